Background: an optimization exercise with open tools, aiming at small area, a short achievable clock period and few clock cycles. Do not read the settings as production practice.
In this exercise RTL edits were held to simulation tests only and were not proved equivalent to the original.
The runs stand in the order in which they began. Some may have run side by side, so a run need not build on the results above it, and the first need not be the original design.
The series may have gaps, and a smaller design here may also do less where the tests do not look.

==> flow/design.v <==
module fir_channel (
    input  wire        clk,
    input  wire        rst,
    input  wire        in_valid,
    input  wire [23:0] in_data,
    output wire        in_ready,
    input  wire        cfg_we,
    input  wire [5:0]  cfg_addr,
    input  wire [31:0] cfg_wdata,
    output wire        idle,
    output reg         out_valid,
    output reg  [23:0] out_y,
    output reg         out_invalid,
    output reg         out_sat,
    output reg  [1:0]  thr_on,
    output reg  [1:0]  thr_chg,
    output reg  [1:0]  thr_pip,
    output reg  [15:0] sat_cnt
);
    localparam NTAP = 32;
    localparam [2:0] S_IDLE  = 3'd0,
                     S_SHIFT = 3'd1,
                     S_MAC   = 3'd2,
                     S_ACC   = 3'd3,
                     S_ROUND = 3'd4,
                     S_OUT   = 3'd5;
    reg [1:0]  stages;
    reg [5:0]  taps  [0:2];
    reg [6:0]  dec   [0:2];
    reg [5:0]  shift [0:2];
    reg [23:0] thr_level   [0:1];
    reg [23:0] thr_hyst    [0:1];
    reg [15:0] thr_persist [0:1];
    reg        thr_dir     [0:1];
    reg [1:0]  thr_edge    [0:1];
    reg        thr_en      [0:1];
    reg [23:0] coef [0:NTAP-1];
    reg [23:0] dl [0:NTAP-1];      
    reg [5:0]  vrun  [0:2];        
    reg [6:0]  phase [0:2];        
    reg [15:0] thr_cnt [0:1];
    reg [2:0]  state;
    reg [1:0]  stg;                
    reg [23:0] x_cur;              
    reg        inv_cur;
    reg        sat_cur;
    reg [5:0]  k;                  
    reg signed [47:0] prod;
    reg        prod_v;
    reg signed [53:0] acc;
    reg        res_inv;
    assign in_ready = (state == S_IDLE);
    assign idle     = (state == S_IDLE);
    wire accept = in_valid && in_ready;
    wire [6:0] base1 = {1'b0, taps[0]};
    wire [6:0] base2 = {1'b0, taps[0]} + {1'b0, taps[1]};
    wire [6:0] base  = (stg == 2'd0) ? 7'd0 : (stg == 2'd1) ? base1 : base2;
    wire [5:0] tcur  = taps[stg];
    wire [6:0] bend  = base + {1'b0, tcur};
    wire [6:0] idx   = base + {1'b0, k};
    wire [5:0] vrun_nxt  = inv_cur ? 6'd0 :
                           (vrun[stg] == 6'd63) ? 6'd63 : vrun[stg] + 6'd1;
    wire [6:0] phase_inc = phase[stg] + 7'd1;
    wire       emit      = (phase_inc == dec[stg]);
    localparam signed [53:0] MAX48 = 54'sd140737488355327;     
    localparam signed [53:0] MIN48 = -54'sd140737488355328;    
    wire sat48_hi = (acc > MAX48);
    wire sat48_lo = (acc < MIN48);
    wire signed [47:0] acc48 = sat48_hi ? MAX48[47:0] :
                               sat48_lo ? MIN48[47:0] : acc[47:0];
    wire [5:0] sh = shift[stg];
    wire signed [48:0] half  = (sh == 6'd0) ? 49'sd0 : (49'sd1 <<< (sh - 6'd1));
    wire signed [48:0] bias  = (sh == 6'd0) ? 49'sd0 :
                               acc48[47] ? (half - 49'sd1) : half;
    wire signed [48:0] summ  = {acc48[47], acc48} + bias;
    wire signed [48:0] q     = summ >>> sh;
    wire sat24_hi = (q > 49'sd8388607);
    wire sat24_lo = (q < -49'sd8388608);
    wire [23:0] r24 = sat24_hi ? 24'h7fffff :
                      sat24_lo ? 24'h800000 : q[23:0];
    wire r_sat = sat48_hi | sat48_lo | sat24_hi | sat24_lo;
    reg [1:0]  t_on_n, t_chg_n, t_pip_n;
    reg [15:0] t_cnt_n [0:1];
    reg signed [25:0] ys, lv, lo_lim, hi_lim;
    reg        t_test;
    reg [16:0] cnt_inc;
    integer    t;
    always @* begin
        ys = {{2{x_cur[23]}}, x_cur};
        for (t = 0; t < 2; t = t + 1) begin
            lv     = {{2{thr_level[t][23]}}, thr_level[t]};
            lo_lim = lv - {2'b00, thr_hyst[t]};
            hi_lim = lv + {2'b00, thr_hyst[t]};
            if (!thr_on[t])
                t_test = thr_dir[t] ? (ys <= lv) : (ys >= lv);
            else
                t_test = thr_dir[t] ? (ys > hi_lim) : (ys < lo_lim);
            cnt_inc    = {1'b0, thr_cnt[t]} + 17'd1;
            t_on_n[t]  = thr_on[t];
            t_chg_n[t] = 1'b0;
            t_cnt_n[t] = thr_cnt[t];
            if (thr_en[t] && !inv_cur) begin
                if (t_test) begin
                    if (cnt_inc == {1'b0, thr_persist[t]}) begin
                        t_on_n[t]  = ~thr_on[t];
                        t_chg_n[t] = 1'b1;
                        t_cnt_n[t] = 16'd0;
                    end else begin
                        t_cnt_n[t] = cnt_inc[15:0];
                    end
                end else begin
                    t_cnt_n[t] = 16'd0;
                end
            end
            case (thr_edge[t])
                2'd0:    t_pip_n[t] = t_chg_n[t] &  t_on_n[t];
                2'd1:    t_pip_n[t] = t_chg_n[t] & ~t_on_n[t];
                default: t_pip_n[t] = t_chg_n[t];
            endcase
        end
    end
    wire wr_cfg   = cfg_we && (cfg_addr == 6'h00);
    wire wr_ctrl  = cfg_we && (cfg_addr == 6'h01);
    wire wr_stage = cfg_we && (cfg_addr == 6'h02 || cfg_addr == 6'h03 ||
                               cfg_addr == 6'h04);
    wire sync     = wr_cfg || wr_stage || (wr_ctrl && cfg_wdata[0]);
    integer s;
    always @(posedge clk) begin
        if (rst) begin
            stages <= 2'd1;
            for (s = 0; s < 3; s = s + 1) begin
                taps[s]  <= 6'd1;
                dec[s]   <= 7'd1;
                shift[s] <= 6'd0;
            end
            for (s = 0; s < 2; s = s + 1) begin
                thr_level[s]   <= 24'd0;
                thr_hyst[s]    <= 24'd0;
                thr_persist[s] <= 16'd1;
                thr_dir[s]     <= 1'b0;
                thr_edge[s]    <= 2'd0;
                thr_en[s]      <= 1'b0;
            end
        end else if (cfg_we) begin
            case (cfg_addr)
                6'h00: stages <= (cfg_wdata[17:16] == 2'd0) ? 2'd1 : cfg_wdata[17:16];
                6'h02, 6'h03, 6'h04: begin
                    taps[cfg_addr[1:0] - 2'd2]  <= cfg_wdata[5:0];
                    dec[cfg_addr[1:0] - 2'd2]   <= cfg_wdata[22:16];
                    shift[cfg_addr[1:0] - 2'd2] <= cfg_wdata[29:24];
                end
                6'h08, 6'h0C: thr_level[cfg_addr[2]] <= cfg_wdata[23:0];
                6'h09, 6'h0D: thr_hyst[cfg_addr[2]]  <= cfg_wdata[23:0];
                6'h0A, 6'h0E: begin
                    thr_persist[cfg_addr[2]] <= (cfg_wdata[15:0] == 16'd0) ? 16'd1
                                                                          : cfg_wdata[15:0];
                    thr_dir[cfg_addr[2]]     <= cfg_wdata[16];
                    thr_edge[cfg_addr[2]]    <= cfg_wdata[18:17];
                    thr_en[cfg_addr[2]]      <= cfg_wdata[19];
                end
                default: ;
            endcase
        end
    end
    always @(posedge clk) begin
        if (cfg_we && cfg_addr[5])
            coef[cfg_addr[4:0]] <= cfg_wdata[23:0];
    end
    integer j;
    always @(posedge clk) begin
        if (rst || sync) begin
            for (j = 0; j < NTAP; j = j + 1)
                dl[j] <= 24'd0;
            for (s = 0; s < 3; s = s + 1) begin
                vrun[s]  <= 6'd0;
                phase[s] <= 7'd0;
            end
            for (s = 0; s < 2; s = s + 1)
                thr_cnt[s] <= 16'd0;
            thr_on <= 2'b00;
        end else if (state == S_SHIFT) begin
            for (j = 0; j < NTAP; j = j + 1) begin
                if (j == base)
                    dl[j] <= x_cur;
                else if (j > base && j < bend)
                    dl[j] <= dl[j-1];
            end
            vrun[stg]  <= vrun_nxt;
            phase[stg] <= emit ? 7'd0 : phase_inc;
        end else if (state == S_OUT) begin
            thr_on     <= t_on_n;
            thr_cnt[0] <= t_cnt_n[0];
            thr_cnt[1] <= t_cnt_n[1];
        end
    end
    always @(posedge clk) begin
        if (rst) begin
            state     <= S_IDLE;
            stg       <= 2'd0;
            x_cur     <= 24'd0;
            inv_cur   <= 1'b0;
            sat_cur   <= 1'b0;
            k         <= 6'd0;
            prod      <= 48'sd0;
            prod_v    <= 1'b0;
            acc       <= 54'sd0;
            res_inv   <= 1'b0;
            out_valid <= 1'b0;
            out_y     <= 24'd0;
            out_invalid <= 1'b1;
            out_sat   <= 1'b0;
            thr_chg   <= 2'b00;
            thr_pip   <= 2'b00;
            sat_cnt   <= 16'd0;
        end else begin
            out_valid <= 1'b0;
            case (state)
                S_IDLE: begin
                    if (accept) begin
                        x_cur   <= in_data;
                        inv_cur <= 1'b0;
                        stg     <= 2'd0;
                        state   <= S_SHIFT;
                    end
                end
                S_SHIFT: begin
                    if (emit) begin
                        k       <= 6'd0;
                        acc     <= 54'sd0;
                        prod_v  <= 1'b0;
                        res_inv <= (vrun_nxt < tcur);
                        state   <= S_MAC;
                    end else begin
                        state   <= S_IDLE;
                    end
                end
                S_MAC: begin
                    prod   <= $signed(coef[idx[4:0]]) * $signed(dl[idx[4:0]]);
                    prod_v <= 1'b1;
                    if (prod_v)
                        acc <= acc + {{6{prod[47]}}, prod};
                    k <= k + 6'd1;
                    if (k == tcur - 6'd1)
                        state <= S_ACC;
                end
                S_ACC: begin
                    acc   <= acc + {{6{prod[47]}}, prod};
                    state <= S_ROUND;
                end
                S_ROUND: begin
                    x_cur   <= r24;
                    inv_cur <= res_inv;
                    sat_cur <= r_sat;
                    if (r_sat && sat_cnt != 16'hffff)
                        sat_cnt <= sat_cnt + 16'd1;
                    if ({1'b0, stg} + 3'd1 == {1'b0, stages}) begin
                        state <= S_OUT;
                    end else begin
                        stg   <= stg + 2'd1;
                        state <= S_SHIFT;
                    end
                end
                S_OUT: begin
                    out_valid   <= 1'b1;
                    out_y       <= x_cur;
                    out_invalid <= inv_cur;
                    out_sat     <= sat_cur;
                    thr_chg     <= t_chg_n;
                    thr_pip     <= t_pip_n;
                    state       <= S_IDLE;
                end
                default: state <= S_IDLE;
            endcase
        end
    end
endmodule
==> flow/run.sh <==
#!/bin/bash
# synth_recipe.tcl (not shown) runs the flow's synth.tcl, then flattens the netlist and writes it again
# the make line also repeats each setting of config.mk as NAME=value (left out here)
make -C /OpenROAD-flow-scripts/flow DESIGN_CONFIG=/design/flow/config.mk WORK_HOME=/design/flow/orfs CLKGATE_MAP_FILE= SYNTH_SCRIPT=/design/flow/synth_recipe.tcl finish
==> flow/config.mk <==
export PLATFORM = sky130hd
export DESIGN_NAME = fir_channel
export DESIGN_NICKNAME = fir_channel
export VERILOG_FILES = /design/flow/design.v
export SDC_FILE = /design/flow/constraint.sdc
export NUM_CORES = 4
export LEC_CHECK = 0
export CAP_MARGIN = 20
export CORE_MARGIN = 2
export CORE_UTILIZATION = 30
export PLACE_DENSITY = 0.5
export SLEW_MARGIN = 20
==> flow/constraint.sdc <==
create_clock -name core_clock -period 13.0 [get_ports {clk}]
set_input_delay 2.6000 -clock core_clock [delete_from_list [all_inputs] [get_ports {clk}]]
set_output_delay 2.6000 -clock core_clock [all_outputs]
set_load 0.01 [all_outputs]
==> notes.md, run 1 <==
Setup Crit Path Kind reg -> reg; GP Congestion 0.9571; HPWL after DPL 337100 um; Reg2Reg Setup Slack 500 ps; Die W 661.1 um; Arr. time, crit path 13330 ps; post-synthesis sequential area ratio 0.3929; slowest CP cell nor2_2; antenna-violating nets left 0; row count 241; Starting Density 0.3010; CP delay by family, top adder cells; grt ovf 0; via total after detailed routing 102100; initial DRC count 10780; FMAX 80.03 MHz; Least-Margin Pin Slew 1296 ps; Largest stage delay, worst path 710 ps; Core ar. 430300 um2; Cell variety after synth 103; placed cell area 140000 um2; Final Net Count 13860; Min-Delay Endpoint inv_cur; share of layout cells above drive strength 1 0.1178; vias per cell 5.501; Startpoint Class flop; Die H 661.1 um; drt total wl 503700 um; synthesis warning total 4; Worst Path Required 13830 ps; top_reg_cell synth edfxtp_1; FF-to-FF Start taps[0][0]; pin count of the biggest net entering global routing 209; Worst path most repeated cell fa_1; Commonest cells post-synth 1322 x nor2_1, 1032 x edfxtp_1, 1014 x nand2_1; worst r2r dst prod[47]; status finished clean; Tot GR Track Use 0.2242; Worst R2R Path Depth 49; clock sinks 2026; top cell type's share of synthesized area 0.2393; Mapped Area 129500 um2; RSZ-0062 raised after global routing no; crit-path max FO 9; CTS clk-pin slew, worst paths 70 ps; cells after synthesis 12690; fraction of registers with async set/reset 0; H-tree levels 4; design area 148000 um2; Slew HR 0.1357; max_cap viols 0; CTS tree built; Seq cells post-synth 2026; DRC viols 0; drt wl/cell 27.13 um; P&R area growth vs syn 14.30%; Crit. End Element flop; worst path bufs/invs 8; HP Start res_inv; Clk Latency, worst-skew pair 940 ps; EDFF count, synth 1032; TritonRoute pass-1 iters 9; pre-CTS setup slack -86.47 ps; most common cell in the netlist nor2_1; clock skew 74.34 ps; top cells by area, synth edfxtp_1 24%, dfxtp_1 15%, fa_1 9.5%; Worst Slack Setup Final 504.9 ps; Hold Violations, Final 0; Clock Root Buffer clkbuf_16; Fin Setup TNS 0 ps; Max clock buf depth 4; Synth area leader edfxtp_1; die area 437000 um2; CTS Buf Count 222; Setup violations, final 0; Final Critical Period 12500 ps; number of top-level pins 117; Worst Hold Class reg -> reg; Tcrit/Tclk final 0.9612; initial antenna violation count 24; # port buffers 114; first-pass GRT wire length 719400 um; count of pins over their slew limit 0; number of global-route vias before repair 98880; Hold Crit Depth 2; mean area per synthesized cell 10.20 um2; # hold bufs at CTS 0
## area by class of cell
type,instances,area [um2]
timing repair buffer,650,6178
clock inverter,112,1111
sequential,2026,50920
inverter,863,3239
clock buffer,297,6123
multi-input combinational,8899,73300
tap,5710,7144
antenna,11,27.53
fill,43210,282300
## layout by cell type, fill, tap and decap left out, drive strengths merged, types with 87 or more instances in the layout
cell type,count
a211oi,785
a21o,151
a21oi,509
a221oi,155
a22o,126
a22oi,173
and2,341
buf,552
clkbuf,298
clkdlybuf4s50,97
dfxtp,994
edfxtp,1032
fa,616
ha,516
inv,871
mux2i,784
mux4,276
nand2,1014
nand3,223
nand4,120
nor2,1323
nor3,143
o21a,87
o21ai,258
xnor2,233
## sequential cells by signal (all words and copies together) (netlist names), 32 cells and up, named ones only
signal / flops
acc: 54
coef: 768
thr_cnt: 32
prod: 48
thr_persist: 32
thr_level: 48
thr_hyst: 48
dl: 768
## worst max-delay path by stage
stage | end | slack, ps | start | depth (start not counted)
global placement | prod[46] | -60 | taps[0][0] | 49
detailed placement | prod[46] | -90 | taps[0][0] | 50
global route | prod[47] | 5 | taps[0][0] | 54
CTS | prod[46] | 10 | taps[0][0] | 46
floorplan | prod[46] | 600 | taps[0][1] | 53
finish | prod[47] | 500 | taps[0][0] | 49
## cell families after synthesis
logic type               synth area share
buffers and inverters             0.05212
XOR/XNOR                          0.02177
AO/OA/AOI/OAI                      0.1506
AND/OR/NAND/NOR                    0.1252
adder cells (fa/ha/maj)            0.1451
multiplexers                       0.1124
flip-flops                         0.3929
other                          0.00002895
## timing repair
item	4_1_cts	5_1_grt
endpoints found under the hold margin	0	0
setup buffers	12	25
endpoints found under the setup margin	3	7
gates resized for setup	1	30
pin swaps	4	13
gates cloned	0	0
## layer usage
layer / part of all wire / GRT usage / routed length (um)
met1: 0.42 / 0.2988 / 213700
met2: 0.44 / 0.3518 / 223300
met5: 0.000046 / 0 / 23
met4: 0.051 / 0.09636 / 25760
met3: 0.081 / 0.04581 / 40950
## tightest hold or removal path, cell delays in order, from the launching register on
cell and delay, ps:
dfxtp_1 310, nand2_1 50, a21oi_1 50
## per-stage QoR
step                utilization  hold slack, ps  cells
finish                   0.3441           422.7  18570
global route             0.3440           443.2  18560
CTS                      0.3426           424.5  18530
detailed placement       0.3254           443.1  18100
global placement         0.3251           439.6  18100
floorplan                     -           431.6  12710
Testbench counts, summed over its fixed seeds: cycles 55,135.
Power of run 1 is not shown: the default activity estimate is doubtful for this run.
## Run 2: large edit since run 1, in outline
flow/design.v: 276 -> 7026 lines; modules unchanged: 0
  fir_channel: edited, 276 -> 476 lines
  fir_mac_tree: new, 6550 lines, shown in part
==> module fir_channel as of run 2 <==
module fir_channel (
    input  wire        clk,
    input  wire        rst,
    input  wire        in_valid,
    input  wire [23:0] in_data,
    output wire        in_ready,
    input  wire        cfg_we,
    input  wire [5:0]  cfg_addr,
    input  wire [31:0] cfg_wdata,
    output wire        idle,
    output reg         out_valid,
    output reg  [23:0] out_y,
    output reg         out_invalid,
    output reg         out_sat,
    output reg  [1:0]  thr_on,
    output reg  [1:0]  thr_chg,
    output reg  [1:0]  thr_pip,
    output reg  [15:0] sat_cnt
);
    localparam FD = 3;       
    integer s, j;
    reg        wr1, wr2;
    reg [5:0]  wa1;
    reg [29:0] wd1;
    always @(posedge clk) begin
        if (rst) begin
            wr1 <= 1'b0;
            wr2 <= 1'b0;
        end else begin
            wr1 <= cfg_we;
            wr2 <= wr1;
        end
        wa1 <= cfg_addr;
        wd1 <= cfg_wdata[29:0];
    end
    wire sync0 = cfg_we && ((cfg_addr == 6'h00) || (cfg_addr == 6'h02) ||
                            (cfg_addr == 6'h03) || (cfg_addr == 6'h04) ||
                            ((cfg_addr == 6'h01) && cfg_wdata[0]));
    wire sync1 = wr1 && ((wa1 == 6'h00) || (wa1 == 6'h02) || (wa1 == 6'h03) ||
                         (wa1 == 6'h04) || ((wa1 == 6'h01) && wd1[0]));
    wire cfg_blk = wr1 | wr2;
    reg [1:0]  stages;
    reg [5:0]  taps  [0:2];
    reg [6:0]  dec   [0:2];
    reg [5:0]  shift [0:2];
    reg [23:0] thr_level   [0:1];
    reg [23:0] thr_hyst    [0:1];
    reg [15:0] thr_persist [0:1];
    reg        thr_dir     [0:1];
    reg [1:0]  thr_edge    [0:1];
    reg        thr_en      [0:1];
    reg [23:0] coef [0:31];
    always @(posedge clk) begin
        if (rst) begin
            stages <= 2'd1;
            for (s = 0; s < 3; s = s + 1) begin
                taps[s]  <= 6'd1;
                dec[s]   <= 7'd1;
                shift[s] <= 6'd0;
            end
            for (s = 0; s < 2; s = s + 1) begin
                thr_level[s]   <= 24'd0;
                thr_hyst[s]    <= 24'd0;
                thr_persist[s] <= 16'd1;
                thr_dir[s]     <= 1'b0;
                thr_edge[s]    <= 2'd0;
                thr_en[s]      <= 1'b0;
            end
        end else if (wr1) begin
            case (wa1)
                6'h00: stages <= (wd1[17:16] == 2'd0) ? 2'd1 : wd1[17:16];
                6'h02, 6'h03, 6'h04: begin
                    taps[wa1[1:0] - 2'd2]  <= wd1[5:0];
                    dec[wa1[1:0] - 2'd2]   <= wd1[22:16];
                    shift[wa1[1:0] - 2'd2] <= wd1[29:24];
                end
                6'h08, 6'h0C: thr_level[wa1[2]] <= wd1[23:0];
                6'h09, 6'h0D: thr_hyst[wa1[2]]  <= wd1[23:0];
                6'h0A, 6'h0E: begin
                    thr_persist[wa1[2]] <= (wd1[15:0] == 16'd0) ? 16'd1 : wd1[15:0];
                    thr_dir[wa1[2]]     <= wd1[16];
                    thr_edge[wa1[2]]    <= wd1[18:17];
                    thr_en[wa1[2]]      <= wd1[19];
                end
                default: ;
            endcase
        end
    end
    always @(posedge clk) begin
        if (wr1 && wa1[5])
            coef[wa1[4:0]] <= wd1[23:0];
    end
    reg [5:0] e0, e1, e2;          
    reg [5:0] bs  [0:2];           
    reg [3:0] nch [0:2];           
    reg [1:0] last;                
    always @(posedge clk) begin
        e0 <= taps[0];
        e1 <= (stages != 2'd1) ? taps[0] + taps[1] : taps[0];
        e2 <= (stages == 2'd3) ? taps[0] + taps[1] + taps[2]
            : (stages != 2'd1) ? taps[0] + taps[1] : taps[0];
        bs[0] <= 6'd0;
        bs[1] <= taps[0];
        bs[2] <= taps[0] + taps[1];
        for (s = 0; s < 3; s = s + 1)
            nch[s] <= ({1'b0, taps[s][5:2]}) + (taps[s][1:0] != 2'd0);
        last <= stages - 2'd1;
    end
    reg [23:0] fq0, fq1;
    reg [1:0]  fcnt;
    reg        in_rdy_r;
    assign in_ready = in_rdy_r;
    wire accept = in_valid & in_rdy_r;
    reg [24:0] fb1 [0:FD-1];
    reg [24:0] fb2 [0:FD-1];
    reg [1:0]  fc1, fc2;
    reg [1:0]  cred1, cred2;
    reg [6:0] phase [0:2];
    reg [5:0] fill  [0:2];
    reg [5:0] vrun  [0:2];
    reg [1:0] js    [0:2];       
    reg [2:0] jj    [0:2];       
    reg [5:0] jq    [0:2];       
    reg [5:0] jp    [0:2];       
    reg [4:0] joff  [0:2];       
    reg [5:0] jfill [0:2];       
    reg       jinv  [0:2];
    reg [23:0] dl_r [0:31];      
    wire cr_ok1 = (cred1 < FD);
    wire cr_ok2 = (cred2 < FD);
    wire [2:0] iss_st = {js[2] == 2'd2, js[1] == 2'd2, js[0] == 2'd2};
    wire iss_any = |iss_st;
    wire [2:0] pok;
    assign pok[0] = (js[0] == 2'd1) && ((last == 2'd0) || cr_ok1);
    assign pok[1] = (js[1] == 2'd1) && ((last == 2'd1) || cr_ok2);
    assign pok[2] = (js[2] == 2'd1);
    wire [2:0] isu = iss_any ? iss_st :
                     pok[2] ? 3'b100 : pok[1] ? 3'b010 : pok[0] ? 3'b001 : 3'b000;
    wire       isu_v = |isu;
    wire [1:0] isx = isu[2] ? 2'd2 : isu[1] ? 2'd1 : 2'd0;
    wire [2:0] c_jj   = jj[isx];
    wire [5:0] c_jq   = jq[isx];
    wire [5:0] c_jp   = jp[isx];
    wire [4:0] c_joff = joff[isx];
    wire [5:0] c_fill = jfill[isx];
    wire [5:0] c_taps = taps[isx];
    reg  [2:0]  rq [0:3];
    reg  [2:0]  rp [0:3];
    reg  [23:0] cq [0:3];
    reg  [23:0] xq [0:3];
    reg  [23:0] aq [0:3];
    reg  [3:0]  lv;
    reg  [5:0]  kk;
    reg  [1:0]  ri;
    always @* begin
        for (j = 0; j < 4; j = j + 1) begin
            rq[j] = c_jq[4:2] + ((j < c_jq[1:0]) ? 3'd1 : 3'd0);
            rp[j] = c_jp[4:2] + ((j < c_jp[1:0]) ? 3'd1 : 3'd0);
            cq[j] = coef[{rq[j], j[1:0]}];
            xq[j] = dl_r[{rp[j], j[1:0]}];
            ri    = j[1:0] - c_jp[1:0];
            kk    = {1'b0, c_jj, 2'b00} + {4'd0, ri};
            lv[j] = isu_v && (kk < c_taps) && (kk < c_fill);
        end
        for (j = 0; j < 4; j = j + 1) begin
            ri    = j[1:0] - c_joff[1:0];
            aq[j] = cq[ri];
        end
    end
    wire [23:0] xin [0:2];
    wire        iin [0:2];
    assign xin[0] = fq0;
    assign iin[0] = 1'b0;
    assign xin[1] = fb1[0][23:0];
    assign iin[1] = fb1[0][24];
    assign xin[2] = fb2[0][23:0];
    assign iin[2] = fb2[0][24];
    wire [2:0] avail = {fc2 != 2'd0, fc1 != 2'd0, (fcnt != 2'd0) && !cfg_blk};
    reg [2:0] em, ok, cont;
    reg [6:0] ph_inc [0:2];
    reg [6:0] tq;
    always @* begin
        for (s = 0; s < 3; s = s + 1) begin
            ph_inc[s] = phase[s] + 7'd1;
            em[s]     = (ph_inc[s] == dec[s]);
            tq        = {2'b00, joff[s]} + {2'b00, jj[s], 2'b00};
            cont[s]   = isu[s] && (jj[s] != 3'd0);
            ok[s]     = isu[s] ? ((jj[s] == 3'd0) || (!em[s] && (tq < {1'b0, taps[s]})))
                               : (js[s] == 2'd0);
        end
    end
    wire [2:0] push;
    assign push[0] = avail[0] & ok[0];
    assign push[2] = avail[2] & ok[2];
    assign push[1] = avail[1] & ok[1] & ~push[2];
    wire [23:0] rbus = push[2] ? xin[2] : xin[1];
    always @(posedge clk) begin
        if (push[0])
            dl_r[0] <= fq0;
        for (j = 1; j < 32; j = j + 1) begin
            if (((j < e0) && push[0]) ||
                ((j >= e0) && (j < e1) && push[1]) ||
                ((j >= e1) && (j < e2) && push[2]))
                dl_r[j] <= ((j == e0) || (j == e1)) ? rbus : dl_r[j-1];
        end
    end
    reg [5:0] fill_n [0:2];
    reg [5:0] vrun_n [0:2];
    reg [2:0] jsb_n;
    always @* begin
        for (s = 0; s < 3; s = s + 1) begin
            fill_n[s] = (fill[s] == 6'd32) ? 6'd32 : fill[s] + 6'd1;
            vrun_n[s] = iin[s] ? 6'd0 : (vrun[s] == 6'd63) ? 6'd63 : vrun[s] + 6'd1;
            jsb_n[s]  = (push[s] & em[s]) | (isu[s] ? (jj[s] != 3'd0) : (js[s] != 2'd0));
        end
    end
    always @(posedge clk) begin
        for (s = 0; s < 3; s = s + 1) begin
            if (isu[s]) begin
                if (jj[s] == 3'd0) begin
                    js[s] <= 2'd0;
                end else begin
                    js[s] <= 2'd2;
                    jj[s] <= jj[s] - 3'd1;
                    jq[s] <= jq[s] - 6'd4;
                end
            end
            if (push[s]) begin
                phase[s] <= em[s] ? 7'd0 : ph_inc[s];
                fill[s]  <= fill_n[s];
                vrun[s]  <= vrun_n[s];
            end
            if (push[s] && em[s]) begin
                js[s]    <= 2'd1;
                jj[s]    <= nch[s][2:0] - 3'd1;
                jq[s]    <= bs[s] + {nch[s][2:0] - 3'd1, 2'b00};
                jp[s]    <= bs[s] + {nch[s][2:0] - 3'd1, 2'b00};
                joff[s]  <= 5'd0;
                jfill[s] <= fill_n[s];
                jinv[s]  <= (vrun_n[s] < taps[s]);
            end else if (cont[s]) begin
                jp[s]   <= jp[s] - (push[s] ? 6'd3 : 6'd4);
                if (push[s])
                    joff[s] <= joff[s] + 5'd1;
            end
            if (rst || sync1) begin
                phase[s] <= 7'd0;
                fill[s]  <= 6'd0;
                vrun[s]  <= 6'd0;
                js[s]    <= 2'd0;
            end
        end
    end
    reg [23:0] op_a [0:3];
    reg [23:0] op_x [0:3];
    reg [3:0]  op_v;
    reg        p_v, p_first, p_last, p_inv;
    reg [1:0]  p_s;
    always @(posedge clk) begin
        for (j = 0; j < 4; j = j + 1) begin
            op_a[j] <= aq[j];
            op_x[j] <= xq[j];
        end
        p_first <= !iss_any;
        p_last  <= (c_jj == 3'd0);
        p_inv   <= jinv[isx];
        p_s     <= isx;
        if (rst) begin
            op_v <= 4'd0;
            p_v  <= 1'b0;
        end else begin
            op_v <= lv;
            p_v  <= isu_v;
        end
    end
    reg  [53:0] acc_s, acc_c;
    wire [53:0] t_s, t_c;
    wire        keep = !(p_v && p_first);
    fir_mac_tree u_tree (
        .v(op_v),
        .a0(op_a[0]), .x0(op_x[0]), .a1(op_a[1]), .x1(op_x[1]),
        .a2(op_a[2]), .x2(op_x[2]), .a3(op_a[3]), .x3(op_x[3]),
        .accs(acc_s & {54{keep}}), .accc(acc_c & {54{keep}}),
        .s(t_s), .c(t_c)
    );
    reg        m_v, m_inv;
    reg [1:0]  m_s;
    always @(posedge clk) begin
        acc_s <= t_s;
        acc_c <= t_c;
        m_inv <= p_inv;
        m_s   <= p_s;
        if (rst) m_v <= 1'b0;
        else     m_v <= p_v & p_last;
    end
    reg [53:0] f1_acc;
    reg        f1_v, f1_inv;
    reg [1:0]  f1_s;
    always @(posedge clk) begin
        f1_acc <= acc_s + acc_c;
        f1_inv <= m_inv;
        f1_s   <= m_s;
        if (rst) f1_v <= 1'b0;
        else     f1_v <= m_v;
    end
    localparam signed [53:0] MAX48 = 54'sd140737488355327;
    localparam signed [53:0] MIN48 = -54'sd140737488355328;
    wire sat48_hi = !f1_acc[53] && (f1_acc[52:47] != 6'd0);
    wire sat48_lo =  f1_acc[53] && (f1_acc[52:47] != 6'h3f);
    wire [47:0] acc48 = sat48_hi ? MAX48[47:0] : sat48_lo ? MIN48[47:0] : f1_acc[47:0];
    wire [5:0]  f1_sh = shift[f1_s];
    wire [48:0] half  = (f1_sh == 6'd0) ? 49'd0 : (49'd1 << (f1_sh - 6'd1));
    wire [48:0] bias  = (f1_sh == 6'd0) ? 49'd0 : acc48[47] ? (half - 49'd1) : half;
    reg [48:0] f2_sum;
    reg        f2_v, f2_inv, f2_sat;
    reg [1:0]  f2_s;
    reg [5:0]  f2_sh;
    always @(posedge clk) begin
        f2_sum <= {acc48[47], acc48} + bias;
        f2_sat <= sat48_hi | sat48_lo;
        f2_inv <= f1_inv;
        f2_s   <= f1_s;
        f2_sh  <= f1_sh;
        if (rst) f2_v <= 1'b0;
        else     f2_v <= f1_v;
    end
    wire signed [48:0] q = $signed(f2_sum) >>> f2_sh;
    wire sat24_hi = !q[48] && (q[47:23] != 25'd0);
    wire sat24_lo =  q[48] && (q[47:23] != 25'h1ffffff);
    wire [23:0] r24 = sat24_hi ? 24'h7fffff : sat24_lo ? 24'h800000 : q[23:0];
    wire r_sat = f2_sat | sat24_hi | sat24_lo;
    wire to_out = f2_v && (f2_s == last);
    wire wr_f1  = f2_v && (f2_s == 2'd0) && (last != 2'd0);
    wire wr_f2  = f2_v && (f2_s == 2'd1) && (last == 2'd2);
    wire [1:0] fc1_n = fc1 + {1'b0, wr_f1} - {1'b0, push[1]};
    wire [1:0] fc2_n = fc2 + {1'b0, wr_f2} - {1'b0, push[2]};
    always @(posedge clk) begin
        for (j = 0; j < FD; j = j + 1) begin
            if (wr_f1 && (j == fc1 - {1'b0, push[1]}))
                fb1[j] <= {f2_inv, r24};
            else if (push[1] && (j < FD - 1))
                fb1[j] <= fb1[(j < FD - 1) ? j + 1 : j];
            if (wr_f2 && (j == fc2 - {1'b0, push[2]}))
                fb2[j] <= {f2_inv, r24};
            else if (push[2] && (j < FD - 1))
                fb2[j] <= fb2[(j < FD - 1) ? j + 1 : j];
        end
        if (rst) begin
            fc1   <= 2'd0;
            fc2   <= 2'd0;
            cred1 <= 2'd0;
            cred2 <= 2'd0;
        end else begin
            fc1   <= fc1_n;
            fc2   <= fc2_n;
            cred1 <= cred1 + {1'b0, (isu[0] && !iss_any && (last != 2'd0))} - {1'b0, push[1]};
            cred2 <= cred2 + {1'b0, (isu[1] && !iss_any && (last == 2'd2))} - {1'b0, push[2]};
        end
    end
    wire [1:0] fcnt_n = fcnt + {1'b0, accept} - {1'b0, push[0]};
    always @(posedge clk) begin
        if (push[0])
            fq0 <= (fcnt == 2'd2) ? fq1 : in_data;
        else if (fcnt == 2'd0)
            fq0 <= in_data;
        if (((fcnt == 2'd1) && !push[0]) || ((fcnt == 2'd2) && push[0]))
            fq1 <= in_data;
        if (rst) begin
            fcnt     <= 2'd0;
            in_rdy_r <= 1'b1;
        end else begin
            fcnt     <= fcnt_n;
            in_rdy_r <= (fcnt_n != 2'd2);
        end
    end
    reg        res_v, res_inv, res_sat;
    reg [23:0] res_y;
    always @(posedge clk) begin
        res_y   <= r24;
        res_inv <= f2_inv;
        res_sat <= r_sat;
        if (rst) begin
            res_v   <= 1'b0;
            sat_cnt <= 16'd0;
        end else begin
            res_v <= to_out;
            if (f2_v && r_sat && (sat_cnt != 16'hffff))
                sat_cnt <= sat_cnt + 16'd1;
        end
    end
    reg        o1_v, o1_inv, o1_sat;
    reg [23:0] o1_y;
    reg [1:0]  o1_toff, o1_ton;
    reg signed [25:0] ys, lvl, lo_lim, hi_lim;
    reg [1:0]  t_off, t_on;
    integer t;
    always @* begin
        ys = {{2{res_y[23]}}, res_y};
        for (t = 0; t < 2; t = t + 1) begin
            lvl    = {{2{thr_level[t][23]}}, thr_level[t]};
            lo_lim = lvl - {2'b00, thr_hyst[t]};
            hi_lim = lvl + {2'b00, thr_hyst[t]};
            t_off[t] = thr_dir[t] ? (ys <= lvl) : (ys >= lvl);
            t_on[t]  = thr_dir[t] ? (ys > hi_lim) : (ys < lo_lim);
        end
    end
    always @(posedge clk) begin
        o1_y    <= res_y;
        o1_inv  <= res_inv;
        o1_sat  <= res_sat;
        o1_toff <= t_off;
        o1_ton  <= t_on;
        if (rst) o1_v <= 1'b0;
        else     o1_v <= res_v;
    end
    reg [15:0] thr_cnt [0:1];
    reg [1:0]  t_on_n, t_chg_n, t_pip_n;
    reg [15:0] t_cnt_n [0:1];
    reg        t_test;
    reg [16:0] cnt_inc;
    always @* begin
        for (t = 0; t < 2; t = t + 1) begin
            t_test     = thr_on[t] ? o1_ton[t] : o1_toff[t];
            cnt_inc    = {1'b0, thr_cnt[t]} + 17'd1;
            t_on_n[t]  = thr_on[t];
            t_chg_n[t] = 1'b0;
            t_cnt_n[t] = thr_cnt[t];
            if (thr_en[t] && !o1_inv) begin
                if (t_test) begin
                    if (cnt_inc == {1'b0, thr_persist[t]}) begin
                        t_on_n[t]  = ~thr_on[t];
                        t_chg_n[t] = 1'b1;
                        t_cnt_n[t] = 16'd0;
                    end else begin
                        t_cnt_n[t] = cnt_inc[15:0];
                    end
                end else begin
                    t_cnt_n[t] = 16'd0;
                end
            end
            case (thr_edge[t])
                2'd0:    t_pip_n[t] = t_chg_n[t] &  t_on_n[t];
                2'd1:    t_pip_n[t] = t_chg_n[t] & ~t_on_n[t];
                default: t_pip_n[t] = t_chg_n[t];
            endcase
        end
    end
    always @(posedge clk) begin
        out_y       <= o1_y;
        out_invalid <= o1_inv;
        out_sat     <= o1_sat;
        thr_chg     <= t_chg_n;
        thr_pip     <= t_pip_n;
        if (rst) out_valid <= 1'b0;
        else     out_valid <= o1_v;
        if (rst || sync0) begin
            thr_on     <= 2'b00;
            thr_cnt[0] <= 16'd0;
            thr_cnt[1] <= 16'd0;
        end else if (o1_v) begin
            thr_on     <= t_on_n;
            thr_cnt[0] <= t_cnt_n[0];
            thr_cnt[1] <= t_cnt_n[1];
        end
    end
    reg idle_r;
    assign idle = idle_r;
    always @(posedge clk) begin
        if (rst)
            idle_r <= 1'b1;
        else
            idle_r <= !((fcnt_n != 2'd0) || (|jsb_n) || isu_v || (p_v && p_last) ||
                        m_v || f1_v || (fc1_n != 2'd0) || (fc2_n != 2'd0) ||
                        to_out || res_v);
    end
endmodule
==> module fir_mac_tree as of run 2, first 152 of 6550 lines <==
module fir_mac_tree (
    input  wire [3:0] v,
    input  wire [23:0] a0, x0,
    input  wire [23:0] a1, x1,
    input  wire [23:0] a2, x2,
    input  wire [23:0] a3, x3,
    input  wire [53:0] accs, accc,
    output wire [53:0] s, c
);
wire on0_0, tw0_0, ng0_0;
wire w1;
wire w2;
wire w3;
wire w4;
wire w5;
wire w6;
wire w7;
wire w8;
wire w9;
wire w10;
wire w11;
wire w12;
wire w13;
wire w14;
wire w15;
wire w16;
wire w17;
wire w18;
wire w19;
wire w20;
wire w21;
wire w22;
wire w23;
wire w24;
wire w25;
wire on0_1, tw0_1, ng0_1;
wire w26;
wire w27;
wire w28;
wire w29;
wire w30;
wire w31;
wire w32;
wire w33;
wire w34;
wire w35;
wire w36;
wire w37;
wire w38;
wire w39;
wire w40;
wire w41;
wire w42;
wire w43;
wire w44;
wire w45;
wire w46;
wire w47;
wire w48;
wire w49;
wire w50;
wire on0_2, tw0_2, ng0_2;
wire w51;
wire w52;
wire w53;
wire w54;
wire w55;
wire w56;
wire w57;
wire w58;
wire w59;
wire w60;
wire w61;
wire w62;
wire w63;
wire w64;
wire w65;
wire w66;
wire w67;
wire w68;
wire w69;
wire w70;
wire w71;
wire w72;
wire w73;
wire w74;
wire w75;
wire on0_3, tw0_3, ng0_3;
wire w76;
wire w77;
wire w78;
wire w79;
wire w80;
wire w81;
wire w82;
wire w83;
wire w84;
wire w85;
wire w86;
wire w87;
wire w88;
wire w89;
wire w90;
wire w91;
wire w92;
wire w93;
wire w94;
wire w95;
wire w96;
wire w97;
wire w98;
wire w99;
wire w100;
wire on0_4, tw0_4, ng0_4;
wire w101;
wire w102;
wire w103;
wire w104;
wire w105;
wire w106;
wire w107;
wire w108;
wire w109;
wire w110;
wire w111;
wire w112;
wire w113;
wire w114;
wire w115;
wire w116;
wire w117;
wire w118;
wire w119;
wire w120;
wire w121;
wire w122;
wire w123;
wire w124;
wire w125;
wire on0_5, tw0_5, ng0_5;
wire w126;
wire w127;
wire w128;
wire w129;
wire w130;
wire w131;
wire w132;
wire w133;
wire w134;
wire w135;
wire w136;
wire w137;
==> notes.md, run 2 <==
status finished clean; Cell variety after synth 110; H-tree levels 5; Tot GR Track Use 0.2295; Max clock buf depth 4; top_reg_cell synth edfxtp_1; via total after detailed routing 137600; top cells by area, synth edfxtp_1 33%, fa_1 13%, dfxtp_1 7.9%; fraction of registers with async set/reset 0; EDFF count, synth 1989; Clk Latency, worst-skew pair 980 ps; postcts setup bufs 0; first-pass GRT wire length 1020000 um; P&R area growth vs syn 12.21%; top cell type's share of synthesized area 0.3260; Worst Path Required 13780 ps; row count 287; Slew HR 0.1169; # port buffers 114; grt ovf 0; antenna-violating nets left 0; Starting Density 0.3005; Startpoint Class flop; cells after synthesis 17080; Setup Crit Path Kind reg -> reg; Mapped Area 183200 um2; CTS clk-pin slew, worst paths 60 ps; Least-Margin Pin Slew 1322 ps; Crit. End Element flop; initial antenna violation count 74; Commonest cells post-synth 1989 x edfxtp_1, 1425 x inv_1, 1406 x nor2_1; Worst Hold Class reg -> reg; Die H 785.5 um; pin count of the biggest net entering global routing 71; Clock Root Buffer clkbuf_16; share of layout cells above drive strength 1 0.1120; Fin Setup TNS 0 ps; initial DRC count 18330; most frequent cells in the layout 1989 x edfxtp_1, 1425 x inv_1, 1367 x nor2_1, 1256 x a21oi_1, 1234 x fa_1; FMAX 113.9 MHz; clock sinks 2709; commonest non-fill, non-tap cell in the layout edfxtp_1; die area 617000 um2; RSZ-0062 raised after global routing no; Synth area leader edfxtp_1; drt wl/cell 28.93 um; HPWL after DPL 495500 um; Arr. time, crit path 9560 ps; Setup violations, final 0; number of top-level pins 117; GP Congestion 0.9635; count of pins over their slew limit 0; mean area per synthesized cell 10.73 um2; HP Start o1_sat; Seq cells post-synth 2709; synthesis warning total 55; number of global-route vias before repair 133900; Core ar. 609700 um2; TritonRoute pass-1 iters 8; post-cts sizing count 0; Final Net Count 18570; FF-to-FF Start f1_s[0]; Die W 785.5 um; Tcrit/Tclk final 0.6752; Critical path origin f1_s[0]; crit-path max FO 18; Final Critical Period 8778 ps; Hold Violations, Final 0; CTS tree built; CTS Buf Count 318; drt total wl 728300 um; DRC viols 0; # hold bufs at CTS 0; vias per cell 5.465; post-synthesis sequential area ratio 0.4047; most common cell in the netlist edfxtp_1; clock skew 84.96 ps; max_cap viols 0
[run 2: critical path, cell delays in order (launching register included)]
cell      delay, ps
dfxtp_1         890
mux2_2          440
o21ai_4         660
inv_1           600
or4_1           920
nor2_2          400
nor3_1          160
nand3_1         140
ha_1            270
and2_1          370
o21ai_1         310
nor2_1          210
a31oi_1          50
o21ai_0         260
ha_1            260
nand2_1         110
nor3_1          430
nand4_1         170
a2111o_1        460
a21boi_0        200
o31a_1          440
o31a_1          360
o21ai_0         340
xor2_1          120
[run 2: final timing paths]
path	depth (start not counted)	slack, ps	to
min reg2reg	0	320	out_sat
max	23	4220	f2_sum[48]
max reg2reg	23	4220	f2_sum[48]
min	0	320	out_sat
[run 2: logic make-up after synthesis]
logic type / Yosys count / synth area share
other cells: 1 / 0.00002047
mux: 880 / 0.06935
flops: 2709 / 0.4047
simple gates: 3724 / 0.09420
compound gates: 3715 / 0.1298
buf+inv: 2768 / 0.05817
fa+ha+maj: 1768 / 0.1713
xor+xnor: 1515 / 0.07252
[run 2: area by class of cell]
cell class	count	area (um2)
Clock inverter	152	1505
Sequential cell	2709	74200
Inverter	1443	5419
Fill cell	61490	404200
Clock buffer	426	8942
Tap cell	8092	10120
Antenna cell	93	232.7
Multi-Input combinational cell	11610	99810
Timing Repair Buffer	651	5360
[run 2: per-layer routing]
layer / track usage / wire [um] / vias to the layer above
li1: - / - / 58790
met1: 0.3092 / 297400 / 69050
met2: 0.3410 / 308600 / 7927
met3: 0.06860 / 84420 / 1778
met4: 0.09850 / 37330 / 44
met5: 0.003649 / 579 / -
[run 2: stage by stage]
| stage | setup WS (ps) | hold slack [ps] | util | area, um2 | instances |
|---|---|---|---|---|---|
| detailed placement | 4419 | 312.1 | 0.3194 | 194800 | 24500 |
| CTS | 4404 | 325.1 | 0.3366 | 205200 | 25080 |
| floorplan | 5688 | 309.6 | - | 183200 | 17090 |
| global placement | 4425 | 311.8 | 0.3192 | 194600 | 24490 |
| global route | 3862 | 326.3 | 0.3370 | 205500 | 25140 |
| finish | 4222 | 324.3 | 0.3372 | 205600 | 25170 |
Testbench counts for the RTL of run 2, summed over its fixed seeds: cycles 10,249.
Power of run 2 is not shown: the default activity estimate is doubtful for this run.
==> run 3: too many edits to list; what changed since run 2 <==
flow/design.v: 7026 -> 3434 lines; modules unchanged: 0
  fir_channel: edited, 476 -> 548 lines
  fir_lane: new, 1509 lines, not shown
  fir_sum: new, 1377 lines, shown in part
  removed: fir_mac_tree
==> module fir_channel, changes in run 3 <==
@@ -128,45 +128,15 @@
     reg [23:0] dl_r [0:31];      
     wire cr_ok1 = (cred1 < FD);
     wire cr_ok2 = (cred2 < FD);
-    wire [2:0] iss_st = {js[2] == 2'd2, js[1] == 2'd2, js[0] == 2'd2};
-    wire iss_any = |iss_st;
-    wire [2:0] pok;
-    assign pok[0] = (js[0] == 2'd1) && ((last == 2'd0) || cr_ok1);
-    assign pok[1] = (js[1] == 2'd1) && ((last == 2'd1) || cr_ok2);
-    assign pok[2] = (js[2] == 2'd1);
-    wire [2:0] isu = iss_any ? iss_st :
-                     pok[2] ? 3'b100 : pok[1] ? 3'b010 : pok[0] ? 3'b001 : 3'b000;
+    wire [2:0] isu = {js[2] == 2'd2, js[1] == 2'd2, js[0] == 2'd2};
     wire       isu_v = |isu;
     wire [1:0] isx = isu[2] ? 2'd2 : isu[1] ? 2'd1 : 2'd0;
     wire [2:0] c_jj   = jj[isx];
     wire [5:0] c_jq   = jq[isx];
     wire [5:0] c_jp   = jp[isx];
-    wire [4:0] c_joff = joff[isx];
     wire [5:0] c_fill = jfill[isx];
     wire [5:0] c_taps = taps[isx];
-    reg  [2:0]  rq [0:3];
-    reg  [2:0]  rp [0:3];
-    reg  [23:0] cq [0:3];
-    reg  [23:0] xq [0:3];
-    reg  [23:0] aq [0:3];
-    reg  [3:0]  lv;
-    reg  [5:0]  kk;
-    reg  [1:0]  ri;
-    always @* begin
-        for (j = 0; j < 4; j = j + 1) begin
-            rq[j] = c_jq[4:2] + ((j < c_jq[1:0]) ? 3'd1 : 3'd0);
-            rp[j] = c_jp[4:2] + ((j < c_jp[1:0]) ? 3'd1 : 3'd0);
-            cq[j] = coef[{rq[j], j[1:0]}];
-            xq[j] = dl_r[{rp[j], j[1:0]}];
-            ri    = j[1:0] - c_jp[1:0];
-            kk    = {1'b0, c_jj, 2'b00} + {4'd0, ri};
-            lv[j] = isu_v && (kk < c_taps) && (kk < c_fill);
-        end
-        for (j = 0; j < 4; j = j + 1) begin
-            ri    = j[1:0] - c_joff[1:0];
-            aq[j] = cq[ri];
-        end
-    end
+    wire [3:0] c_nch  = nch[isx];
     wire [23:0] xin [0:2];
     wire        iin [0:2];
     assign xin[0] = fq0;
@@ -183,9 +153,9 @@
         for (s = 0; s < 3; s = s + 1) begin
             ph_inc[s] = phase[s] + 7'd1;
             em[s]     = (ph_inc[s] == dec[s]);
-            tq        = {2'b00, joff[s]} + {2'b00, jj[s], 2'b00};
+            tq        = {2'b00, joff[s]} + {2'b00, jj[s], 2'b00} + 7'd4;
             cont[s]   = isu[s] && (jj[s] != 3'd0);
-            ok[s]     = isu[s] ? ((jj[s] == 3'd0) || (!em[s] && (tq < {1'b0, taps[s]})))
+            ok[s]     = isu[s] ? ((tq < {1'b0, taps[s]}) && (!em[s] || (jj[s] == 3'd0)))
                                : (js[s] == 2'd0);
         end
     end
@@ -204,6 +174,36 @@
                 dl_r[j] <= ((j == e0) || (j == e1)) ? rbus : dl_r[j-1];
         end
     end
+    wire       c_push = |(push & isu);
+    wire [5:0] c_pr   = c_jp + {5'd0, c_push};
+    reg  [2:0] rq_n [0:3];
+    reg  [2:0] rp_n [0:3];
+    reg  [3:0] lv_n;
+    reg  [5:0] kk;
+    reg  [1:0] ri;
+    always @* begin
+        for (j = 0; j < 4; j = j + 1) begin
+            rq_n[j] = c_jq[4:2] + ((j < c_jq[1:0]) ? 3'd1 : 3'd0);
+            rp_n[j] = c_pr[4:2] + ((j < c_pr[1:0]) ? 3'd1 : 3'd0);
+            ri      = j[1:0] - c_pr[1:0];
+            kk      = {1'b0, c_jj, 2'b00} + {4'd0, ri};
+            lv_n[j] = isu_v && (kk < c_taps) && (kk < c_fill);
+        end
+    end
+    reg [2:0] pend_n, sel;
+    always @* begin
+        for (s = 0; s < 3; s = s + 1)
+            pend_n[s] = (js[s] == 2'd1) || (push[s] && em[s]);
+        sel = 3'b000;
+        if (!(isu_v && (c_jj != 3'd0))) begin
+            if (pend_n[2])
+                sel = 3'b100;
+            else if (pend_n[1] && ((last == 2'd1) || cr_ok2))
+                sel = 3'b010;
+            else if (pend_n[0] && ((last == 2'd0) || cr_ok1))
+                sel = 3'b001;
+        end
+    end
     reg [5:0] fill_n [0:2];
     reg [5:0] vrun_n [0:2];
     reg [2:0] jsb_n;
@@ -231,17 +231,21 @@
                 vrun[s]  <= vrun_n[s];
             end
             if (push[s] && em[s]) begin
-                js[s]    <= 2'd1;
+                js[s]    <= sel[s] ? 2'd2 : 2'd1;
                 jj[s]    <= nch[s][2:0] - 3'd1;
                 jq[s]    <= bs[s] + {nch[s][2:0] - 3'd1, 2'b00};
                 jp[s]    <= bs[s] + {nch[s][2:0] - 3'd1, 2'b00};
                 joff[s]  <= 5'd0;
                 jfill[s] <= fill_n[s];
                 jinv[s]  <= (vrun_n[s] < taps[s]);
-            end else if (cont[s]) begin
+            end else begin
+                if (sel[s])
+                    js[s] <= 2'd2;
+                if (cont[s]) begin
                 jp[s]   <= jp[s] - (push[s] ? 6'd3 : 6'd4);
                 if (push[s])
                     joff[s] <= joff[s] + 5'd1;
+                end
             end
             if (rst || sync1) begin
                 phase[s] <= 7'd0;
@@ -251,6 +255,44 @@
             end
         end
     end
+    reg [2:0] ra_rq [0:3];
+    reg [2:0] ra_rp [0:3];
+    reg [1:0] ra_rot;
+    reg [3:0] ra_lv;
+    reg       ra_v, ra_first, ra_last, ra_inv;
+    reg [1:0] ra_s;
+    always @(posedge clk) begin
+        for (j = 0; j < 4; j = j + 1) begin
+            ra_rq[j] <= rq_n[j];
+            ra_rp[j] <= rp_n[j];
+        end
+        ra_rot   <= c_pr[1:0] - c_jq[1:0];
+        ra_first <= ({1'b0, c_jj} == c_nch - 4'd1);
+        ra_last  <= (c_jj == 3'd0);
+        ra_inv   <= jinv[isx];
+        ra_s     <= isx;
+        if (rst) begin
+            ra_lv <= 4'd0;
+            ra_v  <= 1'b0;
+        end else begin
+            ra_lv <= lv_n;
+            ra_v  <= isu_v;
+        end
+    end
+    reg [23:0] cq [0:3];
+    reg [23:0] aq [0:3];
+    reg [23:0] xq [0:3];
+    reg [1:0]  rr;
+    always @* begin
+        for (j = 0; j < 4; j = j + 1) begin
+            cq[j] = coef[{ra_rq[j], j[1:0]}];
+            xq[j] = dl_r[{ra_rp[j], j[1:0]}];
+        end
+        for (j = 0; j < 4; j = j + 1) begin
+            rr    = j[1:0] - ra_rot;
+            aq[j] = cq[rr];
+        end
+    end
     reg [23:0] op_a [0:3];
     reg [23:0] op_x [0:3];
     reg [3:0]  op_v;
@@ -261,45 +303,75 @@
             op_a[j] <= aq[j];
             op_x[j] <= xq[j];
         end
-        p_first <= !iss_any;
-        p_last  <= (c_jj == 3'd0);
-        p_inv   <= jinv[isx];
-        p_s     <= isx;
+        p_first <= ra_first;
+        p_last  <= ra_last;
+        p_inv   <= ra_inv;
+        p_s     <= ra_s;
         if (rst) begin
             op_v <= 4'd0;
             p_v  <= 1'b0;
         end else begin
-            op_v <= lv;
-            p_v  <= isu_v;
+            op_v <= ra_lv;
+            p_v  <= ra_v;
+        end
+    end
+    wire [47:0] ln_s [0:3];
+    wire [47:0] ln_c [0:3];
+    genvar gl;
+    generate
+        for (gl = 0; gl < 4; gl = gl + 1) begin : g_lane
+            fir_lane u_lane (
+                .v(op_v[gl]), .a(op_a[gl]), .x(op_x[gl]),
+                .s(ln_s[gl]), .c(ln_c[gl])
+            );
+        end
+    endgenerate
+    reg [47:0] l_s [0:3];
+    reg [47:0] l_c [0:3];
+    reg        l_v, l_first, l_last, l_inv;
+    reg [1:0]  l_s_st;
+    always @(posedge clk) begin
+        for (j = 0; j < 4; j = j + 1) begin
+            l_s[j] <= ln_s[j];
+            l_c[j] <= ln_c[j];
         end
+        l_first <= p_first;
+        l_last  <= p_last;
+        l_inv   <= p_inv;
+        l_s_st  <= p_s;
+        if (rst) l_v <= 1'b0;
+        else     l_v <= p_v;
     end
     reg  [53:0] acc_s, acc_c;
     wire [53:0] t_s, t_c;
-    wire        keep = !(p_v && p_first);
-    fir_mac_tree u_tree (
-        .v(op_v),
-        .a0(op_a[0]), .x0(op_x[0]), .a1(op_a[1]), .x1(op_x[1]),
-        .a2(op_a[2]), .x2(op_x[2]), .a3(op_a[3]), .x3(op_x[3]),
+    wire        keep = !(l_v && l_first);
+    fir_sum u_sum (
+        .s0(l_s[0]), .c0(l_c[0]), .s1(l_s[1]), .c1(l_c[1]),
+        .s2(l_s[2]), .c2(l_c[2]), .s3(l_s[3]), .c3(l_c[3]),
         .accs(acc_s & {54{keep}}), .accc(acc_c & {54{keep}}),
         .s(t_s), .c(t_c)
     );
     reg        m_v, m_inv;
     reg [1:0]  m_s;
+    reg [5:0]  m_sh;
     always @(posedge clk) begin
         acc_s <= t_s;
         acc_c <= t_c;
-        m_inv <= p_inv;
-        m_s   <= p_s;
+        m_inv <= l_inv;
+        m_s   <= l_s_st;
+        m_sh  <= shift[l_s_st];
         if (rst) m_v <= 1'b0;
-        else     m_v <= p_v & p_last;
+        else     m_v <= l_v & l_last;
     end
     reg [53:0] f1_acc;
     reg        f1_v, f1_inv;
     reg [1:0]  f1_s;
+    reg [5:0]  f1_sh;
     always @(posedge clk) begin
         f1_acc <= acc_s + acc_c;
         f1_inv <= m_inv;
         f1_s   <= m_s;
+        f1_sh  <= m_sh;
         if (rst) f1_v <= 1'b0;
         else     f1_v <= m_v;
     end
@@ -308,7 +380,6 @@
     wire sat48_hi = !f1_acc[53] && (f1_acc[52:47] != 6'd0);
     wire sat48_lo =  f1_acc[53] && (f1_acc[52:47] != 6'h3f);
     wire [47:0] acc48 = sat48_hi ? MAX48[47:0] : sat48_lo ? MIN48[47:0] : f1_acc[47:0];
-    wire [5:0]  f1_sh = shift[f1_s];
     wire [48:0] half  = (f1_sh == 6'd0) ? 49'd0 : (49'd1 << (f1_sh - 6'd1));
     wire [48:0] bias  = (f1_sh == 6'd0) ? 49'd0 : acc48[47] ? (half - 49'd1) : half;
     reg [48:0] f2_sum;
@@ -353,8 +424,8 @@
         end else begin
             fc1   <= fc1_n;
             fc2   <= fc2_n;
-            cred1 <= cred1 + {1'b0, (isu[0] && !iss_any && (last != 2'd0))} - {1'b0, push[1]};
-            cred2 <= cred2 + {1'b0, (isu[1] && !iss_any && (last == 2'd2))} - {1'b0, push[2]};
+            cred1 <= cred1 + {1'b0, (sel[0] && (last != 2'd0))} - {1'b0, push[1]};
+            cred2 <= cred2 + {1'b0, (sel[1] && (last == 2'd2))} - {1'b0, push[2]};
         end
     end
     wire [1:0] fcnt_n = fcnt + {1'b0, accept} - {1'b0, push[0]};
@@ -469,7 +540,8 @@
         if (rst)
             idle_r <= 1'b1;
         else
-            idle_r <= !((fcnt_n != 2'd0) || (|jsb_n) || isu_v || (p_v && p_last) ||
+            idle_r <= !((fcnt_n != 2'd0) || (|jsb_n) || isu_v || (ra_v && ra_last) ||
+                        (p_v && p_last) || (l_v && l_last) ||
                         m_v || f1_v || (fc1_n != 2'd0) || (fc2_n != 2'd0) ||
                         to_out || res_v);
     end
==> module fir_sum as of run 3, first 108 of 1377 lines <==
module fir_sum (
    input  wire [47:0] s0, c0,
    input  wire [47:0] s1, c1,
    input  wire [47:0] s2, c2,
    input  wire [47:0] s3, c3,
    input  wire [53:0] accs, accc,
    output wire [53:0] s, c
);
wire w1, w2;
wire w3, w4;
wire w5, w6;
wire w7, w8;
wire w9, w10;
wire w11, w12;
wire w13, w14;
wire w15, w16;
wire w17, w18;
wire w19, w20;
wire w21, w22;
wire w23, w24;
wire w25, w26;
wire w27, w28;
wire w29, w30;
wire w31, w32;
wire w33, w34;
wire w35, w36;
wire w37, w38;
wire w39, w40;
wire w41, w42;
wire w43, w44;
wire w45, w46;
wire w47, w48;
wire w49, w50;
wire w51, w52;
wire w53, w54;
wire w55, w56;
wire w57, w58;
wire w59, w60;
wire w61, w62;
wire w63, w64;
wire w65, w66;
wire w67, w68;
wire w69, w70;
wire w71, w72;
wire w73, w74;
wire w75, w76;
wire w77, w78;
wire w79, w80;
wire w81, w82;
wire w83, w84;
wire w85, w86;
wire w87, w88;
wire w89, w90;
wire w91, w92;
wire w93, w94;
wire w95, w96;
wire w97, w98;
wire w99, w100;
wire w101, w102;
wire w103, w104;
wire w105, w106;
wire w107, w108;
wire w109, w110;
wire w111, w112;
wire w113, w114;
wire w115, w116;
wire w117, w118;
wire w119, w120;
wire w121, w122;
wire w123, w124;
wire w125, w126;
wire w127, w128;
wire w129, w130;
wire w131, w132;
wire w133, w134;
wire w135, w136;
wire w137, w138;
wire w139, w140;
wire w141, w142;
wire w143, w144;
wire w145, w146;
wire w147, w148;
wire w149, w150;
wire w151, w152;
wire w153, w154;
wire w155, w156;
wire w157, w158;
wire w159, w160;
wire w161, w162;
wire w163, w164;
wire w165, w166;
wire w167, w168;
wire w169, w170;
wire w171, w172;
wire w173, w174;
wire w175, w176;
wire w177, w178;
wire w179, w180;
wire w181, w182;
wire w183, w184;
wire w185, w186;
wire w187, w188;
wire w189, w190;
wire w191, w192;
wire w193, w194;
wire w195, w196;
wire w197, w198;
wire w199, w200;
--- a/flow/config.mk
+++ b/flow/config.mk
@@ -7,6 +7,6 @@
 export LEC_CHECK = 0
 export CAP_MARGIN = 20
 export CORE_MARGIN = 2
-export CORE_UTILIZATION = 30
-export PLACE_DENSITY = 0.5
+export CORE_UTILIZATION = 45
+export PLACE_DENSITY = 0.6
 export SLEW_MARGIN = 20
==> notes.md, run 3 <==
crit-path max FO 23; Least-Margin Pin Slew 1456 ps; Starting Density 0.4521; max_cap viols 0; slowest CP cell dfxtp_1; Worst Path Required 13830 ps; initial antenna violation count 75; Hold Violations, Final 0; Clock Root Buffer clkbuf_16; via total after detailed routing 143000; Final Net Count 19860; commonest non-fill, non-tap cell in the layout edfxtp_1; post-synthesis sequential area ratio 0.4222; Arr. time, crit path 7770 ps; Worst Hold Class reg -> reg; worst path bufs/invs 0; Tcrit/Tclk final 0.5336; top cell type's share of synthesized area 0.3038; Slew HR 0.02590; postcts setup bufs 0; Met1 Routed Length 265200 um; Seq cells post-synth 3151; Die W 665.0 um; # port buffers 114; die area 442200 um2; # hold bufs at CTS 0; P&R area growth vs syn 10.36%; Setup violations, final 0; uppermost layer routed met5; top cells by area, synth edfxtp_1 30%, fa_1 13%, dfxtp_1 12%; clock skew 109.6 ps; HPWL after DPL 459500 um; TritonRoute pass-1 iters 9; vias per cell 5.946; most common cell in the netlist edfxtp_1; routed wl met3 77400 um; drt wl/cell 28.33 um; Core Util, Final 0.4990; FMAX 144.2 MHz; Synth area leader edfxtp_1; EDFF count, synth 1989; first-pass GRT wire length 978900 um; status finished clean; mean area per synthesized cell 10.79 um2; row count 242; fraction of registers with async set/reset 0; most frequent cells in the layout 1989 x edfxtp_1, 1927 x inv_1, 1413 x nor2_1, 1303 x a21oi_1, 1237 x fa_1; number of top-level pins 117; clock sinks 3151; CTS clk-pin slew, worst paths 60 ps; Final Hold Slack 312.9 ps; Die H 665.0 um; Clk Latency, worst-skew pair 1000 ps; Max clock buf depth 4; Cell variety after synth 100; cells after synthesis 18210; top_reg_cell synth edfxtp_1; share of layout cells above drive strength 1 0.1058; number of global-route vias before repair 139400; Tot GR Track Use 0.3017; Crit. End Element flop; antenna-violating nets left 0; pin count of the biggest net entering global routing 85; post-cts sizing count 0; DRC viols 0; RSZ-0062 raised after global routing no; grt ovf 0; GP Congestion 0.9554; Largest stage delay, worst path 880 ps; drt total wl 681300 um; Fin Setup TNS 0 ps; CTS tree built; sequence of cells on the critical path nor2_1 > nand2_1 > nor2_1 > nand2_1 > ha_1 > nand2_1 > a21oi_1 > nor3_1 > o21ai_0 > o21ai_0 > ha_1 > nand2_1 > nor4_1 > o41ai_1 > a211oi_1 > o21ai_0 > a211oi_1 > nor2_1 > a221oi_1 > a211o_1 > a21oi_1 > xnor2_1; count of pins over their slew limit 0; CTS Buf Count 345; WL met2 294600 um; Worst path most repeated cell nand2_1; Startpoint Class flop; Mapped Area 196600 um2; Commonest cells post-synth 1989 x edfxtp_1, 1931 x inv_1, 1453 x nor2_1; H-tree levels 5; CP delay by family, top compound AO/OA/AOI/OAI gates; Core ar. 434800 um2; Final Critical Period 6936 ps; initial DRC count 17970; Setup Crit Path Kind reg -> reg; synthesis warning total 63
-- run 3: path summary, 6_finish.rpt --
| path | startpoint | end | slack, ps | cells past startpoint |
|---|---|---|---|---|
| worst min register to register | m_s[1] | f1_s[1] | 310 | 0 |
| worst min-delay path | m_s[1] | f1_s[1] | 310 | 0 |
| worst max register to register | f1_sh[4] | f2_sum[47] | 6060 | 22 |
| worst max-delay path | f1_sh[4] | f2_sum[47] | 6060 | 22 |
-- run 3: logic make-up (layout without fill, tap and decap cells) --
logic type | Yosys count | after routing | synth area share
compound gates | 3798 | 3798 | 0.1216
xor+xnor | 1479 | 1479 | 0.06596
simple gates | 3774 | 3774 | 0.08997
mux | 785 | 785 | 0.06595
fa+ha+maj | 1953 | 1953 | 0.1715
buf+inv | 3271 | 3190 | 0.06284
other cells | 1 | 184 | 0.00001908
flops | 3151 | 3151 | 0.4222
-- run 3: metrics by stage --
| stage | setup WS [ps] | cell area [um2] | std cells |
|---|---|---|---|
| CTS | 6066 | 216400 | 23870 |
| floorplan | 6817 | 196600 | 18220 |
| global placement | 6091 | 204700 | 23220 |
| finish | 6064 | 217000 | 24050 |
| detailed placement | 6088 | 204900 | 23230 |
| global route | 5449 | 216700 | 23940 |
-- run 3: routing by layer --
| layer | GRT usage | vias up |
|---|---|---|
| met5 | 0 | - |
| met3 | 0.07693 | 1716 |
| met1 | 0.4010 | 71020 |
| met2 | 0.4518 | 8146 |
| li1 | - | 62040 |
| met4 | 0.1646 | 66 |
-- run 3: cell type report --
type | count | area (um2)
Inverter | 1947 | 7311
Timing Repair Buffer | 604 | 4977
Multi-Input combinational cell | 11800 | 102400
Antenna cell | 178 | 445.4
Sequential cell | 3151 | 83090
Fill cell | 39040 | 217900
Clock inverter | 174 | 1819
Tap cell | 5734 | 7174
Clock buffer | 465 | 9708
Testbench counts for the RTL of run 3, summed over its fixed seeds: cycles 10,915.
Power of run 3 is not shown: the default activity estimate is doubtful for this run.
==> run 4: changes to the inputs <==
--- a/flow/design.v
+++ b/flow/design.v
@@ -17,7 +17,7 @@
     output reg  [1:0]  thr_pip,
     output reg  [15:0] sat_cnt
 );
-    localparam FD = 3;       
+    localparam FD = 4;       
     integer s, j;
     reg        wr1, wr2;
     reg [5:0]  wa1;
@@ -90,10 +90,21 @@
         if (wr1 && wa1[5])
             coef[wa1[4:0]] <= wd1[23:0];
     end
+    reg [3:0] nch_c [0:2];
+    reg [5:0] bs_c  [0:2];
+    always @* begin
+        for (s = 0; s < 3; s = s + 1)
+            nch_c[s] = ({1'b0, taps[s][5:2]}) + (taps[s][1:0] != 2'd0);
+        bs_c[0] = 6'd0;
+        bs_c[1] = taps[0];
+        bs_c[2] = taps[0] + taps[1];
+    end
     reg [5:0] e0, e1, e2;          
     reg [5:0] bs  [0:2];           
     reg [3:0] nch [0:2];           
     reg [1:0] last;                
+    reg [5:0] bq  [0:2];           
+    reg signed [6:0] slc [0:2];    
     always @(posedge clk) begin
         e0 <= taps[0];
         e1 <= (stages != 2'd1) ? taps[0] + taps[1] : taps[0];
@@ -102,8 +113,11 @@
         bs[0] <= 6'd0;
         bs[1] <= taps[0];
         bs[2] <= taps[0] + taps[1];
-        for (s = 0; s < 3; s = s + 1)
+        for (s = 0; s < 3; s = s + 1) begin
             nch[s] <= ({1'b0, taps[s][5:2]}) + (taps[s][1:0] != 2'd0);
+            slc[s] <= $signed({1'b0, taps[s]}) - $signed({1'b0, nch_c[s], 2'b00});
+            bq[s]  <= bs_c[s] + {nch_c[s][2:0] - 3'd1, 2'b00};
+        end
         last <= stages - 2'd1;
     end
     reg [23:0] fq0, fq1;
@@ -113,9 +127,11 @@
     wire accept = in_valid & in_rdy_r;
     reg [24:0] fb1 [0:FD-1];
     reg [24:0] fb2 [0:FD-1];
-    reg [1:0]  fc1, fc2;
-    reg [1:0]  cred1, cred2;
+    reg [2:0]  fc1, fc2;
+    reg [2:0]  cred1, cred2;
     reg [6:0] phase [0:2];
+    reg       em_r  [0:2];       
+    reg signed [6:0] sl [0:2];   
     reg [5:0] fill  [0:2];
     reg [5:0] vrun  [0:2];
     reg [1:0] js    [0:2];       
@@ -128,15 +144,8 @@
     reg [23:0] dl_r [0:31];      
     wire cr_ok1 = (cred1 < FD);
     wire cr_ok2 = (cred2 < FD);
-    wire [2:0] isu = {js[2] == 2'd2, js[1] == 2'd2, js[0] == 2'd2};
-    wire       isu_v = |isu;
-    wire [1:0] isx = isu[2] ? 2'd2 : isu[1] ? 2'd1 : 2'd0;
-    wire [2:0] c_jj   = jj[isx];
-    wire [5:0] c_jq   = jq[isx];
-    wire [5:0] c_jp   = jp[isx];
-    wire [5:0] c_fill = jfill[isx];
-    wire [5:0] c_taps = taps[isx];
-    wire [3:0] c_nch  = nch[isx];
+    wire [2:0] isc   = {js[2] == 2'd2, js[1] == 2'd2, js[0] == 2'd2};
+    wire       isc_v = |isc;
     wire [23:0] xin [0:2];
     wire        iin [0:2];
     assign xin[0] = fq0;
@@ -145,17 +154,14 @@
     assign iin[1] = fb1[0][24];
     assign xin[2] = fb2[0][23:0];
     assign iin[2] = fb2[0][24];
-    wire [2:0] avail = {fc2 != 2'd0, fc1 != 2'd0, (fcnt != 2'd0) && !cfg_blk};
-    reg [2:0] em, ok, cont;
+    wire [2:0] avail = {fc2 != 3'd0, fc1 != 3'd0, (fcnt != 2'd0) && !cfg_blk};
+    reg [2:0] em, ok;
     reg [6:0] ph_inc [0:2];
-    reg [6:0] tq;
     always @* begin
         for (s = 0; s < 3; s = s + 1) begin
             ph_inc[s] = phase[s] + 7'd1;
-            em[s]     = (ph_inc[s] == dec[s]);
-            tq        = {2'b00, joff[s]} + {2'b00, jj[s], 2'b00} + 7'd4;
-            cont[s]   = isu[s] && (jj[s] != 3'd0);
-            ok[s]     = isu[s] ? ((tq < {1'b0, taps[s]}) && (!em[s] || (jj[s] == 3'd0)))
+            em[s]     = em_r[s];
+            ok[s]     = isc[s] ? ((sl[s] > 7'sd0) && (!em[s] || (jj[s] == 3'd0)))
                                : (js[s] == 2'd0);
         end
     end
@@ -164,6 +170,7 @@
     assign push[2] = avail[2] & ok[2];
     assign push[1] = avail[1] & ok[1] & ~push[2];
     wire [23:0] rbus = push[2] ? xin[2] : xin[1];
+    wire [2:0] nw = push & em;       
     always @(posedge clk) begin
         if (push[0])
             dl_r[0] <= fq0;
@@ -174,7 +181,58 @@
                 dl_r[j] <= ((j == e0) || (j == e1)) ? rbus : dl_r[j-1];
         end
     end
-    wire       c_push = |(push & isu);
+    reg [2:0] fs;
+    always @* begin
+        fs = 3'b000;
+        if (!isc_v) begin
+            if ((js[2] == 2'd1) || nw[2])
+                fs = 3'b100;
+            else if (((js[1] == 2'd1) || nw[1]) && ((last == 2'd1) || cr_ok2))
+                fs = 3'b010;
+            else if (((js[0] == 2'd1) || nw[0]) && ((last == 2'd0) || cr_ok1))
+                fs = 3'b001;
+        end
+    end
+    wire [2:0] isu   = isc | fs;
+    wire       isu_v = |isu;
+    wire [1:0] isx   = isu[2] ? 2'd2 : isu[1] ? 2'd1 : 2'd0;
+    reg [5:0] fill_n [0:2];
+    reg [5:0] vrun_n [0:2];
+    reg [2:0] k_jj   [0:2];
+    reg [5:0] k_jq   [0:2];
+    reg [5:0] k_jp   [0:2];
+    reg [5:0] k_fill [0:2];
+    reg       k_inv  [0:2];
+    reg signed [6:0] k_sl [0:2];
+    always @* begin
+        for (s = 0; s < 3; s = s + 1) begin
+            fill_n[s] = (fill[s] == 6'd32) ? 6'd32 : fill[s] + 6'd1;
+            vrun_n[s] = iin[s] ? 6'd0 : (vrun[s] == 6'd63) ? 6'd63 : vrun[s] + 6'd1;
+            if (nw[s] && !isc[s]) begin
+                k_jj[s]   = nch[s][2:0] - 3'd1;
+                k_jq[s]   = bq[s];
+                k_jp[s]   = bq[s];
+                k_fill[s] = fill_n[s];
+                k_inv[s]  = (vrun_n[s] < taps[s]);
+                k_sl[s]   = slc[s];
+            end else begin
+                k_jj[s]   = jj[s];
+                k_jq[s]   = jq[s];
+                k_jp[s]   = jp[s];
+                k_fill[s] = jfill[s];
+                k_inv[s]  = jinv[s];
+                k_sl[s]   = sl[s];
+            end
+        end
+    end
+    wire [2:0] c_jj   = k_jj[isx];
+    wire [5:0] c_jq   = k_jq[isx];
+    wire [5:0] c_jp   = k_jp[isx];
+    wire [5:0] c_fill = k_fill[isx];
+    wire       c_inv  = k_inv[isx];
+    wire [5:0] c_taps = taps[isx];
+    wire [3:0] c_nch  = nch[isx];
+    wire       c_push = |(push & isc);
     wire [5:0] c_pr   = c_jp + {5'd0, c_push};
     reg  [2:0] rq_n [0:3];
     reg  [2:0] rp_n [0:3];
@@ -190,62 +248,51 @@
             lv_n[j] = isu_v && (kk < c_taps) && (kk < c_fill);
         end
     end
-    reg [2:0] pend_n, sel;
-    always @* begin
-        for (s = 0; s < 3; s = s + 1)
-            pend_n[s] = (js[s] == 2'd1) || (push[s] && em[s]);
-        sel = 3'b000;
-        if (!(isu_v && (c_jj != 3'd0))) begin
-            if (pend_n[2])
-                sel = 3'b100;
-            else if (pend_n[1] && ((last == 2'd1) || cr_ok2))
-                sel = 3'b010;
-            else if (pend_n[0] && ((last == 2'd0) || cr_ok1))
-                sel = 3'b001;
-        end
-    end
-    reg [5:0] fill_n [0:2];
-    reg [5:0] vrun_n [0:2];
     reg [2:0] jsb_n;
     always @* begin
-        for (s = 0; s < 3; s = s + 1) begin
-            fill_n[s] = (fill[s] == 6'd32) ? 6'd32 : fill[s] + 6'd1;
-            vrun_n[s] = iin[s] ? 6'd0 : (vrun[s] == 6'd63) ? 6'd63 : vrun[s] + 6'd1;
-            jsb_n[s]  = (push[s] & em[s]) | (isu[s] ? (jj[s] != 3'd0) : (js[s] != 2'd0));
-        end
+        for (s = 0; s < 3; s = s + 1)
+            jsb_n[s] = nw[s] | (js[s] != 2'd0);
     end
     always @(posedge clk) begin
         for (s = 0; s < 3; s = s + 1) begin
-            if (isu[s]) begin
-                if (jj[s] == 3'd0) begin
-                    js[s] <= 2'd0;
-                end else begin
-                    js[s] <= 2'd2;
-                    jj[s] <= jj[s] - 3'd1;
-                    jq[s] <= jq[s] - 6'd4;
-                end
-            end
+            em_r[s] <= push[s] ? (em[s] ? (dec[s] == 7'd1) : (ph_inc[s] + 7'd1 == dec[s]))
+                               : (ph_inc[s] == dec[s]);
             if (push[s]) begin
                 phase[s] <= em[s] ? 7'd0 : ph_inc[s];
                 fill[s]  <= fill_n[s];
                 vrun[s]  <= vrun_n[s];
             end
-            if (push[s] && em[s]) begin
-                js[s]    <= sel[s] ? 2'd2 : 2'd1;
+            if (isu[s]) begin
+                js[s]   <= (k_jj[s] == 3'd0) ? 2'd0 : 2'd2;
+                jj[s]   <= k_jj[s] - 3'd1;
+                jq[s]   <= k_jq[s] - 6'd4;
+                jp[s]   <= k_jp[s] - ((push[s] && isc[s]) ? 6'd3 : 6'd4);
+                sl[s]   <= k_sl[s] + ((push[s] && isc[s]) ? 7'sd3 : 7'sd4);
+                jfill[s] <= k_fill[s];
+                jinv[s]  <= k_inv[s];
+                if (!isc[s])
+                    joff[s] <= 5'd0;
+                else if (push[s])
+                    joff[s] <= joff[s] + 5'd1;
+            end
+            if (nw[s] && isc[s]) begin
+                js[s]    <= 2'd1;
                 jj[s]    <= nch[s][2:0] - 3'd1;
-                jq[s]    <= bs[s] + {nch[s][2:0] - 3'd1, 2'b00};
-                jp[s]    <= bs[s] + {nch[s][2:0] - 3'd1, 2'b00};
+                jq[s]    <= bq[s];
+                jp[s]    <= bq[s];
                 joff[s]  <= 5'd0;
                 jfill[s] <= fill_n[s];
                 jinv[s]  <= (vrun_n[s] < taps[s]);
-            end else begin
-                if (sel[s])
-                    js[s] <= 2'd2;
-                if (cont[s]) begin
-                jp[s]   <= jp[s] - (push[s] ? 6'd3 : 6'd4);
-                if (push[s])
-                    joff[s] <= joff[s] + 5'd1;
-                end
+                sl[s]    <= slc[s];
+            end else if (nw[s] && !isu[s]) begin
+                js[s]    <= 2'd1;
+                jj[s]    <= nch[s][2:0] - 3'd1;
+                jq[s]    <= bq[s];
+                jp[s]    <= bq[s];
+                joff[s]  <= 5'd0;
+                jfill[s] <= fill_n[s];
+                jinv[s]  <= (vrun_n[s] < taps[s]);
+                sl[s]    <= slc[s];
             end
             if (rst || sync1) begin
                 phase[s] <= 7'd0;
@@ -269,7 +316,7 @@
         ra_rot   <= c_pr[1:0] - c_jq[1:0];
         ra_first <= ({1'b0, c_jj} == c_nch - 4'd1);
         ra_last  <= (c_jj == 3'd0);
-        ra_inv   <= jinv[isx];
+        ra_inv   <= c_inv;
         ra_s     <= isx;
         if (rst) begin
             ra_lv <= 4'd0;
@@ -380,8 +427,11 @@
     wire sat48_hi = !f1_acc[53] && (f1_acc[52:47] != 6'd0);
     wire sat48_lo =  f1_acc[53] && (f1_acc[52:47] != 6'h3f);
     wire [47:0] acc48 = sat48_hi ? MAX48[47:0] : sat48_lo ? MIN48[47:0] : f1_acc[47:0];
-    wire [48:0] half  = (f1_sh == 6'd0) ? 49'd0 : (49'd1 << (f1_sh - 6'd1));
-    wire [48:0] bias  = (f1_sh == 6'd0) ? 49'd0 : acc48[47] ? (half - 49'd1) : half;
+    reg  [48:0] bias;
+    always @* begin
+        for (j = 0; j < 49; j = j + 1)
+            bias[j] = f1_acc[53] ? (j + 1 < f1_sh) : (j + 1 == f1_sh);
+    end
     reg [48:0] f2_sum;
     reg        f2_v, f2_inv, f2_sat;
     reg [1:0]  f2_s;
@@ -403,29 +453,29 @@
     wire to_out = f2_v && (f2_s == last);
     wire wr_f1  = f2_v && (f2_s == 2'd0) && (last != 2'd0);
     wire wr_f2  = f2_v && (f2_s == 2'd1) && (last == 2'd2);
-    wire [1:0] fc1_n = fc1 + {1'b0, wr_f1} - {1'b0, push[1]};
-    wire [1:0] fc2_n = fc2 + {1'b0, wr_f2} - {1'b0, push[2]};
+    wire [2:0] fc1_n = fc1 + {2'b0, wr_f1} - {2'b0, push[1]};
+    wire [2:0] fc2_n = fc2 + {2'b0, wr_f2} - {2'b0, push[2]};
     always @(posedge clk) begin
         for (j = 0; j < FD; j = j + 1) begin
-            if (wr_f1 && (j == fc1 - {1'b0, push[1]}))
+            if (wr_f1 && (j == fc1 - {2'b0, push[1]}))
                 fb1[j] <= {f2_inv, r24};
             else if (push[1] && (j < FD - 1))
                 fb1[j] <= fb1[(j < FD - 1) ? j + 1 : j];
-            if (wr_f2 && (j == fc2 - {1'b0, push[2]}))
+            if (wr_f2 && (j == fc2 - {2'b0, push[2]}))
                 fb2[j] <= {f2_inv, r24};
             else if (push[2] && (j < FD - 1))
                 fb2[j] <= fb2[(j < FD - 1) ? j + 1 : j];
         end
         if (rst) begin
-            fc1   <= 2'd0;
-            fc2   <= 2'd0;
-            cred1 <= 2'd0;
-            cred2 <= 2'd0;
+            fc1   <= 3'd0;
+            fc2   <= 3'd0;
+            cred1 <= 3'd0;
+            cred2 <= 3'd0;
         end else begin
             fc1   <= fc1_n;
             fc2   <= fc2_n;
-            cred1 <= cred1 + {1'b0, (sel[0] && (last != 2'd0))} - {1'b0, push[1]};
-            cred2 <= cred2 + {1'b0, (sel[1] && (last == 2'd2))} - {1'b0, push[2]};
+            cred1 <= cred1 + {2'b0, (fs[0] && (last != 2'd0))} - {2'b0, push[1]};
+            cred2 <= cred2 + {2'b0, (fs[1] && (last == 2'd2))} - {2'b0, push[2]};
         end
     end
     wire [1:0] fcnt_n = fcnt + {1'b0, accept} - {1'b0, push[0]};
@@ -542,7 +592,7 @@
         else
             idle_r <= !((fcnt_n != 2'd0) || (|jsb_n) || isu_v || (ra_v && ra_last) ||
                         (p_v && p_last) || (l_v && l_last) ||
-                        m_v || f1_v || (fc1_n != 2'd0) || (fc2_n != 2'd0) ||
+                        m_v || f1_v || (fc1_n != 3'd0) || (fc2_n != 3'd0) ||
                         to_out || res_v);
     end
 endmodule
==> notes.md, run 4 <==
pin count of the biggest net entering global routing 94; Cell variety after synth 99; worst path bufs/invs 3; CTS tree built; crit-path max FO 49; antenna-violating nets left 0; top cell type's share of synthesized area 0.3059; number of global-route vias before repair 144400; max_cap viols 0; RSZ-0062 raised after global routing no; most frequent cells in the layout 2060 x edfxtp_1, 1906 x inv_1, 1459 x nor2_1, 1303 x a21oi_1, 1241 x fa_1; grt ovf 0; initial antenna violation count 94; Worst Path Required 13860 ps; fillcell total 40350; share of layout cells above drive strength 1 0.1092; P&R area growth vs syn 10.39%; most common cell in the netlist edfxtp_1; CP Depth 16; status finished clean; Tcrit/Tclk final 0.4362; # hold bufs at CTS 0; Core ar. 448200 um2; Clock Root Buffer clkbuf_16; initial DRC count 18170; Seq cells post-synth 3241; top_reg_cell synth edfxtp_1; postcts setup bufs 0; Startpoint Class flop; Starting Density 0.4513; Largest stage delay, worst path 770 ps; Fin Setup TNS 0 ps; sequence of cells on the critical path buf_4 > inv_1 > nand3_1 > o21ai_0 > inv_1 > fa_1 > nor2b_1 > o31a_1 > o41ai_1 > o211ai_1 > a31o_2 > a211oi_1 > nor3_1 > a2111oi_0 > a21oi_1 > xor2_1; post-synthesis sequential area ratio 0.4228; EDFF count, synth 2060; top cells by area, synth edfxtp_1 31%, fa_1 12%, dfxtp_1 12%; Final Net Count 20440; GP Congestion 0.9618; first-pass GRT wire length 1013000 um; cells after synthesis 18810; Setup Crit Path Kind reg -> reg; via total after detailed routing 148800; HPWL after DPL 469700 um; Die W 674.4 um; number of top-level pins 117; H-tree levels 5; Setup violations, final 0; count of pins over their slew limit 0; mean area per synthesized cell 10.75 um2; Worst Hold Class reg -> reg; CP delay by family, top compound AO/OA/AOI/OAI gates; Slew HR 0.07744; clock skew 116.3 ps; Arr. time, crit path 6530 ps; Synth area leader edfxtp_1; Clk Latency, worst-skew pair 1040 ps; TritonRoute pass-1 iters 8; # port buffers 114; Worst path most repeated cell inv_1; commonest non-fill, non-tap cell in the layout edfxtp_1; die area 454800 um2; Least-Margin Pin Slew 1379 ps; synthesis warning total 87; row count 246; fraction of registers with async set/reset 0; Tot GR Track Use 0.3049; post-cts sizing count 0; Hold Violations, Final 0; Mapped Area 202300 um2; drt wl/cell 28.47 um; CTS clk-pin slew, worst paths 60 ps; Commonest cells post-synth 2060 x edfxtp_1, 1908 x inv_1, 1494 x nor2_1; FMAX 176.4 MHz; Die H 674.4 um; Reg2Reg Setup Slack 7330 ps; Crit. End Element flop; Hold Crit Depth 0; clock sinks 3241; vias per cell 6.000; DRC viols 0; Max clock buf depth 4; Worst R2R Path Depth 16; drt total wl 706100 um; CTS Buf Count 359; Final Critical Period 5671 ps; slowest CP cell a2111oi_0
==> run 4: changes by cell type in the layout (fill, tap and decap cells not counted), moves of 21 or more <==
cell	change
nand2_1	+158
edfxtp_1	+71
nor3_1	+26
mux2_2	+61
or3_1	+21
nor2_1	+46
mux2i_1	+53
a211oi_1	+27
diode_2	-53
inv_1	-21
nand3_1	+30
==> run 4: worst register-to-register path, cell delays in order, from the launching register on <==
cell and delay, ps:
dfxtp_1 300, buf_4 450, inv_1 530, nand3_1 400
o21ai_0 300, inv_1 160, fa_1 230, nor2b_1 70
o31a_1 280, o41ai_1 660, o211ai_1 300, a31o_2 330
a211oi_1 330, nor3_1 100, a2111oi_0 770, a21oi_1 170
xor2_1 180
==> run 4: logic make-up (layout without fill, tap and decap cells) <==
group,count (synthesis),in the layout,share of synthesized area
simple gates,4074,4074,0.09371
xor+xnor,1473,1473,0.06379
buf+inv,3291,3200,0.06163
mux,892,892,0.06983
compound gates,3889,3889,0.1216
flops,3241,3241,0.4228
other cells,1,131,0.00001854
fa+ha+maj,1949,1949,0.1666
==> run 4: final timing paths <==
| path | startpoint | endpoint |
|---|---|---|
| worst max-delay path | f1_acc[53] | f2_sum[46] |
| worst min-delay path | f1_inv | f2_inv |
| worst max register to register | f1_acc[53] | f2_sum[46] |
| worst min register to register | f1_inv | f2_inv |
==> run 4: area by class of cell <==
class,count,area (um2),area share
Multi-Input combinational cell,12280,105600,0.4729
Sequential cell,3241,85620,0.3835
Clock buffer,451,9729,0.04358
Tap cell,5952,7447,0.03336
Inverter,1925,7228,0.03238
Timing Repair Buffer,611,5001,0.02240
Clock inverter,213,2356,0.01055
Antenna cell,125,312.8,0.001401
==> run 4: stage by stage <==
step | worst slack (ps) | hold WS [ps] | instance area (um2) | instances | utilization
CTS | 7501 | 325.6 | 222800 | 24670 | 0.4972
global placement | 7577 | 311.1 | 210700 | 24000 | 0.4701
floorplan | 7907 | 309.6 | 202300 | 18820 | -
finish | 7329 | 324.4 | 223300 | 24800 | 0.4982
detailed placement | 7515 | 312.1 | 210700 | 24010 | 0.4702
global route | 7074 | 330.7 | 223100 | 24730 | 0.4978
==> run 4: per-layer routing <==
layer / global-route usage / wire [um]
met1: 0.4063 / 274800
met5: 0 / 593
met2: 0.4520 / 302200
met4: 0.1601 / 43740
met3: 0.08616 / 84790
Testbench counts for the RTL of run 4, summed over its fixed seeds: cycles 10,267.
Power of run 4 is not shown: the default activity estimate is doubtful for this run.
==> run 5: changes to the inputs <==
--- a/flow/design.v
+++ b/flow/design.v
@@ -18,7 +18,7 @@
     output reg  [15:0] sat_cnt
 );
     localparam FD = 4;       
-    integer s, j;
+    integer s, j, t;
     reg        wr1, wr2;
     reg [5:0]  wa1;
     reg [29:0] wd1;
@@ -340,27 +340,40 @@
             aq[j] = cq[rr];
         end
     end
-    reg [23:0] op_a [0:3];
-    reg [23:0] op_x [0:3];
-    reg [3:0]  op_v;
+    reg [11:0] bo_on [0:3];
+    reg [11:0] bo_tw [0:3];
+    reg [11:0] bo_ng [0:3];
+    reg [24:0] xe;
+    always @* begin
+        for (j = 0; j < 4; j = j + 1) begin
+            xe = {xq[j], 1'b0};
+            for (s = 0; s < 12; s = s + 1) begin
+                bo_on[j][s] = ra_lv[j] & (xe[2*s+1] ^ xe[2*s]);
+                bo_tw[j][s] = ra_lv[j] & ((xe[2*s+2] & ~xe[2*s+1] & ~xe[2*s]) |
+                                          (~xe[2*s+2] & xe[2*s+1] & xe[2*s]));
+                bo_ng[j][s] = ra_lv[j] & xe[2*s+2] & ~(xe[2*s+1] & xe[2*s]);
+            end
+        end
+    end
+    reg [23:0] op_a  [0:3];
+    reg [11:0] op_on [0:3];
+    reg [11:0] op_tw [0:3];
+    reg [11:0] op_ng [0:3];
     reg        p_v, p_first, p_last, p_inv;
     reg [1:0]  p_s;
     always @(posedge clk) begin
         for (j = 0; j < 4; j = j + 1) begin
-            op_a[j] <= aq[j];
-            op_x[j] <= xq[j];
+            op_a[j]  <= aq[j];
+            op_on[j] <= bo_on[j];
+            op_tw[j] <= bo_tw[j];
+            op_ng[j] <= bo_ng[j];
         end
         p_first <= ra_first;
         p_last  <= ra_last;
         p_inv   <= ra_inv;
         p_s     <= ra_s;
-        if (rst) begin
-            op_v <= 4'd0;
-            p_v  <= 1'b0;
-        end else begin
-            op_v <= ra_lv;
-            p_v  <= ra_v;
-        end
+        if (rst) p_v <= 1'b0;
+        else     p_v <= ra_v;
     end
     wire [47:0] ln_s [0:3];
     wire [47:0] ln_c [0:3];
@@ -368,7 +381,7 @@
     generate
         for (gl = 0; gl < 4; gl = gl + 1) begin : g_lane
             fir_lane u_lane (
-                .v(op_v[gl]), .a(op_a[gl]), .x(op_x[gl]),
+                .on(op_on[gl]), .tw(op_tw[gl]), .ng(op_ng[gl]), .a(op_a[gl]),
                 .s(ln_s[gl]), .c(ln_c[gl])
             );
         end
@@ -426,7 +439,6 @@
     localparam signed [53:0] MIN48 = -54'sd140737488355328;
     wire sat48_hi = !f1_acc[53] && (f1_acc[52:47] != 6'd0);
     wire sat48_lo =  f1_acc[53] && (f1_acc[52:47] != 6'h3f);
-    wire [47:0] acc48 = sat48_hi ? MAX48[47:0] : sat48_lo ? MIN48[47:0] : f1_acc[47:0];
     reg  [48:0] bias;
     always @* begin
         for (j = 0; j < 49; j = j + 1)
@@ -437,7 +449,8 @@
     reg [1:0]  f2_s;
     reg [5:0]  f2_sh;
     always @(posedge clk) begin
-        f2_sum <= {acc48[47], acc48} + bias;
+        f2_sum <= (sat48_hi || sat48_lo) ? {f1_acc[53], 1'b1, 47'd0}
+                                         : f1_acc[48:0] + bias;
         f2_sat <= sat48_hi | sat48_lo;
         f2_inv <= f1_inv;
         f2_s   <= f1_s;
@@ -509,18 +522,25 @@
                 sat_cnt <= sat_cnt + 16'd1;
         end
     end
+    reg signed [25:0] thr_lo [0:1];
+    reg signed [25:0] thr_hi [0:1];
+    always @(posedge clk) begin
+        for (t = 0; t < 2; t = t + 1) begin
+            thr_lo[t] <= {{2{thr_level[t][23]}}, thr_level[t]} - {2'b00, thr_hyst[t]};
+            thr_hi[t] <= {{2{thr_level[t][23]}}, thr_level[t]} + {2'b00, thr_hyst[t]};
+        end
+    end
     reg        o1_v, o1_inv, o1_sat;
     reg [23:0] o1_y;
     reg [1:0]  o1_toff, o1_ton;
     reg signed [25:0] ys, lvl, lo_lim, hi_lim;
     reg [1:0]  t_off, t_on;
-    integer t;
     always @* begin
         ys = {{2{res_y[23]}}, res_y};
         for (t = 0; t < 2; t = t + 1) begin
             lvl    = {{2{thr_level[t][23]}}, thr_level[t]};
-            lo_lim = lvl - {2'b00, thr_hyst[t]};
-            hi_lim = lvl + {2'b00, thr_hyst[t]};
+            lo_lim = thr_lo[t];
+            hi_lim = thr_hi[t];
             t_off[t] = thr_dir[t] ? (ys <= lvl) : (ys >= lvl);
             t_on[t]  = thr_dir[t] ? (ys > hi_lim) : (ys < lo_lim);
         end
@@ -597,11 +617,10 @@
     end
 endmodule
 module fir_lane (
-    input  wire v,
-    input  wire [23:0] a, x,
+    input  wire [11:0] on, tw, ng,
+    input  wire [23:0] a,
     output wire [47:0] s, c
 );
-wire on0, tw0, ng0;
 wire w1;
 wire w2;
 wire w3;
@@ -627,7 +646,6 @@
 wire w23;
 wire w24;
 wire w25;
-wire on1, tw1, ng1;
 wire w26;
 wire w27;
 wire w28;
@@ -653,7 +671,6 @@
 wire w48;
 wire w49;
 wire w50;
-wire on2, tw2, ng2;
 wire w51;
 wire w52;
 wire w53;
@@ -679,7 +696,6 @@
 wire w73;
 wire w74;
 wire w75;
-wire on3, tw3, ng3;
 wire w76;
 wire w77;
 wire w78;
@@ -705,7 +721,6 @@
 wire w98;
 wire w99;
 wire w100;
-wire on4, tw4, ng4;
 wire w101;
 wire w102;
 wire w103;
@@ -731,7 +746,6 @@
 wire w123;
 wire w124;
 wire w125;
-wire on5, tw5, ng5;
 wire w126;
 wire w127;
 wire w128;
@@ -757,7 +771,6 @@
 wire w148;
 wire w149;
 wire w150;
-wire on6, tw6, ng6;
 wire w151;
 wire w152;
 wire w153;
@@ -783,7 +796,6 @@
 wire w173;
 wire w174;
 wire w175;
-wire on7, tw7, ng7;
 wire w176;
 wire w177;
 wire w178;
@@ -809,7 +821,6 @@
 wire w198;
 wire w199;
 wire w200;
-wire on8, tw8, ng8;
 wire w201;
 wire w202;
 wire w203;
@@ -835,7 +846,6 @@
 wire w223;
 wire w224;
 wire w225;
-wire on9, tw9, ng9;
 wire w226;
 wire w227;
 wire w228;
@@ -861,7 +871,6 @@
 wire w248;
 wire w249;
 wire w250;
-wire on10, tw10, ng10;
 wire w251;
 wire w252;
 wire w253;
@@ -887,7 +896,6 @@
 wire w273;
 wire w274;
 wire w275;
-wire on11, tw11, ng11;
 wire w276;
 wire w277;
 wire w278;
@@ -1166,342 +1174,306 @@
 wire w801, w802;
 wire w803, w804;
 wire w805, w806;
-assign on0 = v & (x[0] ^ 1'b0);
-assign tw0 = v & ((x[1] & ~x[0] & ~1'b0) | (~x[1] & x[0] & 1'b0));
-assign ng0 = v & x[1] & ~(x[0] & 1'b0);
-assign w1 = ((on0 & a[0]) | (tw0 & 1'b0)) ^ ng0;
-assign w2 = ((on0 & a[1]) | (tw0 & a[0])) ^ ng0;
-assign w3 = ((on0 & a[2]) | (tw0 & a[1])) ^ ng0;
-assign w4 = ((on0 & a[3]) | (tw0 & a[2])) ^ ng0;
-assign w5 = ((on0 & a[4]) | (tw0 & a[3])) ^ ng0;
-assign w6 = ((on0 & a[5]) | (tw0 & a[4])) ^ ng0;
-assign w7 = ((on0 & a[6]) | (tw0 & a[5])) ^ ng0;
-assign w8 = ((on0 & a[7]) | (tw0 & a[6])) ^ ng0;
-assign w9 = ((on0 & a[8]) | (tw0 & a[7])) ^ ng0;
-assign w10 = ((on0 & a[9]) | (tw0 & a[8])) ^ ng0;
-assign w11 = ((on0 & a[10]) | (tw0 & a[9])) ^ ng0;
-assign w12 = ((on0 & a[11]) | (tw0 & a[10])) ^ ng0;
-assign w13 = ((on0 & a[12]) | (tw0 & a[11])) ^ ng0;
-assign w14 = ((on0 & a[13]) | (tw0 & a[12])) ^ ng0;
-assign w15 = ((on0 & a[14]) | (tw0 & a[13])) ^ ng0;
-assign w16 = ((on0 & a[15]) | (tw0 & a[14])) ^ ng0;
-assign w17 = ((on0 & a[16]) | (tw0 & a[15])) ^ ng0;
-assign w18 = ((on0 & a[17]) | (tw0 & a[16])) ^ ng0;
-assign w19 = ((on0 & a[18]) | (tw0 & a[17])) ^ ng0;
-assign w20 = ((on0 & a[19]) | (tw0 & a[18])) ^ ng0;
-assign w21 = ((on0 & a[20]) | (tw0 & a[19])) ^ ng0;
-assign w22 = ((on0 & a[21]) | (tw0 & a[20])) ^ ng0;
-assign w23 = ((on0 & a[22]) | (tw0 & a[21])) ^ ng0;
-assign w24 = ((on0 & a[23]) | (tw0 & a[22])) ^ ng0;
-assign w25 = ~(((on0 & a[23]) | (tw0 & a[23])) ^ ng0);
-assign on1 = v & (x[2] ^ x[1]);
-assign tw1 = v & ((x[3] & ~x[2] & ~x[1]) | (~x[3] & x[2] & x[1]));
-assign ng1 = v & x[3] & ~(x[2] & x[1]);
-assign w26 = ((on1 & a[0]) | (tw1 & 1'b0)) ^ ng1;
-assign w27 = ((on1 & a[1]) | (tw1 & a[0])) ^ ng1;
-assign w28 = ((on1 & a[2]) | (tw1 & a[1])) ^ ng1;
-assign w29 = ((on1 & a[3]) | (tw1 & a[2])) ^ ng1;
-assign w30 = ((on1 & a[4]) | (tw1 & a[3])) ^ ng1;
-assign w31 = ((on1 & a[5]) | (tw1 & a[4])) ^ ng1;
-assign w32 = ((on1 & a[6]) | (tw1 & a[5])) ^ ng1;
-assign w33 = ((on1 & a[7]) | (tw1 & a[6])) ^ ng1;
-assign w34 = ((on1 & a[8]) | (tw1 & a[7])) ^ ng1;
-assign w35 = ((on1 & a[9]) | (tw1 & a[8])) ^ ng1;
-assign w36 = ((on1 & a[10]) | (tw1 & a[9])) ^ ng1;
-assign w37 = ((on1 & a[11]) | (tw1 & a[10])) ^ ng1;
-assign w38 = ((on1 & a[12]) | (tw1 & a[11])) ^ ng1;
-assign w39 = ((on1 & a[13]) | (tw1 & a[12])) ^ ng1;
-assign w40 = ((on1 & a[14]) | (tw1 & a[13])) ^ ng1;
-assign w41 = ((on1 & a[15]) | (tw1 & a[14])) ^ ng1;
-assign w42 = ((on1 & a[16]) | (tw1 & a[15])) ^ ng1;
-assign w43 = ((on1 & a[17]) | (tw1 & a[16])) ^ ng1;
-assign w44 = ((on1 & a[18]) | (tw1 & a[17])) ^ ng1;
-assign w45 = ((on1 & a[19]) | (tw1 & a[18])) ^ ng1;
-assign w46 = ((on1 & a[20]) | (tw1 & a[19])) ^ ng1;
-assign w47 = ((on1 & a[21]) | (tw1 & a[20])) ^ ng1;
-assign w48 = ((on1 & a[22]) | (tw1 & a[21])) ^ ng1;
-assign w49 = ((on1 & a[23]) | (tw1 & a[22])) ^ ng1;
-assign w50 = ~(((on1 & a[23]) | (tw1 & a[23])) ^ ng1);
-assign on2 = v & (x[4] ^ x[3]);
-assign tw2 = v & ((x[5] & ~x[4] & ~x[3]) | (~x[5] & x[4] & x[3]));
-assign ng2 = v & x[5] & ~(x[4] & x[3]);
-assign w51 = ((on2 & a[0]) | (tw2 & 1'b0)) ^ ng2;
-assign w52 = ((on2 & a[1]) | (tw2 & a[0])) ^ ng2;
-assign w53 = ((on2 & a[2]) | (tw2 & a[1])) ^ ng2;
-assign w54 = ((on2 & a[3]) | (tw2 & a[2])) ^ ng2;
-assign w55 = ((on2 & a[4]) | (tw2 & a[3])) ^ ng2;
-assign w56 = ((on2 & a[5]) | (tw2 & a[4])) ^ ng2;
-assign w57 = ((on2 & a[6]) | (tw2 & a[5])) ^ ng2;
-assign w58 = ((on2 & a[7]) | (tw2 & a[6])) ^ ng2;
-assign w59 = ((on2 & a[8]) | (tw2 & a[7])) ^ ng2;
-assign w60 = ((on2 & a[9]) | (tw2 & a[8])) ^ ng2;
-assign w61 = ((on2 & a[10]) | (tw2 & a[9])) ^ ng2;
-assign w62 = ((on2 & a[11]) | (tw2 & a[10])) ^ ng2;
-assign w63 = ((on2 & a[12]) | (tw2 & a[11])) ^ ng2;
-assign w64 = ((on2 & a[13]) | (tw2 & a[12])) ^ ng2;
-assign w65 = ((on2 & a[14]) | (tw2 & a[13])) ^ ng2;
-assign w66 = ((on2 & a[15]) | (tw2 & a[14])) ^ ng2;
-assign w67 = ((on2 & a[16]) | (tw2 & a[15])) ^ ng2;
-assign w68 = ((on2 & a[17]) | (tw2 & a[16])) ^ ng2;
-assign w69 = ((on2 & a[18]) | (tw2 & a[17])) ^ ng2;
-assign w70 = ((on2 & a[19]) | (tw2 & a[18])) ^ ng2;
-assign w71 = ((on2 & a[20]) | (tw2 & a[19])) ^ ng2;
-assign w72 = ((on2 & a[21]) | (tw2 & a[20])) ^ ng2;
-assign w73 = ((on2 & a[22]) | (tw2 & a[21])) ^ ng2;
-assign w74 = ((on2 & a[23]) | (tw2 & a[22])) ^ ng2;
-assign w75 = ~(((on2 & a[23]) | (tw2 & a[23])) ^ ng2);
-assign on3 = v & (x[6] ^ x[5]);
-assign tw3 = v & ((x[7] & ~x[6] & ~x[5]) | (~x[7] & x[6] & x[5]));
-assign ng3 = v & x[7] & ~(x[6] & x[5]);
-assign w76 = ((on3 & a[0]) | (tw3 & 1'b0)) ^ ng3;
-assign w77 = ((on3 & a[1]) | (tw3 & a[0])) ^ ng3;
-assign w78 = ((on3 & a[2]) | (tw3 & a[1])) ^ ng3;
-assign w79 = ((on3 & a[3]) | (tw3 & a[2])) ^ ng3;
-assign w80 = ((on3 & a[4]) | (tw3 & a[3])) ^ ng3;
-assign w81 = ((on3 & a[5]) | (tw3 & a[4])) ^ ng3;
-assign w82 = ((on3 & a[6]) | (tw3 & a[5])) ^ ng3;
-assign w83 = ((on3 & a[7]) | (tw3 & a[6])) ^ ng3;
-assign w84 = ((on3 & a[8]) | (tw3 & a[7])) ^ ng3;
-assign w85 = ((on3 & a[9]) | (tw3 & a[8])) ^ ng3;
-assign w86 = ((on3 & a[10]) | (tw3 & a[9])) ^ ng3;
-assign w87 = ((on3 & a[11]) | (tw3 & a[10])) ^ ng3;
-assign w88 = ((on3 & a[12]) | (tw3 & a[11])) ^ ng3;
-assign w89 = ((on3 & a[13]) | (tw3 & a[12])) ^ ng3;
-assign w90 = ((on3 & a[14]) | (tw3 & a[13])) ^ ng3;
-assign w91 = ((on3 & a[15]) | (tw3 & a[14])) ^ ng3;
-assign w92 = ((on3 & a[16]) | (tw3 & a[15])) ^ ng3;
-assign w93 = ((on3 & a[17]) | (tw3 & a[16])) ^ ng3;
-assign w94 = ((on3 & a[18]) | (tw3 & a[17])) ^ ng3;
-assign w95 = ((on3 & a[19]) | (tw3 & a[18])) ^ ng3;
-assign w96 = ((on3 & a[20]) | (tw3 & a[19])) ^ ng3;
-assign w97 = ((on3 & a[21]) | (tw3 & a[20])) ^ ng3;
-assign w98 = ((on3 & a[22]) | (tw3 & a[21])) ^ ng3;
-assign w99 = ((on3 & a[23]) | (tw3 & a[22])) ^ ng3;
-assign w100 = ~(((on3 & a[23]) | (tw3 & a[23])) ^ ng3);
-assign on4 = v & (x[8] ^ x[7]);
-assign tw4 = v & ((x[9] & ~x[8] & ~x[7]) | (~x[9] & x[8] & x[7]));
-assign ng4 = v & x[9] & ~(x[8] & x[7]);
-assign w101 = ((on4 & a[0]) | (tw4 & 1'b0)) ^ ng4;
-assign w102 = ((on4 & a[1]) | (tw4 & a[0])) ^ ng4;
-assign w103 = ((on4 & a[2]) | (tw4 & a[1])) ^ ng4;
-assign w104 = ((on4 & a[3]) | (tw4 & a[2])) ^ ng4;
-assign w105 = ((on4 & a[4]) | (tw4 & a[3])) ^ ng4;
-assign w106 = ((on4 & a[5]) | (tw4 & a[4])) ^ ng4;
-assign w107 = ((on4 & a[6]) | (tw4 & a[5])) ^ ng4;
-assign w108 = ((on4 & a[7]) | (tw4 & a[6])) ^ ng4;
-assign w109 = ((on4 & a[8]) | (tw4 & a[7])) ^ ng4;
-assign w110 = ((on4 & a[9]) | (tw4 & a[8])) ^ ng4;
-assign w111 = ((on4 & a[10]) | (tw4 & a[9])) ^ ng4;
-assign w112 = ((on4 & a[11]) | (tw4 & a[10])) ^ ng4;
-assign w113 = ((on4 & a[12]) | (tw4 & a[11])) ^ ng4;
-assign w114 = ((on4 & a[13]) | (tw4 & a[12])) ^ ng4;
-assign w115 = ((on4 & a[14]) | (tw4 & a[13])) ^ ng4;
-assign w116 = ((on4 & a[15]) | (tw4 & a[14])) ^ ng4;
-assign w117 = ((on4 & a[16]) | (tw4 & a[15])) ^ ng4;
-assign w118 = ((on4 & a[17]) | (tw4 & a[16])) ^ ng4;
-assign w119 = ((on4 & a[18]) | (tw4 & a[17])) ^ ng4;
-assign w120 = ((on4 & a[19]) | (tw4 & a[18])) ^ ng4;
-assign w121 = ((on4 & a[20]) | (tw4 & a[19])) ^ ng4;
-assign w122 = ((on4 & a[21]) | (tw4 & a[20])) ^ ng4;
-assign w123 = ((on4 & a[22]) | (tw4 & a[21])) ^ ng4;
-assign w124 = ((on4 & a[23]) | (tw4 & a[22])) ^ ng4;
-assign w125 = ~(((on4 & a[23]) | (tw4 & a[23])) ^ ng4);
-assign on5 = v & (x[10] ^ x[9]);
-assign tw5 = v & ((x[11] & ~x[10] & ~x[9]) | (~x[11] & x[10] & x[9]));
-assign ng5 = v & x[11] & ~(x[10] & x[9]);
-assign w126 = ((on5 & a[0]) | (tw5 & 1'b0)) ^ ng5;
-assign w127 = ((on5 & a[1]) | (tw5 & a[0])) ^ ng5;
-assign w128 = ((on5 & a[2]) | (tw5 & a[1])) ^ ng5;
-assign w129 = ((on5 & a[3]) | (tw5 & a[2])) ^ ng5;
-assign w130 = ((on5 & a[4]) | (tw5 & a[3])) ^ ng5;
-assign w131 = ((on5 & a[5]) | (tw5 & a[4])) ^ ng5;
-assign w132 = ((on5 & a[6]) | (tw5 & a[5])) ^ ng5;
-assign w133 = ((on5 & a[7]) | (tw5 & a[6])) ^ ng5;
-assign w134 = ((on5 & a[8]) | (tw5 & a[7])) ^ ng5;
-assign w135 = ((on5 & a[9]) | (tw5 & a[8])) ^ ng5;
-assign w136 = ((on5 & a[10]) | (tw5 & a[9])) ^ ng5;
-assign w137 = ((on5 & a[11]) | (tw5 & a[10])) ^ ng5;
-assign w138 = ((on5 & a[12]) | (tw5 & a[11])) ^ ng5;
-assign w139 = ((on5 & a[13]) | (tw5 & a[12])) ^ ng5;
-assign w140 = ((on5 & a[14]) | (tw5 & a[13])) ^ ng5;
-assign w141 = ((on5 & a[15]) | (tw5 & a[14])) ^ ng5;
-assign w142 = ((on5 & a[16]) | (tw5 & a[15])) ^ ng5;
-assign w143 = ((on5 & a[17]) | (tw5 & a[16])) ^ ng5;
-assign w144 = ((on5 & a[18]) | (tw5 & a[17])) ^ ng5;
-assign w145 = ((on5 & a[19]) | (tw5 & a[18])) ^ ng5;
-assign w146 = ((on5 & a[20]) | (tw5 & a[19])) ^ ng5;
-assign w147 = ((on5 & a[21]) | (tw5 & a[20])) ^ ng5;
-assign w148 = ((on5 & a[22]) | (tw5 & a[21])) ^ ng5;
-assign w149 = ((on5 & a[23]) | (tw5 & a[22])) ^ ng5;
-assign w150 = ~(((on5 & a[23]) | (tw5 & a[23])) ^ ng5);
-assign on6 = v & (x[12] ^ x[11]);
-assign tw6 = v & ((x[13] & ~x[12] & ~x[11]) | (~x[13] & x[12] & x[11]));
-assign ng6 = v & x[13] & ~(x[12] & x[11]);
-assign w151 = ((on6 & a[0]) | (tw6 & 1'b0)) ^ ng6;
-assign w152 = ((on6 & a[1]) | (tw6 & a[0])) ^ ng6;
-assign w153 = ((on6 & a[2]) | (tw6 & a[1])) ^ ng6;
-assign w154 = ((on6 & a[3]) | (tw6 & a[2])) ^ ng6;
-assign w155 = ((on6 & a[4]) | (tw6 & a[3])) ^ ng6;
-assign w156 = ((on6 & a[5]) | (tw6 & a[4])) ^ ng6;
-assign w157 = ((on6 & a[6]) | (tw6 & a[5])) ^ ng6;
-assign w158 = ((on6 & a[7]) | (tw6 & a[6])) ^ ng6;
-assign w159 = ((on6 & a[8]) | (tw6 & a[7])) ^ ng6;
-assign w160 = ((on6 & a[9]) | (tw6 & a[8])) ^ ng6;
-assign w161 = ((on6 & a[10]) | (tw6 & a[9])) ^ ng6;
-assign w162 = ((on6 & a[11]) | (tw6 & a[10])) ^ ng6;
-assign w163 = ((on6 & a[12]) | (tw6 & a[11])) ^ ng6;
-assign w164 = ((on6 & a[13]) | (tw6 & a[12])) ^ ng6;
-assign w165 = ((on6 & a[14]) | (tw6 & a[13])) ^ ng6;
-assign w166 = ((on6 & a[15]) | (tw6 & a[14])) ^ ng6;
-assign w167 = ((on6 & a[16]) | (tw6 & a[15])) ^ ng6;
-assign w168 = ((on6 & a[17]) | (tw6 & a[16])) ^ ng6;
-assign w169 = ((on6 & a[18]) | (tw6 & a[17])) ^ ng6;
-assign w170 = ((on6 & a[19]) | (tw6 & a[18])) ^ ng6;
-assign w171 = ((on6 & a[20]) | (tw6 & a[19])) ^ ng6;
-assign w172 = ((on6 & a[21]) | (tw6 & a[20])) ^ ng6;
-assign w173 = ((on6 & a[22]) | (tw6 & a[21])) ^ ng6;
-assign w174 = ((on6 & a[23]) | (tw6 & a[22])) ^ ng6;
-assign w175 = ~(((on6 & a[23]) | (tw6 & a[23])) ^ ng6);
-assign on7 = v & (x[14] ^ x[13]);
-assign tw7 = v & ((x[15] & ~x[14] & ~x[13]) | (~x[15] & x[14] & x[13]));
-assign ng7 = v & x[15] & ~(x[14] & x[13]);
-assign w176 = ((on7 & a[0]) | (tw7 & 1'b0)) ^ ng7;
-assign w177 = ((on7 & a[1]) | (tw7 & a[0])) ^ ng7;
-assign w178 = ((on7 & a[2]) | (tw7 & a[1])) ^ ng7;
-assign w179 = ((on7 & a[3]) | (tw7 & a[2])) ^ ng7;
-assign w180 = ((on7 & a[4]) | (tw7 & a[3])) ^ ng7;
-assign w181 = ((on7 & a[5]) | (tw7 & a[4])) ^ ng7;
-assign w182 = ((on7 & a[6]) | (tw7 & a[5])) ^ ng7;
-assign w183 = ((on7 & a[7]) | (tw7 & a[6])) ^ ng7;
-assign w184 = ((on7 & a[8]) | (tw7 & a[7])) ^ ng7;
-assign w185 = ((on7 & a[9]) | (tw7 & a[8])) ^ ng7;
-assign w186 = ((on7 & a[10]) | (tw7 & a[9])) ^ ng7;
-assign w187 = ((on7 & a[11]) | (tw7 & a[10])) ^ ng7;
-assign w188 = ((on7 & a[12]) | (tw7 & a[11])) ^ ng7;
-assign w189 = ((on7 & a[13]) | (tw7 & a[12])) ^ ng7;
-assign w190 = ((on7 & a[14]) | (tw7 & a[13])) ^ ng7;
-assign w191 = ((on7 & a[15]) | (tw7 & a[14])) ^ ng7;
-assign w192 = ((on7 & a[16]) | (tw7 & a[15])) ^ ng7;
-assign w193 = ((on7 & a[17]) | (tw7 & a[16])) ^ ng7;
-assign w194 = ((on7 & a[18]) | (tw7 & a[17])) ^ ng7;
-assign w195 = ((on7 & a[19]) | (tw7 & a[18])) ^ ng7;
-assign w196 = ((on7 & a[20]) | (tw7 & a[19])) ^ ng7;
-assign w197 = ((on7 & a[21]) | (tw7 & a[20])) ^ ng7;
-assign w198 = ((on7 & a[22]) | (tw7 & a[21])) ^ ng7;
-assign w199 = ((on7 & a[23]) | (tw7 & a[22])) ^ ng7;
-assign w200 = ~(((on7 & a[23]) | (tw7 & a[23])) ^ ng7);
-assign on8 = v & (x[16] ^ x[15]);
-assign tw8 = v & ((x[17] & ~x[16] & ~x[15]) | (~x[17] & x[16] & x[15]));
-assign ng8 = v & x[17] & ~(x[16] & x[15]);
-assign w201 = ((on8 & a[0]) | (tw8 & 1'b0)) ^ ng8;
-assign w202 = ((on8 & a[1]) | (tw8 & a[0])) ^ ng8;
-assign w203 = ((on8 & a[2]) | (tw8 & a[1])) ^ ng8;
-assign w204 = ((on8 & a[3]) | (tw8 & a[2])) ^ ng8;
-assign w205 = ((on8 & a[4]) | (tw8 & a[3])) ^ ng8;
-assign w206 = ((on8 & a[5]) | (tw8 & a[4])) ^ ng8;
-assign w207 = ((on8 & a[6]) | (tw8 & a[5])) ^ ng8;
-assign w208 = ((on8 & a[7]) | (tw8 & a[6])) ^ ng8;
-assign w209 = ((on8 & a[8]) | (tw8 & a[7])) ^ ng8;
-assign w210 = ((on8 & a[9]) | (tw8 & a[8])) ^ ng8;
-assign w211 = ((on8 & a[10]) | (tw8 & a[9])) ^ ng8;
-assign w212 = ((on8 & a[11]) | (tw8 & a[10])) ^ ng8;
-assign w213 = ((on8 & a[12]) | (tw8 & a[11])) ^ ng8;
-assign w214 = ((on8 & a[13]) | (tw8 & a[12])) ^ ng8;
-assign w215 = ((on8 & a[14]) | (tw8 & a[13])) ^ ng8;
-assign w216 = ((on8 & a[15]) | (tw8 & a[14])) ^ ng8;
-assign w217 = ((on8 & a[16]) | (tw8 & a[15])) ^ ng8;
-assign w218 = ((on8 & a[17]) | (tw8 & a[16])) ^ ng8;
-assign w219 = ((on8 & a[18]) | (tw8 & a[17])) ^ ng8;
-assign w220 = ((on8 & a[19]) | (tw8 & a[18])) ^ ng8;
-assign w221 = ((on8 & a[20]) | (tw8 & a[19])) ^ ng8;
-assign w222 = ((on8 & a[21]) | (tw8 & a[20])) ^ ng8;
-assign w223 = ((on8 & a[22]) | (tw8 & a[21])) ^ ng8;
-assign w224 = ((on8 & a[23]) | (tw8 & a[22])) ^ ng8;
-assign w225 = ~(((on8 & a[23]) | (tw8 & a[23])) ^ ng8);
-assign on9 = v & (x[18] ^ x[17]);
-assign tw9 = v & ((x[19] & ~x[18] & ~x[17]) | (~x[19] & x[18] & x[17]));
-assign ng9 = v & x[19] & ~(x[18] & x[17]);
-assign w226 = ((on9 & a[0]) | (tw9 & 1'b0)) ^ ng9;
-assign w227 = ((on9 & a[1]) | (tw9 & a[0])) ^ ng9;
-assign w228 = ((on9 & a[2]) | (tw9 & a[1])) ^ ng9;
-assign w229 = ((on9 & a[3]) | (tw9 & a[2])) ^ ng9;
-assign w230 = ((on9 & a[4]) | (tw9 & a[3])) ^ ng9;
-assign w231 = ((on9 & a[5]) | (tw9 & a[4])) ^ ng9;
-assign w232 = ((on9 & a[6]) | (tw9 & a[5])) ^ ng9;
-assign w233 = ((on9 & a[7]) | (tw9 & a[6])) ^ ng9;
-assign w234 = ((on9 & a[8]) | (tw9 & a[7])) ^ ng9;
-assign w235 = ((on9 & a[9]) | (tw9 & a[8])) ^ ng9;
-assign w236 = ((on9 & a[10]) | (tw9 & a[9])) ^ ng9;
-assign w237 = ((on9 & a[11]) | (tw9 & a[10])) ^ ng9;
-assign w238 = ((on9 & a[12]) | (tw9 & a[11])) ^ ng9;
-assign w239 = ((on9 & a[13]) | (tw9 & a[12])) ^ ng9;
-assign w240 = ((on9 & a[14]) | (tw9 & a[13])) ^ ng9;
-assign w241 = ((on9 & a[15]) | (tw9 & a[14])) ^ ng9;
-assign w242 = ((on9 & a[16]) | (tw9 & a[15])) ^ ng9;
-assign w243 = ((on9 & a[17]) | (tw9 & a[16])) ^ ng9;
-assign w244 = ((on9 & a[18]) | (tw9 & a[17])) ^ ng9;
-assign w245 = ((on9 & a[19]) | (tw9 & a[18])) ^ ng9;
-assign w246 = ((on9 & a[20]) | (tw9 & a[19])) ^ ng9;
-assign w247 = ((on9 & a[21]) | (tw9 & a[20])) ^ ng9;
-assign w248 = ((on9 & a[22]) | (tw9 & a[21])) ^ ng9;
-assign w249 = ((on9 & a[23]) | (tw9 & a[22])) ^ ng9;
-assign w250 = ~(((on9 & a[23]) | (tw9 & a[23])) ^ ng9);
-assign on10 = v & (x[20] ^ x[19]);
-assign tw10 = v & ((x[21] & ~x[20] & ~x[19]) | (~x[21] & x[20] & x[19]));
-assign ng10 = v & x[21] & ~(x[20] & x[19]);
-assign w251 = ((on10 & a[0]) | (tw10 & 1'b0)) ^ ng10;
-assign w252 = ((on10 & a[1]) | (tw10 & a[0])) ^ ng10;
-assign w253 = ((on10 & a[2]) | (tw10 & a[1])) ^ ng10;
-assign w254 = ((on10 & a[3]) | (tw10 & a[2])) ^ ng10;
-assign w255 = ((on10 & a[4]) | (tw10 & a[3])) ^ ng10;
-assign w256 = ((on10 & a[5]) | (tw10 & a[4])) ^ ng10;
-assign w257 = ((on10 & a[6]) | (tw10 & a[5])) ^ ng10;
-assign w258 = ((on10 & a[7]) | (tw10 & a[6])) ^ ng10;
-assign w259 = ((on10 & a[8]) | (tw10 & a[7])) ^ ng10;
-assign w260 = ((on10 & a[9]) | (tw10 & a[8])) ^ ng10;
-assign w261 = ((on10 & a[10]) | (tw10 & a[9])) ^ ng10;
-assign w262 = ((on10 & a[11]) | (tw10 & a[10])) ^ ng10;
-assign w263 = ((on10 & a[12]) | (tw10 & a[11])) ^ ng10;
-assign w264 = ((on10 & a[13]) | (tw10 & a[12])) ^ ng10;
-assign w265 = ((on10 & a[14]) | (tw10 & a[13])) ^ ng10;
-assign w266 = ((on10 & a[15]) | (tw10 & a[14])) ^ ng10;
-assign w267 = ((on10 & a[16]) | (tw10 & a[15])) ^ ng10;
-assign w268 = ((on10 & a[17]) | (tw10 & a[16])) ^ ng10;
-assign w269 = ((on10 & a[18]) | (tw10 & a[17])) ^ ng10;
-assign w270 = ((on10 & a[19]) | (tw10 & a[18])) ^ ng10;
-assign w271 = ((on10 & a[20]) | (tw10 & a[19])) ^ ng10;
-assign w272 = ((on10 & a[21]) | (tw10 & a[20])) ^ ng10;
-assign w273 = ((on10 & a[22]) | (tw10 & a[21])) ^ ng10;
-assign w274 = ((on10 & a[23]) | (tw10 & a[22])) ^ ng10;
-assign w275 = ~(((on10 & a[23]) | (tw10 & a[23])) ^ ng10);
-assign on11 = v & (x[22] ^ x[21]);
-assign tw11 = v & ((x[23] & ~x[22] & ~x[21]) | (~x[23] & x[22] & x[21]));
-assign ng11 = v & x[23] & ~(x[22] & x[21]);
-assign w276 = ((on11 & a[0]) | (tw11 & 1'b0)) ^ ng11;
-assign w277 = ((on11 & a[1]) | (tw11 & a[0])) ^ ng11;
-assign w278 = ((on11 & a[2]) | (tw11 & a[1])) ^ ng11;
-assign w279 = ((on11 & a[3]) | (tw11 & a[2])) ^ ng11;
-assign w280 = ((on11 & a[4]) | (tw11 & a[3])) ^ ng11;
-assign w281 = ((on11 & a[5]) | (tw11 & a[4])) ^ ng11;
-assign w282 = ((on11 & a[6]) | (tw11 & a[5])) ^ ng11;
-assign w283 = ((on11 & a[7]) | (tw11 & a[6])) ^ ng11;
-assign w284 = ((on11 & a[8]) | (tw11 & a[7])) ^ ng11;
-assign w285 = ((on11 & a[9]) | (tw11 & a[8])) ^ ng11;
-assign w286 = ((on11 & a[10]) | (tw11 & a[9])) ^ ng11;
-assign w287 = ((on11 & a[11]) | (tw11 & a[10])) ^ ng11;
-assign w288 = ((on11 & a[12]) | (tw11 & a[11])) ^ ng11;
-assign w289 = ((on11 & a[13]) | (tw11 & a[12])) ^ ng11;
-assign w290 = ((on11 & a[14]) | (tw11 & a[13])) ^ ng11;
-assign w291 = ((on11 & a[15]) | (tw11 & a[14])) ^ ng11;
-assign w292 = ((on11 & a[16]) | (tw11 & a[15])) ^ ng11;
-assign w293 = ((on11 & a[17]) | (tw11 & a[16])) ^ ng11;
-assign w294 = ((on11 & a[18]) | (tw11 & a[17])) ^ ng11;
-assign w295 = ((on11 & a[19]) | (tw11 & a[18])) ^ ng11;
-assign w296 = ((on11 & a[20]) | (tw11 & a[19])) ^ ng11;
-assign w297 = ((on11 & a[21]) | (tw11 & a[20])) ^ ng11;
-assign w298 = ((on11 & a[22]) | (tw11 & a[21])) ^ ng11;
-assign w299 = ((on11 & a[23]) | (tw11 & a[22])) ^ ng11;
-assign w300 = ~(((on11 & a[23]) | (tw11 & a[23])) ^ ng11);
+assign w1 = ((on[0] & a[0]) | (tw[0] & 1'b0)) ^ ng[0];
+assign w2 = ((on[0] & a[1]) | (tw[0] & a[0])) ^ ng[0];
+assign w3 = ((on[0] & a[2]) | (tw[0] & a[1])) ^ ng[0];
+assign w4 = ((on[0] & a[3]) | (tw[0] & a[2])) ^ ng[0];
+assign w5 = ((on[0] & a[4]) | (tw[0] & a[3])) ^ ng[0];
+assign w6 = ((on[0] & a[5]) | (tw[0] & a[4])) ^ ng[0];
+assign w7 = ((on[0] & a[6]) | (tw[0] & a[5])) ^ ng[0];
+assign w8 = ((on[0] & a[7]) | (tw[0] & a[6])) ^ ng[0];
+assign w9 = ((on[0] & a[8]) | (tw[0] & a[7])) ^ ng[0];
+assign w10 = ((on[0] & a[9]) | (tw[0] & a[8])) ^ ng[0];
+assign w11 = ((on[0] & a[10]) | (tw[0] & a[9])) ^ ng[0];
+assign w12 = ((on[0] & a[11]) | (tw[0] & a[10])) ^ ng[0];
+assign w13 = ((on[0] & a[12]) | (tw[0] & a[11])) ^ ng[0];
+assign w14 = ((on[0] & a[13]) | (tw[0] & a[12])) ^ ng[0];
+assign w15 = ((on[0] & a[14]) | (tw[0] & a[13])) ^ ng[0];
+assign w16 = ((on[0] & a[15]) | (tw[0] & a[14])) ^ ng[0];
+assign w17 = ((on[0] & a[16]) | (tw[0] & a[15])) ^ ng[0];
+assign w18 = ((on[0] & a[17]) | (tw[0] & a[16])) ^ ng[0];
+assign w19 = ((on[0] & a[18]) | (tw[0] & a[17])) ^ ng[0];
+assign w20 = ((on[0] & a[19]) | (tw[0] & a[18])) ^ ng[0];
+assign w21 = ((on[0] & a[20]) | (tw[0] & a[19])) ^ ng[0];
+assign w22 = ((on[0] & a[21]) | (tw[0] & a[20])) ^ ng[0];
+assign w23 = ((on[0] & a[22]) | (tw[0] & a[21])) ^ ng[0];
+assign w24 = ((on[0] & a[23]) | (tw[0] & a[22])) ^ ng[0];
+assign w25 = ~(((on[0] & a[23]) | (tw[0] & a[23])) ^ ng[0]);
+assign w26 = ((on[1] & a[0]) | (tw[1] & 1'b0)) ^ ng[1];
+assign w27 = ((on[1] & a[1]) | (tw[1] & a[0])) ^ ng[1];
+assign w28 = ((on[1] & a[2]) | (tw[1] & a[1])) ^ ng[1];
+assign w29 = ((on[1] & a[3]) | (tw[1] & a[2])) ^ ng[1];
+assign w30 = ((on[1] & a[4]) | (tw[1] & a[3])) ^ ng[1];
+assign w31 = ((on[1] & a[5]) | (tw[1] & a[4])) ^ ng[1];
+assign w32 = ((on[1] & a[6]) | (tw[1] & a[5])) ^ ng[1];
+assign w33 = ((on[1] & a[7]) | (tw[1] & a[6])) ^ ng[1];
+assign w34 = ((on[1] & a[8]) | (tw[1] & a[7])) ^ ng[1];
+assign w35 = ((on[1] & a[9]) | (tw[1] & a[8])) ^ ng[1];
+assign w36 = ((on[1] & a[10]) | (tw[1] & a[9])) ^ ng[1];
+assign w37 = ((on[1] & a[11]) | (tw[1] & a[10])) ^ ng[1];
+assign w38 = ((on[1] & a[12]) | (tw[1] & a[11])) ^ ng[1];
+assign w39 = ((on[1] & a[13]) | (tw[1] & a[12])) ^ ng[1];
+assign w40 = ((on[1] & a[14]) | (tw[1] & a[13])) ^ ng[1];
+assign w41 = ((on[1] & a[15]) | (tw[1] & a[14])) ^ ng[1];
+assign w42 = ((on[1] & a[16]) | (tw[1] & a[15])) ^ ng[1];
+assign w43 = ((on[1] & a[17]) | (tw[1] & a[16])) ^ ng[1];
+assign w44 = ((on[1] & a[18]) | (tw[1] & a[17])) ^ ng[1];
+assign w45 = ((on[1] & a[19]) | (tw[1] & a[18])) ^ ng[1];
+assign w46 = ((on[1] & a[20]) | (tw[1] & a[19])) ^ ng[1];
+assign w47 = ((on[1] & a[21]) | (tw[1] & a[20])) ^ ng[1];
+assign w48 = ((on[1] & a[22]) | (tw[1] & a[21])) ^ ng[1];
+assign w49 = ((on[1] & a[23]) | (tw[1] & a[22])) ^ ng[1];
+assign w50 = ~(((on[1] & a[23]) | (tw[1] & a[23])) ^ ng[1]);
+assign w51 = ((on[2] & a[0]) | (tw[2] & 1'b0)) ^ ng[2];
+assign w52 = ((on[2] & a[1]) | (tw[2] & a[0])) ^ ng[2];
+assign w53 = ((on[2] & a[2]) | (tw[2] & a[1])) ^ ng[2];
+assign w54 = ((on[2] & a[3]) | (tw[2] & a[2])) ^ ng[2];
+assign w55 = ((on[2] & a[4]) | (tw[2] & a[3])) ^ ng[2];
+assign w56 = ((on[2] & a[5]) | (tw[2] & a[4])) ^ ng[2];
+assign w57 = ((on[2] & a[6]) | (tw[2] & a[5])) ^ ng[2];
+assign w58 = ((on[2] & a[7]) | (tw[2] & a[6])) ^ ng[2];
+assign w59 = ((on[2] & a[8]) | (tw[2] & a[7])) ^ ng[2];
+assign w60 = ((on[2] & a[9]) | (tw[2] & a[8])) ^ ng[2];
+assign w61 = ((on[2] & a[10]) | (tw[2] & a[9])) ^ ng[2];
+assign w62 = ((on[2] & a[11]) | (tw[2] & a[10])) ^ ng[2];
+assign w63 = ((on[2] & a[12]) | (tw[2] & a[11])) ^ ng[2];
+assign w64 = ((on[2] & a[13]) | (tw[2] & a[12])) ^ ng[2];
+assign w65 = ((on[2] & a[14]) | (tw[2] & a[13])) ^ ng[2];
+assign w66 = ((on[2] & a[15]) | (tw[2] & a[14])) ^ ng[2];
+assign w67 = ((on[2] & a[16]) | (tw[2] & a[15])) ^ ng[2];
+assign w68 = ((on[2] & a[17]) | (tw[2] & a[16])) ^ ng[2];
+assign w69 = ((on[2] & a[18]) | (tw[2] & a[17])) ^ ng[2];
+assign w70 = ((on[2] & a[19]) | (tw[2] & a[18])) ^ ng[2];
+assign w71 = ((on[2] & a[20]) | (tw[2] & a[19])) ^ ng[2];
+assign w72 = ((on[2] & a[21]) | (tw[2] & a[20])) ^ ng[2];
+assign w73 = ((on[2] & a[22]) | (tw[2] & a[21])) ^ ng[2];
+assign w74 = ((on[2] & a[23]) | (tw[2] & a[22])) ^ ng[2];
+assign w75 = ~(((on[2] & a[23]) | (tw[2] & a[23])) ^ ng[2]);
+assign w76 = ((on[3] & a[0]) | (tw[3] & 1'b0)) ^ ng[3];
+assign w77 = ((on[3] & a[1]) | (tw[3] & a[0])) ^ ng[3];
+assign w78 = ((on[3] & a[2]) | (tw[3] & a[1])) ^ ng[3];
+assign w79 = ((on[3] & a[3]) | (tw[3] & a[2])) ^ ng[3];
+assign w80 = ((on[3] & a[4]) | (tw[3] & a[3])) ^ ng[3];
+assign w81 = ((on[3] & a[5]) | (tw[3] & a[4])) ^ ng[3];
+assign w82 = ((on[3] & a[6]) | (tw[3] & a[5])) ^ ng[3];
+assign w83 = ((on[3] & a[7]) | (tw[3] & a[6])) ^ ng[3];
+assign w84 = ((on[3] & a[8]) | (tw[3] & a[7])) ^ ng[3];
+assign w85 = ((on[3] & a[9]) | (tw[3] & a[8])) ^ ng[3];
+assign w86 = ((on[3] & a[10]) | (tw[3] & a[9])) ^ ng[3];
+assign w87 = ((on[3] & a[11]) | (tw[3] & a[10])) ^ ng[3];
+assign w88 = ((on[3] & a[12]) | (tw[3] & a[11])) ^ ng[3];
+assign w89 = ((on[3] & a[13]) | (tw[3] & a[12])) ^ ng[3];
+assign w90 = ((on[3] & a[14]) | (tw[3] & a[13])) ^ ng[3];
+assign w91 = ((on[3] & a[15]) | (tw[3] & a[14])) ^ ng[3];
+assign w92 = ((on[3] & a[16]) | (tw[3] & a[15])) ^ ng[3];
+assign w93 = ((on[3] & a[17]) | (tw[3] & a[16])) ^ ng[3];
+assign w94 = ((on[3] & a[18]) | (tw[3] & a[17])) ^ ng[3];
+assign w95 = ((on[3] & a[19]) | (tw[3] & a[18])) ^ ng[3];
+assign w96 = ((on[3] & a[20]) | (tw[3] & a[19])) ^ ng[3];
+assign w97 = ((on[3] & a[21]) | (tw[3] & a[20])) ^ ng[3];
+assign w98 = ((on[3] & a[22]) | (tw[3] & a[21])) ^ ng[3];
+assign w99 = ((on[3] & a[23]) | (tw[3] & a[22])) ^ ng[3];
+assign w100 = ~(((on[3] & a[23]) | (tw[3] & a[23])) ^ ng[3]);
+assign w101 = ((on[4] & a[0]) | (tw[4] & 1'b0)) ^ ng[4];
+assign w102 = ((on[4] & a[1]) | (tw[4] & a[0])) ^ ng[4];
+assign w103 = ((on[4] & a[2]) | (tw[4] & a[1])) ^ ng[4];
+assign w104 = ((on[4] & a[3]) | (tw[4] & a[2])) ^ ng[4];
+assign w105 = ((on[4] & a[4]) | (tw[4] & a[3])) ^ ng[4];
+assign w106 = ((on[4] & a[5]) | (tw[4] & a[4])) ^ ng[4];
+assign w107 = ((on[4] & a[6]) | (tw[4] & a[5])) ^ ng[4];
+assign w108 = ((on[4] & a[7]) | (tw[4] & a[6])) ^ ng[4];
+assign w109 = ((on[4] & a[8]) | (tw[4] & a[7])) ^ ng[4];
+assign w110 = ((on[4] & a[9]) | (tw[4] & a[8])) ^ ng[4];
+assign w111 = ((on[4] & a[10]) | (tw[4] & a[9])) ^ ng[4];
+assign w112 = ((on[4] & a[11]) | (tw[4] & a[10])) ^ ng[4];
+assign w113 = ((on[4] & a[12]) | (tw[4] & a[11])) ^ ng[4];
+assign w114 = ((on[4] & a[13]) | (tw[4] & a[12])) ^ ng[4];
+assign w115 = ((on[4] & a[14]) | (tw[4] & a[13])) ^ ng[4];
+assign w116 = ((on[4] & a[15]) | (tw[4] & a[14])) ^ ng[4];
+assign w117 = ((on[4] & a[16]) | (tw[4] & a[15])) ^ ng[4];
+assign w118 = ((on[4] & a[17]) | (tw[4] & a[16])) ^ ng[4];
+assign w119 = ((on[4] & a[18]) | (tw[4] & a[17])) ^ ng[4];
+assign w120 = ((on[4] & a[19]) | (tw[4] & a[18])) ^ ng[4];
+assign w121 = ((on[4] & a[20]) | (tw[4] & a[19])) ^ ng[4];
+assign w122 = ((on[4] & a[21]) | (tw[4] & a[20])) ^ ng[4];
+assign w123 = ((on[4] & a[22]) | (tw[4] & a[21])) ^ ng[4];
+assign w124 = ((on[4] & a[23]) | (tw[4] & a[22])) ^ ng[4];
+assign w125 = ~(((on[4] & a[23]) | (tw[4] & a[23])) ^ ng[4]);
+assign w126 = ((on[5] & a[0]) | (tw[5] & 1'b0)) ^ ng[5];
+assign w127 = ((on[5] & a[1]) | (tw[5] & a[0])) ^ ng[5];
+assign w128 = ((on[5] & a[2]) | (tw[5] & a[1])) ^ ng[5];
+assign w129 = ((on[5] & a[3]) | (tw[5] & a[2])) ^ ng[5];
+assign w130 = ((on[5] & a[4]) | (tw[5] & a[3])) ^ ng[5];
+assign w131 = ((on[5] & a[5]) | (tw[5] & a[4])) ^ ng[5];
+assign w132 = ((on[5] & a[6]) | (tw[5] & a[5])) ^ ng[5];
+assign w133 = ((on[5] & a[7]) | (tw[5] & a[6])) ^ ng[5];
+assign w134 = ((on[5] & a[8]) | (tw[5] & a[7])) ^ ng[5];
+assign w135 = ((on[5] & a[9]) | (tw[5] & a[8])) ^ ng[5];
+assign w136 = ((on[5] & a[10]) | (tw[5] & a[9])) ^ ng[5];
+assign w137 = ((on[5] & a[11]) | (tw[5] & a[10])) ^ ng[5];
+assign w138 = ((on[5] & a[12]) | (tw[5] & a[11])) ^ ng[5];
+assign w139 = ((on[5] & a[13]) | (tw[5] & a[12])) ^ ng[5];
+assign w140 = ((on[5] & a[14]) | (tw[5] & a[13])) ^ ng[5];
+assign w141 = ((on[5] & a[15]) | (tw[5] & a[14])) ^ ng[5];
+assign w142 = ((on[5] & a[16]) | (tw[5] & a[15])) ^ ng[5];
+assign w143 = ((on[5] & a[17]) | (tw[5] & a[16])) ^ ng[5];
+assign w144 = ((on[5] & a[18]) | (tw[5] & a[17])) ^ ng[5];
+assign w145 = ((on[5] & a[19]) | (tw[5] & a[18])) ^ ng[5];
+assign w146 = ((on[5] & a[20]) | (tw[5] & a[19])) ^ ng[5];
+assign w147 = ((on[5] & a[21]) | (tw[5] & a[20])) ^ ng[5];
+assign w148 = ((on[5] & a[22]) | (tw[5] & a[21])) ^ ng[5];
+assign w149 = ((on[5] & a[23]) | (tw[5] & a[22])) ^ ng[5];
+assign w150 = ~(((on[5] & a[23]) | (tw[5] & a[23])) ^ ng[5]);
+assign w151 = ((on[6] & a[0]) | (tw[6] & 1'b0)) ^ ng[6];
+assign w152 = ((on[6] & a[1]) | (tw[6] & a[0])) ^ ng[6];
+assign w153 = ((on[6] & a[2]) | (tw[6] & a[1])) ^ ng[6];
+assign w154 = ((on[6] & a[3]) | (tw[6] & a[2])) ^ ng[6];
+assign w155 = ((on[6] & a[4]) | (tw[6] & a[3])) ^ ng[6];
+assign w156 = ((on[6] & a[5]) | (tw[6] & a[4])) ^ ng[6];
+assign w157 = ((on[6] & a[6]) | (tw[6] & a[5])) ^ ng[6];
+assign w158 = ((on[6] & a[7]) | (tw[6] & a[6])) ^ ng[6];
+assign w159 = ((on[6] & a[8]) | (tw[6] & a[7])) ^ ng[6];
+assign w160 = ((on[6] & a[9]) | (tw[6] & a[8])) ^ ng[6];
+assign w161 = ((on[6] & a[10]) | (tw[6] & a[9])) ^ ng[6];
+assign w162 = ((on[6] & a[11]) | (tw[6] & a[10])) ^ ng[6];
+assign w163 = ((on[6] & a[12]) | (tw[6] & a[11])) ^ ng[6];
+assign w164 = ((on[6] & a[13]) | (tw[6] & a[12])) ^ ng[6];
+assign w165 = ((on[6] & a[14]) | (tw[6] & a[13])) ^ ng[6];
+assign w166 = ((on[6] & a[15]) | (tw[6] & a[14])) ^ ng[6];
+assign w167 = ((on[6] & a[16]) | (tw[6] & a[15])) ^ ng[6];
+assign w168 = ((on[6] & a[17]) | (tw[6] & a[16])) ^ ng[6];
+assign w169 = ((on[6] & a[18]) | (tw[6] & a[17])) ^ ng[6];
+assign w170 = ((on[6] & a[19]) | (tw[6] & a[18])) ^ ng[6];
+assign w171 = ((on[6] & a[20]) | (tw[6] & a[19])) ^ ng[6];
+assign w172 = ((on[6] & a[21]) | (tw[6] & a[20])) ^ ng[6];
+assign w173 = ((on[6] & a[22]) | (tw[6] & a[21])) ^ ng[6];
+assign w174 = ((on[6] & a[23]) | (tw[6] & a[22])) ^ ng[6];
+assign w175 = ~(((on[6] & a[23]) | (tw[6] & a[23])) ^ ng[6]);
+assign w176 = ((on[7] & a[0]) | (tw[7] & 1'b0)) ^ ng[7];
+assign w177 = ((on[7] & a[1]) | (tw[7] & a[0])) ^ ng[7];
+assign w178 = ((on[7] & a[2]) | (tw[7] & a[1])) ^ ng[7];
+assign w179 = ((on[7] & a[3]) | (tw[7] & a[2])) ^ ng[7];
+assign w180 = ((on[7] & a[4]) | (tw[7] & a[3])) ^ ng[7];
+assign w181 = ((on[7] & a[5]) | (tw[7] & a[4])) ^ ng[7];
+assign w182 = ((on[7] & a[6]) | (tw[7] & a[5])) ^ ng[7];
+assign w183 = ((on[7] & a[7]) | (tw[7] & a[6])) ^ ng[7];
+assign w184 = ((on[7] & a[8]) | (tw[7] & a[7])) ^ ng[7];
+assign w185 = ((on[7] & a[9]) | (tw[7] & a[8])) ^ ng[7];
+assign w186 = ((on[7] & a[10]) | (tw[7] & a[9])) ^ ng[7];
+assign w187 = ((on[7] & a[11]) | (tw[7] & a[10])) ^ ng[7];
+assign w188 = ((on[7] & a[12]) | (tw[7] & a[11])) ^ ng[7];
+assign w189 = ((on[7] & a[13]) | (tw[7] & a[12])) ^ ng[7];
+assign w190 = ((on[7] & a[14]) | (tw[7] & a[13])) ^ ng[7];
+assign w191 = ((on[7] & a[15]) | (tw[7] & a[14])) ^ ng[7];
+assign w192 = ((on[7] & a[16]) | (tw[7] & a[15])) ^ ng[7];
+assign w193 = ((on[7] & a[17]) | (tw[7] & a[16])) ^ ng[7];
+assign w194 = ((on[7] & a[18]) | (tw[7] & a[17])) ^ ng[7];
+assign w195 = ((on[7] & a[19]) | (tw[7] & a[18])) ^ ng[7];
+assign w196 = ((on[7] & a[20]) | (tw[7] & a[19])) ^ ng[7];
+assign w197 = ((on[7] & a[21]) | (tw[7] & a[20])) ^ ng[7];
+assign w198 = ((on[7] & a[22]) | (tw[7] & a[21])) ^ ng[7];
+assign w199 = ((on[7] & a[23]) | (tw[7] & a[22])) ^ ng[7];
+assign w200 = ~(((on[7] & a[23]) | (tw[7] & a[23])) ^ ng[7]);
+assign w201 = ((on[8] & a[0]) | (tw[8] & 1'b0)) ^ ng[8];
+assign w202 = ((on[8] & a[1]) | (tw[8] & a[0])) ^ ng[8];
+assign w203 = ((on[8] & a[2]) | (tw[8] & a[1])) ^ ng[8];
+assign w204 = ((on[8] & a[3]) | (tw[8] & a[2])) ^ ng[8];
+assign w205 = ((on[8] & a[4]) | (tw[8] & a[3])) ^ ng[8];
+assign w206 = ((on[8] & a[5]) | (tw[8] & a[4])) ^ ng[8];
+assign w207 = ((on[8] & a[6]) | (tw[8] & a[5])) ^ ng[8];
+assign w208 = ((on[8] & a[7]) | (tw[8] & a[6])) ^ ng[8];
+assign w209 = ((on[8] & a[8]) | (tw[8] & a[7])) ^ ng[8];
+assign w210 = ((on[8] & a[9]) | (tw[8] & a[8])) ^ ng[8];
+assign w211 = ((on[8] & a[10]) | (tw[8] & a[9])) ^ ng[8];
+assign w212 = ((on[8] & a[11]) | (tw[8] & a[10])) ^ ng[8];
+assign w213 = ((on[8] & a[12]) | (tw[8] & a[11])) ^ ng[8];
+assign w214 = ((on[8] & a[13]) | (tw[8] & a[12])) ^ ng[8];
+assign w215 = ((on[8] & a[14]) | (tw[8] & a[13])) ^ ng[8];
+assign w216 = ((on[8] & a[15]) | (tw[8] & a[14])) ^ ng[8];
+assign w217 = ((on[8] & a[16]) | (tw[8] & a[15])) ^ ng[8];
+assign w218 = ((on[8] & a[17]) | (tw[8] & a[16])) ^ ng[8];
+assign w219 = ((on[8] & a[18]) | (tw[8] & a[17])) ^ ng[8];
+assign w220 = ((on[8] & a[19]) | (tw[8] & a[18])) ^ ng[8];
+assign w221 = ((on[8] & a[20]) | (tw[8] & a[19])) ^ ng[8];
+assign w222 = ((on[8] & a[21]) | (tw[8] & a[20])) ^ ng[8];
+assign w223 = ((on[8] & a[22]) | (tw[8] & a[21])) ^ ng[8];
+assign w224 = ((on[8] & a[23]) | (tw[8] & a[22])) ^ ng[8];
+assign w225 = ~(((on[8] & a[23]) | (tw[8] & a[23])) ^ ng[8]);
+assign w226 = ((on[9] & a[0]) | (tw[9] & 1'b0)) ^ ng[9];
+assign w227 = ((on[9] & a[1]) | (tw[9] & a[0])) ^ ng[9];
+assign w228 = ((on[9] & a[2]) | (tw[9] & a[1])) ^ ng[9];
+assign w229 = ((on[9] & a[3]) | (tw[9] & a[2])) ^ ng[9];
+assign w230 = ((on[9] & a[4]) | (tw[9] & a[3])) ^ ng[9];
+assign w231 = ((on[9] & a[5]) | (tw[9] & a[4])) ^ ng[9];
+assign w232 = ((on[9] & a[6]) | (tw[9] & a[5])) ^ ng[9];
+assign w233 = ((on[9] & a[7]) | (tw[9] & a[6])) ^ ng[9];
+assign w234 = ((on[9] & a[8]) | (tw[9] & a[7])) ^ ng[9];
+assign w235 = ((on[9] & a[9]) | (tw[9] & a[8])) ^ ng[9];
+assign w236 = ((on[9] & a[10]) | (tw[9] & a[9])) ^ ng[9];
+assign w237 = ((on[9] & a[11]) | (tw[9] & a[10])) ^ ng[9];
+assign w238 = ((on[9] & a[12]) | (tw[9] & a[11])) ^ ng[9];
+assign w239 = ((on[9] & a[13]) | (tw[9] & a[12])) ^ ng[9];
+assign w240 = ((on[9] & a[14]) | (tw[9] & a[13])) ^ ng[9];
+assign w241 = ((on[9] & a[15]) | (tw[9] & a[14])) ^ ng[9];
+assign w242 = ((on[9] & a[16]) | (tw[9] & a[15])) ^ ng[9];
+assign w243 = ((on[9] & a[17]) | (tw[9] & a[16])) ^ ng[9];
+assign w244 = ((on[9] & a[18]) | (tw[9] & a[17])) ^ ng[9];
+assign w245 = ((on[9] & a[19]) | (tw[9] & a[18])) ^ ng[9];
+assign w246 = ((on[9] & a[20]) | (tw[9] & a[19])) ^ ng[9];
+assign w247 = ((on[9] & a[21]) | (tw[9] & a[20])) ^ ng[9];
+assign w248 = ((on[9] & a[22]) | (tw[9] & a[21])) ^ ng[9];
+assign w249 = ((on[9] & a[23]) | (tw[9] & a[22])) ^ ng[9];
+assign w250 = ~(((on[9] & a[23]) | (tw[9] & a[23])) ^ ng[9]);
+assign w251 = ((on[10] & a[0]) | (tw[10] & 1'b0)) ^ ng[10];
+assign w252 = ((on[10] & a[1]) | (tw[10] & a[0])) ^ ng[10];
+assign w253 = ((on[10] & a[2]) | (tw[10] & a[1])) ^ ng[10];
+assign w254 = ((on[10] & a[3]) | (tw[10] & a[2])) ^ ng[10];
+assign w255 = ((on[10] & a[4]) | (tw[10] & a[3])) ^ ng[10];
+assign w256 = ((on[10] & a[5]) | (tw[10] & a[4])) ^ ng[10];
+assign w257 = ((on[10] & a[6]) | (tw[10] & a[5])) ^ ng[10];
+assign w258 = ((on[10] & a[7]) | (tw[10] & a[6])) ^ ng[10];
+assign w259 = ((on[10] & a[8]) | (tw[10] & a[7])) ^ ng[10];
+assign w260 = ((on[10] & a[9]) | (tw[10] & a[8])) ^ ng[10];
+assign w261 = ((on[10] & a[10]) | (tw[10] & a[9])) ^ ng[10];
+assign w262 = ((on[10] & a[11]) | (tw[10] & a[10])) ^ ng[10];
+assign w263 = ((on[10] & a[12]) | (tw[10] & a[11])) ^ ng[10];
+assign w264 = ((on[10] & a[13]) | (tw[10] & a[12])) ^ ng[10];
+assign w265 = ((on[10] & a[14]) | (tw[10] & a[13])) ^ ng[10];
+assign w266 = ((on[10] & a[15]) | (tw[10] & a[14])) ^ ng[10];
+assign w267 = ((on[10] & a[16]) | (tw[10] & a[15])) ^ ng[10];
+assign w268 = ((on[10] & a[17]) | (tw[10] & a[16])) ^ ng[10];
+assign w269 = ((on[10] & a[18]) | (tw[10] & a[17])) ^ ng[10];
+assign w270 = ((on[10] & a[19]) | (tw[10] & a[18])) ^ ng[10];
+assign w271 = ((on[10] & a[20]) | (tw[10] & a[19])) ^ ng[10];
+assign w272 = ((on[10] & a[21]) | (tw[10] & a[20])) ^ ng[10];
+assign w273 = ((on[10] & a[22]) | (tw[10] & a[21])) ^ ng[10];
+assign w274 = ((on[10] & a[23]) | (tw[10] & a[22])) ^ ng[10];
+assign w275 = ~(((on[10] & a[23]) | (tw[10] & a[23])) ^ ng[10]);
+assign w276 = ((on[11] & a[0]) | (tw[11] & 1'b0)) ^ ng[11];
+assign w277 = ((on[11] & a[1]) | (tw[11] & a[0])) ^ ng[11];
+assign w278 = ((on[11] & a[2]) | (tw[11] & a[1])) ^ ng[11];
+assign w279 = ((on[11] & a[3]) | (tw[11] & a[2])) ^ ng[11];
+assign w280 = ((on[11] & a[4]) | (tw[11] & a[3])) ^ ng[11];
+assign w281 = ((on[11] & a[5]) | (tw[11] & a[4])) ^ ng[11];
+assign w282 = ((on[11] & a[6]) | (tw[11] & a[5])) ^ ng[11];
+assign w283 = ((on[11] & a[7]) | (tw[11] & a[6])) ^ ng[11];
+assign w284 = ((on[11] & a[8]) | (tw[11] & a[7])) ^ ng[11];
+assign w285 = ((on[11] & a[9]) | (tw[11] & a[8])) ^ ng[11];
+assign w286 = ((on[11] & a[10]) | (tw[11] & a[9])) ^ ng[11];
+assign w287 = ((on[11] & a[11]) | (tw[11] & a[10])) ^ ng[11];
+assign w288 = ((on[11] & a[12]) | (tw[11] & a[11])) ^ ng[11];
+assign w289 = ((on[11] & a[13]) | (tw[11] & a[12])) ^ ng[11];
+assign w290 = ((on[11] & a[14]) | (tw[11] & a[13])) ^ ng[11];
+assign w291 = ((on[11] & a[15]) | (tw[11] & a[14])) ^ ng[11];
+assign w292 = ((on[11] & a[16]) | (tw[11] & a[15])) ^ ng[11];
+assign w293 = ((on[11] & a[17]) | (tw[11] & a[16])) ^ ng[11];
+assign w294 = ((on[11] & a[18]) | (tw[11] & a[17])) ^ ng[11];
+assign w295 = ((on[11] & a[19]) | (tw[11] & a[18])) ^ ng[11];
+assign w296 = ((on[11] & a[20]) | (tw[11] & a[19])) ^ ng[11];
+assign w297 = ((on[11] & a[21]) | (tw[11] & a[20])) ^ ng[11];
+assign w298 = ((on[11] & a[22]) | (tw[11] & a[21])) ^ ng[11];
+assign w299 = ((on[11] & a[23]) | (tw[11] & a[22])) ^ ng[11];
+assign w300 = ~(((on[11] & a[23]) | (tw[11] & a[23])) ^ ng[11]);
 assign w301 = w17 ^ w40;
 assign w302 = w17 & w40;
 assign w303 = w18 ^ w41;
@@ -1602,8 +1574,8 @@
 assign w398 = (w301 & w63) | (w301 & w86) | (w63 & w86);
 assign w399 = w109 ^ w132 ^ w155;
 assign w400 = (w109 & w132) | (w109 & w155) | (w132 & w155);
-assign w401 = w178 ^ w201 ^ ng8;
-assign w402 = (w178 & w201) | (w178 & ng8) | (w201 & ng8);
+assign w401 = w178 ^ w201 ^ ng[8];
+assign w402 = (w178 & w201) | (w178 & ng[8]) | (w201 & ng[8]);
 assign w403 = w302 ^ w303 ^ w64;
 assign w404 = (w302 & w303) | (w302 & w64) | (w303 & w64);
 assign w405 = w87 ^ w110 ^ w133;
@@ -1614,8 +1586,8 @@
 assign w410 = (w304 & w305) | (w304 & w307) | (w305 & w307);
 assign w411 = w134 ^ w157 ^ w180;
 assign w412 = (w134 & w157) | (w134 & w180) | (w157 & w180);
-assign w413 = w203 ^ w226 ^ ng9;
-assign w414 = (w203 & w226) | (w203 & ng9) | (w226 & ng9);
+assign w413 = w203 ^ w226 ^ ng[9];
+assign w414 = (w203 & w226) | (w203 & ng[9]) | (w226 & ng[9]);
 assign w415 = w306 ^ w308 ^ w309;
 assign w416 = (w306 & w308) | (w306 & w309) | (w308 & w309);
 assign w417 = w311 ^ w135 ^ w158;
@@ -1626,8 +1598,8 @@
 assign w422 = (w310 & w312) | (w310 & w313) | (w312 & w313);
 assign w423 = w315 ^ w317 ^ w205;
 assign w424 = (w315 & w317) | (w315 & w205) | (w317 & w205);
-assign w425 = w228 ^ w251 ^ ng10;
-assign w426 = (w228 & w251) | (w228 & ng10) | (w251 & ng10);
+assign w425 = w228 ^ w251 ^ ng[10];
+assign w426 = (w228 & w251) | (w228 & ng[10]) | (w251 & ng[10]);
 assign w427 = w314 ^ w316 ^ w318;
 assign w428 = (w314 & w316) | (w314 & w318) | (w316 & w318);
 assign w429 = w319 ^ w321 ^ w323;
@@ -1638,8 +1610,8 @@
 assign w434 = (w320 & w322) | (w320 & w324) | (w322 & w324);
 assign w435 = w325 ^ w327 ^ w329;
 assign w436 = (w325 & w327) | (w325 & w329) | (w327 & w329);
-assign w437 = w331 ^ w276 ^ ng11;
-assign w438 = (w331 & w276) | (w331 & ng11) | (w276 & ng11);
+assign w437 = w331 ^ w276 ^ ng[11];
+assign w438 = (w331 & w276) | (w331 & ng[11]) | (w276 & ng[11]);
 assign w439 = w326 ^ w328 ^ w330;
 assign w440 = (w326 & w328) | (w326 & w330) | (w328 & w330);
 assign w441 = w332 ^ w333 ^ w335;
@@ -1726,24 +1698,24 @@
 assign w522 = w79 & w102;
 assign w523 = w373 ^ w57 ^ w80;
 assign w524 = (w373 & w57) | (w373 & w80) | (w57 & w80);
-assign w525 = w103 ^ w126 ^ ng5;
-assign w526 = (w103 & w126) | (w103 & ng5) | (w126 & ng5);
+assign w525 = w103 ^ w126 ^ ng[5];
+assign w526 = (w103 & w126) | (w103 & ng[5]) | (w126 & ng[5]);
 assign w527 = w374 ^ w375 ^ w58;
 assign w528 = (w374 & w375) | (w374 & w58) | (w375 & w58);
 assign w529 = w81 ^ w104 ^ w127;
 assign w530 = (w81 & w104) | (w81 & w127) | (w104 & w127);
 assign w531 = w376 ^ w377 ^ w379;
 assign w532 = (w376 & w377) | (w376 & w379) | (w377 & w379);
-assign w533 = w128 ^ w151 ^ ng6;
-assign w534 = (w128 & w151) | (w128 & ng6) | (w151 & ng6);
+assign w533 = w128 ^ w151 ^ ng[6];
+assign w534 = (w128 & w151) | (w128 & ng[6]) | (w151 & ng[6]);
 assign w535 = w378 ^ w380 ^ w381;
 assign w536 = (w378 & w380) | (w378 & w381) | (w380 & w381);
 assign w537 = w383 ^ w129 ^ w152;
 assign w538 = (w383 & w129) | (w383 & w152) | (w129 & w152);
 assign w539 = w382 ^ w384 ^ w385;
 assign w540 = (w382 & w384) | (w382 & w385) | (w384 & w385);
-assign w541 = w387 ^ w389 ^ ng7;
-assign w542 = (w387 & w389) | (w387 & ng7) | (w389 & ng7);
+assign w541 = w387 ^ w389 ^ ng[7];
+assign w542 = (w387 & w389) | (w387 & ng[7]) | (w389 & ng[7]);
 assign w543 = w386 ^ w388 ^ w390;
 assign w544 = (w386 & w388) | (w386 & w390) | (w388 & w390);
 assign w545 = w391 ^ w393 ^ w395;
@@ -1926,16 +1898,16 @@
 assign w722 = w3 & w26;
 assign w723 = w4 ^ w27;
 assign w724 = w4 & w27;
-assign w725 = w643 ^ w51 ^ ng2;
-assign w726 = (w643 & w51) | (w643 & ng2) | (w51 & ng2);
+assign w725 = w643 ^ w51 ^ ng[2];
+assign w726 = (w643 & w51) | (w643 & ng[2]) | (w51 & ng[2]);
 assign w727 = w644 ^ w645 ^ w52;
 assign w728 = (w644 & w645) | (w644 & w52) | (w645 & w52);
-assign w729 = w646 ^ w647 ^ ng3;
-assign w730 = (w646 & w647) | (w646 & ng3) | (w647 & ng3);
+assign w729 = w646 ^ w647 ^ ng[3];
+assign w730 = (w646 & w647) | (w646 & ng[3]) | (w647 & ng[3]);
 assign w731 = w648 ^ w649 ^ w77;
 assign w732 = (w648 & w649) | (w648 & w77) | (w649 & w77);
-assign w733 = w650 ^ w651 ^ ng4;
-assign w734 = (w650 & w651) | (w650 & ng4) | (w651 & ng4);
+assign w733 = w650 ^ w651 ^ ng[4];
+assign w734 = (w650 & w651) | (w650 & ng[4]) | (w651 & ng[4]);
 assign w735 = w652 ^ w653 ^ w521;
 assign w736 = (w652 & w653) | (w652 & w521) | (w653 & w521);
 assign w737 = w654 ^ w655 ^ w525;
@@ -2009,11 +1981,11 @@
 assign w805 = w275 ^ w298;
 assign w806 = w275 & w298;
 assign s[0] = w1;
-assign c[0] = ng0;
+assign c[0] = ng[0];
 assign s[1] = w2;
 assign c[1] = 1'b0;
 assign s[2] = w721;
-assign c[2] = ng1;
+assign c[2] = ng[1];
 assign s[3] = w722;
 assign c[3] = w723;
 assign s[4] = w724;
==> flow/flow/run.sh (new file) <==
#!/bin/bash
# The standard layout (standard.sh: ORFS synth .. finish, unchanged scripts and
# constraints), with ORFS's repair_timing asked to aim for setup slack well above zero,
# so that it also shortens paths that already meet the 13 ns clock. Gate cloning is
# skipped so that every register of the standard synthesis is kept as it is.
# The full output of the ORFS run goes to standard.log in the work folder; ORFS's
# per-step logs are under orfs/logs/.
set -euo pipefail
export SETUP_SLACK_MARGIN=8.3
export SKIP_GATE_CLONING=1
bash standard.sh > standard.log 2>&1
==> flow/standard.sh (new file) <==
#!/bin/bash
# synth_recipe.tcl (not shown) runs the flow's synth.tcl, then flattens the netlist and writes it again
# the make line also repeats each setting of config.mk as NAME=value (left out here)
make -C /OpenROAD-flow-scripts/flow DESIGN_CONFIG=/design/flow/config.mk WORK_HOME=/design/flow/orfs CLKGATE_MAP_FILE= SYNTH_SCRIPT=/design/flow/synth_recipe.tcl "${@:-finish}"
removed: flow/run.sh
==> notes.md, run 5 <==
clock sinks 3387; count of pins over their slew limit 0; HPWL after DPL 467900 um; Setup Crit Path Kind reg -> reg; CTS tree built; Worst Hold Class reg -> reg; Setup violations, final 0; Setup crit end op_tw[2][7]; # port buffers 114; Tot GR Track Use 0.2973; status finished clean; drt wl/cell 28.47 um; Worst Path Required 13750 ps; Final Net Count 20220; initial antenna violation count 56; mean area per synthesized cell 11.00 um2; P&R area growth vs syn 10.80%; Starting Density 0.4526; number of top-level pins 117; DRC viols 0; FMAX 205.5 MHz; Core ar. 449400 um2; crit-path max FO 25; fillcell total 39940; Mapped Area 203400 um2; max_cap viols 0; CTS clk-pin slew, worst paths 60 ps; most common cell in the netlist edfxtp_1; sequence of cells on the critical path buf_4 > inv_1 > buf_4 > nor2_2 > nand2_1 > o21ai_0 > a21oi_1 > nor2_1 > nor2_1 > o21a_1; CTS Buf Count 371; Startpoint Class flop; RSZ-0062 raised after global routing yes; die area 457400 um2; worst r2r dst op_tw[2][7]; Reg2Reg Setup Slack 8130 ps; Crit. End Element flop; clock skew 63.30 ps; Hold Violations, Final 0; Multi-input gate area 104200 um2; Seq cells post-synth 3387; top cells by area, synth edfxtp_1 30%, dfxtp_1 13%, fa_1 12%; commonest non-fill, non-tap cell in the layout edfxtp_1; antenna-violating nets left 0; Arr. time, crit path 5620 ps; fraction of registers with async set/reset 0; Die H 676.3 um; Cell variety after synth 99; Largest stage delay, worst path 980 ps; pin count of the biggest net entering global routing 106; GP Congestion 0.9564; # hold bufs at CTS 0; cells after synthesis 18480; first-pass GRT wire length 998300 um; H-tree levels 5; Critical path origin ra_rp[2][1]; Worst R2R Path Depth 10; initial DRC count 19470; top_reg_cell synth edfxtp_1; via total after detailed routing 146600; Commonest cells post-synth 2060 x edfxtp_1, 1997 x inv_1, 1492 x nor2_1; most frequent cells in the layout 2060 x edfxtp_1, 1993 x inv_1, 1451 x nor2_1, 1316 x a21oi_1, 1251 x dfxtp_1; post-synthesis sequential area ratio 0.4347; number of global-route vias before repair 143300; drt total wl 697600 um; synthesis warning total 101; Final Critical Period 4867 ps; row count 246; share of layout cells above drive strength 1 0.1182; top cell type's share of synthesized area 0.3041; Clk Latency, worst-skew pair 990 ps; EDFF count, synth 2060; Least-Margin Pin Slew 1340 ps; Clock Root Buffer clkbuf_16; TritonRoute pass-1 iters 7; FF-to-FF Start ra_rp[2][1]; vias per cell 5.981; Reg area 88550 um2; Max clock buf depth 4; Tcrit/Tclk final 0.3744; Slew HR 0.1003; Die W 676.3 um; slowest CP cell nor2_2; grt ovf 0; Fin Setup TNS 0 ps; Synth area leader edfxtp_1
run 5: cell types whose count changed after synthesis, moves of 51 or more:
cell and change:
nand2b_1 -81, dfxtp_1 +146, clkbuf_1 -80, mux2_2 +90, inv_1 +89, and2_1 -111, a22oi_1 +103, o21ai_0 -98
nand2_1 -325, xnor2_1 -155, nand3_1 -51, xor2_1 +263, o21a_1 -63
run 5: repair_timing:
item / CTS / global route
resized for setup: 28 / 41
endpoints found under the setup margin: 533 / 200
hold endpoints to repair: 0 / 0
pin swaps: 1 / 4
setup buffers: 2 / 17
gates cloned: 0 / 0
run 5: worst max-delay path: cells and delay by family (launching register included):
| family | cells | cell delay (ps) |
|---|---|---|
| AND/OR/NAND/NOR | 4 | 1980 |
| buffers and inverters | 3 | 1490 |
| AO/OA/AOI/OAI | 3 | 830 |
| flip-flops | 1 | 310 |
run 5: layer usage:
metal  global-route usage  up-vias  wire [um]
li1                     -    63320          -
met1               0.3993    72890     270300
met2               0.4418     8588     298600
met3              0.07111     1733      80350
met4               0.1682       30      48110
met5                    0        -        232
run 5: how the worst min path moves through the flow:
| stage | startpoint | end | slack (ps) | cells past startpoint |
|---|---|---|---|---|
| final | o1_y[5] | out_y[5] | 320 | 0 |
| after global routing | o1_y[5] | out_y[5] | 330 | 0 |
| after CTS | o1_y[5] | out_y[5] | 320 | 0 |
| after detailed placement | o1_y[17] | out_y[17] | 310 | 0 |
| after global placement | f1_s[0] | f2_s[0] | 310 | 0 |
| after floorplan | m_inv | f1_inv | 310 | 0 |
run 5: cells by family (layout without fill, tap and decap cells):
logic type	after synthesis	count (layout)	synth area share
and+or+nand+nor	3515	3515	0.08025
buffers and inverters	3298	3328	0.06117
DFF	3387	3387	0.4347
xor gates and xnor gates	1581	1581	0.06808
adders and majority gates	1949	1949	0.1657
AOI/OAI and AO/OA	3823	3823	0.1195
muxes	929	929	0.07050
other	1	41	0.00001844
run 5: per-stage QoR:
stage / instance area (um2) / hold slack [ps] / cells / utilization / setup slack [ps]
after CTS: 224600 / 322.9 / 24450 / 0.4998 / 8160
final: 225400 / 318.5 / 24510 / 0.5015 / 8133
after global routing: 225300 / 325.0 / 24480 / 0.5013 / 8225
after floorplan: 203400 / 309.6 / 18490 / - / 8510
after detailed placement: 212400 / 312.1 / 23760 / 0.4726 / 7093
after global placement: 212300 / 310.5 / 23760 / 0.4724 / 7035
run 5: area by class of cell:
class,instances,area share
Timing Repair Buffer,639,0.02405
Tap cell,5952,0.03305
Inverter,2007,0.03355
Antenna cell,35,0.0003886
Sequential cell,3387,0.3929
Multi-Input combinational cell,11800,0.4622
Clock buffer,490,0.04558
Clock inverter,192,0.008278
Testbench counts for the RTL of run 5, summed over its fixed seeds: cycles 10,267.
Power of run 5 is not shown: the default activity estimate is doubtful for this run.
==> run 6: changes to the inputs <==
--- a/flow/design.v
+++ b/flow/design.v
@@ -17,7 +17,8 @@
     output reg  [1:0]  thr_pip,
     output reg  [15:0] sat_cnt
 );
-    localparam FD = 4;       
+    localparam FD  = 4;      
+    localparam FD2 = 2;      
     integer s, j, t;
     reg        wr1, wr2;
     reg [5:0]  wa1;
@@ -126,7 +127,7 @@
     assign in_ready = in_rdy_r;
     wire accept = in_valid & in_rdy_r;
     reg [24:0] fb1 [0:FD-1];
-    reg [24:0] fb2 [0:FD-1];
+    reg [24:0] fb2 [0:FD2-1];
     reg [2:0]  fc1, fc2;
     reg [2:0]  cred1, cred2;
     reg [6:0] phase [0:2];
@@ -143,7 +144,7 @@
     reg       jinv  [0:2];
     reg [23:0] dl_r [0:31];      
     wire cr_ok1 = (cred1 < FD);
-    wire cr_ok2 = (cred2 < FD);
+    wire cr_ok2 = (cred2 < FD2);
     wire [2:0] isc   = {js[2] == 2'd2, js[1] == 2'd2, js[0] == 2'd2};
     wire       isc_v = |isc;
     wire [23:0] xin [0:2];
@@ -474,10 +475,12 @@
                 fb1[j] <= {f2_inv, r24};
             else if (push[1] && (j < FD - 1))
                 fb1[j] <= fb1[(j < FD - 1) ? j + 1 : j];
+        end
+        for (j = 0; j < FD2; j = j + 1) begin
             if (wr_f2 && (j == fc2 - {2'b0, push[2]}))
                 fb2[j] <= {f2_inv, r24};
-            else if (push[2] && (j < FD - 1))
-                fb2[j] <= fb2[(j < FD - 1) ? j + 1 : j];
+            else if (push[2] && (j < FD2 - 1))
+                fb2[j] <= fb2[(j < FD2 - 1) ? j + 1 : j];
         end
         if (rst) begin
             fc1   <= 3'd0;
@@ -522,14 +525,6 @@
                 sat_cnt <= sat_cnt + 16'd1;
         end
     end
-    reg signed [25:0] thr_lo [0:1];
-    reg signed [25:0] thr_hi [0:1];
-    always @(posedge clk) begin
-        for (t = 0; t < 2; t = t + 1) begin
-            thr_lo[t] <= {{2{thr_level[t][23]}}, thr_level[t]} - {2'b00, thr_hyst[t]};
-            thr_hi[t] <= {{2{thr_level[t][23]}}, thr_level[t]} + {2'b00, thr_hyst[t]};
-        end
-    end
     reg        o1_v, o1_inv, o1_sat;
     reg [23:0] o1_y;
     reg [1:0]  o1_toff, o1_ton;
@@ -539,8 +534,8 @@
         ys = {{2{res_y[23]}}, res_y};
         for (t = 0; t < 2; t = t + 1) begin
             lvl    = {{2{thr_level[t][23]}}, thr_level[t]};
-            lo_lim = thr_lo[t];
-            hi_lim = thr_hi[t];
+            lo_lim = lvl - {2'b00, thr_hyst[t]};
+            hi_lim = lvl + {2'b00, thr_hyst[t]};
             t_off[t] = thr_dir[t] ? (ys <= lvl) : (ys >= lvl);
             t_on[t]  = thr_dir[t] ? (ys > hi_lim) : (ys < lo_lim);
         end
==> notes.md, run 6 <==
RSZ-0062 raised after global routing yes; Clock Root Buffer clkbuf_16; slowest CP cell or3_4; GP Congestion 0.9638; Largest stage delay, worst path 430 ps; most frequent cells in the layout 2010 x edfxtp_1, 1889 x inv_1, 1433 x nor2_1, 1297 x a21oi_1, 1240 x fa_1; Least-Margin Pin Slew 1319 ps; grt ovf 0; Slew HR 0.1209; CTS clk-pin slew, worst paths 60 ps; worst r2r dst f2_sum[47]; number of global-route vias before repair 140300; Core Util, Final 0.5034; mean area per synthesized cell 10.98 um2; CP Depth 16; Seq cells post-synth 3235; die area 445800 um2; P&R area growth vs syn 11.35%; Final Critical Period 4695 ps; share of layout cells above drive strength 1 0.1210; DRC viols 0; Worst R2R Path Depth 16; fraction of registers with async set/reset 0; HP Start o1_y[15]; worst path bufs/invs 2; Commonest cells post-synth 2010 x edfxtp_1, 1893 x inv_1, 1485 x nor2_1; CTS Buf Count 353; row count 243; Critical path origin f1_sh[4]; drt wl/cell 28.91 um; most common cell in the netlist edfxtp_1; cells after synthesis 18050; Worst Hold Class reg -> reg; number of top-level pins 117; Cell variety after synth 90; top cells by area, synth edfxtp_1 30%, fa_1 13%, dfxtp_1 12%; pin count of the biggest net entering global routing 106; Setup crit end f2_sum[47]; Starting Density 0.4520; # port buffers 114; Synth area leader edfxtp_1; Reg2Reg Setup Slack 8310 ps; EDFF count, synth 2010; crit-path max FO 6; count of pins over their slew limit 0; Setup Crit Path Kind reg -> reg; Startpoint Class flop; Final Net Count 19880; HPWL after DPL 468800 um; FMAX 213.0 MHz; vias per cell 6.010; FF-to-FF Start f1_sh[4]; Setup violations, final 0; Worst Path Required 13810 ps; CTS tree built; via total after detailed routing 144800; # hold bufs at CTS 0; Core ar. 438400 um2; initial antenna violation count 65; drt total wl 696400 um; clock sinks 3235; post-synthesis sequential area ratio 0.4283; first-pass GRT wire length 993500 um; Hold Violations, Final 0; synthesis warning total 97; Arr. time, crit path 5500 ps; max_cap viols 0; antenna-violating nets left 0; Die H 667.6 um; Tcrit/Tclk final 0.3611; clock skew 69.33 ps; status finished clean; Tot GR Track Use 0.3065; commonest non-fill, non-tap cell in the layout edfxtp_1; sequence of cells on the critical path buf_12 > or3_4 > o31ai_1 > ha_1 > nand4_1 > or2_2 > a2111o_1 > o211ai_1 > o31a_1 > o2111ai_2 > a211o_1 > buf_6 > a31o_4 > a211oi_2 > nor3_1 > or3b_4; CP delay by family, top compound AO/OA/AOI/OAI gates; Clk Latency, worst-skew pair 1000 ps; Fin Setup TNS 0 ps; initial DRC count 18900; TritonRoute pass-1 iters 7; top cell type's share of synthesized area 0.3045; Mapped Area 198200 um2; H-tree levels 5; top_reg_cell synth edfxtp_1; Die W 667.6 um; Crit. End Element flop; Max clock buf depth 4
-- run 6: cell types whose count changed after synthesis, sizes merged, moves of 29 or more --
| cell | previous run | this run |
|---|---|---|
| inv | 2000 | 1893 |
| a21o | 100 | 129 |
| mux2 | 359 | 284 |
| dfxtp | 1327 | 1225 |
| edfxtp | 2060 | 2010 |
| o21a | 61 | 91 |
-- run 6: area by class of cell --
| cell class | instances | area (um2) |
|---|---|---|
| Fill cell | 39300 | 217700 |
| Multi-Input combinational cell | 11650 | 103300 |
| Sequential cell | 3235 | 84990 |
| Clock buffer | 490 | 9902 |
| Tap cell | 5880 | 7357 |
| Inverter | 1905 | 7179 |
| Timing Repair Buffer | 720 | 6088 |
| Clock inverter | 167 | 1718 |
| Antenna cell | 44 | 110.1 |
-- run 6: metrics by stage --
| stage | instance area [um2] | cells | setup slack, ps | hold WS (ps) |
|---|---|---|---|---|
| 2_1_floorplan | 198200 | 18060 | 8330 | 309.6 |
| 3_3_place_gp | 207200 | 23300 | 6422 | 310.9 |
| 6_report | 220700 | 24090 | 8305 | 298.4 |
| 5_1_grt | 220600 | 24040 | 8020 | 320.1 |
| 3_5_place_dp | 207300 | 23310 | 6306 | 312.1 |
| 4_1_cts | 219600 | 24000 | 8301 | 297.6 |
-- run 6: worst min path at each step --
| stage | to | slack, ps | cells past startpoint |
|---|---|---|---|
| after floorplan | f1_inv | 310 | 0 |
| after global placement | f1_s[1] | 310 | 0 |
| after detailed placement | l_s_st[1] | 310 | 0 |
| after CTS | out_y[15] | 300 | 0 |
| after global routing | out_y[15] | 320 | 0 |
| final | out_y[15] | 300 | 0 |
-- run 6: kinds of logic (layout without fill, tap and decap cells) --
group                    after synthesis  in the layout  synth area share
AO/OA/AOI/OAI                       3766           3766            0.1202
buffers and inverters               3176           3282           0.06026
adder cells (fa/ha/maj)             1949           1949            0.1701
multiplexers                         877            877           0.07064
AND/OR/NAND/NOR                     3461           3461           0.08045
flip-flops                          3235           3235            0.4283
other                                  1             50        0.00001892
XOR/XNOR                            1586           1586           0.07009
-- run 6: timing repair --
action / in CTS / in global routing
pin swaps: 29 / 54
resized for setup: 106 / 111
setup buffers: 33 / 40
setup endpoints to repair: 541 / 184
-- run 6: metal layers --
metal  vias to the layer above  track usage  share of wire
met5                         -    0.0003256        0.00034
met4                        36       0.1515          0.060
met3                      1795      0.07874           0.12
met2                      8576       0.4532           0.43
met1                     72230       0.4183           0.39
li1                      62120            -              -
Testbench counts for the RTL of run 6, summed over its fixed seeds: cycles 10,271.
Power of run 6 is not shown: the default activity estimate is doubtful for this run.
==> run 7: changes to the inputs <==
--- a/flow/design.v
+++ b/flow/design.v
@@ -128,6 +128,8 @@
     wire accept = in_valid & in_rdy_r;
     reg [24:0] fb1 [0:FD-1];
     reg [24:0] fb2 [0:FD2-1];
+    reg [1:0]  wp1, rp1;         
+    reg        wp2, rp2;
     reg [2:0]  fc1, fc2;
     reg [2:0]  cred1, cred2;
     reg [6:0] phase [0:2];
@@ -151,10 +153,10 @@
     wire        iin [0:2];
     assign xin[0] = fq0;
     assign iin[0] = 1'b0;
-    assign xin[1] = fb1[0][23:0];
-    assign iin[1] = fb1[0][24];
-    assign xin[2] = fb2[0][23:0];
-    assign iin[2] = fb2[0][24];
+    assign xin[1] = fb1[rp1][23:0];
+    assign iin[1] = fb1[rp1][24];
+    assign xin[2] = fb2[rp2][23:0];
+    assign iin[2] = fb2[rp2][24];
     wire [2:0] avail = {fc2 != 3'd0, fc1 != 3'd0, (fcnt != 2'd0) && !cfg_blk};
     reg [2:0] em, ok;
     reg [6:0] ph_inc [0:2];
@@ -333,8 +335,12 @@
     reg [1:0]  rr;
     always @* begin
         for (j = 0; j < 4; j = j + 1) begin
-            cq[j] = coef[{ra_rq[j], j[1:0]}];
-            xq[j] = dl_r[{ra_rp[j], j[1:0]}];
+            cq[j] = 24'd0;
+            xq[j] = 24'd0;
+            for (t = 0; t < 8; t = t + 1) begin
+                cq[j] = cq[j] | (coef[4 * t + j] & {24{ra_rq[j] == t}});
+                xq[j] = xq[j] | (dl_r[4 * t + j] & {24{ra_rp[j] == t}});
+            end
         end
         for (j = 0; j < 4; j = j + 1) begin
             rr    = j[1:0] - ra_rot;
@@ -470,19 +476,15 @@
     wire [2:0] fc1_n = fc1 + {2'b0, wr_f1} - {2'b0, push[1]};
     wire [2:0] fc2_n = fc2 + {2'b0, wr_f2} - {2'b0, push[2]};
     always @(posedge clk) begin
-        for (j = 0; j < FD; j = j + 1) begin
-            if (wr_f1 && (j == fc1 - {2'b0, push[1]}))
-                fb1[j] <= {f2_inv, r24};
-            else if (push[1] && (j < FD - 1))
-                fb1[j] <= fb1[(j < FD - 1) ? j + 1 : j];
-        end
-        for (j = 0; j < FD2; j = j + 1) begin
-            if (wr_f2 && (j == fc2 - {2'b0, push[2]}))
-                fb2[j] <= {f2_inv, r24};
-            else if (push[2] && (j < FD2 - 1))
-                fb2[j] <= fb2[(j < FD2 - 1) ? j + 1 : j];
-        end
+        if (wr_f1)
+            fb1[wp1] <= {f2_inv, r24};
+        if (wr_f2)
+            fb2[wp2] <= {f2_inv, r24};
         if (rst) begin
+            wp1   <= 2'd0;
+            rp1   <= 2'd0;
+            wp2   <= 1'b0;
+            rp2   <= 1'b0;
             fc1   <= 3'd0;
             fc2   <= 3'd0;
             cred1 <= 3'd0;
@@ -490,6 +492,10 @@
         end else begin
             fc1   <= fc1_n;
             fc2   <= fc2_n;
+            if (wr_f1)   wp1 <= wp1 + 2'd1;
+            if (push[1]) rp1 <= rp1 + 2'd1;
+            if (wr_f2)   wp2 <= ~wp2;
+            if (push[2]) rp2 <= ~rp2;
             cred1 <= cred1 + {2'b0, (fs[0] && (last != 2'd0))} - {2'b0, push[1]};
             cred2 <= cred2 + {2'b0, (fs[1] && (last == 2'd2))} - {2'b0, push[2]};
         end
--- a/flow/config.mk
+++ b/flow/config.mk
@@ -8,5 +8,7 @@
 export CAP_MARGIN = 20
 export CORE_MARGIN = 2
 export CORE_UTILIZATION = 45
+export CTS_CLUSTER_DIAMETER = 80
+export CTS_CLUSTER_SIZE = 20
 export PLACE_DENSITY = 0.6
 export SLEW_MARGIN = 20
==> notes.md, run 7 <==
top cells by area, synth edfxtp_1 31%, fa_1 13%, dfxtp_1 13%; slowest CP cell edfxtp_1; share of layout cells above drive strength 1 0.1082; worst r2r dst o1_ton[1]; clock sinks 3242; Arr. time, crit path 5600 ps; # port buffers 114; fin cells 23210; cells after synthesis 17590; vias per cell 6.102; status finished clean; Starting Density 0.4516; clock skew 80.72 ps; Largest stage delay, worst path 420 ps; Mapped Area 195900 um2; number of top-level pins 117; CTS Buf Count 212; Worst R2R Path Depth 25; top cell type's share of synthesized area 0.3080; fraction of registers with async set/reset 0; Hold Violations, Final 0; Setup crit end o1_ton[1]; EDFF count, synth 2010; Worst Hold Class reg -> reg; synthesis warning total 93; DRC viols 0; Fin Setup TNS 0 ps; Commonest cells post-synth 2010 x edfxtp_1, 1862 x a22oi_1, 1861 x inv_1; Tot GR Track Use 0.3099; top_reg_cell synth edfxtp_1; most frequent cells in the layout 2010 x edfxtp_1, 1859 x a22oi_1, 1858 x inv_1, 1240 x fa_1, 1174 x dfxtp_1; row count 242; pin count of the biggest net entering global routing 106; Core ar. 433900 um2; via total after detailed routing 141600; Die W 663.9 um; max_cap viols 0; most common cell in the netlist edfxtp_1; FF-to-FF Start thr_level[1][0]; GP Congestion 0.9451; CTS tree built; post-synthesis sequential area ratio 0.4339; Clock Root Buffer clkbuf_16; Reg2Reg Setup Slack 8330 ps; first-pass GRT wire length 992000 um; HPWL after DPL 457500 um; Setup Crit Path Kind reg -> reg; mean area per synthesized cell 11.14 um2; Setup violations, final 0; Die H 663.9 um; TritonRoute pass-1 iters 8; number of global-route vias before repair 138500; antenna-violating nets left 0; count of pins over their slew limit 0; Max clock buf depth 4; P&R area growth vs syn 8.392%; Final Net Count 19250; initial antenna violation count 55; Tcrit/Tclk final 0.3593; commonest non-fill, non-tap cell in the layout edfxtp_1; fillcell total 38900; drt total wl 701100 um; Clk Latency, worst-skew pair 990 ps; Core Util, Final 0.4895; Crit. End Element flop; Worst Path Required 13920 ps; Least-Margin Pin Slew 1181 ps; Final Critical Period 4672 ps; Startpoint Class flop; Seq cells post-synth 3242; FMAX 214.1 MHz; crit-path max FO 3; Critical path origin thr_level[1][0]; grt ovf 0; Synth area leader edfxtp_1; initial DRC count 17270; Post-Place Cells 22730; Final Hold Slack 325.9 ps; CTS clk-pin slew, worst paths 90 ps; RSZ-0062 raised after global routing yes; Slew HR 0.2129; die area 440700 um2; drt wl/cell 30.21 um; Cell variety after synth 102; H-tree levels 4
run 7: per-stage QoR:
stage | cell area [um2] | worst slack, ps
after floorplan | 196000 | 7832
after global placement | 204500 | 7184
after detailed placement | 204600 | 7130
after CTS | 211700 | 8307
after global routing | 212200 | 8098
final | 212400 | 8328
run 7: layer usage:
| metal | global-route usage | vias up | part of all wire |
|---|---|---|---|
| met3 | 0.1030 | 1960 | 0.13 |
| met4 | 0.1729 | 40 | 0.068 |
| li1 | - | 60720 | - |
| met1 | 0.4000 | 70390 | 0.38 |
| met2 | 0.4574 | 8498 | 0.42 |
| met5 | 0 | - | 0.00039 |
run 7: area by class of cell:
cell class	instances	area (um2)	share of cell area
antenna	73	182.7	0.0008601
clock buffer	303	5719	0.02693
clock inverter	71	957.2	0.004507
inverter	1872	7046	0.03317
multi-input combinational	11260	100800	0.4747
sequential	3242	85110	0.4007
tap	5734	7174	0.03378
timing repair buffer	655	5389	0.02537
run 7: kinds of logic (layout without fill, tap and decap cells):
| logic type | Yosys count | count (layout) | synth area share |
|---|---|---|---|
| flip-flops | 3242 | 3242 | 0.4339 |
| AO/OA/AOI/OAI | 3780 | 3780 | 0.1303 |
| XOR/XNOR | 1588 | 1588 | 0.07098 |
| adder cells (fa/ha/maj) | 1949 | 1949 | 0.1720 |
| AND/OR/NAND/NOR | 2989 | 2989 | 0.07621 |
| other | 1 | 79 | 0.00001914 |
| buffers and inverters | 3099 | 2901 | 0.05970 |
| multiplexers | 944 | 944 | 0.05694 |
run 7: critical path: cells and delay by family, from the launching register on:
| family | cells | cell delay [ps] |
|---|---|---|
| AOI/OAI and AO/OA | 17 | 2940 |
| xor gates and xnor gates | 1 | 190 |
| and+or+nand+nor | 2 | 140 |
| DFF | 1 | 420 |
| adders and majority gates | 3 | 800 |
| buffers and inverters | 2 | 140 |
run 7: worst min-delay path by stage:
| stage | start | end | cells after the start | slack (ps) |
|---|---|---|---|---|
| floorplan | m_inv | f1_inv | 0 | 310 |
| global placement | o1_y[13] | out_y[13] | 0 | 310 |
| detailed placement | ra_s[0] | p_s[0] | 0 | 310 |
| CTS | l_inv | m_inv | 0 | 330 |
| global route | p_inv | l_inv | 0 | 330 |
| finish | o1_y[7] | out_y[7] | 0 | 330 |
run 7: what timing repair did:
| action | CTS | global route |
|---|---|---|
| setup endpoints to repair | 184 | 133 |
| setup buffers | 14 | 18 |
| resized for setup | 80 | 76 |
| hold buffers | 0 | 0 |
| pin swaps | 17 | 26 |
Testbench counts for the RTL of run 7, summed over its fixed seeds: cycles 10,271.
Power of run 7 is not shown: the default activity estimate is doubtful for this run.
==> run 8: changes to the inputs <==
--- a/flow/config.mk
+++ b/flow/config.mk
@@ -8,7 +8,5 @@
 export CAP_MARGIN = 20
 export CORE_MARGIN = 2
 export CORE_UTILIZATION = 45
-export CTS_CLUSTER_DIAMETER = 80
-export CTS_CLUSTER_SIZE = 20
 export PLACE_DENSITY = 0.6
 export SLEW_MARGIN = 20
==> notes.md, run 8 <==
Clock Root Buffer clkbuf_16; Final Net Count 19400; mean area per synthesized cell 11.14 um2; top_reg_cell synth edfxtp_1; clock sinks 3242; Crit. End Element flop; die area 440700 um2; number of global-route vias before repair 140100; # hold bufs at CTS 0; FF-to-FF Start thr_level[1][0]; Starting Density 0.4516; GP Congestion 0.9451; post-synthesis sequential area ratio 0.4339; share of layout cells above drive strength 1 0.1214; Die H 663.9 um; fillcell total 38480; number of top-level pins 117; Least-Margin Pin Slew 1176 ps; Multi-input gate area 100800 um2; first-pass GRT wire length 997500 um; Final Critical Period 4676 ps; RSZ-0062 raised after global routing yes; count of pins over their slew limit 0; vias per cell 6.080; fraction of registers with async set/reset 0; Critical path origin thr_level[1][0]; Worst Path Required 13880 ps; Setup violations, final 0; Reg2Reg Setup Slack 8320 ps; Final Hold Slack 315.6 ps; Cell variety after synth 102; Seq cells post-synth 3242; initial DRC count 18100; H-tree levels 5; Clk Latency, worst-skew pair 1000 ps; top cells by area, synth edfxtp_1 31%, fa_1 13%, dfxtp_1 13%; drt wl/cell 29.98 um; clock skew 90.37 ps; HPWL after DPL 457500 um; row count 242; most common cell in the netlist edfxtp_1; most frequent cells in the layout 2010 x edfxtp_1, 1859 x a22oi_1, 1857 x inv_1, 1239 x fa_1, 1176 x dfxtp_1; Setup Crit Path Kind reg -> reg; P&R area growth vs syn 10.91%; max_cap viols 0; commonest non-fill, non-tap cell in the layout edfxtp_1; Synth area leader edfxtp_1; worst r2r dst o1_ton[1]; Core ar. 433900 um2; Commonest cells post-synth 2010 x edfxtp_1, 1862 x a22oi_1, 1861 x inv_1; Mapped Area 195900 um2; DRC viols 0; drt total wl 704300 um; Core Util, Final 0.5009; CTS clk-pin slew, worst paths 60 ps; Worst Hold Class reg -> reg; via total after detailed routing 142800; TritonRoute pass-1 iters 9; cells after synthesis 17590; # port buffers 114; Arr. time, crit path 5560 ps; grt ovf 0; Tot GR Track Use 0.3113; Tcrit/Tclk final 0.3597; EDFF count, synth 2010; crit-path max FO 3; status finished clean; Worst R2R Path Depth 25; Die W 663.9 um; pin count of the biggest net entering global routing 106; synthesis warning total 93; Fin Setup TNS 0 ps; Slew HR 0.1939; antenna-violating nets left 0; Max clock buf depth 4; Setup crit end o1_ton[1]; top cell type's share of synthesized area 0.3080; CTS tree built; initial antenna violation count 51; CTS Buf Count 356; FMAX 213.9 MHz; Startpoint Class flop; Hold Violations, Final 0; Reg area 85110 um2
[run 8: cell count changes in the layout (fill, tap and decap cells not counted), sizes merged, moves of 3 or more]
cell	before	now
clkbuf	307	468
clkinv	31	124
clkinvlp	5	23
inv	1904	1885
bufinv	3	19
buf	538	541
diode	73	83
[run 8: what timing repair did]
| action | in CTS | in global routing |
|---|---|---|
| setup buffers | 13 | 20 |
| pin swaps | 16 | 28 |
| endpoints found under the setup margin | 225 | 89 |
| gates resized for setup | 81 | 83 |
| cloned | 0 | 0 |
[run 8: critical path, stage by stage (launching register included)]
cell	delay, ps
edfxtp_1	420
inv_1	80
ha_1	160
inv_1	60
fa_2	360
a21oi_2	130
o21bai_1	110
a21oi_2	160
o21a_1	170
o31ai_2	110
o31a_1	300
o31ai_4	300
a211oi_4	110
a21o_1	180
a21o_1	180
a21oi_2	140
xor2_1	190
ha_1	270
a21o_1	160
a21oi_1	140
nor2b_1	60
o21ai_1	120
nand2b_1	80
a2111oi_2	320
a221oi_1	140
a21oi_1	140
[run 8: kinds of logic after synthesis]
logic type / count (synthesis) / synth area share
AO/OA/AOI/OAI: 3780 / 0.1303
AND/OR/NAND/NOR: 2989 / 0.07621
adder cells (fa/ha/maj): 1949 / 0.1720
XOR/XNOR: 1588 / 0.07098
flip-flops: 3242 / 0.4339
other: 1 / 0.00001914
multiplexers: 944 / 0.05694
buffers and inverters: 3099 / 0.05970
[run 8: layout make-up]
| class | count | share of cell area |
|---|---|---|
| antenna | 83 | 0.0009557 |
| clock buffer | 466 | 0.04562 |
| clock inverter | 179 | 0.007634 |
| inverter | 1872 | 0.03243 |
| multi-input combinational | 11260 | 0.4640 |
| sequential | 3242 | 0.3916 |
| tap | 5734 | 0.03301 |
| timing repair buffer | 656 | 0.02473 |
[run 8: routing by layer]
layer / up-vias / routed length [um] / part of all wire / GRT usage
met1: 70820 / 270500 / 0.38 / 0.4022
met5: - / 238 / 0.00034 / 0
li1: 61210 / - / - / -
met2: 8642 / 297400 / 0.42 / 0.4599
met4: 36 / 48130 / 0.068 / 0.1732
met3: 2099 / 87960 / 0.12 / 0.1028
[run 8: per-stage QoR]
| stage | instance area [um2] | worst slack (ps) | std cells |
|---|---|---|---|
| detailed placement | 204600 | 7130 | 22730 |
| CTS | 216600 | 8301 | 23390 |
| floorplan | 196000 | 7832 | 17600 |
| finish | 217300 | 8324 | 23490 |
| global placement | 204500 | 7184 | 22730 |
| global route | 217100 | 8111 | 23410 |
[run 8: worst min path at each step]
stage	from	to	slack, ps	cells past startpoint
6_report	l_inv	m_inv	320	0
5_1_grt	o1_y[18]	out_y[18]	330	0
4_1_cts	l_inv	m_inv	320	0
3_5_place_dp	ra_s[0]	p_s[0]	310	0
3_3_place_gp	o1_y[13]	out_y[13]	310	0
2_1_floorplan	m_inv	f1_inv	310	0
Power of run 8 is not shown: the default activity estimate is doubtful for this run.
==> run 9: changes to the inputs <==
--- a/flow/design.v
+++ b/flow/design.v
@@ -20,25 +20,40 @@
     localparam FD  = 4;      
     localparam FD2 = 2;      
     integer s, j, t;
+    wire sync0 = cfg_we && ((cfg_addr == 6'h00) || (cfg_addr == 6'h02) ||
+                            (cfg_addr == 6'h03) || (cfg_addr == 6'h04) ||
+                            ((cfg_addr == 6'h01) && cfg_wdata[0]));
     reg        wr1, wr2;
     reg [5:0]  wa1;
     reg [29:0] wd1;
+    reg        ws_cfg, ws_sync;
+    reg [2:0]  ws_stg;
+    reg [1:0]  ws_lvl, ws_hys, ws_ctl;
     always @(posedge clk) begin
         if (rst) begin
             wr1 <= 1'b0;
+            ws_cfg  <= 1'b0;
+            ws_sync <= 1'b0;
+            ws_stg  <= 3'd0;
+            ws_lvl  <= 2'd0;
+            ws_hys  <= 2'd0;
+            ws_ctl  <= 2'd0;
             wr2 <= 1'b0;
         end else begin
             wr1 <= cfg_we;
+            ws_cfg  <= cfg_we && (cfg_addr == 6'h00);
+            ws_sync <= sync0;
+            ws_stg  <= {cfg_we && (cfg_addr == 6'h04), cfg_we && (cfg_addr == 6'h03),
+                        cfg_we && (cfg_addr == 6'h02)};
+            ws_lvl  <= {cfg_we && (cfg_addr == 6'h0C), cfg_we && (cfg_addr == 6'h08)};
+            ws_hys  <= {cfg_we && (cfg_addr == 6'h0D), cfg_we && (cfg_addr == 6'h09)};
+            ws_ctl  <= {cfg_we && (cfg_addr == 6'h0E), cfg_we && (cfg_addr == 6'h0A)};
             wr2 <= wr1;
         end
         wa1 <= cfg_addr;
         wd1 <= cfg_wdata[29:0];
     end
-    wire sync0 = cfg_we && ((cfg_addr == 6'h00) || (cfg_addr == 6'h02) ||
-                            (cfg_addr == 6'h03) || (cfg_addr == 6'h04) ||
-                            ((cfg_addr == 6'h01) && cfg_wdata[0]));
-    wire sync1 = wr1 && ((wa1 == 6'h00) || (wa1 == 6'h02) || (wa1 == 6'h03) ||
-                         (wa1 == 6'h04) || ((wa1 == 6'h01) && wd1[0]));
+    wire sync1 = ws_sync;
     wire cfg_blk = wr1 | wr2;
     reg [1:0]  stages;
     reg [5:0]  taps  [0:2];
@@ -67,24 +82,28 @@
                 thr_edge[s]    <= 2'd0;
                 thr_en[s]      <= 1'b0;
             end
-        end else if (wr1) begin
-            case (wa1)
-                6'h00: stages <= (wd1[17:16] == 2'd0) ? 2'd1 : wd1[17:16];
-                6'h02, 6'h03, 6'h04: begin
-                    taps[wa1[1:0] - 2'd2]  <= wd1[5:0];
-                    dec[wa1[1:0] - 2'd2]   <= wd1[22:16];
-                    shift[wa1[1:0] - 2'd2] <= wd1[29:24];
+        end else begin
+            if (ws_cfg)
+                stages <= (wd1[17:16] == 2'd0) ? 2'd1 : wd1[17:16];
+            for (s = 0; s < 3; s = s + 1) begin
+                if (ws_stg[s]) begin
+                    taps[s]  <= wd1[5:0];
+                    dec[s]   <= wd1[22:16];
+                    shift[s] <= wd1[29:24];
                 end
-                6'h08, 6'h0C: thr_level[wa1[2]] <= wd1[23:0];
-                6'h09, 6'h0D: thr_hyst[wa1[2]]  <= wd1[23:0];
-                6'h0A, 6'h0E: begin
-                    thr_persist[wa1[2]] <= (wd1[15:0] == 16'd0) ? 16'd1 : wd1[15:0];
-                    thr_dir[wa1[2]]     <= wd1[16];
-                    thr_edge[wa1[2]]    <= wd1[18:17];
-                    thr_en[wa1[2]]      <= wd1[19];
+            end
+            for (s = 0; s < 2; s = s + 1) begin
+                if (ws_lvl[s])
+                    thr_level[s] <= wd1[23:0];
+                if (ws_hys[s])
+                    thr_hyst[s] <= wd1[23:0];
+                if (ws_ctl[s]) begin
+                    thr_persist[s] <= (wd1[15:0] == 16'd0) ? 16'd1 : wd1[15:0];
+                    thr_dir[s]     <= wd1[16];
+                    thr_edge[s]    <= wd1[18:17];
+                    thr_en[s]      <= wd1[19];
                 end
-                default: ;
-            endcase
+            end
         end
     end
     always @(posedge clk) begin
@@ -534,16 +553,16 @@
     reg        o1_v, o1_inv, o1_sat;
     reg [23:0] o1_y;
     reg [1:0]  o1_toff, o1_ton;
-    reg signed [25:0] ys, lvl, lo_lim, hi_lim;
+    reg signed [25:0] ys, lvl, lim;
     reg [1:0]  t_off, t_on;
     always @* begin
         ys = {{2{res_y[23]}}, res_y};
         for (t = 0; t < 2; t = t + 1) begin
             lvl    = {{2{thr_level[t][23]}}, thr_level[t]};
-            lo_lim = lvl - {2'b00, thr_hyst[t]};
-            hi_lim = lvl + {2'b00, thr_hyst[t]};
+            lim    = lvl + (thr_dir[t] ? $signed({2'b00, thr_hyst[t]})
+                                       : -$signed({2'b00, thr_hyst[t]}));
             t_off[t] = thr_dir[t] ? (ys <= lvl) : (ys >= lvl);
-            t_on[t]  = thr_dir[t] ? (ys > hi_lim) : (ys < lo_lim);
+            t_on[t]  = thr_dir[t] ? (ys > lim) : (ys < lim);
         end
     end
     always @(posedge clk) begin
--- a/flow/config.mk
+++ b/flow/config.mk
@@ -8,5 +8,7 @@
 export CAP_MARGIN = 20
 export CORE_MARGIN = 2
 export CORE_UTILIZATION = 45
+export CTS_CLUSTER_DIAMETER = 80
+export CTS_CLUSTER_SIZE = 20
 export PLACE_DENSITY = 0.6
 export SLEW_MARGIN = 20
==> notes.md, run 9 <==
drt total wl 674100 um; Final Hold Slack 324.7 ps; antenna-violating nets left 0; Final Net Count 19120; grt ovf 0; EDFF count, synth 1811; first-pass GRT wire length 964800 um; max_cap viols 0; vias per cell 6.039; HPWL after DPL 451100 um; Tot GR Track Use 0.3034; top_reg_cell synth edfxtp_1; fraction of registers with async set/reset 0; Tcrit/Tclk final 0.3578; Worst Slack Setup Final 8348 ps; pin count of the biggest net entering global routing 152; Setup violations, final 0; initial antenna violation count 36; Arr. time, crit path 5510 ps; Worst R2R Path Depth 23; Max clock buf depth 4; commonest non-fill, non-tap cell in the layout edfxtp_1; die area 436000 um2; post-synthesis sequential area ratio 0.4291; Critical path origin thr_hyst[0][2]; crit-path max FO 4; row count 241; Hold Violations, Final 0; TritonRoute pass-1 iters 8; # port buffers 114; Die W 660.3 um; Core ar. 430000 um2; Least-Margin Pin Slew 1246 ps; CTS Buf Count 211; count of pins over their slew limit 0; design area 210100 um2; Crit. End Element flop; Worst Path Required 13860 ps; P&R area growth vs syn 8.382%; Slew HR 0.1656; FMAX 215.0 MHz; cells after synthesis 17550; number of global-route vias before repair 135700; Setup crit end o1_ton[0]; via total after detailed routing 139300; H-tree levels 4; CTS clk-pin slew, worst paths 90 ps; mean area per synthesized cell 11.05 um2; most frequent cells in the layout 1811 x edfxtp_1, 1797 x inv_1, 1724 x a22oi_1, 1375 x dfxtp_1, 1239 x fa_1; Setup Crit Path Kind reg -> reg; top cell type's share of synthesized area 0.2806; clock sinks 3249; Synth area leader edfxtp_1; number of top-level pins 117; GP Congestion 0.9849; RSZ-0062 raised after global routing yes; Startpoint Class flop; Fin Setup TNS 0 ps; Die H 660.3 um; Worst Hold Class reg -> reg; pre-CTS setup slack 7384 ps; synthesis warning total 111; most common cell in the netlist edfxtp_1; share of layout cells above drive strength 1 0.1117; # hold bufs at CTS 0; DRC viols 0; drt wl/cell 29.23 um; FF-to-FF Start thr_hyst[0][2]; placed cell area 202200 um2; Seq cells post-synth 3249; clock skew 88.19 ps; Mapped Area 193800 um2; Final Critical Period 4652 ps; worst r2r dst o1_ton[0]; Clk Latency, worst-skew pair 1010 ps; Reg2Reg Setup Slack 8350 ps; CTS tree built; status finished clean; Clock Root Buffer clkbuf_16; Starting Density 0.4508; Commonest cells post-synth 1811 x edfxtp_1, 1801 x inv_1, 1727 x a22oi_1; top cells by area, synth edfxtp_1 28%, dfxtp_1 15%, fa_1 13%; Cell variety after synth 97; initial DRC count 18090
-- run 9: layer usage --
| metal | track usage | up-vias | part of all wire |
|---|---|---|---|
| li1 | - | 60540 | - |
| met1 | 0.4104 | 69460 | 0.40 |
| met2 | 0.4417 | 7802 | 0.42 |
| met3 | 0.08274 | 1470 | 0.12 |
| met4 | 0.1640 | 18 | 0.067 |
| met5 | 0 | - | 0.00019 |
-- run 9: cells by family after synthesis --
| group | Yosys count | share of synthesized area |
|---|---|---|
| multiplexers | 1113 | 0.06680 |
| AND/OR/NAND/NOR | 2940 | 0.07346 |
| buffers and inverters | 3058 | 0.05969 |
| XOR/XNOR | 1589 | 0.07180 |
| flip-flops | 3249 | 0.4291 |
| adder cells (fa/ha/maj) | 1856 | 0.1678 |
| AO/OA/AOI/OAI | 3743 | 0.1314 |
-- run 9: metrics by stage --
step	std cells	util
floorplan	17550	-
global placement	22640	0.4702
detailed placement	22640	0.4703
CTS	23010	0.4866
global route	23060	0.4885
finish	23060	0.4886
-- run 9: worst max-delay path: stages, from the launching register on --
cell	delay (ps)
dfxtp_4	370
nor2_4	110
nor4b_4	280
nand2_2	120
nor2_2	130
nor2_2	50
xor2_1	140
ha_1	320
buf_6	140
a21o_1	170
a221o_1	340
o31a_1	370
nor4_4	280
o31ai_2	90
buf_4	160
a211oi_2	190
nor2_1	90
xnor2_1	130
ha_2	310
nand4_1	90
nor2_1	170
nand2_1	90
o41ai_1	250
mux2i_1	120
-- run 9: worst min-delay path by stage --
| stage | from | end | cells after the start |
|---|---|---|---|
| 2_1_floorplan | m_inv | f1_inv | 0 |
| 4_1_cts | l_inv | m_inv | 0 |
| 3_5_place_dp | o1_y[1] | out_y[1] | 0 |
| 6_report | f1_s[0] | f2_s[0] | 0 |
| 5_1_grt | f1_s[0] | f2_s[0] | 0 |
| 3_3_place_gp | m_s[1] | f1_s[1] | 0 |
-- run 9: repair_timing --
item / CTS / global route
gates resized for setup: 76 / 122
endpoints found under the setup margin: 182 / 80
setup buffers: 19 / 41
pin swaps: 32 / 77
gates cloned: 0 / 0
-- run 9: final cells by class --
cell class,instances,area (um2)
sequential,3249,83270
fill,39150,219900
antenna,8,20.02
inverter,1810,6815
timing repair buffer,686,5549
clock inverter,68,913.4
clock buffer,291,5673
tap,5710,7144
multi-input combinational,11240,100700
Testbench counts for the RTL of run 9, summed over its fixed seeds: cycles 10,271.
Power of run 9 is not shown: the default activity estimate is doubtful for this run.
==> run 10: changes to the inputs <==
--- a/flow/config.mk
+++ b/flow/config.mk
@@ -7,8 +7,8 @@
 export LEC_CHECK = 0
 export CAP_MARGIN = 20
 export CORE_MARGIN = 2
-export CORE_UTILIZATION = 45
+export CORE_UTILIZATION = 55
 export CTS_CLUSTER_DIAMETER = 80
 export CTS_CLUSTER_SIZE = 20
-export PLACE_DENSITY = 0.6
+export PLACE_DENSITY = 0.7
 export SLEW_MARGIN = 20
==> notes.md, run 10 <==
Die H 597.6 um; most frequent cells in the layout 1811 x edfxtp_1, 1798 x inv_1, 1725 x a22oi_1, 1362 x dfxtp_1, 1239 x fa_1; grt ovf 0; Seq cells post-synth 3249; Largest stage delay, worst path 370 ps; Final Critical Period 4948 ps; pin count of the biggest net entering global routing 176; mean area per synthesized cell 11.05 um2; CTS tree built; post-synthesis sequential area ratio 0.4291; Final Net Count 19090; Commonest cells post-synth 1811 x edfxtp_1, 1801 x inv_1, 1727 x a22oi_1; fillcell total 28430; Worst Slack Setup Final 8052 ps; GP Congestion 0.9944; CTS Buf Count 204; clock skew 117.3 ps; top cells by area, synth edfxtp_1 28%, dfxtp_1 15%, fa_1 13%; Least-Margin Pin Slew 1292 ps; crit-path max FO 4; Cell variety after synth 97; Startpoint Class flop; top_reg_cell synth edfxtp_1; CP delay by family, top compound AO/OA/AOI/OAI gates; Tot GR Track Use 0.3632; H-tree levels 4; Hold Violations, Final 0; die area 357200 um2; initial DRC count 19760; status finished clean; vias per cell 6.517; pre-CTS setup slack 7416 ps; initial antenna violation count 52; cells after synthesis 17550; EDFF count, synth 1811; FMAX 202.1 MHz; Setup Crit Path Kind reg -> reg; Synth area leader edfxtp_1; commonest non-fill, non-tap cell in the layout edfxtp_1; Fin Setup TNS 0 ps; Final Hold Slack 328.4 ps; HPWL after DPL 429300 um; slowest CP cell dfxtp_4; number of global-route vias before repair 138200; top cell type's share of synthesized area 0.2806; P&R area growth vs syn 7.572%; Clk Latency, worst-skew pair 1000 ps; Clock Root Buffer clkbuf_16; max_cap viols 0; Slew HR 0.1141; first-pass GRT wire length 948300 um; # port buffers 114; Arr. time, crit path 5770 ps; drt wl/cell 30.08 um; row count 217; Worst path most repeated cell a21oi_2; Starting Density 0.5538; CTS clk-pin slew, worst paths 80 ps; most common cell in the netlist edfxtp_1; Tcrit/Tclk final 0.3806; Worst Hold Class reg -> reg; clock sinks 3249; Multi-input gate area 100800 um2; worst path bufs/invs 2; count of pins over their slew limit 0; sequence of cells on the critical path inv_1 > ha_4 > nand2_4 > nor4_4 > a21oi_2 > xor2_1 > ha_1 > and3_4 > a221o_1 > o31a_1 > nor4_4 > o31ai_2 > buf_4 > a21o_1 > a21oi_2 > xnor2_1 > ha_1 > a21o_1 > a211oi_2 > nor2_1 > a21oi_2 > mux2i_1; placed cell area 200800 um2; Worst Path Required 13820 ps; Reg area 83290 um2; RSZ-0062 raised after global routing yes; drt total wl 660500 um; share of layout cells above drive strength 1 0.1103; number of top-level pins 117; design area 208500 um2; TritonRoute pass-1 iters 9; antenna-violating nets left 0; Core ar. 350000 um2; Setup violations, final 0; DRC viols 0; via total after detailed routing 143100; Max clock buf depth 4; synthesis warning total 111; Crit. End Element flop; Die W 597.6 um; fraction of registers with async set/reset 0; Mapped Area 193800 um2
==> run 10: changes by cell type in the layout (fill, tap and decap cells not counted), sizes merged <==
cell           before   now
buf               572   549
clkdlybuf4s50     112   113
clkbuf            292   305
bufinv              6     4
dlymetal6s2s        1     0
inv              1834  1824
diode               8    41
clkinv             28    26
clkinvlp           10     5
==> run 10: area by class of cell <==
cell class / count / area share
diodes: 41 / 0.0004921
multi-input cells: 11240 / 0.4834
repair buffers: 664 / 0.02578
clock inverters: 49 / 0.003402
flip-flops and latches: 3249 / 0.3994
well taps: 4599 / 0.02760
inverters: 1810 / 0.03264
clock buffers: 303 / 0.02724
==> run 10: stage by stage <==
step	utilization	instances
floorplan	-	17550
global placement	0.5735	21510
detailed placement	0.5736	21510
CTS	0.5931	21880
global route	0.5955	21920
finish	0.5958	21960
==> run 10: path summary, 6_finish.rpt <==
kind              depth (start not counted)  slack, ps      startpoint        end
hold reg to reg                           0        330         o1_y[7]   out_y[7]
hold / removal                            0        330         o1_y[7]   out_y[7]
setup reg to reg                         22       8050  thr_hyst[0][0]  o1_ton[0]
setup / recovery                         22       8050  thr_hyst[0][0]  o1_ton[0]
==> run 10: metal layers <==
layer	up-vias	track usage	part of all wire
met5	-	0.001070	0.00042
met4	38	0.2062	0.070
met3	2346	0.1363	0.14
met2	9774	0.5273	0.42
met1	70400	0.4662	0.37
li1	60520	-	-
==> run 10: worst register-to-register path: cells and delay by family, from the launching register on <==
kind / cells / cell delay (ps)
simple gates: 5 / 940
fa+ha+maj: 3 / 740
mux: 1 / 290
flops: 1 / 370
xor+xnor: 2 / 400
compound gates: 9 / 1860
buf+inv: 2 / 250
==> run 10: logic make-up after synthesis <==
logic type               count (synthesis)  share of synthesized area
XOR/XNOR                              1589                    0.07180
AO/OA/AOI/OAI                         3743                     0.1314
AND/OR/NAND/NOR                       2940                    0.07346
adder cells (fa/ha/maj)               1856                     0.1678
buffers and inverters                 3058                    0.05969
flip-flops                            3249                     0.4291
multiplexers                          1113                    0.06680
==> run 10: timing repair <==
item                       in CTS  in global routing
setup buffers                  20                 33
hold buffers                    0                  0
setup endpoints to repair      75                 63
resized for setup              66                118
pin swaps                      29                 57
Power of run 10 is not shown: the default activity estimate is doubtful for this run.

==> separate check: timing with driven ports <==
The flow's constraints put no driver on any port. The routed layouts listed below were extracted and timed again, unchanged, in two steps. Step 1: set_driving_cell puts a clkbuf_16 on clk and a buf_2 on each other input, an assumption about the parent block. Step 2 adds t to the input delays and takes it off the output delays; t is the mean of the earliest and latest rising clock arrival at the registers after step 1. Input paths then give back, and output paths get back, about the clock's delay inside the block. a / b / c = ideal ports / drivers / drivers and shift; a / b = the first two.
| run | t, ns | setup WS [ns] | hold slack, ns | slew at the worst register clock pin (ns) | cell pins on the clock port's net |
|---|---|---|---|---|---|
| run 1 | 1.004 | 0.505 / 0.505 / 0.505 | 0.423 / 0.423 / 0.423 | 0.08 / 0.08 | 1 |
| run 2 | 1.058 | 4.222 / 4.222 / 4.222 | 0.324 / 0.324 / 0.324 | 0.07 / 0.07 | 1 |
| run 3 | 1.069 | 6.064 / 6.064 / 6.064 | 0.313 / 0.313 / 0.313 | 0.07 / 0.07 | 1 |
| run 4 | 1.103 | 7.329 / 7.329 / 7.329 | 0.324 / 0.324 / 0.324 | 0.07 / 0.07 | 1 |
| run 5 | 1.075 | 8.133 / 8.133 / 8.131 | 0.319 / 0.319 / 0.319 | 0.07 / 0.07 | 1 |
| run 6 | 1.066 | 8.305 / 8.258 / 7.349 | 0.298 / 0.298 / 0.298 | 0.07 / 0.07 | 1 |
| run 7 | 1.065 | 8.328 / 8.301 / 7.705 | 0.326 / 0.326 / 0.326 | 0.10 / 0.10 | 1 |
| run 8 | 1.068 | 8.324 / 8.277 / 7.674 | 0.316 / 0.316 / 0.316 | 0.07 / 0.07 | 1 |
| run 9 | 1.087 | 8.348 / 8.283 / 7.756 | 0.325 / 0.325 / 0.325 | 0.10 / 0.10 | 1 |
| run 10 | 1.052 | 8.052 / 8.052 / 8.052 | 0.328 / 0.328 / 0.328 | 0.10 / 0.10 | 1 |
After both steps setup and hold are still met in every run listed. For run 6, which loses most, drivers alone change the setup slack by -0.047 ns; drivers and shift together by -0.956 ns.
